This design comes from an exercise in tuning for small area on the open sky130 flow, not from production work. At most, simulation tests tie the RTL to the original design; equivalence was not proved. The runs stand in the order in which they began. Some may have run side by side, so a run need not build on the results above it, and the first need not be the original design. Not every run is shown, and edits may drop behaviour that the tests do not exercise. For runs 5 to 7 and 11, only the layout was checked, not whether the RTL still works. No activity file was given, so power comes from the tool's default toggle rates.

==> flow/design.v <==
module tm_sintab (
    input  wire [8:0]  j,
    output reg  [14:0] s
);
    always @* begin
        case (j)
            9'd0: s = 15'd0;
            9'd1: s = 15'd201;
            9'd2: s = 15'd402;
            9'd3: s = 15'd603;
            9'd4: s = 15'd804;
            9'd5: s = 15'd1005;
            9'd6: s = 15'd1206;
            9'd7: s = 15'd1407;
            9'd8: s = 15'd1608;
            9'd9: s = 15'd1809;
            9'd10: s = 15'd2009;
            9'd11: s = 15'd2210;
            9'd12: s = 15'd2410;
            9'd13: s = 15'd2611;
            9'd14: s = 15'd2811;
            9'd15: s = 15'd3012;
            9'd16: s = 15'd3212;
            9'd17: s = 15'd3412;
            9'd18: s = 15'd3612;
            9'd19: s = 15'd3811;
            9'd20: s = 15'd4011;
            9'd21: s = 15'd4210;
            9'd22: s = 15'd4410;
            9'd23: s = 15'd4609;
            9'd24: s = 15'd4808;
            9'd25: s = 15'd5007;
            9'd26: s = 15'd5205;
            9'd27: s = 15'd5404;
            9'd28: s = 15'd5602;
            9'd29: s = 15'd5800;
            9'd30: s = 15'd5998;
            9'd31: s = 15'd6195;
            9'd32: s = 15'd6393;
            9'd33: s = 15'd6590;
            9'd34: s = 15'd6786;
            9'd35: s = 15'd6983;
            9'd36: s = 15'd7179;
            9'd37: s = 15'd7375;
            9'd38: s = 15'd7571;
            9'd39: s = 15'd7767;
            9'd40: s = 15'd7962;
            9'd41: s = 15'd8157;
            9'd42: s = 15'd8351;
            9'd43: s = 15'd8545;
            9'd44: s = 15'd8739;
            9'd45: s = 15'd8933;
            9'd46: s = 15'd9126;
            9'd47: s = 15'd9319;
            9'd48: s = 15'd9512;
            9'd49: s = 15'd9704;
            9'd50: s = 15'd9896;
            9'd51: s = 15'd10087;
            9'd52: s = 15'd10278;
            9'd53: s = 15'd10469;
            9'd54: s = 15'd10659;
            9'd55: s = 15'd10849;
            9'd56: s = 15'd11039;
            9'd57: s = 15'd11228;
            9'd58: s = 15'd11417;
            9'd59: s = 15'd11605;
            9'd60: s = 15'd11793;
            9'd61: s = 15'd11980;
            9'd62: s = 15'd12167;
            9'd63: s = 15'd12353;
            9'd64: s = 15'd12539;
            9'd65: s = 15'd12725;
            9'd66: s = 15'd12910;
            9'd67: s = 15'd13094;
            9'd68: s = 15'd13279;
            9'd69: s = 15'd13462;
            9'd70: s = 15'd13645;
            9'd71: s = 15'd13828;
            9'd72: s = 15'd14010;
            9'd73: s = 15'd14191;
            9'd74: s = 15'd14372;
            9'd75: s = 15'd14553;
            9'd76: s = 15'd14732;
            9'd77: s = 15'd14912;
            9'd78: s = 15'd15090;
            9'd79: s = 15'd15269;
            9'd80: s = 15'd15446;
            9'd81: s = 15'd15623;
            9'd82: s = 15'd15800;
            9'd83: s = 15'd15976;
            9'd84: s = 15'd16151;
            9'd85: s = 15'd16325;
            9'd86: s = 15'd16499;
            9'd87: s = 15'd16673;
            9'd88: s = 15'd16846;
            9'd89: s = 15'd17018;
            9'd90: s = 15'd17189;
            9'd91: s = 15'd17360;
            9'd92: s = 15'd17530;
            9'd93: s = 15'd17700;
            9'd94: s = 15'd17869;
            9'd95: s = 15'd18037;
            9'd96: s = 15'd18204;
            9'd97: s = 15'd18371;
            9'd98: s = 15'd18537;
            9'd99: s = 15'd18703;
            9'd100: s = 15'd18868;
            9'd101: s = 15'd19032;
            9'd102: s = 15'd19195;
            9'd103: s = 15'd19357;
            9'd104: s = 15'd19519;
            9'd105: s = 15'd19680;
            9'd106: s = 15'd19841;
            9'd107: s = 15'd20000;
            9'd108: s = 15'd20159;
            9'd109: s = 15'd20317;
            9'd110: s = 15'd20475;
            9'd111: s = 15'd20631;
            9'd112: s = 15'd20787;
            9'd113: s = 15'd20942;
            9'd114: s = 15'd21096;
            9'd115: s = 15'd21250;
            9'd116: s = 15'd21403;
            9'd117: s = 15'd21554;
            9'd118: s = 15'd21705;
            9'd119: s = 15'd21856;
            9'd120: s = 15'd22005;
            9'd121: s = 15'd22154;
            9'd122: s = 15'd22301;
            9'd123: s = 15'd22448;
            9'd124: s = 15'd22594;
            9'd125: s = 15'd22739;
            9'd126: s = 15'd22884;
            9'd127: s = 15'd23027;
            9'd128: s = 15'd23170;
            9'd129: s = 15'd23311;
            9'd130: s = 15'd23452;
            9'd131: s = 15'd23592;
            9'd132: s = 15'd23731;
            9'd133: s = 15'd23870;
            9'd134: s = 15'd24007;
            9'd135: s = 15'd24143;
            9'd136: s = 15'd24279;
            9'd137: s = 15'd24413;
            9'd138: s = 15'd24547;
            9'd139: s = 15'd24680;
            9'd140: s = 15'd24811;
            9'd141: s = 15'd24942;
            9'd142: s = 15'd25072;
            9'd143: s = 15'd25201;
            9'd144: s = 15'd25329;
            9'd145: s = 15'd25456;
            9'd146: s = 15'd25582;
            9'd147: s = 15'd25708;
            9'd148: s = 15'd25832;
            9'd149: s = 15'd25955;
            9'd150: s = 15'd26077;
            9'd151: s = 15'd26198;
            9'd152: s = 15'd26319;
            9'd153: s = 15'd26438;
            9'd154: s = 15'd26556;
            9'd155: s = 15'd26674;
            9'd156: s = 15'd26790;
            9'd157: s = 15'd26905;
            9'd158: s = 15'd27019;
            9'd159: s = 15'd27133;
            9'd160: s = 15'd27245;
            9'd161: s = 15'd27356;
            9'd162: s = 15'd27466;
            9'd163: s = 15'd27575;
            9'd164: s = 15'd27683;
            9'd165: s = 15'd27790;
            9'd166: s = 15'd27896;
            9'd167: s = 15'd28001;
            9'd168: s = 15'd28105;
            9'd169: s = 15'd28208;
            9'd170: s = 15'd28310;
            9'd171: s = 15'd28411;
            9'd172: s = 15'd28510;
            9'd173: s = 15'd28609;
            9'd174: s = 15'd28706;
            9'd175: s = 15'd28803;
            9'd176: s = 15'd28898;
            9'd177: s = 15'd28992;
            9'd178: s = 15'd29085;
            9'd179: s = 15'd29177;
            9'd180: s = 15'd29268;
            9'd181: s = 15'd29358;
            9'd182: s = 15'd29447;
            9'd183: s = 15'd29534;
            9'd184: s = 15'd29621;
            9'd185: s = 15'd29706;
            9'd186: s = 15'd29791;
            9'd187: s = 15'd29874;
            9'd188: s = 15'd29956;
            9'd189: s = 15'd30037;
            9'd190: s = 15'd30117;
            9'd191: s = 15'd30195;
            9'd192: s = 15'd30273;
            9'd193: s = 15'd30349;
            9'd194: s = 15'd30424;
            9'd195: s = 15'd30498;
            9'd196: s = 15'd30571;
            9'd197: s = 15'd30643;
            9'd198: s = 15'd30714;
            9'd199: s = 15'd30783;
            9'd200: s = 15'd30852;
            9'd201: s = 15'd30919;
            9'd202: s = 15'd30985;
            9'd203: s = 15'd31050;
            9'd204: s = 15'd31113;
            9'd205: s = 15'd31176;
            9'd206: s = 15'd31237;
            9'd207: s = 15'd31297;
            9'd208: s = 15'd31356;
            9'd209: s = 15'd31414;
            9'd210: s = 15'd31470;
            9'd211: s = 15'd31526;
            9'd212: s = 15'd31580;
            9'd213: s = 15'd31633;
            9'd214: s = 15'd31685;
            9'd215: s = 15'd31736;
            9'd216: s = 15'd31785;
            9'd217: s = 15'd31833;
            9'd218: s = 15'd31880;
            9'd219: s = 15'd31926;
            9'd220: s = 15'd31971;
            9'd221: s = 15'd32014;
            9'd222: s = 15'd32057;
            9'd223: s = 15'd32098;
            9'd224: s = 15'd32137;
            9'd225: s = 15'd32176;
            9'd226: s = 15'd32213;
            9'd227: s = 15'd32250;
            9'd228: s = 15'd32285;
            9'd229: s = 15'd32318;
            9'd230: s = 15'd32351;
            9'd231: s = 15'd32382;
            9'd232: s = 15'd32412;
            9'd233: s = 15'd32441;
            9'd234: s = 15'd32469;
            9'd235: s = 15'd32495;
            9'd236: s = 15'd32521;
            9'd237: s = 15'd32545;
            9'd238: s = 15'd32567;
            9'd239: s = 15'd32589;
            9'd240: s = 15'd32609;
            9'd241: s = 15'd32628;
            9'd242: s = 15'd32646;
            9'd243: s = 15'd32663;
            9'd244: s = 15'd32678;
            9'd245: s = 15'd32692;
            9'd246: s = 15'd32705;
            9'd247: s = 15'd32717;
            9'd248: s = 15'd32728;
            9'd249: s = 15'd32737;
            9'd250: s = 15'd32745;
            9'd251: s = 15'd32752;
            9'd252: s = 15'd32757;
            9'd253: s = 15'd32761;
            9'd254: s = 15'd32765;
            9'd255: s = 15'd32766;
            9'd256: s = 15'd32767;
            default: s = 15'd0;
        endcase
    end
endmodule
module tm_sincos (
    input  wire        [15:0] theta,
    output wire signed [15:0] sin_o,
    output wire signed [15:0] cos_o
);
    wire [9:0] is = theta[15:6];
    wire [9:0] ic = theta[15:6] + 10'd256;
    wire [8:0]  js = is[8] ? (9'd256 - {1'b0, is[7:0]}) : {1'b0, is[7:0]};
    wire [8:0]  jc = ic[8] ? (9'd256 - {1'b0, ic[7:0]}) : {1'b0, ic[7:0]};
    wire [14:0] ts, tc;
    tm_sintab u_ts (.j(js), .s(ts));
    tm_sintab u_tc (.j(jc), .s(tc));
    assign sin_o = is[9] ? -$signed({1'b0, ts}) : $signed({1'b0, ts});
    assign cos_o = ic[9] ? -$signed({1'b0, tc}) : $signed({1'b0, tc});
endmodule
module tm_mon (
    input  wire        clk,
    input  wire        rst_n,             
    input  wire        smp_vld,           
    input  wire [11:0] code_u,            
    input  wire [11:0] code_v,
    input  wire [11:0] code_w,
    input  wire [15:0] theta,             
    input  wire [15:0] t_cmd,             
    input  wire [15:0] t_ce,              
    input  wire        active,            
    input  wire [47:0] iha_ofs,           
    input  wire [47:0] iha_gain,          
    input  wire [15:0] psi_pm,            
    input  wire [15:0] ld,                
    input  wire [15:0] lq,                
    input  wire [15:0] lq_k,              
    input  wire [3:0]  pole_pairs,
    input  wire [15:0] w_pct,             
    input  wire [15:0] w_abs,             
    input  wire [15:0] cnt_lim,           
    output reg         res_vld,
    output reg  [15:0] t_tm,              
    output reg  [15:0] i_d,               
    output reg  [15:0] i_q,               
    output reg         exc_over,          
    output reg         dis_over,          
    output reg  [15:0] err_cnt,
    output reg         trip               
);
    reg [6:0]  vld;                       
    reg [11:0] s_code [0:2];
    reg [15:0] s_theta, s_tcmd, s_tce;
    reg        s_active;
    always @(posedge clk) begin
        if (!rst_n)
            vld <= 7'd0;
        else
            vld <= {vld[5:0], smp_vld};
        if (smp_vld) begin
            s_code[0] <= code_u;
            s_code[1] <= code_v;
            s_code[2] <= code_w;
            s_theta   <= theta;
            s_tcmd    <= t_cmd;
            s_tce     <= t_ce;
            s_active  <= active;
        end
    end
    reg signed [15:0] ph [0:2];
    reg signed [17:0] x   [0:2];
    reg signed [38:0] px  [0:2];
    reg signed [25:0] pxs [0:2];
    integer k;
    always @* begin
        for (k = 0; k < 3; k = k + 1) begin
            x[k]   = $signed({6'd0, s_code[k]}) - 18'sd2048 - $signed(iha_ofs[16*k +: 16]);
            px[k]  = x[k] * $signed({1'b0, iha_gain[16*k +: 16]}) * 39'sd5;
            pxs[k] = px[k] >>> 13;
        end
    end
    always @(posedge clk) begin
        if (vld[0]) begin
            for (k = 0; k < 3; k = k + 1) begin
                if (pxs[k] > 26'sd32767)
                    ph[k] <= 16'sh7FFF;
                else if (pxs[k] < -26'sd32768)
                    ph[k] <= 16'sh8000;
                else
                    ph[k] <= pxs[k][15:0];
            end
        end
    end
    wire signed [17:0] a_sum = 2 * ph[0] - ph[1] - ph[2];
    wire signed [16:0] b_dif = ph[1] - ph[2];
    wire signed [34:0] a_mul = a_sum * 35'sd21845;       
    wire signed [34:0] b_mul = b_dif * 35'sd37837;       
    wire signed [18:0] a_shf = a_mul >>> 16;
    wire signed [18:0] b_shf = b_mul >>> 16;
    wire signed [15:0] sn, cs;
    tm_sincos u_sc (.theta(s_theta), .sin_o(sn), .cos_o(cs));
    reg signed [15:0] alpha, beta, sin_r, cos_r;
    always @(posedge clk) begin
        if (vld[1]) begin
            alpha <= (a_shf > 19'sd32767) ? 16'sh7FFF : (a_shf < -19'sd32768) ? 16'sh8000 : a_shf[15:0];
            beta  <= (b_shf > 19'sd32767) ? 16'sh7FFF : (b_shf < -19'sd32768) ? 16'sh8000 : b_shf[15:0];
            sin_r <= sn;
            cos_r <= cs;
        end
    end
    wire signed [32:0] d_sum = alpha * cos_r + beta * sin_r;
    wire signed [32:0] q_sum = beta * cos_r - alpha * sin_r;
    wire signed [17:0] d_shf = d_sum >>> 15;
    wire signed [17:0] q_shf = q_sum >>> 15;
    reg signed [15:0] id_r, iq_r;
    always @(posedge clk) begin
        if (vld[2]) begin
            id_r <= (d_shf > 18'sd32767) ? 16'sh7FFF : (d_shf < -18'sd32768) ? 16'sh8000 : d_shf[15:0];
            iq_r <= (q_shf > 18'sd32767) ? 16'sh7FFF : (q_shf < -18'sd32768) ? 16'sh8000 : q_shf[15:0];
        end
    end
    wire [16:0] iq_mag = iq_r[15] ? (17'd0 - {1'b1, iq_r}) : {1'b0, iq_r};
    wire [48:0] lq_red = lq * lq_k * iq_mag;
    wire [24:0] lq_dec = lq_red[48:24];
    reg signed [16:0] ldq;                
    reg signed [15:0] id_4, iq_4;
    always @(posedge clk) begin
        if (vld[3]) begin
            ldq  <= (lq_dec >= {9'd0, lq}) ? $signed({1'b0, ld})
                                           : $signed({1'b0, ld}) - $signed({1'b0, lq - lq_dec[15:0]});
            id_4 <= id_r;
            iq_4 <= iq_r;
        end
    end
    wire signed [32:0] lid   = ldq * id_4;
    wire signed [20:0] lid_s = lid >>> 12;
    reg signed [21:0] flux;
    reg signed [15:0] iq_5;
    always @(posedge clk) begin
        if (vld[4]) begin
            flux <= $signed({6'd0, psi_pm}) + lid_s;
            iq_5 <= iq_4;
        end
    end
    wire signed [43:0] tq     = $signed({1'b0, pole_pairs}) * 44'sd3 * iq_5 * flux;
    wire signed [26:0] tq_s   = tq >>> 17;
    wire signed [15:0] tq_sat = (tq_s > 27'sd32767) ? 16'sh7FFF : (tq_s < -27'sd32768) ? 16'sh8000 : tq_s[15:0];
    wire signed [15:0] cmd    = s_tcmd;
    wire signed [15:0] lo     = (cmd < 0) ? cmd : 16'sd0;
    wire signed [15:0] hi     = (cmd < 0) ? 16'sd0 : cmd;
    wire signed [17:0] excess = (tq_sat > hi) ? (tq_sat - hi) : (tq_sat < lo) ? (lo - tq_sat) : 18'sd0;
    wire signed [17:0] dif    = tq_sat - $signed(s_tce);
    wire signed [17:0] dis    = (dif < 0) ? -dif : dif;
    wire        [15:0] win    = (w_pct > w_abs) ? w_pct : w_abs;
    wire               over_e = excess > $signed({2'b00, win});
    wire               over_d = dis > $signed({2'b00, win});
    wire [15:0] cnt_nxt = !s_active          ? 16'd0 :
                          (over_e || over_d) ? ((err_cnt == 16'hFFFF) ? 16'hFFFF : err_cnt + 16'd1) :
                          (err_cnt == 16'd0) ? 16'd0 : err_cnt - 16'd1;
    always @(posedge clk) begin
        if (!rst_n) begin
            res_vld  <= 1'b0;
            t_tm     <= 16'd0;
            i_d      <= 16'd0;
            i_q      <= 16'd0;
            exc_over <= 1'b0;
            dis_over <= 1'b0;
            err_cnt  <= 16'd0;
            trip     <= 1'b0;
        end else begin
            res_vld <= vld[5];
            if (vld[5]) begin
                t_tm     <= tq_sat;
                i_d      <= id_4;
                i_q      <= iq_5;
                exc_over <= over_e;
                dis_over <= over_d;
                err_cnt  <= cnt_nxt;
                if (s_active && cnt_nxt >= cnt_lim)
                    trip <= 1'b1;
            end
        end
    end
endmodule
==> flow/run.sh <==
#!/bin/bash
# synth_recipe.tcl (not shown) runs the flow's synth.tcl, then flattens the netlist and writes it again
# the make line also repeats each setting of config.mk as NAME=value (left out here)
make -C /OpenROAD-flow-scripts/flow DESIGN_CONFIG=/design/flow/config.mk WORK_HOME=/design/flow/orfs CLKGATE_MAP_FILE= SYNTH_SCRIPT=/design/flow/synth_recipe.tcl finish
==> flow/config.mk <==
export PLATFORM = sky130hd
export DESIGN_NAME = tm_mon
export DESIGN_NICKNAME = tm_mon
export VERILOG_FILES = /design/flow/design.v
export SDC_FILE = /design/flow/constraint.sdc
export NUM_CORES = 4
export LEC_CHECK = 0
export CAP_MARGIN = 20
export CORE_MARGIN = 2
export CORE_UTILIZATION = 40
export SLEW_MARGIN = 20
export SYNTH_MEMORY_MAX_BITS = 32768
==> flow/constraint.sdc <==
create_clock -name core_clock -period 25.0 [get_ports {clk}]
set_input_delay 5.0000 -clock core_clock [delete_from_list [all_inputs] [get_ports {clk}]]
set_output_delay 5.0000 -clock core_clock [all_outputs]
set_load 0.01 [all_outputs]
==> results of run 1 <==
==> Yosys cell counts, types with 32 or more instances <==
library cell	instances
sky130_fd_sc_hd__a311oi_1	52
sky130_fd_sc_hd__nor3_1	194
sky130_fd_sc_hd__xnor2_1	449
sky130_fd_sc_hd__or3_1	57
sky130_fd_sc_hd__nand2_1	2398
sky130_fd_sc_hd__dfxtp_1	74
sky130_fd_sc_hd__o21bai_1	68
sky130_fd_sc_hd__a211oi_1	93
sky130_fd_sc_hd__o21ai_0	420
sky130_fd_sc_hd__xor2_1	167
sky130_fd_sc_hd__nor2b_1	280
sky130_fd_sc_hd__a21o_1	248
sky130_fd_sc_hd__and2_1	1154
sky130_fd_sc_hd__ha_1	1842
sky130_fd_sc_hd__nor4_1	49
sky130_fd_sc_hd__and3_1	105
sky130_fd_sc_hd__fa_1	3747
sky130_fd_sc_hd__nand4_1	46
sky130_fd_sc_hd__inv_1	4423
sky130_fd_sc_hd__a21boi_0	47
sky130_fd_sc_hd__o21a_1	80
sky130_fd_sc_hd__edfxtp_1	310
sky130_fd_sc_hd__a21oi_1	557
sky130_fd_sc_hd__nand3_1	216
sky130_fd_sc_hd__nor2_1	537
sky130_fd_sc_hd__buf_2	64
sky130_fd_sc_hd__buf_1	46
sky130_fd_sc_hd__o211ai_1	135
sky130_fd_sc_hd__a31oi_1	85
sky130_fd_sc_hd__or4_1	32
sky130_fd_sc_hd__mux2i_1	87
sky130_fd_sc_hd__o311ai_0	53
sky130_fd_sc_hd__or2_2	44
sky130_fd_sc_hd__clkbuf_1	780
sky130_fd_sc_hd__o31ai_1	48
sky130_fd_sc_hd__nand2b_1	174
==> state kept, by name (all words and copies together), names as in the netlist, 6 cells and up <==
signal,cells
ph,48
s_code,36
flux,22
ldq,17
alpha,16
beta,16
cos_r,16
err_cnt,16
i_d,16
i_q,16
id_4,16
id_r,16
iq_4,16
iq_5,16
iq_r,16
s_tce,16
s_tcmd,16
sin_r,16
t_tm,16
s_theta,10
vld,6
==> logic make-up after synthesis <==
kind of cell / after synthesis
AOI/OAI and AO/OA: 2270
xor gates and xnor gates: 618
adders and majority gates: 5590
buffers and inverters: 5327
DFF: 384
muxes: 142
other: 2
and+or+nand+nor: 5358
==> cell type report <==
cell class	instances	area share [%]
multi-input combinational	14010	76.5
timing repair buffer	1015	4.50
inverter	4431	8.64
clock buffer	64	0.759
sequential	384	5.61
clock inverter	36	0.180
antenna	7	0.00910
tap	5904	3.84
==> through the flow <==
step	hold slack, ps	worst slack, ps	instances	TNS (ps)
floorplan	400	388	19721	0
global placement	403	-897	25737	-897
detailed placement	405	-956	25737	-956
CTS	416	6.06	25837	0
global route	424	-32.1	25848	-32.1
finish	416	876	25851	0
==> worst max-delay path by stage <==
stage               slack (ps)  cells after the start          start                 to
finish                     880                     92  pole_pairs[0]  trip$_SDFFE_PN0P_
floorplan                  390                     87  pole_pairs[0]  trip$_SDFFE_PN0P_
detailed placement        -960                     95  pole_pairs[1]  trip$_SDFFE_PN0P_
global placement          -900                     95  pole_pairs[1]  trip$_SDFFE_PN0P_
global route               -30                     95  pole_pairs[0]  trip$_SDFFE_PN0P_
CTS                          6                     93  pole_pairs[1]  trip$_SDFFE_PN0P_
==> cell usage in the layout (no fill, tap or decap), drive strengths merged, types with 65 or more instances in the layout <==
master         netlist  layout
xor2               167     167
a211oi              95      95
nand2             2398    2398
dfxtp               74      74
o21ai              428     428
o21bai              68      68
nor2b              280     280
a21oi              557     557
and3               105     105
edfxtp             310     310
xnor2              451     451
buf                115     656
and2              1154    1154
fa                3747    3747
nor2               538     538
inv               4425    4432
o211ai             135     135
o21a                80      80
mux2i               88      88
nand2b             174     174
clkbuf             781      65
ha                1842    1842
a21o               248     248
nand3              216     216
clkdlybuf4s50        0     355
nor3               195     195
a31oi               85      85
==> what timing repair did <==
item | 4_1_cts | 5_1_grt
resized for setup | 3 | 66
endpoints found under the setup margin | 1 | 1
setup buffers | 0 | 6
pin swaps | 1 | 17
==> layer usage <==
metal | up-vias | wire [microns] | track usage, % | part of all wire [%]
met3 | 559 | 27200 | 2.49 | 5.9
met1 | 67567 | 206000 | 29.0 | 45
met4 | 2 | 9440 | 4.12 | 2.0
met2 | 3550 | 218000 | 35.0 | 47
li1 | 61078 | - | - | -
met5 | - | 13 | 0 | 0.0028
==> results.ini, run 1 <==
[outcome]
run_status = no timing/DRC/antenna violations

[route]
detailedRoute.firstPassIterationCount = 6
drc_errors = 0
initialDrtViolationCount = 8425
wire_per_inst_microns = 17.8
wirelength_microns = 461000
routed-via-count = 132756
drt-vias-per-instance = 5.14
final_antenna_net_count = 0

[synthesis]
syn_area_sq_um = 177000
syn-instance-count = 19691
synth-warning-count = 7
synthTopCellsByArea = sky130_fd_sc_hd__fa_1 42%, sky130_fd_sc_hd__ha_1 13%, sky130_fd_sc_hd__inv_1 9.4%
synth_comb_area_leader = adder cells
synth_flop_cell = sky130_fd_sc_hd__edfxtp_1
yosys.area_share.simple_pct = 14.6
yosys-mux-area-fraction_pct = 1.01
syn-mean-instance-area_sq_um = 9.01
synth_compound_area_share_pct = 8.61
synthXorXnorAreaFrac_pct = 3.07
synth-edff-count = 310
post_synth_num_cell_types = 107
synthAdderAreaFrac_pct = 55.3
seq_area_frac_synth_pct = 6.08
synth_top_area_share_pct = 42.3
yosys_register_bits = 384
synth_top_cell_by_area = sky130_fd_sc_hd__fa_1
async_reset_ff_share_pct = 0

[layout]
finish.net_count = 25786
area_growth_syn_to_layout_pct = 8.60
sequential_standard_cell_area_sq_um = 10800
stdcell_area_sq_um = 193000
multi_input_comb_area_sq_um = 147000
fraction_of_layout_instances_using_a_drive_strength_above_1_pct = 5.10
utilization_pct = 43.6
fillCellCount = 43325

[timing]
worst_slew_pin_slew_ps = 1150
timing.final.crit_share_pct = 96.5
timing.clock.skew_ps = 65.1
fin_crit_ps = 24120
finalHoldViolCount = 0
clock.fmax_mhz = 41.5
finalMaxSlewViolations = 0
max_slew_headroom_pct = 23.3
timing.final.setup_violations = 0

[place]
hpwlAfterDp_microns = 369000
routabilityCongestion = 0.906
placed_area_sq_um = 190000
placement.io_buffers = 361

[critical_path]
r2r.worst_path.cells = 87
crit_required_ps = 25680
startpoint_type = primary input
setup.worst_path.class = in -> reg
reg2reg_setup_slack_ps = 5610
worst_path_max_delay_cell = sky130_fd_sc_hd__fa_1
critPathMaxFanout = 11
r2r-start = iq_5[6]$_DFFE_PP_
setup.worst_path.end_class = flip-flop
critPathTopFamily = adder cells
maximum_cell_stage_delay_along_the_critical_path_ps = 600
timing.critical_path.arrival_ps = 24810
cp_num_buf_inv = 23
crit_top_cell = sky130_fd_sc_hd__buf_4
rr_endpoint = trip$_SDFFE_PN0P_

[worst_hold_path]
min_to = iq_5[14]$_DFFE_PP_
hold_path_depth = 0
timing.hold.worst.class = reg -> reg
timing.hold.worst.start = iq_4[14]$_DFFE_PP_

[cts]
cts_num_sinks = 384
worst_setup_hold_path_clk_slew_ps = 60
cts.path.max_buffers = 3
worst_skew_pair.late_latency_ps = 770
tritoncts = done
clk_root_buffer_cell = sky130_fd_sc_hd__clkbuf_16
cts-htree-levels = 2
postCtsHoldBufs = 0
numCtsBuffers = 55

[global_routing]
grt_antenna_before_repair = 15
overflow = 0
grt_start_max_net_pins = 85
first_global_vias = 140215
grt_pass1_wl_microns = 758000
gr-usage-all-layers_pct = 20.8

[die]
design.die.area_sq_um = 449000
rows = 244
fp.coreArea_sq_um = 441000
fp.dieH_microns = 670
io_pins = 368
fp.dieW_microns = 670
start_util_pct = 40.2

[flow_run]
drv.max_cap_violation_count = 0

Power of run 1 is not shown: default switching activity piles up to over one toggle a cycle in this logic, so the estimate is an artifact.
==> run 2: changes to the inputs <==
--- a/flow/design.v
+++ b/flow/design.v
@@ -268,15 +268,9 @@
 module tm_sincos (
-    input  wire        [15:0] theta,
-    output wire signed [15:0] sin_o,
-    output wire signed [15:0] cos_o
+    input  wire [9:0]  n,
+    output wire [14:0] mag,
+    output wire        neg
 );
-    wire [9:0] is = theta[15:6];
-    wire [9:0] ic = theta[15:6] + 10'd256;
-    wire [8:0]  js = is[8] ? (9'd256 - {1'b0, is[7:0]}) : {1'b0, is[7:0]};
-    wire [8:0]  jc = ic[8] ? (9'd256 - {1'b0, ic[7:0]}) : {1'b0, ic[7:0]};
-    wire [14:0] ts, tc;
-    tm_sintab u_ts (.j(js), .s(ts));
-    tm_sintab u_tc (.j(jc), .s(tc));
-    assign sin_o = is[9] ? -$signed({1'b0, ts}) : $signed({1'b0, ts});
-    assign cos_o = ic[9] ? -$signed({1'b0, tc}) : $signed({1'b0, tc});
+    wire [8:0] j = n[8] ? (9'd256 - {1'b0, n[7:0]}) : {1'b0, n[7:0]};
+    tm_sintab u_tab (.j(j), .s(mag));
+    assign neg = n[9];
 endmodule
@@ -304,5 +298,5 @@
     output reg         res_vld,
-    output reg  [15:0] t_tm,              
-    output reg  [15:0] i_d,               
-    output reg  [15:0] i_q,               
+    output wire [15:0] t_tm,              
+    output wire [15:0] i_d,               
+    output wire [15:0] i_q,               
     output reg         exc_over,          
@@ -312,131 +306,261 @@
 );
-    reg [6:0]  vld;                       
-    reg [11:0] s_code [0:2];
-    reg [15:0] s_theta, s_tcmd, s_tce;
+    reg [11:0] s_code0, s_code1, s_code2;
+    reg [9:0]  s_th;
+    reg [15:0] s_tcmd, s_tce;
     reg        s_active;
     always @(posedge clk) begin
-        if (!rst_n)
-            vld <= 7'd0;
-        else
-            vld <= {vld[5:0], smp_vld};
         if (smp_vld) begin
-            s_code[0] <= code_u;
-            s_code[1] <= code_v;
-            s_code[2] <= code_w;
-            s_theta   <= theta;
-            s_tcmd    <= t_cmd;
-            s_tce     <= t_ce;
-            s_active  <= active;
-        end
-    end
-    reg signed [15:0] ph [0:2];
-    reg signed [17:0] x   [0:2];
-    reg signed [38:0] px  [0:2];
-    reg signed [25:0] pxs [0:2];
-    integer k;
-    always @* begin
-        for (k = 0; k < 3; k = k + 1) begin
-            x[k]   = $signed({6'd0, s_code[k]}) - 18'sd2048 - $signed(iha_ofs[16*k +: 16]);
-            px[k]  = x[k] * $signed({1'b0, iha_gain[16*k +: 16]}) * 39'sd5;
-            pxs[k] = px[k] >>> 13;
+            s_code0  <= code_u;
+            s_code1  <= code_v;
+            s_code2  <= code_w;
+            s_th     <= theta[15:6];
+            s_tcmd   <= t_cmd;
+            s_tce    <= t_ce;
+            s_active <= active;
         end
     end
+    localparam [5:0] LAST = 6'd58;
+    reg [5:0] cnt;                         
     always @(posedge clk) begin
-        if (vld[0]) begin
-            for (k = 0; k < 3; k = k + 1) begin
-                if (pxs[k] > 26'sd32767)
-                    ph[k] <= 16'sh7FFF;
-                else if (pxs[k] < -26'sd32768)
-                    ph[k] <= 16'sh8000;
-                else
-                    ph[k] <= pxs[k][15:0];
+        if (!rst_n)
+            cnt <= 6'd0;
+        else if (smp_vld)
+            cnt <= 6'd1;
+        else if (cnt != 6'd0)
+            cnt <= (cnt == LAST) ? 6'd0 : cnt + 6'd1;
+    end
+    reg signed [25:0] acc;
+    reg        [15:0] S;                   
+    reg        [15:0] R0, Rd, Rq;          
+    reg               blw;                 
+    reg               wsel;                
+    reg               g_cy, g_c5;          
+    reg        [1:0]  g_xp;                
+    assign t_tm = R0;
+    assign i_d  = Rd;
+    assign i_q  = Rq;
+    localparam [4:0] M_G0 = 5'd0, M_G1 = 5'd1, M_G2 = 5'd2, M_CA2 = 5'd3, M_CA = 5'd4,
+                     M_CB = 5'd5, M_TAB = 5'd6, M_LQK = 5'd7, M_LQ = 5'd8, M_LD = 5'd9,
+                     M_ID4 = 5'd10, M_PSI = 5'd11, M_3P = 5'd12, M_IQ = 5'd13,
+                     M_R0 = 5'd14, M_TCE = 5'd15, M_CMD = 5'd16, M_W = 5'd17,
+                     M_WP = 5'd18, M_ERR = 5'd19, M_LIM = 5'd20, M_ONE = 5'd21,
+                     M_WA = 5'd22;
+    localparam [3:0] C_GEN = 4'd0, C_R0L = 4'd1, C_R0H = 4'd2, C_RDL = 4'd3, C_RDH = 4'd4,
+                     C_RQL = 4'd5, C_RQH = 4'd6, C_SL = 4'd7, C_SH = 4'd8, C_ONE = 4'd9,
+                     C_FF = 4'd10, C_ZERO = 4'd11;
+    localparam [1:0] B_0 = 2'd0, B_LW = 2'd1, B_WIRE = 2'd2;
+    reg [4:0] msel;
+    reg [3:0] csel;
+    reg [1:0] bsel;
+    reg       clr, shift, acc_we, kill;
+    reg       neg_c;                       
+    reg       use_tab, tab_cos, neg_iq;    
+    reg [1:0] gk, gj;                      
+    reg       gen;
+    always @* begin
+        msel = M_ONE; csel = C_ZERO; bsel = B_0;
+        clr = 1'b0; shift = 1'b0; acc_we = 1'b1; kill = 1'b0;
+        neg_c = 1'b0; use_tab = 1'b0; tab_cos = 1'b0; neg_iq = 1'b0;
+        gk = 2'd0; gj = 2'd0; gen = 1'b0;
+        case (cnt)
+            6'd1, 6'd2, 6'd3, 6'd4, 6'd5, 6'd6, 6'd7, 6'd8, 6'd9: begin
+                gen = 1'b1;
+                gk = (cnt <= 6'd3) ? 2'd0 : (cnt <= 6'd6) ? 2'd1 : 2'd2;
+                gj = (cnt == 6'd1 || cnt == 6'd4 || cnt == 6'd7) ? 2'd0 :
+                     (cnt == 6'd2 || cnt == 6'd5 || cnt == 6'd8) ? 2'd1 : 2'd2;
+                msel = (gk == 2'd0) ? M_G0 : (gk == 2'd1) ? M_G1 : M_G2;
+                csel = C_GEN;
+                bsel = (gj == 2'd0) ? B_0 : B_LW;
+                clr  = (gj == 2'd0);
+                shift = (gj != 2'd2);
             end
-        end
+            6'd10: begin msel = M_CA2; csel = C_R0L; clr = 1'b1; end
+            6'd11: begin msel = M_CA;  csel = C_RDL; neg_c = 1'b1; end
+            6'd12: begin msel = M_CA;  csel = C_RQL; neg_c = 1'b1; shift = 1'b1; end
+            6'd13: begin msel = M_CA2; csel = C_R0H; bsel = B_WIRE; end
+            6'd14: begin msel = M_CA;  csel = C_RDH; bsel = B_WIRE; neg_c = 1'b1; end
+            6'd15: begin msel = M_CA;  csel = C_RQH; bsel = B_WIRE; neg_c = 1'b1; shift = 1'b1; end
+            6'd16: begin msel = M_CB; csel = C_RDL; clr = 1'b1; end
+            6'd17: begin msel = M_CB; csel = C_RQL; neg_c = 1'b1; shift = 1'b1; end
+            6'd18: begin msel = M_CB; csel = C_RDH; bsel = B_WIRE; end
+            6'd19: begin msel = M_CB; csel = C_RQH; bsel = B_WIRE; neg_c = 1'b1; shift = 1'b1; end
+            6'd20: begin msel = M_TAB; use_tab = 1'b1; neg_c = 1'b1; csel = C_R0L; clr = 1'b1; end
+            6'd21: begin msel = M_TAB; use_tab = 1'b1; tab_cos = 1'b1; csel = C_RDL; shift = 1'b1; end
+            6'd22: begin msel = M_TAB; use_tab = 1'b1; neg_c = 1'b1; csel = C_R0H; bsel = B_WIRE; end
+            6'd23: begin msel = M_TAB; use_tab = 1'b1; tab_cos = 1'b1; csel = C_RDH; bsel = B_WIRE; shift = 1'b1; end
+            6'd24: begin msel = M_TAB; use_tab = 1'b1; tab_cos = 1'b1; csel = C_R0L; clr = 1'b1; end
+            6'd25: begin msel = M_TAB; use_tab = 1'b1; csel = C_RDL; shift = 1'b1; end
+            6'd26: begin msel = M_TAB; use_tab = 1'b1; tab_cos = 1'b1; csel = C_R0H; bsel = B_WIRE; end
+            6'd27: begin msel = M_TAB; use_tab = 1'b1; csel = C_RDH; bsel = B_WIRE; shift = 1'b1; end
+            6'd28: begin msel = M_LQK; neg_iq = 1'b1; csel = C_RQL; clr = 1'b1; shift = 1'b1; end
+            6'd29: begin msel = M_LQK; neg_iq = 1'b1; csel = C_RQH; bsel = B_WIRE; shift = 1'b1; end
+            6'd30: begin msel = M_LQ; csel = C_SL; clr = 1'b1; shift = 1'b1; end
+            6'd31: begin msel = M_LQ; csel = C_SL; bsel = B_LW; shift = 1'b1; end
+            6'd32: begin msel = M_LQ; csel = C_R0L; bsel = B_LW; shift = 1'b1; end
+            6'd33: begin msel = M_LQ; csel = C_FF; bsel = B_LW; end
+            6'd34: begin msel = M_LD; csel = C_ONE; clr = (R0[15:8] != 8'd0); shift = 1'b1; end
+            6'd35: begin msel = M_ID4; csel = C_SH; clr = 1'b1; shift = 1'b1; end
+            6'd36: begin msel = M_ID4; csel = C_R0L; bsel = B_LW; shift = 1'b1; end
+            6'd37: begin msel = M_ID4; csel = C_R0H; bsel = B_LW; end
+            6'd38: begin msel = M_PSI; csel = C_ONE; shift = 1'b1; end
+            6'd39: begin msel = M_3P; csel = C_SH; clr = 1'b1; shift = 1'b1; end
+            6'd40: begin msel = M_3P; csel = C_R0L; bsel = B_LW; shift = 1'b1; end
+            6'd41: begin msel = M_3P; csel = C_R0H; bsel = B_LW; end
+            6'd42: begin msel = M_IQ; csel = C_SL; clr = 1'b1; shift = 1'b1; end
+            6'd43: begin msel = M_IQ; csel = C_SL; bsel = B_LW; shift = 1'b1; end
+            6'd44: begin msel = M_IQ; csel = C_R0L; bsel = B_LW; shift = 1'b1; end
+            6'd45: begin msel = M_IQ; csel = C_R0H; bsel = B_LW; end
+            6'd46: begin msel = M_WA; csel = C_ONE; clr = 1'b1; end           
+            6'd47: begin msel = M_WP; csel = C_ONE; neg_c = 1'b1; acc_we = 1'b0; end
+            6'd48: begin msel = M_R0; csel = C_ONE; clr = 1'b1; end           
+            6'd49: begin msel = M_W;  csel = C_ONE; acc_we = 1'b0;
+                         neg_c = s_tcmd[15]; kill = s_tcmd[15]; end
+            6'd50: begin msel = M_CMD; csel = C_ONE; neg_c = 1'b1; end        
+            6'd51: begin msel = M_W;  csel = C_ONE; acc_we = 1'b0;
+                         neg_c = ~s_tcmd[15]; kill = ~s_tcmd[15]; end
+            6'd52: begin msel = M_CMD; csel = C_ONE; end                     
+            6'd53: begin msel = M_TCE; csel = C_ONE; neg_c = 1'b1; end        
+            6'd54: begin msel = M_W;  csel = C_ONE; acc_we = 1'b0; neg_c = 1'b1; kill = 1'b1; end
+            6'd55: begin msel = M_W;  csel = C_ONE; acc_we = 1'b0; end
+            6'd56: begin msel = M_ONE; csel = s_active ? C_ONE : C_ZERO; clr = 1'b1;
+                         neg_c = ~(exc_over | dis_over); end
+            6'd57: begin msel = M_ERR; csel = s_active ? C_ONE : C_ZERO; end
+            6'd58: begin msel = M_LIM; csel = C_ONE; neg_c = 1'b1; acc_we = 1'b0; end
+            default: ;
+        endcase
     end
-    wire signed [17:0] a_sum = 2 * ph[0] - ph[1] - ph[2];
-    wire signed [16:0] b_dif = ph[1] - ph[2];
-    wire signed [34:0] a_mul = a_sum * 35'sd21845;       
-    wire signed [34:0] b_mul = b_dif * 35'sd37837;       
-    wire signed [18:0] a_shf = a_mul >>> 16;
-    wire signed [18:0] b_shf = b_mul >>> 16;
-    wire signed [15:0] sn, cs;
-    tm_sincos u_sc (.theta(s_theta), .sin_o(sn), .cos_o(cs));
-    reg signed [15:0] alpha, beta, sin_r, cos_r;
+    wire [14:0] tab;
+    wire        tab_neg;
+    tm_sincos u_sc (.n(s_th + (tab_cos ? 10'd256 : 10'd0)), .mag(tab), .neg(tab_neg));
+    wire neg = neg_c ^ (use_tab & tab_neg) ^ (neg_iq & Rq[15]);
+    wire [11:0] g_code = (gk == 2'd0) ? s_code0 : (gk == 2'd1) ? s_code1 : s_code2;
+    wire [15:0] g_ofs  = (gk == 2'd0) ? iha_ofs[15:0] : (gk == 2'd1) ? iha_ofs[31:16] : iha_ofs[47:32];
+    wire [23:0] g_cx   = {{13{~g_code[11]}}, g_code[10:0]};
+    wire [23:0] g_of   = {{8{g_ofs[15]}}, g_ofs};
+    wire [7:0]  g_cxc  = (gj == 2'd0) ? g_cx[7:0] : (gj == 2'd1) ? g_cx[15:8] : g_cx[23:16];
+    wire [7:0]  g_ofc  = (gj == 2'd0) ? g_of[7:0] : (gj == 2'd1) ? g_of[15:8] : g_of[23:16];
+    wire        g_first = (gj == 2'd0);
+    wire [8:0]  g_xs   = {1'b0, g_cxc} + {1'b0, ~g_ofc} + {8'd0, g_first | g_cy};
+    wire [7:0]  g_x    = g_xs[7:0];
+    wire [7:0]  g_x4   = {g_x[5:0], g_first ? 2'b00 : g_xp};
+    wire [8:0]  g_5s   = {1'b0, g_x} + {1'b0, g_x4} + {8'd0, ~g_first & g_c5};
     always @(posedge clk) begin
-        if (vld[1]) begin
-            alpha <= (a_shf > 19'sd32767) ? 16'sh7FFF : (a_shf < -19'sd32768) ? 16'sh8000 : a_shf[15:0];
-            beta  <= (b_shf > 19'sd32767) ? 16'sh7FFF : (b_shf < -19'sd32768) ? 16'sh8000 : b_shf[15:0];
-            sin_r <= sn;
-            cos_r <= cs;
+        if (gen) begin
+            g_cy <= g_xs[8];
+            g_c5 <= g_5s[8];
+            g_xp <= g_x[7:6];
         end
     end
-    wire signed [32:0] d_sum = alpha * cos_r + beta * sin_r;
-    wire signed [32:0] q_sum = beta * cos_r - alpha * sin_r;
-    wire signed [17:0] d_shf = d_sum >>> 15;
-    wire signed [17:0] q_shf = q_sum >>> 15;
-    reg signed [15:0] id_r, iq_r;
-    always @(posedge clk) begin
-        if (vld[2]) begin
-            id_r <= (d_shf > 18'sd32767) ? 16'sh7FFF : (d_shf < -18'sd32768) ? 16'sh8000 : d_shf[15:0];
-            iq_r <= (q_shf > 18'sd32767) ? 16'sh7FFF : (q_shf < -18'sd32768) ? 16'sh8000 : q_shf[15:0];
-        end
+    reg signed [19:0] M;
+    always @* begin
+        case (msel)
+            M_G0:  M = {1'b0, iha_gain[15:0],  3'b000};
+            M_G1:  M = {1'b0, iha_gain[31:16], 3'b000};
+            M_G2:  M = {1'b0, iha_gain[47:32], 3'b000};
+            M_CA2: M = 20'sd43690;
+            M_CA:  M = 20'sd21845;
+            M_CB:  M = 20'sd37837;
+            M_TAB: M = {4'b0000, tab, 1'b0};
+            M_LQK: M = {4'b0000, lq_k};
+            M_LQ:  M = {4'b0000, lq};
+            M_LD:  M = {4'b0000, ld};
+            M_ID4: M = {Rd, 4'b0000};
+            M_PSI: M = {4'b0000, psi_pm};
+            M_3P:  M = {14'd0, {1'b0, pole_pairs, 1'b0} + {2'b00, pole_pairs}};
+            M_IQ:  M = {{4{Rq[15]}}, Rq};
+            M_R0:  M = {{4{R0[15]}}, R0};
+            M_TCE: M = {{4{s_tce[15]}}, s_tce};
+            M_CMD: M = {{4{s_tcmd[15]}}, s_tcmd};
+            M_W:   M = {4'b0000, wsel ? w_pct : w_abs};
+            M_WP:  M = {4'b0000, w_pct};
+            M_WA:  M = {4'b0000, w_abs};
+            M_ERR: M = {4'b0000, err_cnt};
+            M_LIM: M = {4'b0000, cnt_lim};
+            default: M = 20'sd1;
+        endcase
     end
-    wire [16:0] iq_mag = iq_r[15] ? (17'd0 - {1'b1, iq_r}) : {1'b0, iq_r};
-    wire [48:0] lq_red = lq * lq_k * iq_mag;
-    wire [24:0] lq_dec = lq_red[48:24];
-    reg signed [16:0] ldq;                
-    reg signed [15:0] id_4, iq_4;
-    always @(posedge clk) begin
-        if (vld[3]) begin
-            ldq  <= (lq_dec >= {9'd0, lq}) ? $signed({1'b0, ld})
-                                           : $signed({1'b0, ld}) - $signed({1'b0, lq - lq_dec[15:0]});
-            id_4 <= id_r;
-            iq_4 <= iq_r;
+    reg [7:0] ch;
+    reg       ch_wire;                     
+    always @* begin
+        ch_wire = 1'b0;
+        case (csel)
+            C_GEN:  ch = g_5s[7:0];
+            C_R0L:  ch = R0[7:0];
+            C_R0H:  begin ch = R0[15:8]; ch_wire = R0[7]; end
+            C_RDL:  ch = Rd[7:0];
+            C_RDH:  begin ch = Rd[15:8]; ch_wire = Rd[7]; end
+            C_RQL:  ch = Rq[7:0];
+            C_RQH:  begin ch = Rq[15:8]; ch_wire = Rq[7]; end
+            C_SL:   ch = S[7:0];
+            C_SH:   ch = S[15:8];
+            C_ONE:  ch = 8'h01;
+            C_FF:   ch = 8'hFF;
+            default: ch = 8'h00;
+        endcase
+    end
+    wire bl = (bsel == B_LW) ? blw : (bsel == B_WIRE) ? ch_wire : 1'b0;
+    wire [8:0] bb = {ch, bl};
+    reg  signed [27:0] sum;
+    reg  signed [20:0] pp;
+    reg               one, two, sg;
+    integer i;
+    always @* begin
+        sum = clr ? 28'sd0 : {{2{acc[25]}}, acc};
+        for (i = 0; i < 4; i = i + 1) begin
+            one = bb[2*i+1] ^ bb[2*i];
+            two = (bb[2*i+2] & ~bb[2*i+1] & ~bb[2*i]) | (~bb[2*i+2] & bb[2*i+1] & bb[2*i]);
+            sg  = (bb[2*i+2] ^ neg) & (one | two);
+            pp  = one ? {M[19], M} : two ? {M, 1'b0} : 21'sd0;
+            if (sg) pp = ~pp;
+            sum = sum + ($signed({{7{pp[20]}}, pp}) <<< (2*i))
+                      + ((sg & ~(kill && i == 0)) ? (28'sd1 <<< (2*i)) : 28'sd0);
         end
     end
-    wire signed [32:0] lid   = ldq * id_4;
-    wire signed [20:0] lid_s = lid >>> 12;
-    reg signed [21:0] flux;
-    reg signed [15:0] iq_5;
+    wire [15:0] sat_acc = (acc[25:15] == {11{acc[25]}}) ? acc[15:0]
+                                                         : (acc[25] ? 16'h8000 : 16'h7FFF);
+    wire [15:0] sat_tq  = (acc[25:8] == {18{acc[25]}}) ? {acc[8:0], S[15:9]}
+                                                         : (acc[25] ? 16'h8000 : 16'h7FFF);
+    wire busy = (cnt != 6'd0);
+    wire sgn  = sum[27];
     always @(posedge clk) begin
-        if (vld[4]) begin
-            flux <= $signed({6'd0, psi_pm}) + lid_s;
-            iq_5 <= iq_4;
+        if (busy) begin
+            if (acc_we)
+                acc <= shift ? {{6{sum[27]}}, sum[27:8]} : sum[25:0];
+            if (shift)
+                S <= {sum[7:0], S[15:8]};
+            blw <= ch[7];
         end
+        if (cnt == 6'd4 || cnt == 6'd16 || cnt == 6'd30 || cnt == 6'd35 ||
+            cnt == 6'd39 || cnt == 6'd42)
+            R0 <= sat_acc;
+        if (cnt == 6'd46)
+            R0 <= sat_tq;
+        if (cnt == 6'd7 || cnt == 6'd20 || cnt == 6'd28)
+            Rd <= sat_acc;
+        if (cnt == 6'd10 || cnt == 6'd24)
+            Rq <= sat_acc;
+        if (cnt == 6'd47)
+            wsel <= sgn;
+        if (cnt == 6'd49)
+            exc_over <= s_tcmd[15] ? ~sgn : sgn;
+        if (cnt == 6'd51)
+            exc_over <= exc_over | (s_tcmd[15] ? sgn : ~sgn);
+        if (cnt == 6'd54)
+            dis_over <= ~sgn;
+        if (cnt == 6'd55)
+            dis_over <= dis_over | sgn;
     end
-    wire signed [43:0] tq     = $signed({1'b0, pole_pairs}) * 44'sd3 * iq_5 * flux;
-    wire signed [26:0] tq_s   = tq >>> 17;
-    wire signed [15:0] tq_sat = (tq_s > 27'sd32767) ? 16'sh7FFF : (tq_s < -27'sd32768) ? 16'sh8000 : tq_s[15:0];
-    wire signed [15:0] cmd    = s_tcmd;
-    wire signed [15:0] lo     = (cmd < 0) ? cmd : 16'sd0;
-    wire signed [15:0] hi     = (cmd < 0) ? 16'sd0 : cmd;
-    wire signed [17:0] excess = (tq_sat > hi) ? (tq_sat - hi) : (tq_sat < lo) ? (lo - tq_sat) : 18'sd0;
-    wire signed [17:0] dif    = tq_sat - $signed(s_tce);
-    wire signed [17:0] dis    = (dif < 0) ? -dif : dif;
-    wire        [15:0] win    = (w_pct > w_abs) ? w_pct : w_abs;
-    wire               over_e = excess > $signed({2'b00, win});
-    wire               over_d = dis > $signed({2'b00, win});
-    wire [15:0] cnt_nxt = !s_active          ? 16'd0 :
-                          (over_e || over_d) ? ((err_cnt == 16'hFFFF) ? 16'hFFFF : err_cnt + 16'd1) :
-                          (err_cnt == 16'd0) ? 16'd0 : err_cnt - 16'd1;
     always @(posedge clk) begin
         if (!rst_n) begin
-            res_vld  <= 1'b0;
-            t_tm     <= 16'd0;
-            i_d      <= 16'd0;
-            i_q      <= 16'd0;
-            exc_over <= 1'b0;
-            dis_over <= 1'b0;
-            err_cnt  <= 16'd0;
-            trip     <= 1'b0;
+            res_vld <= 1'b0;
+            err_cnt <= 16'd0;
+            trip    <= 1'b0;
         end else begin
-            res_vld <= vld[5];
-            if (vld[5]) begin
-                t_tm     <= tq_sat;
-                i_d      <= id_4;
-                i_q      <= iq_5;
-                exc_over <= over_e;
-                dis_over <= over_d;
-                err_cnt  <= cnt_nxt;
-                if (s_active && cnt_nxt >= cnt_lim)
+            res_vld <= (cnt == LAST);
+            if (cnt == LAST) begin
+                if (!s_active)
+                    err_cnt <= 16'd0;
+                else if (!(acc[16] | acc[25]))
+                    err_cnt <= acc[15:0];
+                if (s_active && !sgn)
                     trip <= 1'b1;
==> run 2 against run 1 <==
  * Synthesized cell count is 86% lower
  * Via count is 81% lower
  * Clock skew is 44 ps lower
  * Register-to-register slack better by 5500 ps
  * Maximum frequency is 50% higher
  * Critical path depth is 54 lower
  * Sequential share of layout area is 15 points higher
  * Die area is 87% lower
  * Routed wire length is 73% lower
  * Critical endpoint is now acc[20]$_DFFE_PP_
  * Largest cell class unchanged
==> results.ini, run 2 <==
[layout]
layout_common_cells = 360 x sky130_fd_sc_hd__clkdlybuf4s50_1, 254 x sky130_fd_sc_hd__nand2_1, 177 x sky130_fd_sc_hd__edfxtp_1
largest_register_ffs = 26
layout.cells.most_common = sky130_fd_sc_hd__clkdlybuf4s50_1
area_growth_syn_to_layout_pct = 22.8
finish.net_count = 3487
top_register = acc
fraction_of_layout_instances_using_a_drive_strength_above_1_pct = 8.56

[cts]
cts.path.max_buffers = 3
numCtsBuffers = 25
clk_root_buffer_cell = sky130_fd_sc_hd__clkbuf_16
postCtsSetupBuffers = 0
tritoncts = done
ctsResizeCount = 0
postCtsHoldBufs = 0
worst_setup_hold_path_clk_slew_ps = 60
cts_num_sinks = 201
cts-htree-levels = 1
worst_skew_pair.late_latency_ps = 590

[critical_path]
maximum_cell_stage_delay_along_the_critical_path_ps = 960
startpoint_type = primary input
timing.critical_path.arrival_ps = 16570
worst_path_max_delay_cell = sky130_fd_sc_hd__a311oi_2
critPathMaxFanout = 16
crit_required_ps = 25440
setup.worst_path.end_class = flip-flop
setup.worst_path.class = in -> reg

[worst_hold_path]
timing.hold.worst.class = reg -> reg

[route]
wire_per_inst_microns = 32.4
drt-vias-per-instance = 6.74
initialDrtViolationCount = 3908
wirelength_microns = 123000
final_antenna_net_count = 0
detailedRoute.firstPassIterationCount = 7
drc_errors = 0
routed-via-count = 25633

[die]
rows = 88
fp.dieW_microns = 245
design.die.area_sq_um = 60200
io_pins = 368
start_util_pct = 40.4
fp.dieH_microns = 245
fp.coreArea_sq_um = 57700

[synthesis]
synth_top_area_share_pct = 22.8
synth_flop_cell = sky130_fd_sc_hd__edfxtp_1
synth-warning-count = 2
synthTopCellsByArea = sky130_fd_sc_hd__edfxtp_1 23%, sky130_fd_sc_hd__fa_1 6.6%, sky130_fd_sc_hd__ha_1 4.9%
syn_area_sq_um = 23300
synthMostInstantiatedCell = sky130_fd_sc_hd__nand2_1
seq_area_frac_synth_pct = 24.9
post_synth_num_cell_types = 111
synthXorXnorAreaFrac_pct = 4.91
synth_top_cell_by_area = sky130_fd_sc_hd__edfxtp_1
synthAdderAreaFrac_pct = 11.5
synth_compound_area_share_pct = 27.6
yosys-mux-area-fraction_pct = 5.81
syn-instance-count = 2766
syn-mean-instance-area_sq_um = 8.43
yosys.area_share.simple_pct = 18.4
yosys_register_bits = 201
synth-edff-count = 177
most_instantiated_cells_after_synthesis = 254 x sky130_fd_sc_hd__nand2_1, 177 x sky130_fd_sc_hd__edfxtp_1, 170 x sky130_fd_sc_hd__nor2_1
async_reset_ff_share_pct = 0
synth_comb_area_leader = compound AO/OA/AOI/OAI gates

[global_routing]
grt_start_max_net_pins = 68
first_global_vias = 24269
grt_antenna_before_repair = 5
overflow = 0
grt_pass1_wl_microns = 175000
gr-usage-all-layers_pct = 39.8

[outcome]
run_status = no timing/DRC/antenna violations

[timing]
finalHoldViolCount = 0
clock.fmax_mhz = 62.0
timing.clock.skew_ps = 20.8
max_slew_headroom_pct = 19.9
fin_crit_ps = 16130
finalMaxSlewViolations = 0
timing.final.setup_violations = 0
postLayoutSetupSlackWorst_ps = 8870
worst_slew_pin_slew_ps = 1200
rsz0062_at_grt = no
timing.final.crit_share_pct = 64.5
total_negative_setup_slacks_ps = 0
timing.hold.ws_ps = 459

[flow_run]
drv.max_cap_violation_count = 0

[place]
hpwlAfterDp_microns = 93800
routabilityCongestion = 1.04
dp_slack_ps = 8740
placement.io_buffers = 361

==> run 2: cell types whose count changed after synthesis, sizes merged, moves of 250 or more <==
cell / before / now
inv: 4425 / 158
fa: 3747 / 77
nand2: 2398 / 255
ha: 1842 / 91
and2: 1154 / 31
clkbuf: 781 / 113
a21oi: 557 / 166
xnor2: 451 / 78
nor2: 538 / 173
o21ai: 428 / 173
nor2b: 280 / 30
==> run 2: metal layers <==
metal	GRT usage [%]	wire length, microns
met2	60.3	52700
met3	9.70	14700
met5	0	21
met4	16.8	6350
met1	54.0	49500
==> run 2: stage by stage <==
| stage | cell area [sq um] | utilization (%) | std cells |
|---|---|---|---|
| after floorplan | 23300 | - | 2766 |
| after global placement | 27700 | 48.1 | 3756 |
| after detailed placement | 27700 | 48.1 | 3756 |
| after CTS | 28600 | 49.6 | 3802 |
| after global routing | 28600 | 49.6 | 3803 |
| final | 28600 | 49.6 | 3805 |
==> run 2: cells by family (layout without fill, tap and decap cells) <==
kind of cell / Yosys count / after routing
XOR/XNOR: 128 / 128
buffers and inverters: 383 / 655
flip-flops: 201 / 201
other: 0 / 2
AO/OA/AOI/OAI: 918 / 918
multiplexers: 124 / 124
AND/OR/NAND/NOR: 843 / 843
adder cells (fa/ha/maj): 169 / 169
==> run 2: cell type report <==
cell class / count / area, sq um
timing repair buffer: 450 / 4280
sequential: 201 / 5800
antenna: 2 / 5.00
multi-input combinational: 2182 / 16100
clock inverter: 19 / 215
tap: 765 / 957
clock buffer: 27 / 633
inverter: 159 / 599
fill: 5561 / 29100
==> run 2: final timing paths <==
kind	start	endpoint	slack, ps	cells after the start
min reg2reg	S[8]$_DFFE_PP_	S[0]$_DFFE_PP_	460	0
max reg2reg	cnt[0]$_SDFFE_PN0P_	acc[20]$_DFFE_PP_	11080	41
max	iha_ofs[47]	acc[20]$_DFFE_PP_	8870	38
min	S[8]$_DFFE_PP_	S[0]$_DFFE_PP_	460	0
==> run 2: critical path: cells and delay by family <==
family | cells | cell delay (ps)
AOI/OAI and AO/OA | 18 | 5190
xor gates and xnor gates | 2 | 490
adders and majority gates | 7 | 3030
buffers and inverters | 2 | 440
muxes | 2 | 960
and+or+nand+nor | 7 | 1440
Power of run 2 is not shown: the default activity estimate is doubtful for this run.
==> run 3: changes to the inputs <==
==> flow/design.v (replaced) <==
module tm_sintab (
    input  wire [8:0]  j,
    output wire [14:0] s
);
    reg [14:0] base;
    reg [7:0]  slope;
    reg [3:0]  res;
    always @* begin
        case (j[8:3])
            6'd0: base = 15'd0;
            6'd1: base = 15'd1608;
            6'd2: base = 15'd3212;
            6'd3: base = 15'd4808;
            6'd4: base = 15'd6393;
            6'd5: base = 15'd7962;
            6'd6: base = 15'd9512;
            6'd7: base = 15'd11039;
            6'd8: base = 15'd12539;
            6'd9: base = 15'd14010;
            6'd10: base = 15'd15446;
            6'd11: base = 15'd16846;
            6'd12: base = 15'd18204;
            6'd13: base = 15'd19519;
            6'd14: base = 15'd20787;
            6'd15: base = 15'd22005;
            6'd16: base = 15'd23170;
            6'd17: base = 15'd24279;
            6'd18: base = 15'd25329;
            6'd19: base = 15'd26319;
            6'd20: base = 15'd27245;
            6'd21: base = 15'd28105;
            6'd22: base = 15'd28898;
            6'd23: base = 15'd29621;
            6'd24: base = 15'd30273;
            6'd25: base = 15'd30852;
            6'd26: base = 15'd31356;
            6'd27: base = 15'd31785;
            6'd28: base = 15'd32137;
            6'd29: base = 15'd32412;
            6'd30: base = 15'd32609;
            6'd31: base = 15'd32728;
            6'd32: base = 15'd32767;
            default: base = 15'd0;
        endcase
    end
    always @* begin
        case (j[8:3])
            6'd0: slope = 8'd201;
            6'd1: slope = 8'd200;
            6'd2: slope = 8'd199;
            6'd3: slope = 8'd198;
            6'd4: slope = 8'd196;
            6'd5: slope = 8'd193;
            6'd6: slope = 8'd190;
            6'd7: slope = 8'd187;
            6'd8: slope = 8'd183;
            6'd9: slope = 8'd179;
            6'd10: slope = 8'd175;
            6'd11: slope = 8'd169;
            6'd12: slope = 8'd164;
            6'd13: slope = 8'd158;
            6'd14: slope = 8'd152;
            6'd15: slope = 8'd145;
            6'd16: slope = 8'd138;
            6'd17: slope = 8'd131;
            6'd18: slope = 8'd123;
            6'd19: slope = 8'd115;
            6'd20: slope = 8'd107;
            6'd21: slope = 8'd99;
            6'd22: slope = 8'd90;
            6'd23: slope = 8'd81;
            6'd24: slope = 8'd72;
            6'd25: slope = 8'd63;
            6'd26: slope = 8'd53;
            6'd27: slope = 8'd44;
            6'd28: slope = 8'd34;
            6'd29: slope = 8'd24;
            6'd30: slope = 8'd14;
            6'd31: slope = 8'd4;
            6'd32: slope = 8'd0;
            default: slope = 8'd0;
        endcase
    end
    always @* begin
        case (j)
            9'd0: res = 4'd0;
            9'd1: res = 4'd0;
            9'd2: res = 4'd0;
            9'd3: res = 4'd0;
            9'd4: res = 4'd0;
            9'd5: res = 4'd0;
            9'd6: res = 4'd0;
            9'd7: res = 4'd0;
            9'd8: res = 4'd0;
            9'd9: res = 4'd1;
            9'd10: res = 4'd1;
            9'd11: res = 4'd2;
            9'd12: res = 4'd2;
            9'd13: res = 4'd3;
            9'd14: res = 4'd3;
            9'd15: res = 4'd4;
            9'd16: res = 4'd0;
            9'd17: res = 4'd1;
            9'd18: res = 4'd2;
            9'd19: res = 4'd2;
            9'd20: res = 4'd3;
            9'd21: res = 4'd3;
            9'd22: res = 4'd4;
            9'd23: res = 4'd4;
            9'd24: res = 4'd0;
            9'd25: res = 4'd1;
            9'd26: res = 4'd1;
            9'd27: res = 4'd2;
            9'd28: res = 4'd2;
            9'd29: res = 4'd2;
            9'd30: res = 4'd2;
            9'd31: res = 4'd1;
            9'd32: res = 4'd0;
            9'd33: res = 4'd1;
            9'd34: res = 4'd1;
            9'd35: res = 4'd2;
            9'd36: res = 4'd2;
            9'd37: res = 4'd2;
            9'd38: res = 4'd2;
            9'd39: res = 4'd2;
            9'd40: res = 4'd0;
            9'd41: res = 4'd2;
            9'd42: res = 4'd3;
            9'd43: res = 4'd4;
            9'd44: res = 4'd5;
            9'd45: res = 4'd6;
            9'd46: res = 4'd6;
            9'd47: res = 4'd6;
            9'd48: res = 4'd0;
            9'd49: res = 4'd2;
            9'd50: res = 4'd4;
            9'd51: res = 4'd5;
            9'd52: res = 4'd6;
            9'd53: res = 4'd7;
            9'd54: res = 4'd7;
            9'd55: res = 4'd7;
            9'd56: res = 4'd0;
            9'd57: res = 4'd2;
            9'd58: res = 4'd4;
            9'd59: res = 4'd5;
            9'd60: res = 4'd6;
            9'd61: res = 4'd6;
            9'd62: res = 4'd6;
            9'd63: res = 4'd5;
            9'd64: res = 4'd0;
            9'd65: res = 4'd3;
            9'd66: res = 4'd5;
            9'd67: res = 4'd6;
            9'd68: res = 4'd8;
            9'd69: res = 4'd8;
            9'd70: res = 4'd8;
            9'd71: res = 4'd8;
            9'd72: res = 4'd0;
            9'd73: res = 4'd2;
            9'd74: res = 4'd4;
            9'd75: res = 4'd6;
            9'd76: res = 4'd6;
            9'd77: res = 4'd7;
            9'd78: res = 4'd6;
            9'd79: res = 4'd6;
            9'd80: res = 4'd0;
            9'd81: res = 4'd2;
            9'd82: res = 4'd4;
            9'd83: res = 4'd5;
            9'd84: res = 4'd5;
            9'd85: res = 4'd4;
            9'd86: res = 4'd3;
            9'd87: res = 4'd2;
            9'd88: res = 4'd0;
            9'd89: res = 4'd3;
            9'd90: res = 4'd5;
            9'd91: res = 4'd7;
            9'd92: res = 4'd8;
            9'd93: res = 4'd9;
            9'd94: res = 4'd9;
            9'd95: res = 4'd8;
            9'd96: res = 4'd0;
            9'd97: res = 4'd3;
            9'd98: res = 4'd5;
            9'd99: res = 4'd7;
            9'd100: res = 4'd8;
            9'd101: res = 4'd8;
            9'd102: res = 4'd7;
            9'd103: res = 4'd5;
            9'd104: res = 4'd0;
            9'd105: res = 4'd3;
            9'd106: res = 4'd6;
            9'd107: res = 4'd7;
            9'd108: res = 4'd8;
            9'd109: res = 4'd8;
            9'd110: res = 4'd8;
            9'd111: res = 4'd6;
            9'd112: res = 4'd0;
            9'd113: res = 4'd3;
            9'd114: res = 4'd5;
            9'd115: res = 4'd7;
            9'd116: res = 4'd8;
            9'd117: res = 4'd7;
            9'd118: res = 4'd6;
            9'd119: res = 4'd5;
            9'd120: res = 4'd0;
            9'd121: res = 4'd4;
            9'd122: res = 4'd6;
            9'd123: res = 4'd8;
            9'd124: res = 4'd9;
            9'd125: res = 4'd9;
            9'd126: res = 4'd9;
            9'd127: res = 4'd7;
            9'd128: res = 4'd0;
            9'd129: res = 4'd3;
            9'd130: res = 4'd6;
            9'd131: res = 4'd8;
            9'd132: res = 4'd9;
            9'd133: res = 4'd10;
            9'd134: res = 4'd9;
            9'd135: res = 4'd7;
            9'd136: res = 4'd0;
            9'd137: res = 4'd3;
            9'd138: res = 4'd6;
            9'd139: res = 4'd8;
            9'd140: res = 4'd8;
            9'd141: res = 4'd8;
            9'd142: res = 4'd7;
            9'd143: res = 4'd5;
            9'd144: res = 4'd0;
            9'd145: res = 4'd4;
            9'd146: res = 4'd7;
            9'd147: res = 4'd10;
            9'd148: res = 4'd11;
            9'd149: res = 4'd11;
            9'd150: res = 4'd10;
            9'd151: res = 4'd8;
            9'd152: res = 4'd0;
            9'd153: res = 4'd4;
            9'd154: res = 4'd7;
            9'd155: res = 4'd10;
            9'd156: res = 4'd11;
            9'd157: res = 4'd11;
            9'd158: res = 4'd10;
            9'd159: res = 4'd9;
            9'd160: res = 4'd0;
            9'd161: res = 4'd4;
            9'd162: res = 4'd7;
            9'd163: res = 4'd9;
            9'd164: res = 4'd10;
            9'd165: res = 4'd10;
            9'd166: res = 4'd9;
            9'd167: res = 4'd7;
            9'd168: res = 4'd0;
            9'd169: res = 4'd4;
            9'd170: res = 4'd7;
            9'd171: res = 4'd9;
            9'd172: res = 4'd9;
            9'd173: res = 4'd9;
            9'd174: res = 4'd7;
            9'd175: res = 4'd5;
            9'd176: res = 4'd0;
            9'd177: res = 4'd4;
            9'd178: res = 4'd7;
            9'd179: res = 4'd9;
            9'd180: res = 4'd10;
            9'd181: res = 4'd10;
            9'd182: res = 4'd9;
            9'd183: res = 4'd6;
            9'd184: res = 4'd0;
            9'd185: res = 4'd4;
            9'd186: res = 4'd8;
            9'd187: res = 4'd10;
            9'd188: res = 4'd11;
            9'd189: res = 4'd11;
            9'd190: res = 4'd10;
            9'd191: res = 4'd7;
            9'd192: res = 4'd0;
            9'd193: res = 4'd4;
            9'd194: res = 4'd7;
            9'd195: res = 4'd9;
            9'd196: res = 4'd10;
            9'd197: res = 4'd10;
            9'd198: res = 4'd9;
            9'd199: res = 4'd6;
            9'd200: res = 4'd0;
            9'd201: res = 4'd4;
            9'd202: res = 4'd7;
            9'd203: res = 4'd9;
            9'd204: res = 4'd9;
            9'd205: res = 4'd9;
            9'd206: res = 4'd7;
            9'd207: res = 4'd4;
            9'd208: res = 4'd0;
            9'd209: res = 4'd5;
            9'd210: res = 4'd8;
            9'd211: res = 4'd11;
            9'd212: res = 4'd12;
            9'd213: res = 4'd12;
            9'd214: res = 4'd11;
            9'd215: res = 4'd9;
            9'd216: res = 4'd0;
            9'd217: res = 4'd4;
            9'd218: res = 4'd7;
            9'd219: res = 4'd9;
            9'd220: res = 4'd10;
            9'd221: res = 4'd9;
            9'd222: res = 4'd8;
            9'd223: res = 4'd5;
            9'd224: res = 4'd0;
            9'd225: res = 4'd5;
            9'd226: res = 4'd8;
            9'd227: res = 4'd11;
            9'd228: res = 4'd12;
            9'd229: res = 4'd11;
            9'd230: res = 4'd10;
            9'd231: res = 4'd7;
            9'd232: res = 4'd0;
            9'd233: res = 4'd5;
            9'd234: res = 4'd9;
            9'd235: res = 4'd11;
            9'd236: res = 4'd13;
            9'd237: res = 4'd13;
            9'd238: res = 4'd11;
            9'd239: res = 4'd9;
            9'd240: res = 4'd0;
            9'd241: res = 4'd5;
            9'd242: res = 4'd9;
            9'd243: res = 4'd12;
            9'd244: res = 4'd13;
            9'd245: res = 4'd13;
            9'd246: res = 4'd12;
            9'd247: res = 4'd10;
            9'd248: res = 4'd0;
            9'd249: res = 4'd5;
            9'd250: res = 4'd9;
            9'd251: res = 4'd12;
            9'd252: res = 4'd13;
            9'd253: res = 4'd13;
            9'd254: res = 4'd13;
            9'd255: res = 4'd10;
            9'd256: res = 4'd0;
            default: res = 4'd0;
        endcase
    end
    wire [14:0] p0 = {7'd0, j[0] ? slope : 8'd0};
    wire [14:0] p1 = {6'd0, j[1] ? slope : 8'd0, 1'b0};
    wire [14:0] p2 = {5'd0, j[2] ? slope : 8'd0, 2'b0};
    wire [14:0] q0 = {11'd0, res};
    wire [14:0] s1 = base ^ q0 ^ p0;
    wire [14:0] c1 = ((base & q0) | (base & p0) | (q0 & p0)) << 1;
    wire [14:0] s2 = s1 ^ c1 ^ p1;
    wire [14:0] c2 = ((s1 & c1) | (s1 & p1) | (c1 & p1)) << 1;
    wire [14:0] s3 = s2 ^ c2 ^ p2;
    wire [14:0] c3 = ((s2 & c2) | (s2 & p2) | (c2 & p2)) << 1;
    tm_rca #(.W(15)) u_add (.a(s3), .b(c3), .ci(1'b0), .s(s), .co());
endmodule
module tm_sincos (
    input  wire [9:0]  n,
    output wire [14:0] mag,
    output wire        neg
);
    wire [8:0] m_neg;
    tm_rca #(.W(9)) u_neg (.a({1'b0, ~n[7:0]}), .b(9'h000), .ci(1'b1), .s(m_neg), .co());
    wire [8:0] j = n[8] ? m_neg : {1'b0, n[7:0]};
    tm_sintab u_tab (.j(j), .s(mag));
    assign neg = n[9];
endmodule
module tm_mon (
    input  wire        clk,
    input  wire        rst_n,             
    input  wire        smp_vld,           
    input  wire [11:0] code_u,            
    input  wire [11:0] code_v,
    input  wire [11:0] code_w,
    input  wire [15:0] theta,             
    input  wire [15:0] t_cmd,             
    input  wire [15:0] t_ce,              
    input  wire        active,            
    input  wire [47:0] iha_ofs,           
    input  wire [47:0] iha_gain,          
    input  wire [15:0] psi_pm,            
    input  wire [15:0] ld,                
    input  wire [15:0] lq,                
    input  wire [15:0] lq_k,              
    input  wire [3:0]  pole_pairs,
    input  wire [15:0] w_pct,             
    input  wire [15:0] w_abs,             
    input  wire [15:0] cnt_lim,           
    output reg         res_vld,
    output wire [15:0] t_tm,              
    output wire [15:0] i_d,               
    output wire [15:0] i_q,               
    output reg         exc_over,          
    output reg         dis_over,          
    output reg  [15:0] err_cnt,
    output reg         trip               
);
    reg [11:0] s_code0, s_code1, s_code2;
    reg [9:0]  s_th;
    reg [15:0] s_tcmd, s_tce;
    reg        s_active;
    always @(posedge clk) begin
        if (smp_vld) begin
            s_code0  <= code_u;
            s_code1  <= code_v;
            s_code2  <= code_w;
            s_th     <= theta[15:6];
            s_tcmd   <= t_cmd;
            s_tce    <= t_ce;
            s_active <= active;
        end
    end
    localparam [5:0] LAST = 6'd61;
    reg [5:0] cnt;                         
    wire [5:0] cnt_inc;
    tm_rca #(.W(6)) u_inc (.a(cnt), .b(6'd0), .ci(1'b1), .s(cnt_inc), .co());
    always @(posedge clk) begin
        if (!rst_n)
            cnt <= 6'd0;
        else if (smp_vld)
            cnt <= 6'd1;
        else if (cnt != 6'd0)
            cnt <= (cnt == LAST) ? 6'd0 : cnt_inc;
    end
    reg signed [25:0] acc;
    reg        [15:0] S;                   
    reg        [15:0] R0, Rd, Rq;          
    reg               blw;                 
    reg               wsel;                
    reg               g_cy, g_c5;          
    reg        [1:0]  g_xp;                
    assign t_tm = R0;
    assign i_d  = Rd;
    assign i_q  = Rq;
    localparam [4:0] M_G0 = 5'd0, M_G1 = 5'd1, M_G2 = 5'd2, M_CA2 = 5'd3, M_CA = 5'd4,
                     M_CB = 5'd5, M_TAB = 5'd6, M_LQK = 5'd7, M_LQ = 5'd8, M_LD = 5'd9,
                     M_ID4 = 5'd10, M_PSI = 5'd11, M_3P = 5'd12, M_IQ = 5'd13,
                     M_R0 = 5'd14, M_TCE = 5'd15, M_CMD = 5'd16,
                     M_WP = 5'd18, M_ERR = 5'd19, M_LIM = 5'd20, M_ONE = 5'd21,
                     M_WA = 5'd22;
    localparam [3:0] C_GEN = 4'd0, C_R0L = 4'd1, C_R0H = 4'd2, C_RDL = 4'd3, C_RDH = 4'd4,
                     C_RQL = 4'd5, C_RQH = 4'd6, C_SL = 4'd7, C_SH = 4'd8, C_ONE = 4'd9,
                     C_FF = 4'd10, C_ZERO = 4'd11;
    localparam [1:0] B_0 = 2'd0, B_LW = 2'd1, B_WIRE = 2'd2;
    reg [4:0] msel;
    wire [4:0] msel_w = wsel ? M_WP : M_WA;
    reg [3:0] csel;
    reg [1:0] bsel;
    reg       clr, shift, kill;
    reg       neg_c;                       
    reg       use_tab, tab_cos, neg_iq;    
    reg [1:0] gk, gj;                      
    reg       gen;
    always @* begin
        msel = M_ONE; csel = C_ZERO; bsel = B_0;
        clr = 1'b0; shift = 1'b0; kill = 1'b0;
        neg_c = 1'b0; use_tab = 1'b0; tab_cos = 1'b0; neg_iq = 1'b0;
        gk = 2'd0; gj = 2'd0; gen = 1'b0;
        case (cnt)
            6'd1, 6'd2, 6'd3, 6'd4, 6'd5, 6'd6, 6'd7, 6'd8, 6'd9: begin
                gen = 1'b1;
                gk = (cnt <= 6'd3) ? 2'd0 : (cnt <= 6'd6) ? 2'd1 : 2'd2;
                gj = (cnt == 6'd1 || cnt == 6'd4 || cnt == 6'd7) ? 2'd0 :
                     (cnt == 6'd2 || cnt == 6'd5 || cnt == 6'd8) ? 2'd1 : 2'd2;
                msel = (gk == 2'd0) ? M_G0 : (gk == 2'd1) ? M_G1 : M_G2;
                csel = C_GEN;
                bsel = (gj == 2'd0) ? B_0 : B_LW;
                clr  = (gj == 2'd0);
                shift = (gj != 2'd2);
            end
            6'd10: begin msel = M_CA2; csel = C_R0L; clr = 1'b1; end
            6'd11: begin msel = M_CA;  csel = C_RDL; neg_c = 1'b1; end
            6'd12: begin msel = M_CA;  csel = C_RQL; neg_c = 1'b1; shift = 1'b1; end
            6'd13: begin msel = M_CA2; csel = C_R0H; bsel = B_WIRE; end
            6'd14: begin msel = M_CA;  csel = C_RDH; bsel = B_WIRE; neg_c = 1'b1; end
            6'd15: begin msel = M_CA;  csel = C_RQH; bsel = B_WIRE; neg_c = 1'b1; shift = 1'b1; end
            6'd16: begin msel = M_CB; csel = C_RDL; clr = 1'b1; end
            6'd17: begin msel = M_CB; csel = C_RQL; neg_c = 1'b1; shift = 1'b1; end
            6'd18: begin msel = M_CB; csel = C_RDH; bsel = B_WIRE; end
            6'd19: begin msel = M_CB; csel = C_RQH; bsel = B_WIRE; neg_c = 1'b1; shift = 1'b1; end
            6'd20: begin msel = M_TAB; use_tab = 1'b1; neg_c = 1'b1; csel = C_R0L; clr = 1'b1; end
            6'd21: begin msel = M_TAB; use_tab = 1'b1; tab_cos = 1'b1; csel = C_RDL; shift = 1'b1; end
            6'd22: begin msel = M_TAB; use_tab = 1'b1; neg_c = 1'b1; csel = C_R0H; bsel = B_WIRE; end
            6'd23: begin msel = M_TAB; use_tab = 1'b1; tab_cos = 1'b1; csel = C_RDH; bsel = B_WIRE; shift = 1'b1; end
            6'd24: begin msel = M_TAB; use_tab = 1'b1; tab_cos = 1'b1; csel = C_R0L; clr = 1'b1; end
            6'd25: begin msel = M_TAB; use_tab = 1'b1; csel = C_RDL; shift = 1'b1; end
            6'd26: begin msel = M_TAB; use_tab = 1'b1; tab_cos = 1'b1; csel = C_R0H; bsel = B_WIRE; end
            6'd27: begin msel = M_TAB; use_tab = 1'b1; csel = C_RDH; bsel = B_WIRE; shift = 1'b1; end
            6'd28: begin msel = M_LQK; neg_iq = 1'b1; csel = C_RQL; clr = 1'b1; shift = 1'b1; end
            6'd29: begin msel = M_LQK; neg_iq = 1'b1; csel = C_RQH; bsel = B_WIRE; shift = 1'b1; end
            6'd30: begin msel = M_LQ; csel = C_SL; clr = 1'b1; shift = 1'b1; end
            6'd31: begin msel = M_LQ; csel = C_SL; bsel = B_LW; shift = 1'b1; end
            6'd32: begin msel = M_LQ; csel = C_R0L; bsel = B_LW; shift = 1'b1; end
            6'd33: begin msel = M_LQ; csel = C_FF; bsel = B_LW; end
            6'd34: begin msel = M_LD; csel = C_ONE; clr = (R0[15:8] != 8'd0); shift = 1'b1; end
            6'd35: begin msel = M_ID4; csel = C_SH; clr = 1'b1; shift = 1'b1; end
            6'd36: begin msel = M_ID4; csel = C_R0L; bsel = B_LW; shift = 1'b1; end
            6'd37: begin msel = M_ID4; csel = C_R0H; bsel = B_LW; end
            6'd38: begin msel = M_PSI; csel = C_ONE; shift = 1'b1; end
            6'd39: begin msel = M_3P; csel = C_SH; clr = 1'b1; shift = 1'b1; end
            6'd40: begin msel = M_3P; csel = C_R0L; bsel = B_LW; shift = 1'b1; end
            6'd41: begin msel = M_3P; csel = C_R0H; bsel = B_LW; end
            6'd42: begin msel = M_IQ; csel = C_SL; clr = 1'b1; shift = 1'b1; end
            6'd43: begin msel = M_IQ; csel = C_SL; bsel = B_LW; shift = 1'b1; end
            6'd44: begin msel = M_IQ; csel = C_R0L; bsel = B_LW; shift = 1'b1; end
            6'd45: begin msel = M_IQ; csel = C_R0H; bsel = B_LW; end
            6'd46: begin msel = M_WA; csel = C_ONE; clr = 1'b1; end           
            6'd47: begin msel = M_WP; csel = C_ONE; neg_c = 1'b1; end         
            6'd48: begin msel = M_R0; csel = C_ONE; clr = 1'b1; end           
            6'd49: begin msel = msel_w; csel = C_ONE;                        
                         neg_c = s_tcmd[15]; kill = s_tcmd[15]; end
            6'd50: begin msel = M_R0; csel = C_ONE; clr = 1'b1; end           
            6'd51: begin msel = M_CMD; csel = C_ONE; neg_c = 1'b1; end        
            6'd52: begin msel = msel_w; csel = C_ONE;                        
                         neg_c = ~s_tcmd[15]; kill = ~s_tcmd[15]; end
            6'd53, 6'd56: begin msel = M_R0; csel = C_ONE; clr = 1'b1; end   
            6'd54, 6'd57: begin msel = M_TCE; csel = C_ONE; neg_c = 1'b1; end  
            6'd55: begin msel = msel_w; csel = C_ONE; neg_c = 1'b1; kill = 1'b1; end
            6'd58: begin msel = msel_w; csel = C_ONE; end
            6'd59: begin msel = M_ONE; csel = s_active ? C_ONE : C_ZERO; clr = 1'b1;
                         neg_c = ~(exc_over | dis_over); end
            6'd60: begin msel = M_ERR; csel = s_active ? C_ONE : C_ZERO; end
            6'd61: begin msel = M_LIM; csel = C_ONE; neg_c = 1'b1; end
            default: ;
        endcase
    end
    wire [14:0] tab;
    wire        tab_neg;
    tm_sincos u_sc (.n(s_th + (tab_cos ? 10'd256 : 10'd0)), .mag(tab), .neg(tab_neg));
    wire neg = neg_c ^ (use_tab & tab_neg) ^ (neg_iq & Rq[15]);
    wire [11:0] g_code = (gk == 2'd0) ? s_code0 : (gk == 2'd1) ? s_code1 : s_code2;
    wire [15:0] g_ofs  = (gk == 2'd0) ? iha_ofs[15:0] : (gk == 2'd1) ? iha_ofs[31:16] : iha_ofs[47:32];
    wire [23:0] g_cx   = {{13{~g_code[11]}}, g_code[10:0]};
    wire [23:0] g_of   = {{8{g_ofs[15]}}, g_ofs};
    wire [7:0]  g_cxc  = (gj == 2'd0) ? g_cx[7:0] : (gj == 2'd1) ? g_cx[15:8] : g_cx[23:16];
    wire [7:0]  g_ofc  = (gj == 2'd0) ? g_of[7:0] : (gj == 2'd1) ? g_of[15:8] : g_of[23:16];
    wire        g_first = (gj == 2'd0);
    wire [8:0]  g_xs, g_5s;
    wire [7:0]  g_x    = g_xs[7:0];
    wire [7:0]  g_x4   = {g_x[5:0], g_first ? 2'b00 : g_xp};
    tm_rca #(.W(8)) u_gx (.a(g_cxc), .b(~g_ofc), .ci(g_first | g_cy), .s(g_xs[7:0]), .co(g_xs[8]));
    tm_rca #(.W(8)) u_g5 (.a(g_x), .b(g_x4), .ci(~g_first & g_c5), .s(g_5s[7:0]), .co(g_5s[8]));
    always @(posedge clk) begin
        if (gen) begin
            g_cy <= g_xs[8];
            g_c5 <= g_5s[8];
            g_xp <= g_x[7:6];
        end
    end
    wire [5:0] p3;                         
    tm_rca #(.W(6)) u_p3 (.a({1'b0, pole_pairs, 1'b0}), .b({2'b00, pole_pairs}), .ci(1'b0), .s(p3), .co());
    reg signed [19:0] M;
    always @* begin
        case (msel)
            M_G0:  M = {1'b0, iha_gain[15:0],  3'b000};
            M_G1:  M = {1'b0, iha_gain[31:16], 3'b000};
            M_G2:  M = {1'b0, iha_gain[47:32], 3'b000};
            M_CA2: M = 20'sd43690;
            M_CA:  M = 20'sd21845;
            M_CB:  M = 20'sd37837;
            M_TAB: M = {4'b0000, tab, 1'b0};
            M_LQK: M = {4'b0000, lq_k};
            M_LQ:  M = {4'b0000, lq};
            M_LD:  M = {4'b0000, ld};
            M_ID4: M = {Rd, 4'b0000};
            M_PSI: M = {4'b0000, psi_pm};
            M_3P:  M = {14'd0, p3};
            M_IQ:  M = {{4{Rq[15]}}, Rq};
            M_R0:  M = {{4{R0[15]}}, R0};
            M_TCE: M = {{4{s_tce[15]}}, s_tce};
            M_CMD: M = {{4{s_tcmd[15]}}, s_tcmd};
            M_WP:  M = {4'b0000, w_pct};
            M_WA:  M = {4'b0000, w_abs};
            M_ERR: M = {4'b0000, err_cnt};
            M_LIM: M = {4'b0000, cnt_lim};
            default: M = 20'sd1;
        endcase
    end
    reg [7:0] ch;
    reg       ch_wire;                     
    always @* begin
        ch_wire = 1'b0;
        case (csel)
            C_GEN:  ch = g_5s[7:0];
            C_R0L:  ch = R0[7:0];
            C_R0H:  begin ch = R0[15:8]; ch_wire = R0[7]; end
            C_RDL:  ch = Rd[7:0];
            C_RDH:  begin ch = Rd[15:8]; ch_wire = Rd[7]; end
            C_RQL:  ch = Rq[7:0];
            C_RQH:  begin ch = Rq[15:8]; ch_wire = Rq[7]; end
            C_SL:   ch = S[7:0];
            C_SH:   ch = S[15:8];
            C_ONE:  ch = 8'h01;
            C_FF:   ch = 8'hFF;
            default: ch = 8'h00;
        endcase
    end
    wire bl = (bsel == B_LW) ? blw : (bsel == B_WIRE) ? ch_wire : 1'b0;
    wire [8:0]  bb = {ch, bl};
    wire [20:0] rw [0:3];
    wire [3:0]  rs;
    genvar gi;
    generate
        for (gi = 0; gi < 4; gi = gi + 1) begin : g_row
            wire one = bb[2*gi+1] ^ bb[2*gi];
            wire two = (bb[2*gi+2] & ~bb[2*gi+1] & ~bb[2*gi]) | (~bb[2*gi+2] & bb[2*gi+1] & bb[2*gi]);
            wire [20:0] pp = ({21{one}} & {M[19], M}) | ({21{two}} & {M, 1'b0});
            assign rs[gi] = (bb[2*gi+2] ^ neg) & (one | two);
            assign rw[gi] = (pp ^ {21{rs[gi]}}) ^ 21'h100000;
        end
    endgenerate
    localparam [27:0] K = 28'h8B00000;     
    wire [27:0] op0 = {2'b00, (clr ? 26'd0 : acc) ^ 26'h2000000};
    wire [27:0] op1 = {7'd0, rw[0]};
    wire [27:0] op2 = {5'd0, rw[1], 2'd0};
    wire [27:0] op3 = {3'd0, rw[2], 4'd0};
    wire [27:0] op4 = {1'd0, rw[3], 6'd0};
    wire [27:0] op5 = K | {20'd0, 1'b0, rs[3], 1'b0, rs[2], 1'b0, rs[1], 1'b0, rs[0] & ~kill};
    wire [27:0] s1 = op0 ^ op1 ^ op2;
    wire [27:0] c1 = ((op0 & op1) | (op0 & op2) | (op1 & op2)) << 1;
    wire [27:0] s2 = s1 ^ c1 ^ op3;
    wire [27:0] c2 = ((s1 & c1) | (s1 & op3) | (c1 & op3)) << 1;
    wire [27:0] s3 = s2 ^ c2 ^ op4;
    wire [27:0] c3 = ((s2 & c2) | (s2 & op4) | (c2 & op4)) << 1;
    wire [27:0] s4 = s3 ^ c3 ^ op5;
    wire [27:0] c4 = ((s3 & c3) | (s3 & op5) | (c3 & op5)) << 1;
    wire [27:0] sum;
    tm_rca #(.W(28)) u_sum (.a(s4), .b(c4), .ci(1'b0), .s(sum), .co());
    wire [15:0] sat_acc = (acc[25:15] == {11{acc[25]}}) ? acc[15:0]
                                                         : (acc[25] ? 16'h8000 : 16'h7FFF);
    wire [15:0] sat_tq  = (acc[25:8] == {18{acc[25]}}) ? {acc[8:0], S[15:9]}
                                                         : (acc[25] ? 16'h8000 : 16'h7FFF);
    wire busy = (cnt != 6'd0);
    wire sgn  = sum[27];
    always @(posedge clk) begin
        acc <= shift ? {{6{sum[27]}}, sum[27:8]} : sum[25:0];
        if (shift)
            S <= {sum[7:0], S[15:8]};
        blw <= ch[7];
        if (cnt == 6'd4 || cnt == 6'd16 || cnt == 6'd30 || cnt == 6'd35 ||
            cnt == 6'd39 || cnt == 6'd42)
            R0 <= sat_acc;
        if (cnt == 6'd46)
            R0 <= sat_tq;
        if (cnt == 6'd7 || cnt == 6'd20 || cnt == 6'd28)
            Rd <= sat_acc;
        if (cnt == 6'd10 || cnt == 6'd24)
            Rq <= sat_acc;
        if (cnt == 6'd47)
            wsel <= sgn;
        if (cnt == 6'd49)
            exc_over <= s_tcmd[15] ? ~sgn : sgn;
        if (cnt == 6'd52)
            exc_over <= exc_over | (s_tcmd[15] ? sgn : ~sgn);
        if (cnt == 6'd55)
            dis_over <= ~sgn;
        if (cnt == 6'd58)
            dis_over <= dis_over | sgn;
    end
    always @(posedge clk) begin
        if (!rst_n) begin
            res_vld <= 1'b0;
            err_cnt <= 16'd0;
            trip    <= 1'b0;
        end else begin
            res_vld <= (cnt == LAST);
            if (cnt == LAST) begin
                if (!s_active)
                    err_cnt <= 16'd0;
                else if (!(acc[16] | acc[25]))
                    err_cnt <= acc[15:0];
                if (s_active && !sgn)
                    trip <= 1'b1;
            end
        end
    end
endmodule
module tm_rca #(parameter W = 8) (
    input  wire [W-1:0] a,
    input  wire [W-1:0] b,
    input  wire         ci,
    output wire [W-1:0] s,
    output wire         co
);
    wire [W:0] c;
    assign c[0] = ci;
    genvar i;
    generate
        for (i = 0; i < W; i = i + 1) begin : g_bit
            assign s[i]   = a[i] ^ b[i] ^ c[i];
            assign c[i+1] = (a[i] & b[i]) | (a[i] & c[i]) | (b[i] & c[i]);
        end
    endgenerate
    assign co = c[W];
endmodule
==> run 3 against run 2 <==
  * Via count shrank 13%
  * Count of clock-buffer cells in the layout grew 9
  * Design area shrank 7.7%
  * Worst hold slack gained 37 ps
  * Global-route usage shrank 2.8 points
  * First-iteration DRC count shrank 16%
  * Routed wire length shrank 15%
  * Worst setup slack lost 6700 ps
  * Area after synthesis shrank 8.4%
  * Register-to-register slack lost 8500 ps
  * Die area shrank 8.3%
  * Synthesized cell count shrank 11%
  * Critical path type unchanged
  * Critical endpoint is now exc_over$_DFFE_PN_
==> results.ini, run 3 <==
[cts]
worst_setup_hold_path_clk_slew_ps = 60
postCtsSetupBuffers = 0
tritoncts = done
cts.path.max_buffers = 3
postCtsHoldBufs = 0
cts-htree-levels = 1
clk_root_buffer_cell = sky130_fd_sc_hd__clkbuf_16
worst_skew_pair.late_latency_ps = 610
ctsResizeCount = 0
numCtsBuffers = 26
cts_num_sinks = 201

[timing]
rsz0062_at_grt = no
timing.clock.skew_ps = 34.0
timing.final.crit_share_pct = 91.5
max_slew_headroom_pct = 23.8
finalMaxSlewViolations = 0
worst_slew_pin_slew_ps = 1140
fin_crit_ps = 22870
timing.final.setup_violations = 0
clock.fmax_mhz = 43.7
postLayoutSetupSlackWorst_ps = 2130
total_negative_setup_slacks_ps = 0
finalHoldViolCount = 0

[power_and_ir_drop]
p_comb_share_pct = 75.7
switching_power_mw = 2.01
intPower_mw = 1.89
share_seq_of_total_power_pct = 14.1
power_frac_clock_pct = 10.1
pwr_density_cell_nw_per_um2 = 148
power_leakage_nw = 10.1
proportion_of_total_power_due_to_net_switching_pct = 51.5
vdd.ir_drop.worst_v = 0.000220

[layout]
multi_input_comb_area_sq_um = 14300
finish.net_count = 3226
area_growth_syn_to_layout_pct = 23.7
sequential_standard_cell_area_sq_um = 5530
layout_common_cells = 359 x sky130_fd_sc_hd__clkdlybuf4s50_1, 243 x sky130_fd_sc_hd__nand2_1, 201 x sky130_fd_sc_hd__inv_1
layout.cells.most_common = sky130_fd_sc_hd__clkdlybuf4s50_1
fraction_of_layout_instances_using_a_drive_strength_above_1_pct = 7.00
stdcell_count = 3419
fillCellCount = 5058
largest_register_ffs = 26
top_register = acc

[synthesis]
seq_area_frac_synth_pct = 25.9
synth_top_cell_by_area = sky130_fd_sc_hd__edfxtp_1
synth_top_area_share_pct = 21.1
yosys-mux-area-fraction_pct = 4.48
syn_area_sq_um = 21300
syn-instance-count = 2467
synthXorXnorAreaFrac_pct = 1.71
synth_comb_area_leader = compound AO/OA/AOI/OAI gates
synthTopCellsByArea = sky130_fd_sc_hd__edfxtp_1 21%, sky130_fd_sc_hd__fa_1 12%, sky130_fd_sc_hd__ha_1 5.4%
synthMostInstantiatedCell = sky130_fd_sc_hd__nand2_1
most_instantiated_cells_after_synthesis = 243 x sky130_fd_sc_hd__nand2_1, 201 x sky130_fd_sc_hd__inv_1, 157 x sky130_fd_sc_hd__a21oi_1
synth_compound_area_share_pct = 26.8
async_reset_ff_share_pct = 0
synthAdderAreaFrac_pct = 17.2
yosys.area_share.simple_pct = 15.7
synth-edff-count = 150
synth_flop_cell = sky130_fd_sc_hd__edfxtp_1
yosys_register_bits = 201
synth-warning-count = 2
syn-mean-instance-area_sq_um = 8.65
post_synth_num_cell_types = 102

[critical_path]
worst_path_max_delay_cell = sky130_fd_sc_hd__xor2_1
startpoint_type = primary input
crit_top_cell = sky130_fd_sc_hd__fa_1
maximum_cell_stage_delay_along_the_critical_path_ps = 820
setup.worst_path.class = in -> reg
crit_required_ps = 25360
critPathMaxFanout = 40
timing.critical_path.arrival_ps = 23230
setup.worst_path.end_class = flip-flop

[route]
wirelength_microns = 105000
initialDrtViolationCount = 3265
final_antenna_net_count = 0
wire_per_inst_microns = 30.7
drc_errors = 0
routed-via-count = 22188
drt-vias-per-instance = 6.49
detailedRoute.firstPassIterationCount = 7

[place]
hpwlAfterDp_microns = 81600
placedCellCount = 3369
routabilityCongestion = 0.970
dp_slack_ps = 1620
placement.io_buffers = 361

[die]
fp.dieH_microns = 235
fp.coreArea_sq_um = 52700
start_util_pct = 40.5
io_pins = 368
fp.dieW_microns = 235
design.die.area_sq_um = 55200
rows = 84

[global_routing]
first_global_vias = 21409
overflow = 0
grt_antenna_before_repair = 8
gr-usage-all-layers_pct = 37.0
grt_start_max_net_pins = 62
grt_pass1_wl_microns = 151000

[flow_run]
drv.max_cap_violation_count = 0

[outcome]
run_status = no timing/DRC/antenna violations

[worst_hold_path]
timing.hold.worst.class = reg -> reg

[run 3: changes by cell type in the layout (fill, tap and decap cells not counted), sizes merged, moves of 22 or more]
cell | previous run | this run
a22oi | 105 | 72
dfxtp | 24 | 51
edfxtp | 177 | 150
fa | 77 | 125
inv | 161 | 205
mux2 | 32 | 9
nand3 | 63 | 90
nand4 | 38 | 16
nor2 | 173 | 122
nor3 | 87 | 50
o221ai | 18 | 41
xnor2 | 78 | 23
xor2 | 50 | 17
[run 3: layout make-up]
cell class                 instances  area share (%)
multi-input combinational       1848            54.0
sequential                       201            20.9
timing repair buffer             427            15.5
tap                              688            3.26
clock buffer                      36            3.00
inverter                         205            2.91
clock inverter                    12           0.346
antenna                            2          0.0190
[run 3: worst paths after layout]
path                     start                  to  slack (ps)  depth (start not counted)
min reg2reg     S[8]$_DFFE_PP_      S[0]$_DFFE_PP_         500                          0
min             S[8]$_DFFE_PP_      S[0]$_DFFE_PP_         500                          0
max reg2reg  s_th[0]$_DFFE_PP_  exc_over$_DFFE_PN_        2620                         62
max                iha_ofs[47]  exc_over$_DFFE_PN_        2130                         60
[run 3: worst max-delay path: cells and delay by family]
| kind | cells | cell delay (ps) |
|---|---|---|
| xor+xnor | 3 | 1130 |
| simple gates | 4 | 490 |
| buf+inv | 11 | 1510 |
| fa+ha+maj | 31 | 12800 |
| compound gates | 7 | 1590 |
| mux | 4 | 680 |
[run 3: logic make-up after synthesis]
logic type / count (synthesis)
and+or+nand+nor: 681
buffers and inverters: 418
adders and majority gates: 218
DFF: 201
AOI/OAI and AO/OA: 815
xor gates and xnor gates: 40
muxes: 94
[run 3: through the flow]
step	area [sq um]	hold slack [ps]	util, %	total power, mW
finish	26400	496	50.1	3.91
floorplan	21300	426	-	2.43
global route	26400	496	50.1	4.28
CTS	26400	494	50.1	3.89
detailed placement	25500	480	48.5	3.43
global placement	25500	471	48.5	3.45
[run 3: routing by layer]
metal  global-route usage, %  part of all wire, %  wire length, microns  vias to the layer above
met4                    18.7                  6.2                  6490                        4
met2                    56.6                   43                 45400                     1544
met5                       0                0.066                    69                        -
li1                        -                    -                     -                     9609
met1                    48.4                   39                 41200                    10755
met3                    9.52                   11                 12000                      276
[run 3: power groups by stage]
stage                     clock network, mW  registers (mW)  logic [mW]
after floorplan                           0           0.515        1.92
after global placement                    0           0.557        2.89
after detailed placement                  0           0.557        2.88
after CTS                             0.397           0.550        2.95
after global routing                  0.411           0.555        3.32
final                                 0.396           0.553        2.96
==> run 4: changes to the inputs <==
--- a/flow/design.v
+++ b/flow/design.v
@@ -350,7 +350,7 @@
     wire [14:0] s1 = base ^ q0 ^ p0;
-    wire [14:0] c1 = ((base & q0) | (base & p0) | (q0 & p0)) << 1;
+    wire [14:0] c1 = ((base & (q0 | p0)) | (q0 & p0)) << 1;
     wire [14:0] s2 = s1 ^ c1 ^ p1;
-    wire [14:0] c2 = ((s1 & c1) | (s1 & p1) | (c1 & p1)) << 1;
+    wire [14:0] c2 = ((s1 & (c1 | p1)) | (c1 & p1)) << 1;
     wire [14:0] s3 = s2 ^ c2 ^ p2;
-    wire [14:0] c3 = ((s2 & c2) | (s2 & p2) | (c2 & p2)) << 1;
+    wire [14:0] c3 = ((s2 & (c2 | p2)) | (c2 & p2)) << 1;
     tm_rca #(.W(15)) u_add (.a(s3), .b(c3), .ci(1'b0), .s(s), .co());
@@ -612,19 +612,5 @@
     endgenerate
-    localparam [27:0] K = 28'h8B00000;     
-    wire [27:0] op0 = {2'b00, (clr ? 26'd0 : acc) ^ 26'h2000000};
-    wire [27:0] op1 = {7'd0, rw[0]};
-    wire [27:0] op2 = {5'd0, rw[1], 2'd0};
-    wire [27:0] op3 = {3'd0, rw[2], 4'd0};
-    wire [27:0] op4 = {1'd0, rw[3], 6'd0};
-    wire [27:0] op5 = K | {20'd0, 1'b0, rs[3], 1'b0, rs[2], 1'b0, rs[1], 1'b0, rs[0] & ~kill};
-    wire [27:0] s1 = op0 ^ op1 ^ op2;
-    wire [27:0] c1 = ((op0 & op1) | (op0 & op2) | (op1 & op2)) << 1;
-    wire [27:0] s2 = s1 ^ c1 ^ op3;
-    wire [27:0] c2 = ((s1 & c1) | (s1 & op3) | (c1 & op3)) << 1;
-    wire [27:0] s3 = s2 ^ c2 ^ op4;
-    wire [27:0] c3 = ((s2 & c2) | (s2 & op4) | (c2 & op4)) << 1;
-    wire [27:0] s4 = s3 ^ c3 ^ op5;
-    wire [27:0] c4 = ((s3 & c3) | (s3 & op5) | (c3 & op5)) << 1;
     wire [27:0] sum;
-    tm_rca #(.W(28)) u_sum (.a(s4), .b(c4), .ci(1'b0), .s(sum), .co());
+    tm_macsum u_sum (.a((clr ? 26'd0 : acc) ^ 26'h2000000), .r0(rw[0]), .r1(rw[1]), .r2(rw[2]),
+                     .r3(rw[3]), .rs({rs[3:1], rs[0] & ~kill}), .sum(sum));
     wire [15:0] sat_acc = (acc[25:15] == {11{acc[25]}}) ? acc[15:0]
@@ -691,3 +677,3 @@
             assign s[i]   = a[i] ^ b[i] ^ c[i];
-            assign c[i+1] = (a[i] & b[i]) | (a[i] & c[i]) | (b[i] & c[i]);
+            assign c[i+1] = (a[i] & (b[i] | c[i])) | (b[i] & c[i]);
         end
@@ -696 +682,238 @@
 endmodule
+module tm_macsum (
+    input  wire [25:0] a,
+    input  wire [20:0] r0,
+    input  wire [20:0] r1,
+    input  wire [20:0] r2,
+    input  wire [20:0] r3,
+    input  wire [3:0]  rs,
+    output wire [27:0] sum
+);
+    wire t1 = a[4] ^ r0[4];
+    wire t2 = a[4] & r0[4];
+    wire t3 = a[5] ^ r0[5];
+    wire t4 = a[5] & r0[5];
+    wire t5 = a[6] ^ r0[6] ^ r1[4];
+    wire t6 = (a[6] & (r0[6] | r1[4])) | (r0[6] & r1[4]);
+    wire t7 = r2[2] ^ r3[0];
+    wire t8 = r2[2] & r3[0];
+    wire t9 = a[7] ^ r0[7] ^ r1[5];
+    wire t10 = (a[7] & (r0[7] | r1[5])) | (r0[7] & r1[5]);
+    wire t11 = r2[3] ^ r3[1];
+    wire t12 = r2[3] & r3[1];
+    wire t13 = a[8] ^ r0[8] ^ r1[6];
+    wire t14 = (a[8] & (r0[8] | r1[6])) | (r0[8] & r1[6]);
+    wire t15 = r2[4] ^ r3[2];
+    wire t16 = r2[4] & r3[2];
+    wire t17 = a[9] ^ r0[9] ^ r1[7];
+    wire t18 = (a[9] & (r0[9] | r1[7])) | (r0[9] & r1[7]);
+    wire t19 = r2[5] ^ r3[3];
+    wire t20 = r2[5] & r3[3];
+    wire t21 = a[10] ^ r0[10] ^ r1[8];
+    wire t22 = (a[10] & (r0[10] | r1[8])) | (r0[10] & r1[8]);
+    wire t23 = r2[6] ^ r3[4];
+    wire t24 = r2[6] & r3[4];
+    wire t25 = a[11] ^ r0[11] ^ r1[9];
+    wire t26 = (a[11] & (r0[11] | r1[9])) | (r0[11] & r1[9]);
+    wire t27 = r2[7] ^ r3[5];
+    wire t28 = r2[7] & r3[5];
+    wire t29 = a[12] ^ r0[12] ^ r1[10];
+    wire t30 = (a[12] & (r0[12] | r1[10])) | (r0[12] & r1[10]);
+    wire t31 = r2[8] ^ r3[6];
+    wire t32 = r2[8] & r3[6];
+    wire t33 = a[13] ^ r0[13] ^ r1[11];
+    wire t34 = (a[13] & (r0[13] | r1[11])) | (r0[13] & r1[11]);
+    wire t35 = r2[9] ^ r3[7];
+    wire t36 = r2[9] & r3[7];
+    wire t37 = a[14] ^ r0[14] ^ r1[12];
+    wire t38 = (a[14] & (r0[14] | r1[12])) | (r0[14] & r1[12]);
+    wire t39 = r2[10] ^ r3[8];
+    wire t40 = r2[10] & r3[8];
+    wire t41 = a[15] ^ r0[15] ^ r1[13];
+    wire t42 = (a[15] & (r0[15] | r1[13])) | (r0[15] & r1[13]);
+    wire t43 = r2[11] ^ r3[9];
+    wire t44 = r2[11] & r3[9];
+    wire t45 = a[16] ^ r0[16] ^ r1[14];
+    wire t46 = (a[16] & (r0[16] | r1[14])) | (r0[16] & r1[14]);
+    wire t47 = r2[12] ^ r3[10];
+    wire t48 = r2[12] & r3[10];
+    wire t49 = a[17] ^ r0[17] ^ r1[15];
+    wire t50 = (a[17] & (r0[17] | r1[15])) | (r0[17] & r1[15]);
+    wire t51 = r2[13] ^ r3[11];
+    wire t52 = r2[13] & r3[11];
+    wire t53 = a[18] ^ r0[18] ^ r1[16];
+    wire t54 = (a[18] & (r0[18] | r1[16])) | (r0[18] & r1[16]);
+    wire t55 = r2[14] ^ r3[12];
+    wire t56 = r2[14] & r3[12];
+    wire t57 = a[19] ^ r0[19] ^ r1[17];
+    wire t58 = (a[19] & (r0[19] | r1[17])) | (r0[19] & r1[17]);
+    wire t59 = r2[15] ^ r3[13];
+    wire t60 = r2[15] & r3[13];
+    wire t61 = a[20] ^ r0[20] ^ r1[18];
+    wire t62 = (a[20] & (r0[20] | r1[18])) | (r0[20] & r1[18]);
+    wire t63 = r2[16] ^ r3[14] ^ 1'b1;
+    wire t64 = (r2[16] & (r3[14] | 1'b1)) | (r3[14] & 1'b1);
+    wire t65 = a[21] ^ r1[19] ^ r2[17];
+    wire t66 = (a[21] & (r1[19] | r2[17])) | (r1[19] & r2[17]);
+    wire t67 = r3[15] ^ 1'b1;
+    wire t68 = r3[15] & 1'b1;
+    wire t69 = a[22] ^ r1[20] ^ r2[18];
+    wire t70 = (a[22] & (r1[20] | r2[18])) | (r1[20] & r2[18]);
+    wire t71 = a[23] ^ r2[19];
+    wire t72 = a[23] & r2[19];
+    wire t73 = a[2] ^ r0[2];
+    wire t74 = a[2] & r0[2];
+    wire t75 = a[3] ^ r0[3];
+    wire t76 = a[3] & r0[3];
+    wire t77 = r1[2] ^ r2[0] ^ rs[2];
+    wire t78 = (r1[2] & (r2[0] | rs[2])) | (r2[0] & rs[2]);
+    wire t79 = r1[3] ^ r2[1] ^ t3;
+    wire t80 = (r1[3] & (r2[1] | t3)) | (r2[1] & t3);
+    wire t81 = rs[3] ^ t5 ^ t7;
+    wire t82 = (rs[3] & (t5 | t7)) | (t5 & t7);
+    wire t83 = t9 ^ t11 ^ t6;
+    wire t84 = (t9 & (t11 | t6)) | (t11 & t6);
+    wire t85 = t13 ^ t15 ^ t10;
+    wire t86 = (t13 & (t15 | t10)) | (t15 & t10);
+    wire t87 = t17 ^ t19 ^ t14;
+    wire t88 = (t17 & (t19 | t14)) | (t19 & t14);
+    wire t89 = t21 ^ t23 ^ t18;
+    wire t90 = (t21 & (t23 | t18)) | (t23 & t18);
+    wire t91 = t25 ^ t27 ^ t22;
+    wire t92 = (t25 & (t27 | t22)) | (t27 & t22);
+    wire t93 = t29 ^ t31 ^ t26;
+    wire t94 = (t29 & (t31 | t26)) | (t31 & t26);
+    wire t95 = t33 ^ t35 ^ t30;
+    wire t96 = (t33 & (t35 | t30)) | (t35 & t30);
+    wire t97 = t37 ^ t39 ^ t34;
+    wire t98 = (t37 & (t39 | t34)) | (t39 & t34);
+    wire t99 = t41 ^ t43 ^ t38;
+    wire t100 = (t41 & (t43 | t38)) | (t43 & t38);
+    wire t101 = t45 ^ t47 ^ t42;
+    wire t102 = (t45 & (t47 | t42)) | (t47 & t42);
+    wire t103 = t49 ^ t51 ^ t46;
+    wire t104 = (t49 & (t51 | t46)) | (t51 & t46);
+    wire t105 = t53 ^ t55 ^ t50;
+    wire t106 = (t53 & (t55 | t50)) | (t55 & t50);
+    wire t107 = t57 ^ t59 ^ t54;
+    wire t108 = (t57 & (t59 | t54)) | (t59 & t54);
+    wire t109 = t61 ^ t63 ^ t58;
+    wire t110 = (t61 & (t63 | t58)) | (t63 & t58);
+    wire t111 = t65 ^ t67 ^ t62;
+    wire t112 = (t65 & (t67 | t62)) | (t67 & t62);
+    wire t113 = r3[16] ^ t69 ^ t66;
+    wire t114 = (r3[16] & (t69 | t66)) | (t69 & t66);
+    wire t115 = r3[17] ^ 1'b1 ^ t71;
+    wire t116 = (r3[17] & (1'b1 | t71)) | (1'b1 & t71);
+    wire t117 = a[24] ^ r2[20] ^ r3[18];
+    wire t118 = (a[24] & (r2[20] | r3[18])) | (r2[20] & r3[18]);
+    wire t119 = a[0] ^ r0[0];
+    wire t120 = a[0] & r0[0];
+    wire t121 = a[1] ^ r0[1];
+    wire t122 = a[1] & r0[1];
+    wire t123 = r1[0] ^ rs[1] ^ t73;
+    wire t124 = (r1[0] & (rs[1] | t73)) | (rs[1] & t73);
+    wire t125 = r1[1] ^ t75 ^ t74;
+    wire t126 = (r1[1] & (t75 | t74)) | (t75 & t74);
+    wire t127 = t1 ^ t77 ^ t76;
+    wire t128 = (t1 & (t77 | t76)) | (t77 & t76);
+    wire t129 = t2 ^ t79 ^ t78;
+    wire t130 = (t2 & (t79 | t78)) | (t79 & t78);
+    wire t131 = t4 ^ t81 ^ t80;
+    wire t132 = (t4 & (t81 | t80)) | (t81 & t80);
+    wire t133 = t8 ^ t83 ^ t82;
+    wire t134 = (t8 & (t83 | t82)) | (t83 & t82);
+    wire t135 = t12 ^ t85 ^ t84;
+    wire t136 = (t12 & (t85 | t84)) | (t85 & t84);
+    wire t137 = t16 ^ t87 ^ t86;
+    wire t138 = (t16 & (t87 | t86)) | (t87 & t86);
+    wire t139 = t20 ^ t89 ^ t88;
+    wire t140 = (t20 & (t89 | t88)) | (t89 & t88);
+    wire t141 = t24 ^ t91 ^ t90;
+    wire t142 = (t24 & (t91 | t90)) | (t91 & t90);
+    wire t143 = t28 ^ t93 ^ t92;
+    wire t144 = (t28 & (t93 | t92)) | (t93 & t92);
+    wire t145 = t32 ^ t95 ^ t94;
+    wire t146 = (t32 & (t95 | t94)) | (t95 & t94);
+    wire t147 = t36 ^ t97 ^ t96;
+    wire t148 = (t36 & (t97 | t96)) | (t97 & t96);
+    wire t149 = t40 ^ t99 ^ t98;
+    wire t150 = (t40 & (t99 | t98)) | (t99 & t98);
+    wire t151 = t44 ^ t101 ^ t100;
+    wire t152 = (t44 & (t101 | t100)) | (t101 & t100);
+    wire t153 = t48 ^ t103 ^ t102;
+    wire t154 = (t48 & (t103 | t102)) | (t103 & t102);
+    wire t155 = t52 ^ t105 ^ t104;
+    wire t156 = (t52 & (t105 | t104)) | (t105 & t104);
+    wire t157 = t56 ^ t107 ^ t106;
+    wire t158 = (t56 & (t107 | t106)) | (t107 & t106);
+    wire t159 = t60 ^ t109 ^ t108;
+    wire t160 = (t60 & (t109 | t108)) | (t109 & t108);
+    wire t161 = t64 ^ t111 ^ t110;
+    wire t162 = (t64 & (t111 | t110)) | (t111 & t110);
+    wire t163 = t68 ^ t113 ^ t112;
+    wire t164 = (t68 & (t113 | t112)) | (t113 & t112);
+    wire t165 = t70 ^ t115 ^ t114;
+    wire t166 = (t70 & (t115 | t114)) | (t115 & t114);
+    wire t167 = t72 ^ t117 ^ t116;
+    wire t168 = (t72 & (t117 | t116)) | (t117 & t116);
+    wire t169 = a[25] ^ r3[19] ^ t118;
+    wire t170 = (a[25] & (r3[19] | t118)) | (r3[19] & t118);
+    wire t171 = rs[0] ^ t119;
+    wire t172 = rs[0] & t119;
+    wire t173 = t121 ^ t120 ^ t172;
+    wire t174 = (t121 & (t120 | t172)) | (t120 & t172);
+    wire t175 = t123 ^ t122 ^ t174;
+    wire t176 = (t123 & (t122 | t174)) | (t122 & t174);
+    wire t177 = t125 ^ t124 ^ t176;
+    wire t178 = (t125 & (t124 | t176)) | (t124 & t176);
+    wire t179 = t127 ^ t126 ^ t178;
+    wire t180 = (t127 & (t126 | t178)) | (t126 & t178);
+    wire t181 = t129 ^ t128 ^ t180;
+    wire t182 = (t129 & (t128 | t180)) | (t128 & t180);
+    wire t183 = t131 ^ t130 ^ t182;
+    wire t184 = (t131 & (t130 | t182)) | (t130 & t182);
+    wire t185 = t133 ^ t132 ^ t184;
+    wire t186 = (t133 & (t132 | t184)) | (t132 & t184);
+    wire t187 = t135 ^ t134 ^ t186;
+    wire t188 = (t135 & (t134 | t186)) | (t134 & t186);
+    wire t189 = t137 ^ t136 ^ t188;
+    wire t190 = (t137 & (t136 | t188)) | (t136 & t188);
+    wire t191 = t139 ^ t138 ^ t190;
+    wire t192 = (t139 & (t138 | t190)) | (t138 & t190);
+    wire t193 = t141 ^ t140 ^ t192;
+    wire t194 = (t141 & (t140 | t192)) | (t140 & t192);
+    wire t195 = t143 ^ t142 ^ t194;
+    wire t196 = (t143 & (t142 | t194)) | (t142 & t194);
+    wire t197 = t145 ^ t144 ^ t196;
+    wire t198 = (t145 & (t144 | t196)) | (t144 & t196);
+    wire t199 = t147 ^ t146 ^ t198;
+    wire t200 = (t147 & (t146 | t198)) | (t146 & t198);
+    wire t201 = t149 ^ t148 ^ t200;
+    wire t202 = (t149 & (t148 | t200)) | (t148 & t200);
+    wire t203 = t151 ^ t150 ^ t202;
+    wire t204 = (t151 & (t150 | t202)) | (t150 & t202);
+    wire t205 = t153 ^ t152 ^ t204;
+    wire t206 = (t153 & (t152 | t204)) | (t152 & t204);
+    wire t207 = t155 ^ t154 ^ t206;
+    wire t208 = (t155 & (t154 | t206)) | (t154 & t206);
+    wire t209 = t157 ^ t156 ^ t208;
+    wire t210 = (t157 & (t156 | t208)) | (t156 & t208);
+    wire t211 = t159 ^ t158 ^ t210;
+    wire t212 = (t159 & (t158 | t210)) | (t158 & t210);
+    wire t213 = t161 ^ t160 ^ t212;
+    wire t214 = (t161 & (t160 | t212)) | (t160 & t212);
+    wire t215 = t163 ^ t162 ^ t214;
+    wire t216 = (t163 & (t162 | t214)) | (t162 & t214);
+    wire t217 = t165 ^ t164 ^ t216;
+    wire t218 = (t165 & (t164 | t216)) | (t164 & t216);
+    wire t219 = t167 ^ t166 ^ t218;
+    wire t220 = (t167 & (t166 | t218)) | (t166 & t218);
+    wire t221 = t169 ^ t168 ^ t220;
+    wire t222 = (t169 & (t168 | t220)) | (t168 & t220);
+    wire t223 = r3[20] ^ t170 ^ t222;
+    wire t224 = (r3[20] & (t170 | t222)) | (t170 & t222);
+    wire t225 = 1'b1 ^ t224;
+    wire t226 = 1'b1 & t224;
+    assign sum = {t225, t223, t221, t219, t217, t215, t213, t211, t209, t207, t205, t203, t201, t199, t197, t195, t193, t191, t189, t187, t185, t183, t181, t179, t177, t175, t173, t171};
+endmodule
==> flow/flow/run.sh (new file) <==
#!/bin/bash
set -euo pipefail
export BUFFER_PORTS_ARGS="-buffer_cell sky130_fd_sc_hd__buf_1"
export CTS_ARGS="-sink_clustering_enable -repair_clock_nets -buf_list sky130_fd_sc_hd__clkbuf_4 -dont_use_dummy_load"
bash standard.sh > standard_flow.log 2>&1
==> flow/standard.sh (new file) <==
#!/bin/bash
# synth_recipe.tcl (not shown) runs the flow's synth.tcl, then flattens the netlist and writes it again
# the make line also repeats each setting of config.mk as NAME=value (left out here)
make -C /OpenROAD-flow-scripts/flow DESIGN_CONFIG=/design/flow/config.mk WORK_HOME=/design/flow/orfs CLKGATE_MAP_FILE= SYNTH_SCRIPT=/design/flow/synth_recipe.tcl "${@:-finish}"
removed: flow/run.sh
==> run 4 against run 3 <==
  * Largest power group unchanged
  * Synthesized cell count down 5.1%
  * Critical path depth is 5 lower
  * Via count down 5.3%
  * Still clean on timing, DRC and antenna
  * Clock skew grew 100 ps
  * Highest routed layer is now met4
  * Flip-flop and latch count stayed put
  * Design area decreased by 12%
  * Global-route usage fell by 3.9 points
==> results.ini, run 4 <==
[synthesis]
syn_area_sq_um = 20900
synth_top_cell_by_area = sky130_fd_sc_hd__edfxtp_1
synthTopCellsByArea = sky130_fd_sc_hd__edfxtp_1 22%, sky130_fd_sc_hd__fa_1 13%, sky130_fd_sc_hd__dfxtp_1 4.9%
synthMostInstantiatedCell = sky130_fd_sc_hd__nand2_1
synth-edff-count = 150
most_instantiated_cells_after_synthesis = 242 x sky130_fd_sc_hd__nand2_1, 179 x sky130_fd_sc_hd__inv_1, 158 x sky130_fd_sc_hd__a21oi_1
syn-mean-instance-area_sq_um = 8.93
async_reset_ff_share_pct = 0
synth-warning-count = 2
synth_top_area_share_pct = 21.5
post_synth_num_cell_types = 120
synth_flop_cell = sky130_fd_sc_hd__edfxtp_1
syn-instance-count = 2341
seq_area_frac_synth_pct = 26.4
yosys_register_bits = 201

[cts]
postCtsHoldBufs = 0
cts.path.max_buffers = 3
worst_setup_hold_path_clk_slew_ps = 50
postCtsSetupBuffers = 0
clk_root_buffer_cell = sky130_fd_sc_hd__clkbuf_4
worst_skew_pair.late_latency_ps = 850
ctsResizeCount = 0
cts-htree-levels = 2
tritoncts = done
cts_num_sinks = 201
numCtsBuffers = 59

[critical_path]
worst_path_max_delay_cell = sky130_fd_sc_hd__a211oi_1
r2r.worst_path.cells = 55
setup.worst_path.end_class = flip-flop
worst-path-stages = 55
timing.critical_path.arrival_ps = 23040
maximum_cell_stage_delay_along_the_critical_path_ps = 660
cp_num_buf_inv = 8
critPathMaxFanout = 23
setup.worst_path.class = in -> reg
critPathTopFamily = adder cells
crit_required_ps = 25580
crit_top_cell = sky130_fd_sc_hd__fa_1
startpoint_type = primary input

[timing]
finalHoldViolCount = 0
clock.fmax_mhz = 44.5
finalMaxSlewViolations = 0
total_negative_setup_slacks_ps = 0
max_slew_headroom_pct = 22.3
timing.final.setup_violations = 0
timing.final.crit_share_pct = 89.8
rsz0062_at_grt = no
worst_slew_pin_slew_ps = 1170
timing.clock.skew_ps = 135
fin_crit_ps = 22460

[layout]
area_growth_syn_to_layout_pct = 11.1
finish.net_count = 3150
fraction_of_layout_instances_using_a_drive_strength_above_1_pct = 9.19
stdcell_area_sq_um = 23200
utilization_pct = 45.1
layout.cells.most_common = sky130_fd_sc_hd__buf_1
top_register = acc
largest_register_ffs = 26
layout_common_cells = 360 x sky130_fd_sc_hd__buf_1, 242 x sky130_fd_sc_hd__nand2_1, 179 x sky130_fd_sc_hd__inv_1

[die]
fp.dieW_microns = 233
io_pins = 368
fp.coreArea_sq_um = 51500
design.die.area_sq_um = 54100
fp.dieH_microns = 233
start_util_pct = 40.6
rows = 83

[route]
final_antenna_net_count = 0
wire_per_inst_microns = 27.5
drc_errors = 0
drt-vias-per-instance = 6.31
initialDrtViolationCount = 2878
wirelength_microns = 91700
routed-via-count = 21022
detailedRoute.firstPassIterationCount = 6

[place]
hpwlAfterDp_microns = 70700
placed_area_sq_um = 22800
routabilityCongestion = 0.996
placement.io_buffers = 361

[global_routing]
grt_start_max_net_pins = 57
first_global_vias = 20245
grt_antenna_before_repair = 7
gr-usage-all-layers_pct = 33.1
grt_pass1_wl_microns = 133000
overflow = 0

[power_and_ir_drop]
vdd.ir_drop.worst_v = 0.000118
pwr_density_cell_nw_per_um2 = 123
power_leakage_nw = 8.58

[worst_hold_path]
hold_path_depth = 2
timing.hold.worst.class = reg -> reg

[flow_run]
drv.max_cap_violation_count = 0

[outcome]
run_status = no timing/DRC/antenna violations

==> run 4: area by class of cell <==
class	instances	area (sq um)
inverter	182	683
timing repair buffer	424	1830
clock buffer	59	443
multi-input combinational	1777	13900
tap	680	851
sequential	201	5530
fill	5293	28300
antenna	8	20.0
==> run 4: path summary, 6_finish.rpt <==
path                                start                       to  slack, ps
setup / recovery              iha_ofs[47]          acc[25]$_DFF_P_       2540
hold / removal    err_cnt[4]$_SDFFE_PN0P_  err_cnt[4]$_SDFFE_PN0P_        480
setup reg to reg      cnt[2]$_SDFFE_PP0P_          acc[25]$_DFF_P_       2860
hold reg to reg   err_cnt[4]$_SDFFE_PN0P_  err_cnt[4]$_SDFFE_PN0P_        480
==> run 4: metal layers <==
layer  wire length [microns]  global-route usage [%]
met5                       0                       0
met4                    4340                    14.0
met3                   11000                    9.35
met2                   40800                    52.3
met1                   35600                    42.5
==> run 4: kinds of logic (layout without fill, tap and decap cells) <==
kind of cell	count (synthesis)	in the layout	synth area share, %
buffers and inverters	363	665	7.58
DFF	201	201	26.4
other	0	8	0
and+or+nand+nor	690	690	16.8
muxes	80	80	4.00
adders and majority gates	205	205	17.0
xor gates and xnor gates	96	96	4.25
AOI/OAI and AO/OA	706	706	24.0
==> run 4: per-stage QoR <==
stage	power, mW	hold slack, ps	instances	worst slack, ps
after floorplan	1.81	427	2341	2870
after global placement	2.55	471	3264	1920
after detailed placement	2.59	471	3264	1690
after CTS	2.86	476	3323	2570
after global routing	3.09	512	3326	1560
final	2.87	476	3331	2540
==> run 4: worst register-to-register path: cells and delay by family, from the launching register on <==
kind,cells,cell delay (ps)
xor+xnor,1,200
flops,1,920
compound gates,8,2380
simple gates,6,2040
fa+ha+maj,33,15260
buf+inv,7,1210
==> run 4: report_power, final <==
| group | internal, mW | switching, mW | total (mW) |
|---|---|---|---|
| logic | 0.820 | 1.27 | 2.09 |
| registers | 0.464 | 0.0629 | 0.527 |
| clock network | 0.105 | 0.145 | 0.250 |
==> run 5: changes to the inputs <==
--- a/flow/design.v
+++ b/flow/design.v
@@ -5,4 +5,4 @@
     reg [14:0] base;
-    reg [7:0]  slope;
-    reg [3:0]  res;
+    reg [7:0] slope;
+    reg [3:0] res;
     always @* begin
@@ -345,12 +345,14 @@
     end
-    wire [14:0] p0 = {7'd0, j[0] ? slope : 8'd0};
-    wire [14:0] p1 = {6'd0, j[1] ? slope : 8'd0, 1'b0};
-    wire [14:0] p2 = {5'd0, j[2] ? slope : 8'd0, 2'b0};
-    wire [14:0] q0 = {11'd0, res};
-    wire [14:0] s1 = base ^ q0 ^ p0;
-    wire [14:0] c1 = ((base & (q0 | p0)) | (q0 & p0)) << 1;
-    wire [14:0] s2 = s1 ^ c1 ^ p1;
-    wire [14:0] c2 = ((s1 & (c1 | p1)) | (c1 & p1)) << 1;
-    wire [14:0] s3 = s2 ^ c2 ^ p2;
-    wire [14:0] c3 = ((s2 & (c2 | p2)) | (c2 & p2)) << 1;
+    wire [14:0] y1 = {11'd0, res};
+    wire [14:0] z1 = {7'd0, j[0] ? slope : 8'd0};
+    wire [14:0] s1 = base ^ y1 ^ z1;
+    wire [14:0] c1 = ((base & (y1 | z1)) | (y1 & z1)) << 1;
+    wire [14:0] y2 = c1;
+    wire [14:0] z2 = {6'd0, j[1] ? slope : 8'd0, 1'd0};
+    wire [14:0] s2 = s1 ^ y2 ^ z2;
+    wire [14:0] c2 = ((s1 & (y2 | z2)) | (y2 & z2)) << 1;
+    wire [14:0] y3 = c2;
+    wire [14:0] z3 = {5'd0, j[2] ? slope : 8'd0, 2'd0};
+    wire [14:0] s3 = s2 ^ y3 ^ z3;
+    wire [14:0] c3 = ((s2 & (y3 | z3)) | (y3 & z3)) << 1;
     tm_rca #(.W(15)) u_add (.a(s3), .b(c3), .ci(1'b0), .s(s), .co());
@@ -398,3 +400,3 @@
 );
-    reg [11:0] s_code0, s_code1, s_code2;
+    reg [35:0] s_code;                     
     reg [9:0]  s_th;
@@ -404,5 +406,2 @@
         if (smp_vld) begin
-            s_code0  <= code_u;
-            s_code1  <= code_v;
-            s_code2  <= code_w;
             s_th     <= theta[15:6];
@@ -425,4 +424,4 @@
     end
-    reg signed [25:0] acc;
-    reg        [15:0] S;                   
+    reg signed [24:0] acc;
+    wire       [15:0] S = s_code[15:0];    
     reg        [15:0] R0, Rd, Rq;          
@@ -531,3 +530,3 @@
     wire neg = neg_c ^ (use_tab & tab_neg) ^ (neg_iq & Rq[15]);
-    wire [11:0] g_code = (gk == 2'd0) ? s_code0 : (gk == 2'd1) ? s_code1 : s_code2;
+    wire [11:0] g_code = (gk == 2'd0) ? s_code[11:0] : (gk == 2'd1) ? s_code[23:12] : s_code[35:24];
     wire [15:0] g_ofs  = (gk == 2'd0) ? iha_ofs[15:0] : (gk == 2'd1) ? iha_ofs[31:16] : iha_ofs[47:32];
@@ -613,8 +612,8 @@
     wire [27:0] sum;
-    tm_macsum u_sum (.a((clr ? 26'd0 : acc) ^ 26'h2000000), .r0(rw[0]), .r1(rw[1]), .r2(rw[2]),
+    tm_macsum u_sum (.a((clr ? 26'd0 : {acc[24], acc}) ^ 26'h2000000), .r0(rw[0]), .r1(rw[1]), .r2(rw[2]),
                      .r3(rw[3]), .rs({rs[3:1], rs[0] & ~kill}), .sum(sum));
-    wire [15:0] sat_acc = (acc[25:15] == {11{acc[25]}}) ? acc[15:0]
-                                                         : (acc[25] ? 16'h8000 : 16'h7FFF);
-    wire [15:0] sat_tq  = (acc[25:8] == {18{acc[25]}}) ? {acc[8:0], S[15:9]}
-                                                         : (acc[25] ? 16'h8000 : 16'h7FFF);
+    wire [15:0] sat_acc = (acc[24:15] == {10{acc[24]}}) ? acc[15:0]
+                                                         : (acc[24] ? 16'h8000 : 16'h7FFF);
+    wire [15:0] sat_tq  = (acc[24:8] == {17{acc[24]}}) ? {acc[8:0], S[15:9]}
+                                                         : (acc[24] ? 16'h8000 : 16'h7FFF);
     wire busy = (cnt != 6'd0);
@@ -622,5 +621,7 @@
     always @(posedge clk) begin
-        acc <= shift ? {{6{sum[27]}}, sum[27:8]} : sum[25:0];
-        if (shift)
-            S <= {sum[7:0], S[15:8]};
+        acc <= shift ? {{5{sum[27]}}, sum[27:8]} : sum[24:0];
+        if (smp_vld)
+            s_code <= {code_w, code_v, code_u};
+        else if (shift && !gen)
+            s_code[15:0] <= {sum[7:0], S[15:8]};
         blw <= ch[7];
@@ -656,3 +657,3 @@
                     err_cnt <= 16'd0;
-                else if (!(acc[16] | acc[25]))
+                else if (!(acc[16] | acc[24]))
                     err_cnt <= acc[15:0];
==> flow/flow/run.sh (replaced) <==
#!/bin/bash
set -euo pipefail
export BUFFER_PORTS_ARGS="-buffer_cell sky130_fd_sc_hd__buf_1"
export CTS_ARGS="-sink_clustering_enable -repair_clock_nets -sink_clustering_size 10 -sink_clustering_max_diameter 60 -buf_list \"sky130_fd_sc_hd__clkbuf_4 sky130_fd_sc_hd__clkbuf_8\" -dont_use_dummy_load"
bash standard.sh > standard_flow.log 2>&1
==> run 5 against run 4 <==
  * Still clean on timing, DRC and antenna
  * Non-clock buffer count grew 7
  * Critical path depth shrank 4
  * Sequential share of layout area shrank 1.7 points
  * Maximum frequency grew 2.8%
  * Core utilization shrank 0.60 points
==> results.ini, run 5 <==
[timing]
timing.final.setup_violations = 0
fin_crit_ps = 21840
max_slew_headroom_pct = 23.7
timing.hold.ws_ps = 498
postLayoutSetupSlackWorst_ps = 3160
clock.fmax_mhz = 45.8
rsz0062_at_grt = no
worst_slew_pin_slew_ps = 1140
finalHoldViolCount = 0
timing.final.crit_share_pct = 87.4
finalMaxSlewViolations = 0
timing.clock.skew_ps = 38.3
total_negative_setup_slacks_ps = 0

[cts]
clk_root_buffer_cell = sky130_fd_sc_hd__clkbuf_8
numCtsBuffers = 17
ctsResizeCount = 0
cts_num_sinks = 184
postCtsSetupBuffers = 0
cts-htree-levels = 4
worst_setup_hold_path_clk_slew_ps = 100
cts.path.max_buffers = 2
postCtsHoldBufs = 0
worst_skew_pair.late_latency_ps = 560
tritoncts = done

[critical_path]
setup.worst_path.class = in -> reg
critPathMaxFanout = 33
setup.worst_path.end_class = flip-flop
worst_path_max_delay_cell = sky130_fd_sc_hd__xor2_2
startpoint_type = primary input
timing.critical_path.arrival_ps = 22260
crit_top_cell = sky130_fd_sc_hd__fa_1
crit_required_ps = 25410
maximum_cell_stage_delay_along_the_critical_path_ps = 650

[synthesis]
post_synth_num_cell_types = 107
synthTopCellsByArea = sky130_fd_sc_hd__edfxtp_1 20%, sky130_fd_sc_hd__fa_1 13%, sky130_fd_sc_hd__dfxtp_1 4.9%
async_reset_ff_share_pct = 0
synth_top_cell_by_area = sky130_fd_sc_hd__edfxtp_1
syn_area_sq_um = 20600
synth-warning-count = 2
synth_flop_cell = sky130_fd_sc_hd__edfxtp_1
seq_area_frac_synth_pct = 24.4
most_instantiated_cells_after_synthesis = 248 x sky130_fd_sc_hd__nand2_1, 184 x sky130_fd_sc_hd__inv_1, 140 x sky130_fd_sc_hd__nor2_1
yosys_register_bits = 184
synthMostInstantiatedCell = sky130_fd_sc_hd__nand2_1
syn-instance-count = 2420
synth_top_area_share_pct = 19.6
syn-mean-instance-area_sq_um = 8.49
synth-edff-count = 134

[route]
wirelength_microns = 97400
drt-vias-per-instance = 6.58
wire_per_inst_microns = 29.1
routed-via-count = 22013
detailedRoute.firstPassIterationCount = 8
drc_errors = 0
final_antenna_net_count = 0
initialDrtViolationCount = 3408

[place]
placement.io_buffers = 361
hpwlAfterDp_microns = 75700
dp_slack_ps = 2570
routabilityCongestion = 1.04

[die]
fp.dieW_microns = 231
rows = 83
start_util_pct = 40.2
fp.dieH_microns = 231
io_pins = 368
design.die.area_sq_um = 53200
fp.coreArea_sq_um = 51100

[layout]
top_register = s_code
utilization_pct = 44.5
fraction_of_layout_instances_using_a_drive_strength_above_1_pct = 7.02
multi_input_comb_area_sq_um = 14000
fillCellCount = 5181
sequential_standard_cell_area_sq_um = 5020
layout_common_cells = 360 x sky130_fd_sc_hd__buf_1, 248 x sky130_fd_sc_hd__nand2_1, 184 x sky130_fd_sc_hd__inv_1
area_growth_syn_to_layout_pct = 10.7
top_regs = s_code (36), acc (25)
finish.net_count = 3165
layout.cells.most_common = sky130_fd_sc_hd__buf_1
largest_register_ffs = 36

[global_routing]
overflow = 0
global_route.peak_usage_layer = met2
grt_start_max_net_pins = 57
met2_usage_pct = 54.9
globalRouteMet3Util_pct = 9.15
grt_pass1_wl_microns = 141000
first_global_vias = 20672
gr-usage-all-layers_pct = 36.0
grt_antenna_before_repair = 7
global_route.usage.met1_pct = 48.7

[worst_hold_path]
timing.hold.worst.class = reg -> reg

[flow_run]
drv.max_cap_violation_count = 0

[outcome]
run_status = no timing/DRC/antenna violations

==> run 5: cell count changes after synthesis, sizes merged, moves of 12 or more <==
cell    previous run  this run
o21ai            123       153
edfxtp           150       134
clkbuf            92       128
a21oi            163       136
xnor2             66        37
o22ai             49        17
nand2b            16        40
a221oi            21        34
buf               89        77
nand3             79       103
mux2i             67        48
==> run 5: final cells by class <==
| type | count | area share [%] |
|---|---|---|
| sequential | 184 | 22.1 |
| multi-input combinational | 1844 | 61.8 |
| tap | 680 | 3.74 |
| antenna | 1 | 0.0110 |
| timing repair buffer | 431 | 8.28 |
| clock buffer | 17 | 1.03 |
| inverter | 187 | 3.09 |
==> run 5: worst max-delay path, delay by kind of cell <==
| family | cells | cell delay [ps] |
|---|---|---|
| compound gates | 6 | 1030 |
| xor+xnor | 1 | 650 |
| fa+ha+maj | 32 | 13830 |
| buf+inv | 8 | 1080 |
| simple gates | 4 | 650 |
==> run 5: metal layers <==
layer	vias to the layer above	routed length, microns	part of all wire, %
met2	1627	42100	43
met1	10782	38800	40
met4	6	4440	4.6
met3	237	12000	12
li1	9361	-	-
met5	-	76	0.078
==> run 5: final timing paths <==
path / from / to / slack, ps / cells past startpoint
worst max-delay path: iha_ofs[31] / acc[24]$_DFF_P_ / 3160 / 51
worst min-delay path: err_cnt[0]$_SDFFE_PN0P_ / err_cnt[0]$_SDFFE_PN0P_ / 500 / 2
worst max register to register: s_th[0]$_DFFE_PP_ / acc[24]$_DFF_P_ / 3510 / 59
worst min register to register: err_cnt[0]$_SDFFE_PN0P_ / err_cnt[0]$_SDFFE_PN0P_ / 500 / 2
==> run 5: logic make-up (layout without fill, tap and decap cells) <==
logic type | count (synthesis) | count (layout) | synth area share, %
AOI/OAI and AO/OA | 756 | 756 | 25.8
xor gates and xnor gates | 70 | 70 | 2.98
adders and majority gates | 201 | 201 | 17.0
buffers and inverters | 392 | 635 | 7.97
DFF | 184 | 184 | 24.4
muxes | 71 | 71 | 3.85
other | 0 | 1 | 0
and+or+nand+nor | 746 | 746 | 17.9
==> run 5: stage by stage <==
step                area (sq um)  instances
global route               22700       3344
detailed placement         22500       3326
CTS                        22700       3343
finish                     22700       3344
global placement           22500       3326
floorplan                  20600       2420
Power of run 5 is not shown: the default activity estimate is doubtful for this run.
==> run 6: changes to the inputs <==
==> flow/flow/run.sh (replaced) <==
#!/bin/bash
set -euo pipefail
export BUFFER_PORTS_ARGS="-buffer_cell sky130_fd_sc_hd__buf_1"
bash standard.sh > standard_flow.log 2>&1
==> run 6 against run 5 <==
  * Die area unchanged
  * Worst setup slack worse by 86 ps
  * Design area up 1.6%
  * Core utilization up 0.73 points
  * Routed wire length about the same
==> results.ini, run 6 <==
[timing]
rsz0062_at_grt = no
worst_slew_pin_slew_ps = 1120
total_negative_setup_slacks_ps = 0
clock.fmax_mhz = 45.6
timing.final.setup_violations = 0
max_slew_headroom_pct = 25.6
timing.clock.skew_ps = 12.5
finalHoldViolCount = 0
timing.final.crit_share_pct = 87.7
fin_crit_ps = 21930
finalMaxSlewViolations = 0

[critical_path]
timing.critical_path.arrival_ps = 22280
crit_required_ps = 25350
reg2reg_setup_slack_ps = 3610
setup.worst_path.end_class = flip-flop
worst_path_max_delay_cell = sky130_fd_sc_hd__xor2_2
critPathMaxFanout = 33
critPathTopFamily = adder cells
setup.worst_path.class = in -> reg
crit_top_cell = sky130_fd_sc_hd__fa_1
maximum_cell_stage_delay_along_the_critical_path_ps = 630
cp_num_buf_inv = 8
startpoint_type = primary input

[route]
initialDrtViolationCount = 3136
routed-via-count = 21994
detailedRoute.firstPassIterationCount = 8
drc_errors = 0
wirelength_microns = 97400
drt-vias-per-instance = 6.55
wire_per_inst_microns = 29.0
final_antenna_net_count = 0

[place]
routabilityCongestion = 1.04
hpwlAfterDp_microns = 75700
placedCellCount = 3326
placement.io_buffers = 361

[synthesis]
seq_area_frac_synth_pct = 24.4
post_synth_num_cell_types = 107
most_instantiated_cells_after_synthesis = 248 x sky130_fd_sc_hd__nand2_1, 184 x sky130_fd_sc_hd__inv_1, 140 x sky130_fd_sc_hd__nor2_1
synthMostInstantiatedCell = sky130_fd_sc_hd__nand2_1
syn-mean-instance-area_sq_um = 8.49
synth_top_cell_by_area = sky130_fd_sc_hd__edfxtp_1
syn_area_sq_um = 20600
async_reset_ff_share_pct = 0
synth_top_area_share_pct = 19.6
yosys_register_bits = 184
syn-instance-count = 2420
synth_flop_cell = sky130_fd_sc_hd__edfxtp_1
synth-edff-count = 134
synth-warning-count = 2
synthTopCellsByArea = sky130_fd_sc_hd__edfxtp_1 20%, sky130_fd_sc_hd__fa_1 13%, sky130_fd_sc_hd__dfxtp_1 4.9%

[cts]
cts_num_sinks = 184
ctsResizeCount = 0
worst_setup_hold_path_clk_slew_ps = 90
postCtsHoldBufs = 0
numCtsBuffers = 17
clk_root_buffer_cell = sky130_fd_sc_hd__clkbuf_16
postCtsSetupBuffers = 0
tritoncts = done
cts-htree-levels = 4
worst_skew_pair.late_latency_ps = 490
cts.path.max_buffers = 2

[layout]
num_antenna_cells = 0
top_register = s_code
top_regs = s_code (36), acc (25)
area_growth_syn_to_layout_pct = 12.5
sequential_standard_cell_area_sq_um = 5020
stdcell_count = 3358
layout_common_cells = 360 x sky130_fd_sc_hd__buf_1, 248 x sky130_fd_sc_hd__nand2_1, 184 x sky130_fd_sc_hd__inv_1
largest_register_ffs = 36
finish.net_count = 3165
multi_input_comb_area_sq_um = 14000
fraction_of_layout_instances_using_a_drive_strength_above_1_pct = 7.51
layout.cells.most_common = sky130_fd_sc_hd__buf_1
fillCellCount = 5146

[die]
rows = 83
fp.dieH_microns = 231
start_util_pct = 40.2
io_pins = 368
design.die.area_sq_um = 53200
fp.dieW_microns = 231
fp.coreArea_sq_um = 51100

[global_routing]
grt_antenna_before_repair = 4
grt_start_max_net_pins = 57
grt_pass1_wl_microns = 141000
gr-usage-all-layers_pct = 36.0
overflow = 0
first_global_vias = 20793

[flow_run]
drv.max_cap_violation_count = 0

[outcome]
run_status = no timing/DRC/antenna violations

[worst_hold_path]
timing.hold.worst.class = reg -> reg

[run 6: per-stage QoR]
step,setup slack [ps],area [sq um],hold WS [ps],util [%]
2_1_floorplan,3780,20600,476,-
3_3_place_gp,2700,22500,476,44.0
3_5_place_dp,2570,22500,486,44.0
4_1_cts,3110,23100,498,45.2
5_1_grt,2370,23100,538,45.2
6_report,3070,23100,496,45.2
[run 6: area by class of cell]
| cell class | instances | share of cell area, % |
|---|---|---|
| well taps | 680 | 3.68 |
| inverters | 187 | 3.04 |
| clock inverters | 15 | 0.790 |
| clock buffers | 17 | 1.84 |
| repair buffers | 431 | 8.15 |
| multi-input cells | 1844 | 60.8 |
| flip-flops and latches | 184 | 21.7 |
[run 6: kinds of logic after synthesis]
group | Yosys count | synth area share, %
AOI/OAI and AO/OA | 756 | 25.8
xor gates and xnor gates | 70 | 2.98
adders and majority gates | 201 | 17.0
buffers and inverters | 392 | 7.97
DFF | 184 | 24.4
muxes | 71 | 3.85
and+or+nand+nor | 746 | 17.9
[run 6: per-layer routing]
metal / wire length, microns / up-vias / GRT usage [%]
met5: 41 / - / 0
met4: 4220 / 6 / 14.5
met3: 11600 / 211 / 9.71
met2: 42200 / 1534 / 54.9
met1: 39300 / 10838 / 48.5
li1: - / 9405 / -
[run 6: worst reg2reg max path, delay by kind of cell (launching register included)]
family / cells / cell delay [ps]
AOI/OAI and AO/OA: 9 / 1720
xor gates and xnor gates: 1 / 300
adders and majority gates: 34 / 14550
buffers and inverters: 11 / 2590
DFF: 1 / 340
and+or+nand+nor: 4 / 1770
[run 6: path summary, 6_finish.rpt]
path,start,depth (start not counted),to
max reg2reg,s_th[0]$_DFFE_PP_,59,acc[20]$_DFF_P_
max,iha_ofs[31],51,acc[20]$_DFF_P_
min,err_cnt[0]$_SDFFE_PN0P_,2,err_cnt[0]$_SDFFE_PN0P_
min reg2reg,err_cnt[0]$_SDFFE_PN0P_,2,err_cnt[0]$_SDFFE_PN0P_
Power of run 6 is not shown: the default activity estimate is doubtful for this run.
==> run 7: changes to the inputs <==
==> flow/flow/run.sh (replaced) <==
#!/bin/bash
set -euo pipefail
export BUFFER_PORTS_ARGS="-buffer_cell sky130_fd_sc_hd__buf_1"
export CTS_ARGS="-sink_clustering_enable -repair_clock_nets -buf_list sky130_fd_sc_hd__clkbuf_16 -dont_use_dummy_load"
bash standard.sh > standard_flow.log 2>&1
==> run 7 against run 6 <==
  * Die area stayed put
  * Synthesized cell count unchanged
  * Global-route usage fell by 0.082 points
  * Sequential share of layout area up 0.17 points
  * Register-to-register slack barely moved
  * Area after synthesis unchanged
  * Worst setup slack improved by 31 ps
  * Largest cell class unchanged
==> results.ini, run 7 <==
[critical_path]
critPathTopFamily = adder cells
maximum_cell_stage_delay_along_the_critical_path_ps = 650
critPathMaxFanout = 33
setup.worst_path.class = in -> reg
crit_top_cell = sky130_fd_sc_hd__fa_1
startpoint_type = primary input
worst_path_max_delay_cell = sky130_fd_sc_hd__xor2_2
setup.worst_path.end_class = flip-flop
cp_num_buf_inv = 8
timing.critical_path.arrival_ps = 22240
crit_required_ps = 25340

[die]
rows = 83
start_util_pct = 40.2
io_pins = 368
fp.dieH_microns = 231
fp.dieW_microns = 231
design.die.area_sq_um = 53200
fp.coreArea_sq_um = 51100

[synthesis]
async_reset_ff_share_pct = 0
synthMostInstantiatedCell = sky130_fd_sc_hd__nand2_1
most_instantiated_cells_after_synthesis = 248 x sky130_fd_sc_hd__nand2_1, 184 x sky130_fd_sc_hd__inv_1, 140 x sky130_fd_sc_hd__nor2_1
synth_flop_cell = sky130_fd_sc_hd__edfxtp_1
syn-mean-instance-area_sq_um = 8.49
yosys_register_bits = 184
syn-instance-count = 2420
synth-edff-count = 134
synth_top_cell_by_area = sky130_fd_sc_hd__edfxtp_1
seq_area_frac_synth_pct = 24.4
syn_area_sq_um = 20600
yosys-mux-area-fraction_pct = 3.85
post_synth_num_cell_types = 107
synthAdderAreaFrac_pct = 17.0
synth-warning-count = 2
synth_compound_area_share_pct = 25.8
yosys.area_share.simple_pct = 17.9
synthXorXnorAreaFrac_pct = 2.98
synth_comb_area_leader = compound AO/OA/AOI/OAI gates
synthTopCellsByArea = sky130_fd_sc_hd__edfxtp_1 20%, sky130_fd_sc_hd__fa_1 13%, sky130_fd_sc_hd__dfxtp_1 4.9%
synth_top_area_share_pct = 19.6

[route]
drt-vias-per-instance = 6.59
initialDrtViolationCount = 2821
wirelength_microns = 97400
final_antenna_net_count = 0
routed-via-count = 22021
wire_per_inst_microns = 29.1
detailedRoute.firstPassIterationCount = 9
drc_errors = 0

[global_routing]
grt_start_max_net_pins = 57
global_route.peak_usage_layer = met2
global_route.usage.met1_pct = 48.2
grt_antenna_before_repair = 5
first_global_vias = 20717
globalRouteMet3Util_pct = 10.1
overflow = 0
gr-usage-all-layers_pct = 36.0
grt_pass1_wl_microns = 141000
met2_usage_pct = 54.7

[flow_run]
drv.max_cap_violation_count = 0

[layout]
top_register = s_code
fraction_of_layout_instances_using_a_drive_strength_above_1_pct = 7.02
finish.net_count = 3165
top_regs = s_code (36), acc (25)
area_growth_syn_to_layout_pct = 11.6
largest_register_ffs = 36
layout_common_cells = 360 x sky130_fd_sc_hd__buf_1, 248 x sky130_fd_sc_hd__nand2_1, 184 x sky130_fd_sc_hd__inv_1
layout.cells.most_common = sky130_fd_sc_hd__buf_1
utilization_pct = 44.9
stdcell_area_sq_um = 22900

[cts]
cts_num_sinks = 184
cts.path.max_buffers = 2
clk_root_buffer_cell = sky130_fd_sc_hd__clkbuf_16
postCtsSetupBuffers = 0
numCtsBuffers = 17
cts-htree-levels = 4
worst_setup_hold_path_clk_slew_ps = 70
tritoncts = done
ctsResizeCount = 0
postCtsHoldBufs = 0
worst_skew_pair.late_latency_ps = 490

[worst_hold_path]
timing.hold.worst.class = reg -> reg

[place]
placed_area_sq_um = 22500
hpwlAfterDp_microns = 75700
routabilityCongestion = 1.04
placement.io_buffers = 361

[outcome]
run_status = no timing/DRC/antenna violations

[timing]
timing.clock.skew_ps = 23.4
finalHoldViolCount = 0
rsz0062_at_grt = no
clock.fmax_mhz = 45.7
total_negative_setup_slacks_ps = 0
fin_crit_ps = 21900
finalMaxSlewViolations = 0
timing.final.crit_share_pct = 87.6
timing.final.setup_violations = 0
max_slew_headroom_pct = 24.3
worst_slew_pin_slew_ps = 1140

## run 7: worst min-delay path: cells and delay by family (launching register included)
kind	cells	cell delay, ps
AO/OA/AOI/OAI	1	60
flip-flops	1	330
AND/OR/NAND/NOR	1	50
## run 7: layer usage
layer	vias up	part of all wire, %
met2	1639	43
met3	246	12
met1	10746	40
met4	4	4.7
li1	9386	-
met5	-	0.027
## run 7: final timing paths
path	startpoint	endpoint	slack (ps)	cells after the start
max reg2reg	s_th[0]$_DFFE_PP_	acc[20]$_DFF_P_	3600	59
min	err_cnt[0]$_SDFFE_PN0P_	err_cnt[0]$_SDFFE_PN0P_	490	2
min reg2reg	err_cnt[0]$_SDFFE_PN0P_	err_cnt[0]$_SDFFE_PN0P_	490	2
max	iha_ofs[31]	acc[20]$_DFF_P_	3100	51
## run 7: cell type report
type | instances | area [sq um]
Clock buffer | 17 | 425
Sequential cell | 184 | 5020
Inverter | 187 | 702
Timing Repair Buffer | 431 | 1880
Fill cell | 5161 | 28200
Multi-Input combinational cell | 1844 | 14000
Antenna cell | 1 | 2.50
Tap cell | 680 | 851
## run 7: kinds of logic (layout without fill, tap and decap cells)
group | after synthesis | after routing
buffers and inverters | 392 | 635
adder cells (fa/ha/maj) | 201 | 201
other | 0 | 1
AO/OA/AOI/OAI | 756 | 756
multiplexers | 71 | 71
XOR/XNOR | 70 | 70
flip-flops | 184 | 184
AND/OR/NAND/NOR | 746 | 746
## run 7: through the flow
stage                     worst slack (ps)  hold WS, ps  cells
after global placement                2700          476   3326
final                                 3100          492   3344
after floorplan                       3780          476   2420
after CTS                             3100          496   3343
after global routing                  2350          536   3343
after detailed placement              2570          486   3326
Power of run 7 is not shown: the default activity estimate is doubtful for this run.
==> run 8: changes to the inputs <==
--- a/flow/design.v
+++ b/flow/design.v
@@ -431,2 +431,3 @@
     reg        [1:0]  g_xp;                
+    reg        [2:0]  g_d3;                
     assign t_tm = R0;
@@ -442,3 +443,3 @@
                      C_RQL = 4'd5, C_RQH = 4'd6, C_SL = 4'd7, C_SH = 4'd8, C_ONE = 4'd9,
-                     C_FF = 4'd10, C_ZERO = 4'd11;
+                     C_FF = 4'd10, C_ZERO = 4'd11, C_F0 = 4'd12, C_F1 = 4'd13, C_F2 = 4'd14;
     localparam [1:0] B_0 = 2'd0, B_LW = 2'd1, B_WIRE = 2'd2;
@@ -495,5 +496,5 @@
             6'd34: begin msel = M_LD; csel = C_ONE; clr = (R0[15:8] != 8'd0); shift = 1'b1; end
-            6'd35: begin msel = M_ID4; csel = C_SH; clr = 1'b1; shift = 1'b1; end
-            6'd36: begin msel = M_ID4; csel = C_R0L; bsel = B_LW; shift = 1'b1; end
-            6'd37: begin msel = M_ID4; csel = C_R0H; bsel = B_LW; end
+            6'd35: begin msel = M_ID4; csel = C_F0; clr = 1'b1; shift = 1'b1; end
+            6'd36: begin msel = M_ID4; csel = C_F1; bsel = B_LW; shift = 1'b1; end
+            6'd37: begin msel = M_ID4; csel = C_F2; bsel = B_LW; end
             6'd38: begin msel = M_PSI; csel = C_ONE; shift = 1'b1; end
@@ -547,2 +548,3 @@
             g_xp <= g_x[7:6];
+            g_d3 <= g_5s[7:5];
         end
@@ -551,27 +553,27 @@
     tm_rca #(.W(6)) u_p3 (.a({1'b0, pole_pairs, 1'b0}), .b({2'b00, pole_pairs}), .ci(1'b0), .s(p3), .co());
-    reg signed [19:0] M;
+    reg signed [16:0] M;
     always @* begin
         case (msel)
-            M_G0:  M = {1'b0, iha_gain[15:0],  3'b000};
-            M_G1:  M = {1'b0, iha_gain[31:16], 3'b000};
-            M_G2:  M = {1'b0, iha_gain[47:32], 3'b000};
-            M_CA2: M = 20'sd43690;
-            M_CA:  M = 20'sd21845;
-            M_CB:  M = 20'sd37837;
-            M_TAB: M = {4'b0000, tab, 1'b0};
-            M_LQK: M = {4'b0000, lq_k};
-            M_LQ:  M = {4'b0000, lq};
-            M_LD:  M = {4'b0000, ld};
-            M_ID4: M = {Rd, 4'b0000};
-            M_PSI: M = {4'b0000, psi_pm};
-            M_3P:  M = {14'd0, p3};
-            M_IQ:  M = {{4{Rq[15]}}, Rq};
-            M_R0:  M = {{4{R0[15]}}, R0};
-            M_TCE: M = {{4{s_tce[15]}}, s_tce};
-            M_CMD: M = {{4{s_tcmd[15]}}, s_tcmd};
-            M_WP:  M = {4'b0000, w_pct};
-            M_WA:  M = {4'b0000, w_abs};
-            M_ERR: M = {4'b0000, err_cnt};
-            M_LIM: M = {4'b0000, cnt_lim};
-            default: M = 20'sd1;
+            M_G0:  M = {1'b0, iha_gain[15:0]};
+            M_G1:  M = {1'b0, iha_gain[31:16]};
+            M_G2:  M = {1'b0, iha_gain[47:32]};
+            M_CA2: M = 17'sd43690;
+            M_CA:  M = 17'sd21845;
+            M_CB:  M = 17'sd37837;
+            M_TAB: M = {1'b0, tab, 1'b0};
+            M_LQK: M = {1'b0, lq_k};
+            M_LQ:  M = {1'b0, lq};
+            M_LD:  M = {1'b0, ld};
+            M_ID4: M = {Rd[15], Rd};
+            M_PSI: M = {1'b0, psi_pm};
+            M_3P:  M = {11'd0, p3};
+            M_IQ:  M = {Rq[15], Rq};
+            M_R0:  M = {R0[15], R0};
+            M_TCE: M = {s_tce[15], s_tce};
+            M_CMD: M = {s_tcmd[15], s_tcmd};
+            M_WP:  M = {1'b0, w_pct};
+            M_WA:  M = {1'b0, w_abs};
+            M_ERR: M = {1'b0, err_cnt};
+            M_LIM: M = {1'b0, cnt_lim};
+            default: M = 17'sd1;
         endcase
@@ -583,3 +585,3 @@
         case (csel)
-            C_GEN:  ch = g_5s[7:0];
+            C_GEN:  ch = {g_5s[4:0], g_first ? 3'b000 : g_d3};
             C_R0L:  ch = R0[7:0];
@@ -594,2 +596,5 @@
             C_FF:   ch = 8'hFF;
+            C_F0:   ch = {S[11:8], 4'b0000};       
+            C_F1:   ch = {R0[3:0], S[7:4]};        
+            C_F2:   ch = R0[11:4];                 
             default: ch = 8'h00;
@@ -599,3 +604,3 @@
     wire [8:0]  bb = {ch, bl};
-    wire [20:0] rw [0:3];
+    wire [17:0] rw [0:3];
     wire [3:0]  rs;
@@ -606,9 +611,9 @@
             wire two = (bb[2*gi+2] & ~bb[2*gi+1] & ~bb[2*gi]) | (~bb[2*gi+2] & bb[2*gi+1] & bb[2*gi]);
-            wire [20:0] pp = ({21{one}} & {M[19], M}) | ({21{two}} & {M, 1'b0});
+            wire [17:0] pp = ({18{one}} & {M[16], M}) | ({18{two}} & {M, 1'b0});
             assign rs[gi] = (bb[2*gi+2] ^ neg) & (one | two);
-            assign rw[gi] = (pp ^ {21{rs[gi]}}) ^ 21'h100000;
+            assign rw[gi] = (pp ^ {18{rs[gi]}}) ^ 18'h20000;
         end
     endgenerate
-    wire [27:0] sum;
-    tm_macsum u_sum (.a((clr ? 26'd0 : {acc[24], acc}) ^ 26'h2000000), .r0(rw[0]), .r1(rw[1]), .r2(rw[2]),
+    wire [25:0] sum;
+    tm_macsum u_sum (.a((clr ? 25'd0 : acc) ^ 25'h1000000), .r0(rw[0]), .r1(rw[1]), .r2(rw[2]),
                      .r3(rw[3]), .rs({rs[3:1], rs[0] & ~kill}), .sum(sum));
@@ -619,5 +624,5 @@
     wire busy = (cnt != 6'd0);
-    wire sgn  = sum[27];
+    wire sgn  = sum[25];
     always @(posedge clk) begin
-        acc <= shift ? {{5{sum[27]}}, sum[27:8]} : sum[24:0];
+        acc <= shift ? {{7{sum[25]}}, sum[25:8]} : sum[24:0];
         if (smp_vld)
@@ -684,9 +689,9 @@
 module tm_macsum (
-    input  wire [25:0] a,
-    input  wire [20:0] r0,
-    input  wire [20:0] r1,
-    input  wire [20:0] r2,
-    input  wire [20:0] r3,
+    input  wire [24:0] a,
+    input  wire [17:0] r0,
+    input  wire [17:0] r1,
+    input  wire [17:0] r2,
+    input  wire [17:0] r3,
     input  wire [3:0]  rs,
-    output wire [27:0] sum
+    output wire [25:0] sum
 );
@@ -742,179 +747,155 @@
     wire t50 = (a[17] & (r0[17] | r1[15])) | (r0[17] & r1[15]);
-    wire t51 = r2[13] ^ r3[11];
-    wire t52 = r2[13] & r3[11];
-    wire t53 = a[18] ^ r0[18] ^ r1[16];
-    wire t54 = (a[18] & (r0[18] | r1[16])) | (r0[18] & r1[16]);
-    wire t55 = r2[14] ^ r3[12];
-    wire t56 = r2[14] & r3[12];
-    wire t57 = a[19] ^ r0[19] ^ r1[17];
-    wire t58 = (a[19] & (r0[19] | r1[17])) | (r0[19] & r1[17]);
-    wire t59 = r2[15] ^ r3[13];
-    wire t60 = r2[15] & r3[13];
-    wire t61 = a[20] ^ r0[20] ^ r1[18];
-    wire t62 = (a[20] & (r0[20] | r1[18])) | (r0[20] & r1[18]);
-    wire t63 = r2[16] ^ r3[14] ^ 1'b1;
-    wire t64 = (r2[16] & (r3[14] | 1'b1)) | (r3[14] & 1'b1);
-    wire t65 = a[21] ^ r1[19] ^ r2[17];
-    wire t66 = (a[21] & (r1[19] | r2[17])) | (r1[19] & r2[17]);
-    wire t67 = r3[15] ^ 1'b1;
-    wire t68 = r3[15] & 1'b1;
-    wire t69 = a[22] ^ r1[20] ^ r2[18];
-    wire t70 = (a[22] & (r1[20] | r2[18])) | (r1[20] & r2[18]);
-    wire t71 = a[23] ^ r2[19];
-    wire t72 = a[23] & r2[19];
-    wire t73 = a[2] ^ r0[2];
-    wire t74 = a[2] & r0[2];
-    wire t75 = a[3] ^ r0[3];
-    wire t76 = a[3] & r0[3];
-    wire t77 = r1[2] ^ r2[0] ^ rs[2];
-    wire t78 = (r1[2] & (r2[0] | rs[2])) | (r2[0] & rs[2]);
-    wire t79 = r1[3] ^ r2[1] ^ t3;
-    wire t80 = (r1[3] & (r2[1] | t3)) | (r2[1] & t3);
-    wire t81 = rs[3] ^ t5 ^ t7;
-    wire t82 = (rs[3] & (t5 | t7)) | (t5 & t7);
-    wire t83 = t9 ^ t11 ^ t6;
-    wire t84 = (t9 & (t11 | t6)) | (t11 & t6);
-    wire t85 = t13 ^ t15 ^ t10;
-    wire t86 = (t13 & (t15 | t10)) | (t15 & t10);
-    wire t87 = t17 ^ t19 ^ t14;
-    wire t88 = (t17 & (t19 | t14)) | (t19 & t14);
-    wire t89 = t21 ^ t23 ^ t18;
-    wire t90 = (t21 & (t23 | t18)) | (t23 & t18);
-    wire t91 = t25 ^ t27 ^ t22;
-    wire t92 = (t25 & (t27 | t22)) | (t27 & t22);
-    wire t93 = t29 ^ t31 ^ t26;
-    wire t94 = (t29 & (t31 | t26)) | (t31 & t26);
-    wire t95 = t33 ^ t35 ^ t30;
-    wire t96 = (t33 & (t35 | t30)) | (t35 & t30);
-    wire t97 = t37 ^ t39 ^ t34;
-    wire t98 = (t37 & (t39 | t34)) | (t39 & t34);
-    wire t99 = t41 ^ t43 ^ t38;
-    wire t100 = (t41 & (t43 | t38)) | (t43 & t38);
-    wire t101 = t45 ^ t47 ^ t42;
-    wire t102 = (t45 & (t47 | t42)) | (t47 & t42);
-    wire t103 = t49 ^ t51 ^ t46;
-    wire t104 = (t49 & (t51 | t46)) | (t51 & t46);
-    wire t105 = t53 ^ t55 ^ t50;
-    wire t106 = (t53 & (t55 | t50)) | (t55 & t50);
-    wire t107 = t57 ^ t59 ^ t54;
-    wire t108 = (t57 & (t59 | t54)) | (t59 & t54);
-    wire t109 = t61 ^ t63 ^ t58;
-    wire t110 = (t61 & (t63 | t58)) | (t63 & t58);
-    wire t111 = t65 ^ t67 ^ t62;
-    wire t112 = (t65 & (t67 | t62)) | (t67 & t62);
-    wire t113 = r3[16] ^ t69 ^ t66;
-    wire t114 = (r3[16] & (t69 | t66)) | (t69 & t66);
-    wire t115 = r3[17] ^ 1'b1 ^ t71;
-    wire t116 = (r3[17] & (1'b1 | t71)) | (1'b1 & t71);
-    wire t117 = a[24] ^ r2[20] ^ r3[18];
-    wire t118 = (a[24] & (r2[20] | r3[18])) | (r2[20] & r3[18]);
-    wire t119 = a[0] ^ r0[0];
-    wire t120 = a[0] & r0[0];
-    wire t121 = a[1] ^ r0[1];
-    wire t122 = a[1] & r0[1];
-    wire t123 = r1[0] ^ rs[1] ^ t73;
-    wire t124 = (r1[0] & (rs[1] | t73)) | (rs[1] & t73);
-    wire t125 = r1[1] ^ t75 ^ t74;
-    wire t126 = (r1[1] & (t75 | t74)) | (t75 & t74);
-    wire t127 = t1 ^ t77 ^ t76;
-    wire t128 = (t1 & (t77 | t76)) | (t77 & t76);
-    wire t129 = t2 ^ t79 ^ t78;
-    wire t130 = (t2 & (t79 | t78)) | (t79 & t78);
-    wire t131 = t4 ^ t81 ^ t80;
-    wire t132 = (t4 & (t81 | t80)) | (t81 & t80);
-    wire t133 = t8 ^ t83 ^ t82;
-    wire t134 = (t8 & (t83 | t82)) | (t83 & t82);
-    wire t135 = t12 ^ t85 ^ t84;
-    wire t136 = (t12 & (t85 | t84)) | (t85 & t84);
-    wire t137 = t16 ^ t87 ^ t86;
-    wire t138 = (t16 & (t87 | t86)) | (t87 & t86);
-    wire t139 = t20 ^ t89 ^ t88;
-    wire t140 = (t20 & (t89 | t88)) | (t89 & t88);
-    wire t141 = t24 ^ t91 ^ t90;
-    wire t142 = (t24 & (t91 | t90)) | (t91 & t90);
-    wire t143 = t28 ^ t93 ^ t92;
-    wire t144 = (t28 & (t93 | t92)) | (t93 & t92);
-    wire t145 = t32 ^ t95 ^ t94;
-    wire t146 = (t32 & (t95 | t94)) | (t95 & t94);
-    wire t147 = t36 ^ t97 ^ t96;
-    wire t148 = (t36 & (t97 | t96)) | (t97 & t96);
-    wire t149 = t40 ^ t99 ^ t98;
-    wire t150 = (t40 & (t99 | t98)) | (t99 & t98);
-    wire t151 = t44 ^ t101 ^ t100;
-    wire t152 = (t44 & (t101 | t100)) | (t101 & t100);
-    wire t153 = t48 ^ t103 ^ t102;
-    wire t154 = (t48 & (t103 | t102)) | (t103 & t102);
-    wire t155 = t52 ^ t105 ^ t104;
-    wire t156 = (t52 & (t105 | t104)) | (t105 & t104);
-    wire t157 = t56 ^ t107 ^ t106;
-    wire t158 = (t56 & (t107 | t106)) | (t107 & t106);
-    wire t159 = t60 ^ t109 ^ t108;
-    wire t160 = (t60 & (t109 | t108)) | (t109 & t108);
-    wire t161 = t64 ^ t111 ^ t110;
-    wire t162 = (t64 & (t111 | t110)) | (t111 & t110);
-    wire t163 = t68 ^ t113 ^ t112;
-    wire t164 = (t68 & (t113 | t112)) | (t113 & t112);
-    wire t165 = t70 ^ t115 ^ t114;
-    wire t166 = (t70 & (t115 | t114)) | (t115 & t114);
-    wire t167 = t72 ^ t117 ^ t116;
-    wire t168 = (t72 & (t117 | t116)) | (t117 & t116);
-    wire t169 = a[25] ^ r3[19] ^ t118;
-    wire t170 = (a[25] & (r3[19] | t118)) | (r3[19] & t118);
-    wire t171 = rs[0] ^ t119;
-    wire t172 = rs[0] & t119;
-    wire t173 = t121 ^ t120 ^ t172;
-    wire t174 = (t121 & (t120 | t172)) | (t120 & t172);
-    wire t175 = t123 ^ t122 ^ t174;
-    wire t176 = (t123 & (t122 | t174)) | (t122 & t174);
-    wire t177 = t125 ^ t124 ^ t176;
-    wire t178 = (t125 & (t124 | t176)) | (t124 & t176);
-    wire t179 = t127 ^ t126 ^ t178;
-    wire t180 = (t127 & (t126 | t178)) | (t126 & t178);
-    wire t181 = t129 ^ t128 ^ t180;
-    wire t182 = (t129 & (t128 | t180)) | (t128 & t180);
-    wire t183 = t131 ^ t130 ^ t182;
-    wire t184 = (t131 & (t130 | t182)) | (t130 & t182);
-    wire t185 = t133 ^ t132 ^ t184;
-    wire t186 = (t133 & (t132 | t184)) | (t132 & t184);
-    wire t187 = t135 ^ t134 ^ t186;
-    wire t188 = (t135 & (t134 | t186)) | (t134 & t186);
-    wire t189 = t137 ^ t136 ^ t188;
-    wire t190 = (t137 & (t136 | t188)) | (t136 & t188);
-    wire t191 = t139 ^ t138 ^ t190;
-    wire t192 = (t139 & (t138 | t190)) | (t138 & t190);
-    wire t193 = t141 ^ t140 ^ t192;
-    wire t194 = (t141 & (t140 | t192)) | (t140 & t192);
-    wire t195 = t143 ^ t142 ^ t194;
-    wire t196 = (t143 & (t142 | t194)) | (t142 & t194);
-    wire t197 = t145 ^ t144 ^ t196;
-    wire t198 = (t145 & (t144 | t196)) | (t144 & t196);
-    wire t199 = t147 ^ t146 ^ t198;
-    wire t200 = (t147 & (t146 | t198)) | (t146 & t198);
-    wire t201 = t149 ^ t148 ^ t200;
-    wire t202 = (t149 & (t148 | t200)) | (t148 & t200);
-    wire t203 = t151 ^ t150 ^ t202;
-    wire t204 = (t151 & (t150 | t202)) | (t150 & t202);
-    wire t205 = t153 ^ t152 ^ t204;
-    wire t206 = (t153 & (t152 | t204)) | (t152 & t204);
-    wire t207 = t155 ^ t154 ^ t206;
-    wire t208 = (t155 & (t154 | t206)) | (t154 & t206);
-    wire t209 = t157 ^ t156 ^ t208;
-    wire t210 = (t157 & (t156 | t208)) | (t156 & t208);
-    wire t211 = t159 ^ t158 ^ t210;
-    wire t212 = (t159 & (t158 | t210)) | (t158 & t210);
-    wire t213 = t161 ^ t160 ^ t212;
-    wire t214 = (t161 & (t160 | t212)) | (t160 & t212);
-    wire t215 = t163 ^ t162 ^ t214;
-    wire t216 = (t163 & (t162 | t214)) | (t162 & t214);
-    wire t217 = t165 ^ t164 ^ t216;
-    wire t218 = (t165 & (t164 | t216)) | (t164 & t216);
-    wire t219 = t167 ^ t166 ^ t218;
-    wire t220 = (t167 & (t166 | t218)) | (t166 & t218);
-    wire t221 = t169 ^ t168 ^ t220;
-    wire t222 = (t169 & (t168 | t220)) | (t168 & t220);
-    wire t223 = r3[20] ^ t170 ^ t222;
-    wire t224 = (r3[20] & (t170 | t222)) | (t170 & t222);
-    wire t225 = 1'b1 ^ t224;
-    wire t226 = 1'b1 & t224;
-    assign sum = {t225, t223, t221, t219, t217, t215, t213, t211, t209, t207, t205, t203, t201, t199, t197, t195, t193, t191, t189, t187, t185, t183, t181, t179, t177, t175, t173, t171};
+    wire t51 = r2[13] ^ r3[11] ^ 1'b1;
+    wire t52 = (r2[13] & (r3[11] | 1'b1)) | (r3[11] & 1'b1);
+    wire t53 = a[18] ^ r1[16] ^ r2[14];
+    wire t54 = (a[18] & (r1[16] | r2[14])) | (r1[16] & r2[14]);
+    wire t55 = r3[12] ^ 1'b1;
+    wire t56 = r3[12] & 1'b1;
+    wire t57 = a[19] ^ r1[17] ^ r2[15];
+    wire t58 = (a[19] & (r1[17] | r2[15])) | (r1[17] & r2[15]);
+    wire t59 = a[20] ^ r2[16];
+    wire t60 = a[20] & r2[16];
+    wire t61 = a[2] ^ r0[2];
+    wire t62 = a[2] & r0[2];
+    wire t63 = a[3] ^ r0[3];
+    wire t64 = a[3] & r0[3];
+    wire t65 = r1[2] ^ r2[0] ^ rs[2];
+    wire t66 = (r1[2] & (r2[0] | rs[2])) | (r2[0] & rs[2]);
+    wire t67 = r1[3] ^ r2[1] ^ t3;
+    wire t68 = (r1[3] & (r2[1] | t3)) | (r2[1] & t3);
+    wire t69 = rs[3] ^ t5 ^ t7;
+    wire t70 = (rs[3] & (t5 | t7)) | (t5 & t7);
+    wire t71 = t9 ^ t11 ^ t6;
+    wire t72 = (t9 & (t11 | t6)) | (t11 & t6);
+    wire t73 = t13 ^ t15 ^ t10;
+    wire t74 = (t13 & (t15 | t10)) | (t15 & t10);
+    wire t75 = t17 ^ t19 ^ t14;
+    wire t76 = (t17 & (t19 | t14)) | (t19 & t14);
+    wire t77 = t21 ^ t23 ^ t18;
+    wire t78 = (t21 & (t23 | t18)) | (t23 & t18);
+    wire t79 = t25 ^ t27 ^ t22;
+    wire t80 = (t25 & (t27 | t22)) | (t27 & t22);
+    wire t81 = t29 ^ t31 ^ t26;
+    wire t82 = (t29 & (t31 | t26)) | (t31 & t26);
+    wire t83 = t33 ^ t35 ^ t30;
+    wire t84 = (t33 & (t35 | t30)) | (t35 & t30);
+    wire t85 = t37 ^ t39 ^ t34;
+    wire t86 = (t37 & (t39 | t34)) | (t39 & t34);
+    wire t87 = t41 ^ t43 ^ t38;
+    wire t88 = (t41 & (t43 | t38)) | (t43 & t38);
+    wire t89 = t45 ^ t47 ^ t42;
+    wire t90 = (t45 & (t47 | t42)) | (t47 & t42);
+    wire t91 = t49 ^ t51 ^ t46;
+    wire t92 = (t49 & (t51 | t46)) | (t51 & t46);
+    wire t93 = t53 ^ t55 ^ t50;
+    wire t94 = (t53 & (t55 | t50)) | (t55 & t50);
+    wire t95 = r3[13] ^ t57 ^ t54;
+    wire t96 = (r3[13] & (t57 | t54)) | (t57 & t54);
+    wire t97 = r3[14] ^ 1'b1 ^ t59;
+    wire t98 = (r3[14] & (1'b1 | t59)) | (1'b1 & t59);
+    wire t99 = a[21] ^ r2[17] ^ r3[15];
+    wire t100 = (a[21] & (r2[17] | r3[15])) | (r2[17] & r3[15]);
+    wire t101 = a[22] ^ r3[16];
+    wire t102 = a[22] & r3[16];
+    wire t103 = a[0] ^ r0[0];
+    wire t104 = a[0] & r0[0];
+    wire t105 = a[1] ^ r0[1];
+    wire t106 = a[1] & r0[1];
+    wire t107 = r1[0] ^ rs[1] ^ t61;
+    wire t108 = (r1[0] & (rs[1] | t61)) | (rs[1] & t61);
+    wire t109 = r1[1] ^ t63 ^ t62;
+    wire t110 = (r1[1] & (t63 | t62)) | (t63 & t62);
+    wire t111 = t1 ^ t65 ^ t64;
+    wire t112 = (t1 & (t65 | t64)) | (t65 & t64);
+    wire t113 = t2 ^ t67 ^ t66;
+    wire t114 = (t2 & (t67 | t66)) | (t67 & t66);
+    wire t115 = t4 ^ t69 ^ t68;
+    wire t116 = (t4 & (t69 | t68)) | (t69 & t68);
+    wire t117 = t8 ^ t71 ^ t70;
+    wire t118 = (t8 & (t71 | t70)) | (t71 & t70);
+    wire t119 = t12 ^ t73 ^ t72;
+    wire t120 = (t12 & (t73 | t72)) | (t73 & t72);
+    wire t121 = t16 ^ t75 ^ t74;
+    wire t122 = (t16 & (t75 | t74)) | (t75 & t74);
+    wire t123 = t20 ^ t77 ^ t76;
+    wire t124 = (t20 & (t77 | t76)) | (t77 & t76);
+    wire t125 = t24 ^ t79 ^ t78;
+    wire t126 = (t24 & (t79 | t78)) | (t79 & t78);
+    wire t127 = t28 ^ t81 ^ t80;
+    wire t128 = (t28 & (t81 | t80)) | (t81 & t80);
+    wire t129 = t32 ^ t83 ^ t82;
+    wire t130 = (t32 & (t83 | t82)) | (t83 & t82);
+    wire t131 = t36 ^ t85 ^ t84;
+    wire t132 = (t36 & (t85 | t84)) | (t85 & t84);
+    wire t133 = t40 ^ t87 ^ t86;
+    wire t134 = (t40 & (t87 | t86)) | (t87 & t86);
+    wire t135 = t44 ^ t89 ^ t88;
+    wire t136 = (t44 & (t89 | t88)) | (t89 & t88);
+    wire t137 = t48 ^ t91 ^ t90;
+    wire t138 = (t48 & (t91 | t90)) | (t91 & t90);
+    wire t139 = t52 ^ t93 ^ t92;
+    wire t140 = (t52 & (t93 | t92)) | (t93 & t92);
+    wire t141 = t56 ^ t95 ^ t94;
+    wire t142 = (t56 & (t95 | t94)) | (t95 & t94);
+    wire t143 = t58 ^ t97 ^ t96;
+    wire t144 = (t58 & (t97 | t96)) | (t97 & t96);
+    wire t145 = t60 ^ t99 ^ t98;
+    wire t146 = (t60 & (t99 | t98)) | (t99 & t98);
+    wire t147 = 1'b1 ^ t101 ^ t100;
+    wire t148 = (1'b1 & (t101 | t100)) | (t101 & t100);
+    wire t149 = a[23] ^ r3[17] ^ t102;
+    wire t150 = (a[23] & (r3[17] | t102)) | (r3[17] & t102);
+    wire t151 = rs[0] ^ t103;
+    wire t152 = rs[0] & t103;
+    wire t153 = t105 ^ t104 ^ t152;
+    wire t154 = (t105 & (t104 | t152)) | (t104 & t152);
+    wire t155 = t107 ^ t106 ^ t154;
+    wire t156 = (t107 & (t106 | t154)) | (t106 & t154);
+    wire t157 = t109 ^ t108 ^ t156;
+    wire t158 = (t109 & (t108 | t156)) | (t108 & t156);
+    wire t159 = t111 ^ t110 ^ t158;
+    wire t160 = (t111 & (t110 | t158)) | (t110 & t158);
+    wire t161 = t113 ^ t112 ^ t160;
+    wire t162 = (t113 & (t112 | t160)) | (t112 & t160);
+    wire t163 = t115 ^ t114 ^ t162;
+    wire t164 = (t115 & (t114 | t162)) | (t114 & t162);
+    wire t165 = t117 ^ t116 ^ t164;
+    wire t166 = (t117 & (t116 | t164)) | (t116 & t164);
+    wire t167 = t119 ^ t118 ^ t166;
+    wire t168 = (t119 & (t118 | t166)) | (t118 & t166);
+    wire t169 = t121 ^ t120 ^ t168;
+    wire t170 = (t121 & (t120 | t168)) | (t120 & t168);
+    wire t171 = t123 ^ t122 ^ t170;
+    wire t172 = (t123 & (t122 | t170)) | (t122 & t170);
+    wire t173 = t125 ^ t124 ^ t172;
+    wire t174 = (t125 & (t124 | t172)) | (t124 & t172);
+    wire t175 = t127 ^ t126 ^ t174;
+    wire t176 = (t127 & (t126 | t174)) | (t126 & t174);
+    wire t177 = t129 ^ t128 ^ t176;
+    wire t178 = (t129 & (t128 | t176)) | (t128 & t176);
+    wire t179 = t131 ^ t130 ^ t178;
+    wire t180 = (t131 & (t130 | t178)) | (t130 & t178);
+    wire t181 = t133 ^ t132 ^ t180;
+    wire t182 = (t133 & (t132 | t180)) | (t132 & t180);
+    wire t183 = t135 ^ t134 ^ t182;
+    wire t184 = (t135 & (t134 | t182)) | (t134 & t182);
+    wire t185 = t137 ^ t136 ^ t184;
+    wire t186 = (t137 & (t136 | t184)) | (t136 & t184);
+    wire t187 = t139 ^ t138 ^ t186;
+    wire t188 = (t139 & (t138 | t186)) | (t138 & t186);
+    wire t189 = t141 ^ t140 ^ t188;
+    wire t190 = (t141 & (t140 | t188)) | (t140 & t188);
+    wire t191 = t143 ^ t142 ^ t190;
+    wire t192 = (t143 & (t142 | t190)) | (t142 & t190);
+    wire t193 = t145 ^ t144 ^ t192;
+    wire t194 = (t145 & (t144 | t192)) | (t144 & t192);
+    wire t195 = t147 ^ t146 ^ t194;
+    wire t196 = (t147 & (t146 | t194)) | (t146 & t194);
+    wire t197 = t149 ^ t148 ^ t196;
+    wire t198 = (t149 & (t148 | t196)) | (t148 & t196);
+    wire t199 = a[24] ^ t150 ^ t198;
+    wire t200 = (a[24] & (t150 | t198)) | (t150 & t198);
+    wire t201 = 1'b1 ^ t200;
+    wire t202 = 1'b1 & t200;
+    assign sum = {t201, t199, t197, t195, t193, t191, t189, t187, t185, t183, t181, t179, t177, t175, t173, t171, t169, t167, t165, t163, t161, t159, t157, t155, t153, t151};
 endmodule
==> run 8 against run 7 <==
  * Still clean on timing, DRC and antenna
  * First-iteration DRC count is 20% higher
  * Critical path depth fell by 5
  * Design area down 0.48%
  * Synthesized cell count fell by 2.1%
  * Sequential share of layout area up 0.50 points
  * Flip-flop and latch count is 3 higher
  * Clock skew increased by 9.2 ps
  * Core utilization increased by 0.61 points
  * Register-to-register slack better by 1300 ps
  * Critical path type unchanged
  * Highest routed layer unchanged
==> results.ini, run 8 <==
[outcome]
run_status = no timing/DRC/antenna violations

[critical_path]
worst_path_max_delay_cell = sky130_fd_sc_hd__o211ai_1
crit_top_cell = sky130_fd_sc_hd__fa_1
rr_endpoint = acc[24]$_DFF_P_
maximum_cell_stage_delay_along_the_critical_path_ps = 600
crit_required_ps = 25350
r2r.worst_path.cells = 58
setup.worst_path.class = in -> reg
crit_end = acc[24]$_DFF_P_
setup.worst_path.end_class = flip-flop
critPathMaxFanout = 14
reg2reg_setup_slack_ps = 4870
startpoint_type = primary input
timing.critical_path.arrival_ps = 21280
r2r-start = s_th[0]$_DFFE_PP_
source_of_the_critical_timing_path = iha_ofs[47]

[die]
fp.dieW_microns = 229
io_pins = 368
rows = 82
design.die.area_sq_um = 52600
start_util_pct = 40.5
fp.coreArea_sq_um = 50200
fp.dieH_microns = 229

[route]
wire_per_inst_microns = 28.5
initialDrtViolationCount = 3372
drt-vias-per-instance = 6.49
final_antenna_net_count = 0
drc_errors = 0
routed-via-count = 21447
wirelength_microns = 94300
detailedRoute.firstPassIterationCount = 8

[global_routing]
grt_pass1_wl_microns = 136000
grt_start_max_net_pins = 58
overflow = 0
first_global_vias = 20046
grt_antenna_before_repair = 6
gr-usage-all-layers_pct = 35.1

[synthesis]
most_instantiated_cells_after_synthesis = 226 x sky130_fd_sc_hd__nand2_1, 161 x sky130_fd_sc_hd__a21oi_1, 161 x sky130_fd_sc_hd__inv_1
synth_top_area_share_pct = 20.3
yosys_register_bits = 187
post_synth_num_cell_types = 95
synth_flop_cell = sky130_fd_sc_hd__edfxtp_1
syn-mean-instance-area_sq_um = 8.57
syn-instance-count = 2369
synth-warning-count = 2
synthTopCellsByArea = sky130_fd_sc_hd__edfxtp_1 20%, sky130_fd_sc_hd__fa_1 12%, sky130_fd_sc_hd__dfxtp_1 4.9%
syn_area_sq_um = 20300
synth_top_cell_by_area = sky130_fd_sc_hd__edfxtp_1
synth-edff-count = 137
synthMostInstantiatedCell = sky130_fd_sc_hd__nand2_1
seq_area_frac_synth_pct = 25.2
async_reset_ff_share_pct = 0

[layout]
fillCellCount = 5007
sequential_standard_cell_area_sq_um = 5110
stdcell_count = 3305
largest_register_ffs = 36
multi_input_comb_area_sq_um = 13900
finish.net_count = 3124
layout_common_cells = 360 x sky130_fd_sc_hd__buf_1, 226 x sky130_fd_sc_hd__nand2_1, 161 x sky130_fd_sc_hd__inv_1
top_regs = s_code (36), acc (25)
fraction_of_layout_instances_using_a_drive_strength_above_1_pct = 7.57
top_register = s_code
area_growth_syn_to_layout_pct = 12.4
layout.cells.most_common = sky130_fd_sc_hd__buf_1

[timing]
timing.clock.skew_ps = 32.6
timing.final.crit_share_pct = 83.7
max_slew_headroom_pct = 27.0
clock.fmax_mhz = 47.8
worst_slew_pin_slew_ps = 1080
finalMaxSlewViolations = 0
finalHoldViolCount = 0
timing.final.setup_violations = 0
total_negative_setup_slacks_ps = 0
fin_crit_ps = 20930
rsz0062_at_grt = no

[flow_run]
drv.max_cap_violation_count = 0

[place]
routabilityCongestion = 1.04
placedCellCount = 3285
placement.io_buffers = 361
hpwlAfterDp_microns = 73400

[cts]
cts_num_sinks = 187
worst_setup_hold_path_clk_slew_ps = 70
postCtsHoldBufs = 0
clk_root_buffer_cell = sky130_fd_sc_hd__clkbuf_16
ctsResizeCount = 0
worst_skew_pair.late_latency_ps = 500
tritoncts = done
cts-htree-levels = 4
postCtsSetupBuffers = 0
cts.path.max_buffers = 2
numCtsBuffers = 17

[worst_hold_path]
timing.hold.worst.class = reg -> reg
hold_path_depth = 2

## run 8: area by class of cell
class                      count  area share [%]
tap                          672            3.68
multi-input combinational   1821            60.8
sequential                   187            22.4
inverter                     165            2.71
clock buffer                  17            1.86
timing repair buffer         440            8.55
antenna                        3          0.0329
## run 8: cells by family after synthesis
| group | after synthesis | synth area share (%) |
|---|---|---|
| buf+inv | 361 | 7.32 |
| mux | 107 | 5.57 |
| flops | 187 | 25.2 |
| fa+ha+maj | 192 | 16.3 |
| compound gates | 759 | 25.8 |
| simple gates | 697 | 17.0 |
| xor+xnor | 66 | 2.95 |
## run 8: worst max-delay path, delay by kind of cell
family	cells	cell delay [ps]
adders and majority gates	28	12840
AOI/OAI and AO/OA	7	1590
and+or+nand+nor	5	840
muxes	2	600
buffers and inverters	4	400
## run 8: worst min-delay path by stage
stage / start / to / slack (ps)
final: trip$_SDFFE_PN0P_ / trip$_SDFFE_PN0P_ / 500
after global routing: err_cnt[7]$_SDFFE_PN0P_ / err_cnt[7]$_SDFFE_PN0P_ / 530
after CTS: err_cnt[3]$_SDFFE_PN0P_ / err_cnt[3]$_SDFFE_PN0P_ / 500
after detailed placement: err_cnt[3]$_SDFFE_PN0P_ / err_cnt[3]$_SDFFE_PN0P_ / 480
after global placement: err_cnt[3]$_SDFFE_PN0P_ / err_cnt[3]$_SDFFE_PN0P_ / 470
after floorplan: acc[1]$_DFF_P_ / err_cnt[1]$_SDFFE_PN0P_ / 480
## run 8: metrics by stage
step	instance area, sq um	utilization, %	setup WS [ps]	hold slack, ps
after global routing	22800	45.5	3480	532
after detailed placement	22400	44.6	3750	479
after CTS	22800	45.5	4210	498
final	22800	45.5	4070	497
after floorplan	20300	-	5460	476
after global placement	22400	44.6	3820	472
## run 8: metal layers
| metal | vias up | part of all wire [%] | track usage [%] |
|---|---|---|---|
| met5 | - | 0.077 | 0 |
| met4 | 10 | 4.7 | 15.4 |
| met3 | 236 | 11 | 7.47 |
| met2 | 1411 | 44 | 54.3 |
| met1 | 10463 | 40 | 47.4 |
| li1 | 9327 | - | - |
Power of run 8 is not shown: the default activity estimate is doubtful for this run.
==> run 9: changes to the inputs <==
--- a/flow/config.mk
+++ b/flow/config.mk
@@ -7,6 +7,6 @@
 export LEC_CHECK = 0
-export CAP_MARGIN = 20
+export CAP_MARGIN = 0
 export CORE_MARGIN = 2
 export CORE_UTILIZATION = 40
-export SLEW_MARGIN = 20
+export SLEW_MARGIN = 0
 export SYNTH_MEMORY_MAX_BITS = 32768
==> run 9 against run 8 <==
  * Still clean
  * Via count fell by 0.14%
  * First-iteration DRC count rose by 1.2%
  * Count of clock-buffer cells in the layout did not move
  * Flip-flop and latch count did not move
  * Worst hold slack got worse by 6.3 ps
  * Final cell count barely moved
  * Area after synthesis did not move
  * Die area did not move
  * Sequential share of layout area barely moved
  * Register-to-register slack improved by 130 ps
==> results.ini, run 9 <==
[global_routing]
grt_antenna_before_repair = 7
gr-usage-all-layers_pct = 35.3
met2_usage_pct = 53.2
globalRouteMet3Util_pct = 7.20
global_route.peak_usage_layer = met2
first_global_vias = 20112
grt_start_max_net_pins = 58
overflow = 0
global_route.usage.met1_pct = 48.2
grt_pass1_wl_microns = 137000

[timing]
timing.final.setup_violations = 0
clock.fmax_mhz = 47.9
total_negative_setup_slacks_ps = 0
max_slew_headroom_pct = 15.7
finalHoldViolCount = 0
timing.final.crit_share_pct = 83.4
timing.clock.skew_ps = 27.1
finalMaxSlewViolations = 0
fin_crit_ps = 20860
worst_slew_pin_slew_ps = 1260
rsz0062_at_grt = no

[outcome]
run_status = no timing/DRC/antenna violations

[critical_path]
startpoint_type = primary input
r2r.worst_path.cells = 58
rr_endpoint = acc[21]$_DFF_P_
crit_top_cell = sky130_fd_sc_hd__fa_1
reg2reg_setup_slack_ps = 5000
setup.worst_path.class = in -> reg
r2r-start = s_th[0]$_DFFE_PP_
critPathTopFamily = adder cells
setup.worst_path.end_class = flip-flop
crit_required_ps = 25350
timing.critical_path.arrival_ps = 21210
maximum_cell_stage_delay_along_the_critical_path_ps = 610
worst_path_max_delay_cell = sky130_fd_sc_hd__o211ai_1
critPathMaxFanout = 14
cp_num_buf_inv = 4

[synthesis]
synth-warning-count = 2
most_instantiated_cells_after_synthesis = 226 x sky130_fd_sc_hd__nand2_1, 161 x sky130_fd_sc_hd__a21oi_1, 161 x sky130_fd_sc_hd__inv_1
post_synth_num_cell_types = 95
synth-edff-count = 137
synth_top_cell_by_area = sky130_fd_sc_hd__edfxtp_1
syn_area_sq_um = 20300
synthTopCellsByArea = sky130_fd_sc_hd__edfxtp_1 20%, sky130_fd_sc_hd__fa_1 12%, sky130_fd_sc_hd__dfxtp_1 4.9%
synth_flop_cell = sky130_fd_sc_hd__edfxtp_1
yosys_register_bits = 187
seq_area_frac_synth_pct = 25.2
syn-instance-count = 2369
async_reset_ff_share_pct = 0
syn-mean-instance-area_sq_um = 8.57
synth_top_area_share_pct = 20.3
synthMostInstantiatedCell = sky130_fd_sc_hd__nand2_1

[layout]
area_growth_syn_to_layout_pct = 12.3
top_regs = s_code (36), acc (25)
top_register = s_code
layout_common_cells = 360 x sky130_fd_sc_hd__buf_1, 226 x sky130_fd_sc_hd__nand2_1, 161 x sky130_fd_sc_hd__inv_1
fraction_of_layout_instances_using_a_drive_strength_above_1_pct = 7.38
layout.cells.most_common = sky130_fd_sc_hd__buf_1
largest_register_ffs = 36
finish.net_count = 3124

[worst_hold_path]
timing.hold.worst.class = reg -> reg
hold_path_depth = 2
min_to = err_cnt[3]$_SDFFE_PN0P_
timing.hold.worst.start = err_cnt[3]$_SDFFE_PN0P_

[cts]
worst_skew_pair.late_latency_ps = 500
numCtsBuffers = 17
cts-htree-levels = 4
clk_root_buffer_cell = sky130_fd_sc_hd__clkbuf_16
postCtsHoldBufs = 0
tritoncts = done
ctsResizeCount = 0
cts_num_sinks = 187
postCtsSetupBuffers = 0
worst_setup_hold_path_clk_slew_ps = 70
cts.path.max_buffers = 2

[flow_run]
drv.max_cap_violation_count = 0

[route]
wirelength_microns = 94600
drc_errors = 0
final_antenna_net_count = 0
initialDrtViolationCount = 3411
routed-via-count = 21418
drt-vias-per-instance = 6.48
detailedRoute.firstPassIterationCount = 6
wire_per_inst_microns = 28.6

[die]
fp.coreArea_sq_um = 50200
fp.dieW_microns = 229
io_pins = 368
fp.dieH_microns = 229
start_util_pct = 40.5
rows = 82
design.die.area_sq_um = 52600

[place]
placement.io_buffers = 361
routabilityCongestion = 1.04
hpwlAfterDp_microns = 73500

==> run 9: worst reg2reg max path: cells and delay by family (launching register included) <==
| family | cells | cell delay (ps) |
|---|---|---|
| simple gates | 5 | 1870 |
| buf+inv | 12 | 2140 |
| fa+ha+maj | 33 | 14030 |
| xor+xnor | 1 | 150 |
| compound gates | 7 | 1300 |
| flops | 1 | 340 |
==> run 9: layer usage <==
metal / vias to the layer above / routed length (microns)
met3: 230 / 9720
met4: 10 / 4880
met2: 1358 / 41800
met5: - / 65
met1: 10494 / 38200
li1: 9326 / -
==> run 9: per-stage QoR <==
step | cell area, sq um | hold WS, ps | util, % | worst slack (ps) | cells
after floorplan | 20300 | 476 | - | 5460 | 2369
after CTS | 22800 | 496 | 45.4 | 4190 | 3302
final | 22800 | 491 | 45.5 | 4140 | 3304
after global placement | 22400 | 472 | 44.6 | 3820 | 3285
after global routing | 22800 | 512 | 45.4 | 3540 | 3303
after detailed placement | 22400 | 484 | 44.6 | 3730 | 3285
==> run 9: final cells by class <==
type / count / area (sq um)
fill: 5028 / 27400
multi-input combinational: 1821 / 13800
sequential: 187 / 5110
timing repair buffer: 440 / 1950
tap: 672 / 841
inverter: 165 / 619
clock buffer: 17 / 425
antenna: 2 / 5.00
==> run 9: worst max-delay path by stage <==
stage / from / to / cells after the start
floorplan: iha_ofs[47] / acc[24]$_DFF_P_ / 45
global placement: iha_ofs[47] / acc[24]$_DFF_P_ / 46
detailed placement: iha_ofs[31] / acc[24]$_DFF_P_ / 46
CTS: iha_ofs[31] / acc[22]$_DFF_P_ / 46
global route: iha_ofs[31] / acc[21]$_DFF_P_ / 47
finish: iha_ofs[31] / acc[21]$_DFF_P_ / 46
==> run 9: cells by family (layout without fill, tap and decap cells) <==
| group | count (synthesis) | after routing | share of synthesized area (%) |
|---|---|---|---|
| adders and majority gates | 192 | 192 | 16.3 |
| other | 0 | 2 | 0 |
| buffers and inverters | 361 | 622 | 7.32 |
| DFF | 187 | 187 | 25.2 |
| AOI/OAI and AO/OA | 759 | 759 | 25.8 |
| xor gates and xnor gates | 66 | 66 | 2.95 |
| muxes | 107 | 107 | 5.57 |
| and+or+nand+nor | 697 | 697 | 17.0 |
Power of run 9 is not shown: the default activity estimate is doubtful for this run.
==> run 10: changes to the inputs <==
--- a/flow/design.v
+++ b/flow/design.v
@@ -611,5 +611,7 @@
             wire two = (bb[2*gi+2] & ~bb[2*gi+1] & ~bb[2*gi]) | (~bb[2*gi+2] & bb[2*gi+1] & bb[2*gi]);
-            wire [17:0] pp = ({18{one}} & {M[16], M}) | ({18{two}} & {M, 1'b0});
-            assign rs[gi] = (bb[2*gi+2] ^ neg) & (one | two);
-            assign rw[gi] = (pp ^ {18{rs[gi]}}) ^ 18'h20000;
+            wire sg  = bb[2*gi+2] ^ neg;   
+            wire [17:0] mx = {M[16], M} ^ {18{sg}};
+            wire [17:0] pp = ({18{one}} & mx) | ({18{two}} & {mx[16:0], sg});
+            assign rs[gi] = sg & (one | two);
+            assign rw[gi] = pp ^ 18'h20000;
         end
--- a/flow/config.mk
+++ b/flow/config.mk
@@ -7,6 +7,6 @@
 export LEC_CHECK = 0
-export CAP_MARGIN = 0
+export CAP_MARGIN = 20
 export CORE_MARGIN = 2
 export CORE_UTILIZATION = 40
-export SLEW_MARGIN = 0
+export SLEW_MARGIN = 20
 export SYNTH_MEMORY_MAX_BITS = 32768
==> run 10 against run 9 <==
  * Synthesized cell count fell by 1.2%
  * Routed wire length rose by 3.1%
  * Non-clock buffer count fell by 15
  * Sequential share of layout area rose by 0.053 points
  * Count of clock-buffer cells in the layout did not move
  * Core utilization fell by 0.11 points
  * Final cell count fell by 0.82%
  * Critical path type unchanged
==> results.ini, run 10 <==
[cts]
postCtsHoldBufs = 0
cts.path.max_buffers = 2
cts_num_sinks = 187
worst_setup_hold_path_clk_slew_ps = 80
clk_root_buffer_cell = sky130_fd_sc_hd__clkbuf_16
postCtsSetupBuffers = 0
ctsResizeCount = 0
tritoncts = done
cts-htree-levels = 4
numCtsBuffers = 17
worst_skew_pair.late_latency_ps = 500

[power_and_ir_drop]
p_comb_share_pct = 65.3
power_leakage_nw = 8.24
intPower_mw = 1.10
power_frac_clock_pct = 11.5
proportion_of_total_power_due_to_net_switching_pct = 48.3
post-layout-total-power_mw = 2.13
pwr_density_cell_nw_per_um2 = 93.8
share_seq_of_total_power_pct = 23.2
switching_power_mw = 1.03
vdd.ir_drop.worst_v = 0.0000884

[synthesis]
yosys_register_bits = 187
synth-warning-count = 2
most_instantiated_cells_after_synthesis = 271 x sky130_fd_sc_hd__nand2_1, 160 x sky130_fd_sc_hd__a21oi_1, 151 x sky130_fd_sc_hd__nor2_1
synth-edff-count = 137
synth_top_cell_by_area = sky130_fd_sc_hd__edfxtp_1
async_reset_ff_share_pct = 0
syn-instance-count = 2340
seq_area_frac_synth_pct = 25.1
syn-mean-instance-area_sq_um = 8.70
synth_flop_cell = sky130_fd_sc_hd__edfxtp_1
post_synth_num_cell_types = 107
synthMostInstantiatedCell = sky130_fd_sc_hd__nand2_1
synth_top_area_share_pct = 20.2
syn_area_sq_um = 20400
synthTopCellsByArea = sky130_fd_sc_hd__edfxtp_1 20%, sky130_fd_sc_hd__fa_1 12%, sky130_fd_sc_hd__nand2_1 5.0%

[critical_path]
r2r-start = cnt[1]$_SDFFE_PP0P_
setup.worst_path.class = in -> reg
critPathTopFamily = adder cells
setup.worst_path.end_class = flip-flop
timing.critical_path.arrival_ps = 20940
crit_top_cell = sky130_fd_sc_hd__fa_1
maximum_cell_stage_delay_along_the_critical_path_ps = 770
critPathMaxFanout = 19
worst_path_max_delay_cell = sky130_fd_sc_hd__xnor2_4
reg2reg_setup_slack_ps = 4660
crit_required_ps = 25370
cp_num_buf_inv = 5
startpoint_type = primary input
source_of_the_critical_timing_path = iha_ofs[47]

[timing]
worst_slew_pin_slew_ps = 1160
timing.final.crit_share_pct = 82.3
max_slew_headroom_pct = 22.9
fin_crit_ps = 20570
finalHoldViolCount = 0
clock.fmax_mhz = 48.6
rsz0062_at_grt = no
timing.final.setup_violations = 0
finalMaxSlewViolations = 0
timing.clock.skew_ps = 24.4
total_negative_setup_slacks_ps = 0

[layout]
utilization_pct = 45.3
fillCellCount = 4994
area_growth_syn_to_layout_pct = 11.7
top_register = s_code
layout_common_cells = 360 x sky130_fd_sc_hd__buf_1, 271 x sky130_fd_sc_hd__nand2_1, 158 x sky130_fd_sc_hd__a21oi_1
stdcell_count = 3277
fraction_of_layout_instances_using_a_drive_strength_above_1_pct = 7.38
sequential_standard_cell_area_sq_um = 5110
top_regs = s_code (36), acc (25)
layout.cells.most_common = sky130_fd_sc_hd__buf_1
largest_register_ffs = 36
multi_input_comb_area_sq_um = 14000
finish.net_count = 3099

[route]
drc_errors = 0
wire_per_inst_microns = 29.8
drt-vias-per-instance = 6.61
initialDrtViolationCount = 3377
wirelength_microns = 97500
detailedRoute.firstPassIterationCount = 6
routed-via-count = 21673
final_antenna_net_count = 0

[global_routing]
grt_antenna_before_repair = 2
grt_pass1_wl_microns = 140000
first_global_vias = 20625
grt_start_max_net_pins = 53
overflow = 0
gr-usage-all-layers_pct = 36.2

[place]
placedCellCount = 3258
routabilityCongestion = 1.06
hpwlAfterDp_microns = 75400
placement.io_buffers = 361

[die]
fp.coreArea_sq_um = 50200
io_pins = 368
fp.dieW_microns = 230
design.die.area_sq_um = 52700
rows = 82
fp.dieH_microns = 230
start_util_pct = 40.6

[flow_run]
drv.max_cap_violation_count = 0

[worst_hold_path]
timing.hold.worst.class = reg -> reg
timing.hold.worst.start = trip$_SDFFE_PN0P_

[outcome]
run_status = no timing/DRC/antenna violations

==> run 10: cell count changes after synthesis, sizes merged, moves of 20 or more <==
cell    change
o22ai      +48
nand2      +47
o21ai      -38
a22oi      -36
clkbuf     -27
inv        -20
==> run 10: cells by family (layout without fill, tap and decap cells) <==
kind of cell             after synthesis  count (layout)  share of synthesized area (%)
AO/OA/AOI/OAI                        733             733                           25.1
other                                  0               2                              0
buffers and inverters                324             587                           6.76
AND/OR/NAND/NOR                      739             739                           18.1
adder cells (fa/ha/maj)              194             194                           16.4
multiplexers                          77              77                           3.98
XOR/XNOR                              86              86                           4.53
flip-flops                           187             187                           25.1
==> run 10: final timing paths <==
kind,endpoint,cells after the start
setup / recovery,acc[24]$_DFF_P_,48
hold reg to reg,trip$_SDFFE_PN0P_,2
setup reg to reg,acc[24]$_DFF_P_,60
hold / removal,trip$_SDFFE_PN0P_,2
==> run 10: worst register-to-register path, delay by kind of cell, from the launching register on <==
family                     cells  cell delay [ps]
xor gates and xnor gates       1              370
buffers and inverters         14             2470
DFF                            1              360
AOI/OAI and AO/OA              8             2140
adders and majority gates     31            13570
and+or+nand+nor                6             1320
==> run 10: layer usage <==
metal  global-route usage, %  routed length [microns]
met3                    9.69                    12200
met2                    52.8                    41200
met4                    22.1                     6510
met5                       0                        0
met1                    47.5                    37600
==> run 10: power by group through the flow <==
stage,sequential [mW],combinational [mW],clock (mW)
detailed placement,0.497,1.38,0
floorplan,0.446,0.955,0
global route,0.495,1.56,0.256
CTS,0.491,1.39,0.246
global placement,0.497,1.35,0
finish,0.494,1.39,0.246
==> run 10: metrics by stage <==
stage / setup slack (ps) / area (sq um) / hold WS [ps]
CTS: 4330 / 22700 / 501
global placement: 4000 / 22300 / 475
floorplan: 5390 / 20400 / 473
detailed placement: 3850 / 22300 / 485
finish: 4430 / 22700 / 499
global route: 3540 / 22700 / 538
==> run 10: cell type report <==
class,instances,area share (%)
multi-input combinational,1829,61.5
sequential,187,22.5
tap,672,3.70
clock buffer,17,1.87
inverter,145,2.39
antenna,2,0.0220
timing repair buffer,425,8.08
==> run 11: changes to the inputs <==
--- a/flow/design.v
+++ b/flow/design.v
@@ -6,38 +6,22 @@
     reg [7:0] slope;
-    reg [3:0] res;
+    reg [5:0] res;
     always @* begin
-        case (j[8:3])
-            6'd0: base = 15'd0;
-            6'd1: base = 15'd1608;
-            6'd2: base = 15'd3212;
-            6'd3: base = 15'd4808;
-            6'd4: base = 15'd6393;
-            6'd5: base = 15'd7962;
-            6'd6: base = 15'd9512;
-            6'd7: base = 15'd11039;
-            6'd8: base = 15'd12539;
-            6'd9: base = 15'd14010;
-            6'd10: base = 15'd15446;
-            6'd11: base = 15'd16846;
-            6'd12: base = 15'd18204;
-            6'd13: base = 15'd19519;
-            6'd14: base = 15'd20787;
-            6'd15: base = 15'd22005;
-            6'd16: base = 15'd23170;
-            6'd17: base = 15'd24279;
-            6'd18: base = 15'd25329;
-            6'd19: base = 15'd26319;
-            6'd20: base = 15'd27245;
-            6'd21: base = 15'd28105;
-            6'd22: base = 15'd28898;
-            6'd23: base = 15'd29621;
-            6'd24: base = 15'd30273;
-            6'd25: base = 15'd30852;
-            6'd26: base = 15'd31356;
-            6'd27: base = 15'd31785;
-            6'd28: base = 15'd32137;
-            6'd29: base = 15'd32412;
-            6'd30: base = 15'd32609;
-            6'd31: base = 15'd32728;
-            6'd32: base = 15'd32767;
+        case (j[8:4])
+            5'd0: base = 15'd0;
+            5'd1: base = 15'd3212;
+            5'd2: base = 15'd6393;
+            5'd3: base = 15'd9512;
+            5'd4: base = 15'd12539;
+            5'd5: base = 15'd15446;
+            5'd6: base = 15'd18204;
+            5'd7: base = 15'd20787;
+            5'd8: base = 15'd23170;
+            5'd9: base = 15'd25329;
+            5'd10: base = 15'd27245;
+            5'd11: base = 15'd28898;
+            5'd12: base = 15'd30273;
+            5'd13: base = 15'd31356;
+            5'd14: base = 15'd32137;
+            5'd15: base = 15'd32609;
+            5'd16: base = 15'd32767;
             default: base = 15'd0;
@@ -46,36 +30,20 @@
     always @* begin
-        case (j[8:3])
-            6'd0: slope = 8'd201;
-            6'd1: slope = 8'd200;
-            6'd2: slope = 8'd199;
-            6'd3: slope = 8'd198;
-            6'd4: slope = 8'd196;
-            6'd5: slope = 8'd193;
-            6'd6: slope = 8'd190;
-            6'd7: slope = 8'd187;
-            6'd8: slope = 8'd183;
-            6'd9: slope = 8'd179;
-            6'd10: slope = 8'd175;
-            6'd11: slope = 8'd169;
-            6'd12: slope = 8'd164;
-            6'd13: slope = 8'd158;
-            6'd14: slope = 8'd152;
-            6'd15: slope = 8'd145;
-            6'd16: slope = 8'd138;
-            6'd17: slope = 8'd131;
-            6'd18: slope = 8'd123;
-            6'd19: slope = 8'd115;
-            6'd20: slope = 8'd107;
-            6'd21: slope = 8'd99;
-            6'd22: slope = 8'd90;
-            6'd23: slope = 8'd81;
-            6'd24: slope = 8'd72;
-            6'd25: slope = 8'd63;
-            6'd26: slope = 8'd53;
-            6'd27: slope = 8'd44;
-            6'd28: slope = 8'd34;
-            6'd29: slope = 8'd24;
-            6'd30: slope = 8'd14;
-            6'd31: slope = 8'd4;
-            6'd32: slope = 8'd0;
+        case (j[8:4])
+            5'd0: slope = 8'd200;
+            5'd1: slope = 8'd198;
+            5'd2: slope = 8'd194;
+            5'd3: slope = 8'd189;
+            5'd4: slope = 8'd181;
+            5'd5: slope = 8'd172;
+            5'd6: slope = 8'd161;
+            5'd7: slope = 8'd148;
+            5'd8: slope = 8'd134;
+            5'd9: slope = 8'd119;
+            5'd10: slope = 8'd103;
+            5'd11: slope = 8'd85;
+            5'd12: slope = 8'd67;
+            5'd13: slope = 8'd48;
+            5'd14: slope = 8'd29;
+            5'd15: slope = 8'd9;
+            5'd16: slope = 8'd0;
             default: slope = 8'd0;
@@ -85,263 +53,263 @@
         case (j)
-            9'd0: res = 4'd0;
-            9'd1: res = 4'd0;
-            9'd2: res = 4'd0;
-            9'd3: res = 4'd0;
-            9'd4: res = 4'd0;
-            9'd5: res = 4'd0;
-            9'd6: res = 4'd0;
-            9'd7: res = 4'd0;
-            9'd8: res = 4'd0;
-            9'd9: res = 4'd1;
-            9'd10: res = 4'd1;
-            9'd11: res = 4'd2;
-            9'd12: res = 4'd2;
-            9'd13: res = 4'd3;
-            9'd14: res = 4'd3;
-            9'd15: res = 4'd4;
-            9'd16: res = 4'd0;
-            9'd17: res = 4'd1;
-            9'd18: res = 4'd2;
-            9'd19: res = 4'd2;
-            9'd20: res = 4'd3;
-            9'd21: res = 4'd3;
-            9'd22: res = 4'd4;
-            9'd23: res = 4'd4;
-            9'd24: res = 4'd0;
-            9'd25: res = 4'd1;
-            9'd26: res = 4'd1;
-            9'd27: res = 4'd2;
-            9'd28: res = 4'd2;
-            9'd29: res = 4'd2;
-            9'd30: res = 4'd2;
-            9'd31: res = 4'd1;
-            9'd32: res = 4'd0;
-            9'd33: res = 4'd1;
-            9'd34: res = 4'd1;
-            9'd35: res = 4'd2;
-            9'd36: res = 4'd2;
-            9'd37: res = 4'd2;
-            9'd38: res = 4'd2;
-            9'd39: res = 4'd2;
-            9'd40: res = 4'd0;
-            9'd41: res = 4'd2;
-            9'd42: res = 4'd3;
-            9'd43: res = 4'd4;
-            9'd44: res = 4'd5;
-            9'd45: res = 4'd6;
-            9'd46: res = 4'd6;
-            9'd47: res = 4'd6;
-            9'd48: res = 4'd0;
-            9'd49: res = 4'd2;
-            9'd50: res = 4'd4;
-            9'd51: res = 4'd5;
-            9'd52: res = 4'd6;
-            9'd53: res = 4'd7;
-            9'd54: res = 4'd7;
-            9'd55: res = 4'd7;
-            9'd56: res = 4'd0;
-            9'd57: res = 4'd2;
-            9'd58: res = 4'd4;
-            9'd59: res = 4'd5;
-            9'd60: res = 4'd6;
-            9'd61: res = 4'd6;
-            9'd62: res = 4'd6;
-            9'd63: res = 4'd5;
-            9'd64: res = 4'd0;
-            9'd65: res = 4'd3;
-            9'd66: res = 4'd5;
-            9'd67: res = 4'd6;
-            9'd68: res = 4'd8;
-            9'd69: res = 4'd8;
-            9'd70: res = 4'd8;
-            9'd71: res = 4'd8;
-            9'd72: res = 4'd0;
-            9'd73: res = 4'd2;
-            9'd74: res = 4'd4;
-            9'd75: res = 4'd6;
-            9'd76: res = 4'd6;
-            9'd77: res = 4'd7;
-            9'd78: res = 4'd6;
-            9'd79: res = 4'd6;
-            9'd80: res = 4'd0;
-            9'd81: res = 4'd2;
-            9'd82: res = 4'd4;
-            9'd83: res = 4'd5;
-            9'd84: res = 4'd5;
-            9'd85: res = 4'd4;
-            9'd86: res = 4'd3;
-            9'd87: res = 4'd2;
-            9'd88: res = 4'd0;
-            9'd89: res = 4'd3;
-            9'd90: res = 4'd5;
-            9'd91: res = 4'd7;
-            9'd92: res = 4'd8;
-            9'd93: res = 4'd9;
-            9'd94: res = 4'd9;
-            9'd95: res = 4'd8;
-            9'd96: res = 4'd0;
-            9'd97: res = 4'd3;
-            9'd98: res = 4'd5;
-            9'd99: res = 4'd7;
-            9'd100: res = 4'd8;
-            9'd101: res = 4'd8;
-            9'd102: res = 4'd7;
-            9'd103: res = 4'd5;
-            9'd104: res = 4'd0;
-            9'd105: res = 4'd3;
-            9'd106: res = 4'd6;
-            9'd107: res = 4'd7;
-            9'd108: res = 4'd8;
-            9'd109: res = 4'd8;
-            9'd110: res = 4'd8;
-            9'd111: res = 4'd6;
-            9'd112: res = 4'd0;
-            9'd113: res = 4'd3;
-            9'd114: res = 4'd5;
-            9'd115: res = 4'd7;
-            9'd116: res = 4'd8;
-            9'd117: res = 4'd7;
-            9'd118: res = 4'd6;
-            9'd119: res = 4'd5;
-            9'd120: res = 4'd0;
-            9'd121: res = 4'd4;
-            9'd122: res = 4'd6;
-            9'd123: res = 4'd8;
-            9'd124: res = 4'd9;
-            9'd125: res = 4'd9;
-            9'd126: res = 4'd9;
-            9'd127: res = 4'd7;
-            9'd128: res = 4'd0;
-            9'd129: res = 4'd3;
-            9'd130: res = 4'd6;
-            9'd131: res = 4'd8;
-            9'd132: res = 4'd9;
-            9'd133: res = 4'd10;
-            9'd134: res = 4'd9;
-            9'd135: res = 4'd7;
-            9'd136: res = 4'd0;
-            9'd137: res = 4'd3;
-            9'd138: res = 4'd6;
-            9'd139: res = 4'd8;
-            9'd140: res = 4'd8;
-            9'd141: res = 4'd8;
-            9'd142: res = 4'd7;
-            9'd143: res = 4'd5;
-            9'd144: res = 4'd0;
-            9'd145: res = 4'd4;
-            9'd146: res = 4'd7;
-            9'd147: res = 4'd10;
-            9'd148: res = 4'd11;
-            9'd149: res = 4'd11;
-            9'd150: res = 4'd10;
-            9'd151: res = 4'd8;
-            9'd152: res = 4'd0;
-            9'd153: res = 4'd4;
-            9'd154: res = 4'd7;
-            9'd155: res = 4'd10;
-            9'd156: res = 4'd11;
-            9'd157: res = 4'd11;
-            9'd158: res = 4'd10;
-            9'd159: res = 4'd9;
-            9'd160: res = 4'd0;
-            9'd161: res = 4'd4;
-            9'd162: res = 4'd7;
-            9'd163: res = 4'd9;
-            9'd164: res = 4'd10;
-            9'd165: res = 4'd10;
-            9'd166: res = 4'd9;
-            9'd167: res = 4'd7;
-            9'd168: res = 4'd0;
-            9'd169: res = 4'd4;
-            9'd170: res = 4'd7;
-            9'd171: res = 4'd9;
-            9'd172: res = 4'd9;
-            9'd173: res = 4'd9;
-            9'd174: res = 4'd7;
-            9'd175: res = 4'd5;
-            9'd176: res = 4'd0;
-            9'd177: res = 4'd4;
-            9'd178: res = 4'd7;
-            9'd179: res = 4'd9;
-            9'd180: res = 4'd10;
-            9'd181: res = 4'd10;
-            9'd182: res = 4'd9;
-            9'd183: res = 4'd6;
-            9'd184: res = 4'd0;
-            9'd185: res = 4'd4;
-            9'd186: res = 4'd8;
-            9'd187: res = 4'd10;
-            9'd188: res = 4'd11;
-            9'd189: res = 4'd11;
-            9'd190: res = 4'd10;
-            9'd191: res = 4'd7;
-            9'd192: res = 4'd0;
-            9'd193: res = 4'd4;
-            9'd194: res = 4'd7;
-            9'd195: res = 4'd9;
-            9'd196: res = 4'd10;
-            9'd197: res = 4'd10;
-            9'd198: res = 4'd9;
-            9'd199: res = 4'd6;
-            9'd200: res = 4'd0;
-            9'd201: res = 4'd4;
-            9'd202: res = 4'd7;
-            9'd203: res = 4'd9;
-            9'd204: res = 4'd9;
-            9'd205: res = 4'd9;
-            9'd206: res = 4'd7;
-            9'd207: res = 4'd4;
-            9'd208: res = 4'd0;
-            9'd209: res = 4'd5;
-            9'd210: res = 4'd8;
-            9'd211: res = 4'd11;
-            9'd212: res = 4'd12;
-            9'd213: res = 4'd12;
-            9'd214: res = 4'd11;
-            9'd215: res = 4'd9;
-            9'd216: res = 4'd0;
-            9'd217: res = 4'd4;
-            9'd218: res = 4'd7;
-            9'd219: res = 4'd9;
-            9'd220: res = 4'd10;
-            9'd221: res = 4'd9;
-            9'd222: res = 4'd8;
-            9'd223: res = 4'd5;
-            9'd224: res = 4'd0;
-            9'd225: res = 4'd5;
-            9'd226: res = 4'd8;
-            9'd227: res = 4'd11;
-            9'd228: res = 4'd12;
-            9'd229: res = 4'd11;
-            9'd230: res = 4'd10;
-            9'd231: res = 4'd7;
-            9'd232: res = 4'd0;
-            9'd233: res = 4'd5;
-            9'd234: res = 4'd9;
-            9'd235: res = 4'd11;
-            9'd236: res = 4'd13;
-            9'd237: res = 4'd13;
-            9'd238: res = 4'd11;
-            9'd239: res = 4'd9;
-            9'd240: res = 4'd0;
-            9'd241: res = 4'd5;
-            9'd242: res = 4'd9;
-            9'd243: res = 4'd12;
-            9'd244: res = 4'd13;
-            9'd245: res = 4'd13;
-            9'd246: res = 4'd12;
-            9'd247: res = 4'd10;
-            9'd248: res = 4'd0;
-            9'd249: res = 4'd5;
-            9'd250: res = 4'd9;
-            9'd251: res = 4'd12;
-            9'd252: res = 4'd13;
-            9'd253: res = 4'd13;
-            9'd254: res = 4'd13;
-            9'd255: res = 4'd10;
-            9'd256: res = 4'd0;
-            default: res = 4'd0;
+            9'd0: res = 6'd0;
+            9'd1: res = 6'd1;
+            9'd2: res = 6'd2;
+            9'd3: res = 6'd3;
+            9'd4: res = 6'd4;
+            9'd5: res = 6'd5;
+            9'd6: res = 6'd6;
+            9'd7: res = 6'd7;
+            9'd8: res = 6'd8;
+            9'd9: res = 6'd9;
+            9'd10: res = 6'd9;
+            9'd11: res = 6'd10;
+            9'd12: res = 6'd10;
+            9'd13: res = 6'd11;
+            9'd14: res = 6'd11;
+            9'd15: res = 6'd12;
+            9'd16: res = 6'd0;
+            9'd17: res = 6'd2;
+            9'd18: res = 6'd4;
+            9'd19: res = 6'd5;
+            9'd20: res = 6'd7;
+            9'd21: res = 6'd8;
+            9'd22: res = 6'd10;
+            9'd23: res = 6'd11;
+            9'd24: res = 6'd12;
+            9'd25: res = 6'd13;
+            9'd26: res = 6'd13;
+            9'd27: res = 6'd14;
+            9'd28: res = 6'd14;
+            9'd29: res = 6'd14;
+            9'd30: res = 6'd14;
+            9'd31: res = 6'd13;
+            9'd32: res = 6'd0;
+            9'd33: res = 6'd3;
+            9'd34: res = 6'd5;
+            9'd35: res = 6'd8;
+            9'd36: res = 6'd10;
+            9'd37: res = 6'd12;
+            9'd38: res = 6'd14;
+            9'd39: res = 6'd16;
+            9'd40: res = 6'd17;
+            9'd41: res = 6'd18;
+            9'd42: res = 6'd18;
+            9'd43: res = 6'd18;
+            9'd44: res = 6'd18;
+            9'd45: res = 6'd18;
+            9'd46: res = 6'd17;
+            9'd47: res = 6'd16;
+            9'd48: res = 6'd0;
+            9'd49: res = 6'd3;
+            9'd50: res = 6'd6;
+            9'd51: res = 6'd8;
+            9'd52: res = 6'd10;
+            9'd53: res = 6'd12;
+            9'd54: res = 6'd13;
+            9'd55: res = 6'd14;
+            9'd56: res = 6'd15;
+            9'd57: res = 6'd15;
+            9'd58: res = 6'd15;
+            9'd59: res = 6'd14;
+            9'd60: res = 6'd13;
+            9'd61: res = 6'd11;
+            9'd62: res = 6'd9;
+            9'd63: res = 6'd6;
+            9'd64: res = 6'd0;
+            9'd65: res = 6'd5;
+            9'd66: res = 6'd9;
+            9'd67: res = 6'd12;
+            9'd68: res = 6'd16;
+            9'd69: res = 6'd18;
+            9'd70: res = 6'd20;
+            9'd71: res = 6'd22;
+            9'd72: res = 6'd23;
+            9'd73: res = 6'd23;
+            9'd74: res = 6'd23;
+            9'd75: res = 6'd23;
+            9'd76: res = 6'd21;
+            9'd77: res = 6'd20;
+            9'd78: res = 6'd17;
+            9'd79: res = 6'd15;
+            9'd80: res = 6'd0;
+            9'd81: res = 6'd5;
+            9'd82: res = 6'd10;
+            9'd83: res = 6'd14;
+            9'd84: res = 6'd17;
+            9'd85: res = 6'd19;
+            9'd86: res = 6'd21;
+            9'd87: res = 6'd23;
+            9'd88: res = 6'd24;
+            9'd89: res = 6'd24;
+            9'd90: res = 6'd23;
+            9'd91: res = 6'd22;
+            9'd92: res = 6'd20;
+            9'd93: res = 6'd18;
+            9'd94: res = 6'd15;
+            9'd95: res = 6'd11;
+            9'd96: res = 6'd0;
+            9'd97: res = 6'd6;
+            9'd98: res = 6'd11;
+            9'd99: res = 6'd16;
+            9'd100: res = 6'd20;
+            9'd101: res = 6'd23;
+            9'd102: res = 6'd25;
+            9'd103: res = 6'd26;
+            9'd104: res = 6'd27;
+            9'd105: res = 6'd27;
+            9'd106: res = 6'd27;
+            9'd107: res = 6'd25;
+            9'd108: res = 6'd23;
+            9'd109: res = 6'd20;
+            9'd110: res = 6'd17;
+            9'd111: res = 6'd12;
+            9'd112: res = 6'd0;
+            9'd113: res = 6'd7;
+            9'd114: res = 6'd13;
+            9'd115: res = 6'd19;
+            9'd116: res = 6'd24;
+            9'd117: res = 6'd27;
+            9'd118: res = 6'd30;
+            9'd119: res = 6'd33;
+            9'd120: res = 6'd34;
+            9'd121: res = 6'd35;
+            9'd122: res = 6'd34;
+            9'd123: res = 6'd33;
+            9'd124: res = 6'd31;
+            9'd125: res = 6'd28;
+            9'd126: res = 6'd25;
+            9'd127: res = 6'd20;
+            9'd128: res = 6'd0;
+            9'd129: res = 6'd7;
+            9'd130: res = 6'd14;
+            9'd131: res = 6'd20;
+            9'd132: res = 6'd25;
+            9'd133: res = 6'd30;
+            9'd134: res = 6'd33;
+            9'd135: res = 6'd35;
+            9'd136: res = 6'd37;
+            9'd137: res = 6'd37;
+            9'd138: res = 6'd37;
+            9'd139: res = 6'd36;
+            9'd140: res = 6'd33;
+            9'd141: res = 6'd30;
+            9'd142: res = 6'd26;
+            9'd143: res = 6'd21;
+            9'd144: res = 6'd0;
+            9'd145: res = 6'd8;
+            9'd146: res = 6'd15;
+            9'd147: res = 6'd22;
+            9'd148: res = 6'd27;
+            9'd149: res = 6'd31;
+            9'd150: res = 6'd34;
+            9'd151: res = 6'd36;
+            9'd152: res = 6'd38;
+            9'd153: res = 6'd38;
+            9'd154: res = 6'd37;
+            9'd155: res = 6'd36;
+            9'd156: res = 6'd33;
+            9'd157: res = 6'd29;
+            9'd158: res = 6'd24;
+            9'd159: res = 6'd19;
+            9'd160: res = 6'd0;
+            9'd161: res = 6'd8;
+            9'd162: res = 6'd15;
+            9'd163: res = 6'd21;
+            9'd164: res = 6'd26;
+            9'd165: res = 6'd30;
+            9'd166: res = 6'd33;
+            9'd167: res = 6'd35;
+            9'd168: res = 6'd36;
+            9'd169: res = 6'd36;
+            9'd170: res = 6'd35;
+            9'd171: res = 6'd33;
+            9'd172: res = 6'd29;
+            9'd173: res = 6'd25;
+            9'd174: res = 6'd19;
+            9'd175: res = 6'd13;
+            9'd176: res = 6'd0;
+            9'd177: res = 6'd9;
+            9'd178: res = 6'd17;
+            9'd179: res = 6'd24;
+            9'd180: res = 6'd30;
+            9'd181: res = 6'd35;
+            9'd182: res = 6'd39;
+            9'd183: res = 6'd41;
+            9'd184: res = 6'd43;
+            9'd185: res = 6'd43;
+            9'd186: res = 6'd43;
+            9'd187: res = 6'd41;
+            9'd188: res = 6'd38;
+            9'd189: res = 6'd34;
+            9'd190: res = 6'd29;
+            9'd191: res = 6'd22;
+            9'd192: res = 6'd0;
+            9'd193: res = 6'd9;
+            9'd194: res = 6'd17;
+            9'd195: res = 6'd24;
+            9'd196: res = 6'd30;
+            9'd197: res = 6'd35;
+            9'd198: res = 6'd39;
+            9'd199: res = 6'd41;
+            9'd200: res = 6'd43;
+            9'd201: res = 6'd43;
+            9'd202: res = 6'd42;
+            9'd203: res = 6'd40;
+            9'd204: res = 6'd36;
+            9'd205: res = 6'd32;
+            9'd206: res = 6'd26;
+            9'd207: res = 6'd19;
+            9'd208: res = 6'd0;
+            9'd209: res = 6'd10;
+            9'd210: res = 6'd18;
+            9'd211: res = 6'd26;
+            9'd212: res = 6'd32;
+            9'd213: res = 6'd37;
+            9'd214: res = 6'd41;
+            9'd215: res = 6'd44;
+            9'd216: res = 6'd45;
+            9'd217: res = 6'd45;
+            9'd218: res = 6'd44;
+            9'd219: res = 6'd42;
+            9'd220: res = 6'd39;
+            9'd221: res = 6'd34;
+            9'd222: res = 6'd29;
+            9'd223: res = 6'd22;
+            9'd224: res = 6'd0;
+            9'd225: res = 6'd10;
+            9'd226: res = 6'd18;
+            9'd227: res = 6'd26;
+            9'd228: res = 6'd32;
+            9'd229: res = 6'd36;
+            9'd230: res = 6'd40;
+            9'd231: res = 6'd42;
+            9'd232: res = 6'd43;
+            9'd233: res = 6'd43;
+            9'd234: res = 6'd42;
+            9'd235: res = 6'd39;
+            9'd236: res = 6'd36;
+            9'd237: res = 6'd31;
+            9'd238: res = 6'd24;
+            9'd239: res = 6'd17;
+            9'd240: res = 6'd0;
+            9'd241: res = 6'd10;
+            9'd242: res = 6'd19;
+            9'd243: res = 6'd27;
+            9'd244: res = 6'd33;
+            9'd245: res = 6'd38;
+            9'd246: res = 6'd42;
+            9'd247: res = 6'd45;
+            9'd248: res = 6'd47;
+            9'd249: res = 6'd47;
+            9'd250: res = 6'd46;
+            9'd251: res = 6'd44;
+            9'd252: res = 6'd40;
+            9'd253: res = 6'd35;
+            9'd254: res = 6'd30;
+            9'd255: res = 6'd22;
+            9'd256: res = 6'd0;
+            default: res = 6'd0;
         endcase
     end
-    wire [14:0] y1 = {11'd0, res};
+    wire [14:0] y1 = {9'd0, res};
     wire [14:0] z1 = {7'd0, j[0] ? slope : 8'd0};
@@ -357,3 +325,7 @@
     wire [14:0] c3 = ((s2 & (y3 | z3)) | (y3 & z3)) << 1;
-    tm_rca #(.W(15)) u_add (.a(s3), .b(c3), .ci(1'b0), .s(s), .co());
+    wire [14:0] y4 = c3;
+    wire [14:0] z4 = {4'd0, j[3] ? slope : 8'd0, 3'd0};
+    wire [14:0] s4 = s3 ^ y4 ^ z4;
+    wire [14:0] c4 = ((s3 & (y4 | z4)) | (y4 & z4)) << 1;
+    tm_rca #(.W(15)) u_add (.a(s4), .b(c4), .ci(1'b0), .s(s), .co());
 endmodule
==> run 11 against run 10 <==
  * Design area fell by 0.32%
  * Flip-flop and latch count did not move
  * Combinational power rose by 36%
  * Largest power group unchanged
  * Clock skew rose by 8.9 ps
  * Sequential power fell by 1%
  * Maximum frequency fell by 5.1%
==> results.ini, run 11 <==
[route]
final_antenna_net_count = 0
wire_per_inst_microns = 29.0
routed-via-count = 21496
drc_errors = 0
initialDrtViolationCount = 3181
wirelength_microns = 95200
drt-vias-per-instance = 6.54
detailedRoute.firstPassIterationCount = 6

[die]
design.die.area_sq_um = 52500
rows = 82
fp.coreArea_sq_um = 50100
start_util_pct = 40.5
io_pins = 368
fp.dieH_microns = 229
fp.dieW_microns = 229

[layout]
largest_register_ffs = 36
top_regs = s_code (36), acc (25)
utilization_pct = 45.3
area_growth_syn_to_layout_pct = 11.8
top_register = s_code
finish.net_count = 3113
fraction_of_layout_instances_using_a_drive_strength_above_1_pct = 6.58
layout.cells.most_common = sky130_fd_sc_hd__buf_1
layout_common_cells = 360 x sky130_fd_sc_hd__buf_1, 264 x sky130_fd_sc_hd__nand2_1, 161 x sky130_fd_sc_hd__a21oi_1

[global_routing]
first_global_vias = 20442
globalRouteMet3Util_pct = 8.33
grt_pass1_wl_microns = 138000
grt_start_max_net_pins = 55
grt_antenna_before_repair = 4
global_route.peak_usage_layer = met2
met2_usage_pct = 54.6
overflow = 0
gr-usage-all-layers_pct = 35.4
global_route.usage.met1_pct = 46.8

[critical_path]
crit_required_ps = 25340
crit_top_cell = sky130_fd_sc_hd__fa_1
timing.critical_path.arrival_ps = 22010
setup.worst_path.class = in -> reg
setup.worst_path.end_class = flip-flop
startpoint_type = primary input
maximum_cell_stage_delay_along_the_critical_path_ps = 820
critPathMaxFanout = 12
worst_path_max_delay_cell = sky130_fd_sc_hd__a2111oi_0

[power_and_ir_drop]
power_leakage_nw = 8.16
switching_power_mw = 1.32
vdd.ir_drop.worst_v = 0.000105
share_seq_of_total_power_pct = 18.6
pwr_density_cell_nw_per_um2 = 116
p_comb_share_pct = 71.9
intPower_mw = 1.30
power_frac_clock_pct = 9.5
proportion_of_total_power_due_to_net_switching_pct = 50.4

[cts]
postCtsSetupBuffers = 0
worst_setup_hold_path_clk_slew_ps = 60
cts-htree-levels = 4
postCtsHoldBufs = 0
clk_root_buffer_cell = sky130_fd_sc_hd__clkbuf_16
numCtsBuffers = 17
tritoncts = done
ctsResizeCount = 0
cts.path.max_buffers = 2
cts_num_sinks = 187
worst_skew_pair.late_latency_ps = 510

[timing]
finalMaxSlewViolations = 0
worst_slew_pin_slew_ps = 1160
rsz0062_at_grt = no
fin_crit_ps = 21680
timing.final.crit_share_pct = 86.7
finalHoldViolCount = 0
clock.fmax_mhz = 46.1
timing.final.setup_violations = 0
max_slew_headroom_pct = 22.4
total_negative_setup_slacks_ps = 0
timing.clock.skew_ps = 33.3

[synthesis]
synth_top_cell_by_area = sky130_fd_sc_hd__edfxtp_1
yosys_register_bits = 187
most_instantiated_cells_after_synthesis = 264 x sky130_fd_sc_hd__nand2_1, 161 x sky130_fd_sc_hd__a21oi_1, 157 x sky130_fd_sc_hd__inv_1
synth_top_area_share_pct = 20.3
async_reset_ff_share_pct = 0
synth-warning-count = 2
seq_area_frac_synth_pct = 25.2
post_synth_num_cell_types = 97
synth-edff-count = 137
syn_area_sq_um = 20300
synthMostInstantiatedCell = sky130_fd_sc_hd__nand2_1
synth_flop_cell = sky130_fd_sc_hd__edfxtp_1
syn-mean-instance-area_sq_um = 8.60
synthTopCellsByArea = sky130_fd_sc_hd__edfxtp_1 20%, sky130_fd_sc_hd__fa_1 13%, sky130_fd_sc_hd__dfxtp_1 4.9%
syn-instance-count = 2358

[place]
placement.io_buffers = 361
routabilityCongestion = 1.01
hpwlAfterDp_microns = 73300

[flow_run]
drv.max_cap_violation_count = 0

[outcome]
run_status = no timing/DRC/antenna violations

[worst_hold_path]
timing.hold.worst.class = reg -> reg

-- run 11: cells by family (layout without fill, tap and decap cells) --
group | after synthesis | in the layout | share of synthesized area, %
fa+ha+maj | 199 | 199 | 17.2
compound gates | 735 | 735 | 25.1
simple gates | 726 | 726 | 17.4
xor+xnor | 88 | 88 | 4.19
buf+inv | 352 | 606 | 7.18
mux | 71 | 71 | 3.77
flops | 187 | 187 | 25.2
other cells | 0 | 1 | 0
-- run 11: power by group through the flow --
stage / Combinational (mW) / Sequential [mW] / Clock (mW)
finish: 1.89 / 0.488 / 0.248
global route: 2.09 / 0.490 / 0.259
CTS: 1.89 / 0.486 / 0.250
detailed placement: 1.88 / 0.493 / 0
global placement: 1.83 / 0.492 / 0
floorplan: 1.27 / 0.455 / 0
-- run 11: stage by stage --
stage	setup slack, ps	hold slack [ps]	cells	power (mW)	instance area [sq um]
detailed placement	2980	489	3267	2.37	22200
CTS	3380	498	3284	2.62	22700
floorplan	4930	467	2358	1.72	20300
global placement	2930	479	3267	2.32	22200
global route	2680	536	3284	2.83	22700
finish	3320	505	3285	2.62	22700
-- run 11: routing by layer --
metal  wire (microns)  up-vias
li1                 -     9193
met1            37400    10534
met2            42200     1498
met3            10700      267
met4             4990        4
met5               27        -
-- run 11: layout make-up --
type | count | area [sq um]
fillers | 5057 | 27400
multi-input cells | 1819 | 13800
flip-flops and latches | 187 | 5110
repair buffers | 427 | 1850
well taps | 672 | 841
inverters | 162 | 608
clock buffers | 17 | 425
diodes | 1 | 2.50
-- run 11: path summary, 6_finish.rpt --
path                           startpoint                      end  slack (ps)  cells past startpoint
hold reg to reg   err_cnt[9]$_SDFFE_PN0P_  err_cnt[9]$_SDFFE_PN0P_         510                      2
hold / removal    err_cnt[9]$_SDFFE_PN0P_  err_cnt[9]$_SDFFE_PN0P_         510                      2
setup reg to reg      cnt[2]$_SDFFE_PP0P_          acc[20]$_DFF_P_        3560                     59
setup / recovery              iha_ofs[47]          acc[20]$_DFF_P_        3320                     49
-- run 11: worst max-delay path: cells and delay by family --
| kind | cells | cell delay [ps] |
|---|---|---|
| adders and majority gates | 28 | 12520 |
| AOI/OAI and AO/OA | 7 | 1560 |
| and+or+nand+nor | 5 | 1210 |
| buffers and inverters | 7 | 950 |
| xor gates and xnor gates | 1 | 500 |
| muxes | 1 | 280 |
==> run 12: changes to the inputs <==
==> flow/design.v: back to that of run 10 <==
--- a/flow/config.mk
+++ b/flow/config.mk
@@ -9,3 +9,3 @@
 export CORE_MARGIN = 2
-export CORE_UTILIZATION = 40
+export CORE_UTILIZATION = 65
 export SLEW_MARGIN = 20
==> run 12 against run 11 <==
  * Via count grew 5.4%
  * Combinational power is about 20% lower
  * Core utilization grew 27 points
  * Sequential share of layout area up 0.32 points
  * Register-to-register slack gained 130 ps
  * Final cell count shrank 8.7%
  * Worst hold slack got worse by 1.4 ps
  * Area after synthesis grew 0.42%
==> results.ini, run 12 <==
[cts]
worst_skew_pair.late_latency_ps = 470
cts_num_sinks = 187
postCtsHoldBufs = 0
cts-htree-levels = 4
cts.path.max_buffers = 2
tritoncts = done
numCtsBuffers = 17
ctsResizeCount = 0
postCtsSetupBuffers = 0
clk_root_buffer_cell = sky130_fd_sc_hd__clkbuf_16
worst_setup_hold_path_clk_slew_ps = 60

[critical_path]
cp_num_buf_inv = 10
crit_required_ps = 25320
critPathTopFamily = adder cells
critPathMaxFanout = 32
setup.worst_path.end_class = flip-flop
worst_path_max_delay_cell = sky130_fd_sc_hd__ha_1
startpoint_type = flip-flop
maximum_cell_stage_delay_along_the_critical_path_ps = 810
setup.worst_path.class = reg -> reg
timing.critical_path.arrival_ps = 21620
crit_top_cell = sky130_fd_sc_hd__fa_1
reg2reg_setup_slack_ps = 3690

[route]
detailedRoute.firstPassIterationCount = 13
drc_errors = 0
wire_per_inst_microns = 30.2
drt-vias-per-instance = 7.56
initialDrtViolationCount = 4725
wirelength_microns = 90400
routed-via-count = 22655
final_antenna_net_count = 0

[power_and_ir_drop]
switching_power_mw = 1.11
intPower_mw = 1.13
pwr_density_cell_nw_per_um2 = 100
vdd.ir_drop.worst_v = 0.000222
share_seq_of_total_power_pct = 21.9
power_frac_clock_pct = 10.6
p_comb_share_pct = 67.5
proportion_of_total_power_due_to_net_switching_pct = 49.7
power_leakage_nw = 8.23

[timing]
timing.final.crit_share_pct = 85.2
max_slew_headroom_pct = 18.1
rsz0062_at_grt = no
finalHoldViolCount = 0
worst_slew_pin_slew_ps = 1220
timing.final.setup_violations = 0
timing.clock.skew_ps = 27.8
clock.fmax_mhz = 46.9
timing.hold.ws_ps = 504
fin_crit_ps = 21310
total_negative_setup_slacks_ps = 0
finalMaxSlewViolations = 0

[synthesis]
synthMostInstantiatedCell = sky130_fd_sc_hd__nand2_1
yosys_register_bits = 187
seq_area_frac_synth_pct = 25.1
synthTopCellsByArea = sky130_fd_sc_hd__edfxtp_1 20%, sky130_fd_sc_hd__fa_1 12%, sky130_fd_sc_hd__nand2_1 5.0%
synth_flop_cell = sky130_fd_sc_hd__edfxtp_1
synth-warning-count = 2
async_reset_ff_share_pct = 0
syn-mean-instance-area_sq_um = 8.70
synth_top_cell_by_area = sky130_fd_sc_hd__edfxtp_1
most_instantiated_cells_after_synthesis = 271 x sky130_fd_sc_hd__nand2_1, 160 x sky130_fd_sc_hd__a21oi_1, 151 x sky130_fd_sc_hd__nor2_1
synth-edff-count = 137
syn_area_sq_um = 20400
synth_top_area_share_pct = 20.2
syn-instance-count = 2340
post_synth_num_cell_types = 107

[global_routing]
global_route.peak_usage_layer = met2
gr-usage-all-layers_pct = 54.2
global_route.usage.met1_pct = 65.6
grt_start_max_net_pins = 53
first_global_vias = 21165
grt_pass1_wl_microns = 132000
met2_usage_pct = 78.2
overflow = 0
globalRouteMet3Util_pct = 21.5
grt_antenna_before_repair = 5

[die]
start_util_pct = 66.2
io_pins = 368
design.die.area_sq_um = 32800
fp.coreArea_sq_um = 30700
fp.dieW_microns = 181
rows = 64
fp.dieH_microns = 181

[layout]
fraction_of_layout_instances_using_a_drive_strength_above_1_pct = 7.12
layout_common_cells = 360 x sky130_fd_sc_hd__buf_1, 271 x sky130_fd_sc_hd__nand2_1, 159 x sky130_fd_sc_hd__a21oi_1
area_growth_syn_to_layout_pct = 9.80
fillCellCount = 2400
largest_register_ffs = 36
sequential_standard_cell_area_sq_um = 5110
top_register = s_code
layout.cells.most_common = sky130_fd_sc_hd__buf_1
finish.net_count = 3095
multi_input_comb_area_sq_um = 14000
top_regs = s_code (36), acc (25)

[flow_run]
drv.max_cap_violation_count = 0

[worst_hold_path]
timing.hold.worst.class = reg -> reg

[place]
routabilityCongestion = 1.17
placement.io_buffers = 361
hpwlAfterDp_microns = 68100

[outcome]
run_status = no timing/DRC/antenna violations

## run 12: changes by cell type in the layout (fill, tap and decap cells not counted), moves of 11 or more
cell / delta
sky130_fd_sc_hd__a211oi_1: -18
sky130_fd_sc_hd__a21o_1: +12
sky130_fd_sc_hd__a221oi_1: -13
sky130_fd_sc_hd__a22oi_1: +16
sky130_fd_sc_hd__and3_1: +11
sky130_fd_sc_hd__inv_1: -18
sky130_fd_sc_hd__o211ai_1: -13
sky130_fd_sc_hd__o21a_1: +12
sky130_fd_sc_hd__o311a_1: +16
sky130_fd_sc_hd__xnor2_1: -11
## run 12: final cells by class
| type | count | share of cell area (%) |
|---|---|---|
| Multi-Input combinational cell | 1829 | 62.4 |
| Inverter | 145 | 2.43 |
| Antenna cell | 3 | 0.0336 |
| Clock buffer | 17 | 1.90 |
| Timing Repair Buffer | 421 | 8.09 |
| Sequential cell | 187 | 22.9 |
| Tap cell | 396 | 2.22 |
## run 12: power groups by stage
stage	sequential (mW)	clock, mW	combinational [mW]
after floorplan	0.446	0	0.955
after global placement	0.486	0	1.36
after detailed placement	0.486	0	1.43
after CTS	0.480	0.231	1.44
after global routing	0.486	0.242	1.60
final	0.491	0.236	1.51
## run 12: cells by family after synthesis
group | after synthesis | synth area share [%]
AND/OR/NAND/NOR | 739 | 18.1
AO/OA/AOI/OAI | 733 | 25.1
buffers and inverters | 324 | 6.76
adder cells (fa/ha/maj) | 194 | 16.4
flip-flops | 187 | 25.1
XOR/XNOR | 86 | 4.53
multiplexers | 77 | 3.98
## run 12: stage by stage
stage / total power, mW / setup WS, ps / util, % / area (sq um) / cells
2_1_floorplan: 1.40 / 5390 / - / 20400 / 2340
3_3_place_gp: 1.85 / 3870 / 71.3 / 21900 / 2978
3_5_place_dp: 1.92 / 3640 / 71.3 / 21900 / 2978
4_1_cts: 2.15 / 4020 / 72.7 / 22300 / 2995
5_1_grt: 2.33 / 3150 / 72.7 / 22400 / 2995
6_report: 2.24 / 3690 / 72.7 / 22400 / 2998
## run 12: per-layer routing
layer	share of wire, %	vias up
li1	-	9182
met1	32	10431
met2	40	2401
met3	17	633
met4	9.8	8
met5	0.20	-
## run 12: final timing paths
kind                              to  depth (start not counted)                     from
min          err_cnt[8]$_SDFFE_PN0P_                          2  err_cnt[8]$_SDFFE_PN0P_
min reg2reg  err_cnt[8]$_SDFFE_PN0P_                          2  err_cnt[8]$_SDFFE_PN0P_
max reg2reg          acc[21]$_DFF_P_                         56      cnt[1]$_SDFFE_PP0P_
max                  acc[21]$_DFF_P_                         56      cnt[1]$_SDFFE_PP0P_
## run 12: worst reg2reg max path, delay by kind of cell (launching register included)
family          cells  cell delay, ps
fa+ha+maj          31           14620
buf+inv            10            2120
simple gates        6            1910
compound gates      8            1740
xor+xnor            1             410
flops               1             360
==> run 13: changes to the inputs <==
--- a/flow/flow/run.sh
+++ b/flow/flow/run.sh
@@ -3,2 +3,3 @@
 export BUFFER_PORTS_ARGS="-buffer_cell sky130_fd_sc_hd__buf_1"
+export RECOVER_POWER=100
 export CTS_ARGS="-sink_clustering_enable -repair_clock_nets -buf_list sky130_fd_sc_hd__clkbuf_16 -dont_use_dummy_load"
--- a/flow/config.mk
+++ b/flow/config.mk
@@ -9,3 +9,3 @@
 export CORE_MARGIN = 2
-export CORE_UTILIZATION = 65
+export CORE_UTILIZATION = 40
 export SLEW_MARGIN = 20
==> run 13 against run 12 <==
  * The layout now fails its checks (capacitance limit, slew limit)
  * Die area is 61% higher
  * Power down 4.8%
  * Flip-flop and latch count did not move
  * Critical endpoint is now acc[24]$_DFF_P_
  * Design area grew 1.3%
  * Worst hold slack lost 6.8 ps
  * Final cell count rose by 9.3%
==> results.ini, run 13 <==
[synthesis]
synth_flop_cell = sky130_fd_sc_hd__edfxtp_1
syn-instance-count = 2340
async_reset_ff_share_pct = 0
syn_area_sq_um = 20400
synth_top_cell_by_area = sky130_fd_sc_hd__edfxtp_1
seq_area_frac_synth_pct = 25.1
synth_top_area_share_pct = 20.2
synth-edff-count = 137
yosys_register_bits = 187
synth-warning-count = 2
post_synth_num_cell_types = 107
most_instantiated_cells_after_synthesis = 271 x sky130_fd_sc_hd__nand2_1, 160 x sky130_fd_sc_hd__a21oi_1, 151 x sky130_fd_sc_hd__nor2_1
syn-mean-instance-area_sq_um = 8.70
synthMostInstantiatedCell = sky130_fd_sc_hd__nand2_1
synthTopCellsByArea = sky130_fd_sc_hd__edfxtp_1 20%, sky130_fd_sc_hd__fa_1 12%, sky130_fd_sc_hd__nand2_1 5.0%

[cts]
cts_num_sinks = 187
numCtsBuffers = 17
clk_root_buffer_cell = sky130_fd_sc_hd__clkbuf_16
postCtsSetupBuffers = 0
ctsResizeCount = 0
worst_skew_pair.late_latency_ps = 510
tritoncts = done
cts.path.max_buffers = 2
cts-htree-levels = 4
postCtsHoldBufs = 0
worst_setup_hold_path_clk_slew_ps = 80

[die]
fp.dieW_microns = 230
io_pins = 368
fp.coreArea_sq_um = 50200
fp.dieH_microns = 230
rows = 82
start_util_pct = 40.6
design.die.area_sq_um = 52700

[critical_path]
setup.worst_path.end_class = flip-flop
cp_num_buf_inv = 7
worst_path_max_delay_cell = sky130_fd_sc_hd__clkbuf_1
setup.worst_path.class = reg -> reg
timing.critical_path.arrival_ps = 22200
crit_required_ps = 25380
maximum_cell_stage_delay_along_the_critical_path_ps = 1500
startpoint_type = flip-flop
critPathTopFamily = adder cells
crit_top_cell = sky130_fd_sc_hd__fa_1
critPathMaxFanout = 51

[power_and_ir_drop]
power_leakage_nw = 8.18
switching_power_mw = 1.03
p_comb_share_pct = 65.2
share_seq_of_total_power_pct = 23.3
pwr_density_cell_nw_per_um2 = 94.0
intPower_mw = 1.10
proportion_of_total_power_due_to_net_switching_pct = 48.3
vdd.ir_drop.worst_v = 0.0000874
power_frac_clock_pct = 11.5

[timing]
timing.final.crit_share_pct = 87.3
timing.final.setup_violations = 0
fin_crit_ps = 21830
rsz0062_at_grt = no
timing.clock.skew_ps = 24.1
max_slew_headroom_pct = -90.5
worst_slew_pin_slew_ps = 2860
finalMaxSlewViolations = 189
total_negative_setup_slacks_ps = 0
finalHoldViolCount = 0
clock.fmax_mhz = 45.8

[outcome]
run_status = finished with violations
failing_checks = capacitance limit, slew limit

[route]
final_antenna_net_count = 0
drt-vias-per-instance = 6.61
drc_errors = 0
initialDrtViolationCount = 3694
wire_per_inst_microns = 29.7
routed-via-count = 21665
wirelength_microns = 97400
detailedRoute.firstPassIterationCount = 6

[layout]
area_growth_syn_to_layout_pct = 11.2
finish.net_count = 3099
top_regs = s_code (36), acc (25)
fraction_of_layout_instances_using_a_drive_strength_above_1_pct = 6.49
largest_register_ffs = 36
stdcell_count = 3277
layout.cells.most_common = sky130_fd_sc_hd__buf_1
top_register = s_code
layout_common_cells = 354 x sky130_fd_sc_hd__buf_1, 271 x sky130_fd_sc_hd__nand2_1, 159 x sky130_fd_sc_hd__a21oi_1

[global_routing]
globalRouteMet3Util_pct = 9.69
grt_antenna_before_repair = 2
met2_usage_pct = 52.8
global_route.peak_usage_layer = met2
overflow = 0
first_global_vias = 20625
grt_start_max_net_pins = 53
gr-usage-all-layers_pct = 36.2
global_route.usage.met1_pct = 47.5
grt_pass1_wl_microns = 140000

[flow_run]
drv.max_cap_violation_count = 6

[worst_hold_path]
timing.hold.worst.class = reg -> reg

[place]
routabilityCongestion = 1.06
placement.io_buffers = 361
hpwlAfterDp_microns = 75400
placedCellCount = 3258

[run 13: cell counts after synthesis]
Identical to the previous run, type by type.
[run 13: path summary, 6_finish.rpt]
check | cells after the start | end | startpoint | slack (ps)
worst min register to register | 2 | trip$_SDFFE_PN0P_ | trip$_SDFFE_PN0P_ | 500
worst max-delay path | 48 | acc[24]$_DFF_P_ | cnt[2]$_SDFFE_PP0P_ | 3170
worst min-delay path | 2 | trip$_SDFFE_PN0P_ | trip$_SDFFE_PN0P_ | 500
worst max register to register | 48 | acc[24]$_DFF_P_ | cnt[2]$_SDFFE_PP0P_ | 3170
[run 13: per-layer routing]
metal  wire, microns  vias to the layer above
met5               0                        -
met3           12400                      291
li1                -                     9189
met1           37200                    10492
met4            6700                        0
met2           41100                     1693
[run 13: cells by family (layout without fill, tap and decap cells)]
kind of cell | Yosys count | count (layout) | synth area share (%)
adder cells (fa/ha/maj) | 194 | 194 | 16.4
AND/OR/NAND/NOR | 739 | 739 | 18.1
multiplexers | 77 | 77 | 3.98
buffers and inverters | 324 | 587 | 6.76
XOR/XNOR | 86 | 86 | 4.53
flip-flops | 187 | 187 | 25.1
AO/OA/AOI/OAI | 733 | 733 | 25.1
other | 0 | 2 | 0
[run 13: layout make-up]
| cell class | instances | area, sq um |
|---|---|---|
| timing repair buffer | 425 | 1800 |
| inverter | 145 | 544 |
| clock buffer | 17 | 425 |
| fill | 5008 | 27500 |
| multi-input combinational | 1829 | 13900 |
| tap | 672 | 841 |
| antenna | 2 | 5.00 |
| sequential | 187 | 5110 |
[run 13: power groups by stage]
stage,registers (mW),logic (mW),clock network (mW)
3_3_place_gp,0.497,1.35,0
4_1_cts,0.491,1.39,0.246
5_1_grt,0.495,1.55,0.256
3_5_place_dp,0.497,1.38,0
2_1_floorplan,0.446,0.955,0
6_report,0.496,1.39,0.246
[run 13: tightest hold or removal path, cell delays in order, from the launching register on]
cell                      delay [ps]
sky130_fd_sc_hd__dfxtp_1         330
sky130_fd_sc_hd__a31oi_1          40
sky130_fd_sc_hd__nor2b_1          90
[run 13: metrics by stage]
step	util, %	setup slack (ps)	hold WS (ps)	total power, mW	cell area [sq um]
3_5_place_dp	44.5	3850	485	1.87	22300
2_1_floorplan	-	5390	473	1.40	20400
6_report	45.1	3170	497	2.13	22700
4_1_cts	45.3	4330	501	2.13	22700
5_1_grt	45.1	1960	538	2.30	22600
3_3_place_gp	44.4	4000	475	1.85	22300

[afterwards: timing with drivers on the ports]
Ports are ideal in the flow. The routed layouts listed here were re-timed in OpenROAD.
Step 1 (the two cells are an assumption about what drives the block):
set clk [get_ports {clk}]
set_driving_cell -lib_cell sky130_fd_sc_hd__clkbuf_16 $clk
set_driving_cell -lib_cell sky130_fd_sc_hd__buf_2 [delete_from_list [all_inputs] $clk]
Step 2 times the ports against the registers' clock, not the clock port: input delays grow and output delays shrink by t, the midpoint of the rising clock arrivals with the driver on.
a / b / c = ideal / step 1 / step 2; a / b = the first two.
run	t (ns)	setup WS [ns]	latest minus earliest clock arrival (ns)	worst register clock-pin slew, ns
run 1	0.855	0.876 / 0.961 / 0.106	0.087 / 0.088	0.08 / 0.08
run 2	0.637	8.869 / 8.905 / 8.267	0.021 / 0.021	0.07 / 0.07
run 3	0.654	2.127 / 2.155 / 1.501	0.034 / 0.034	0.07 / 0.07
run 4	0.835	2.541 / 2.565 / 1.731	0.135 / 0.135	0.08 / 0.08
run 5	0.589	3.158 / 3.181 / 2.591	0.043 / 0.043	0.12 / 0.12
run 6	0.537	3.072 / 3.098 / 2.561	0.014 / 0.014	0.09 / 0.09
run 7	0.530	3.103 / 3.130 / 2.600	0.027 / 0.026	0.08 / 0.08
run 8	0.546	4.069 / 4.109 / 3.562	0.033 / 0.033	0.08 / 0.08
run 9	0.544	4.142 / 4.179 / 3.634	0.027 / 0.027	0.08 / 0.08
run 10	0.546	4.435 / 4.469 / 3.924	0.033 / 0.033	0.08 / 0.08
run 11	0.550	3.324 / 3.357 / 2.807	0.033 / 0.034	0.08 / 0.08
run 12	0.514	3.695 / 3.695 / 3.313	0.029 / 0.029	0.08 / 0.08
run 13	0.551	3.173 / 3.173 / 3.173	0.032 / 0.031	0.08 / 0.08
For run 4, which loses most, drivers alone change the setup slack by +0.024 ns; drivers and shift together by -0.810 ns.
